Source: an optimization exercise on an open RTL-to-GDS flow (aim: small area and a short achievable clock period). Production flows keep margins and buffers that such runs may drop. The RTL was checked by simulation tests, not by an equivalence proof against the original design. Order is by start time. A run may have started before the one above it ended, and the first run may already hold edits. Some runs may be left out. An edit can pass the tests and still lose a function that they never use.

===== config.mk =====
export PLATFORM = sky130hd
export DESIGN_NAME = cerxa_core
export DESIGN_NICKNAME = cerxa_core
export VERILOG_FILES = /design/flow/design.v
export SDC_FILE = /design/flow/constraint.sdc
export NUM_CORES = 4
export LEC_CHECK = 0
export CAP_MARGIN = 20
export CORE_MARGIN = 2
export CORE_UTILIZATION = 40
export PLACE_DENSITY = 0.6
export SLEW_MARGIN = 20

===== run.sh =====
#!/bin/bash
# synth_recipe.tcl (not shown) runs the flow's synth.tcl, then flattens the netlist and writes it again
# the make line also repeats each setting of config.mk as NAME=value (left out here)
make -C /OpenROAD-flow-scripts/flow DESIGN_CONFIG=/design/flow/config.mk WORK_HOME=/design/flow/orfs CLKGATE_MAP_FILE= SYNTH_SCRIPT=/design/flow/synth_recipe.tcl finish

===== design.v =====
module cerxa_core (
    input  wire        clk,
    input  wire        rst,
    output wire [15:0] imem_addr,
    output wire        imem_en,
    input  wire [23:0] imem_rdata,
    output wire        dmem_re,
    output wire        dmem_we,
    output wire [17:0] dmem_addr,
    output wire [7:0]  dmem_wdata,
    input  wire [7:0]  dmem_rdata,
    output wire        io_re,
    output wire        io_we,
    output wire [15:0] io_addr,
    output wire [7:0]  io_wdata,
    input  wire [7:0]  io_rdata
);
    localparam [7:0]                   OP_ADD   = 8'h01, OP_SUB    = 8'h02,
                     OP_ADDC  = 8'h03, OP_SUBC  = 8'h04, OP_CARRY  = 8'h05,
                     OP_CARRYC= 8'h06, OP_BORROW= 8'h07, OP_BORROWC= 8'h08,
                     OP_AND   = 8'h09, OP_OR    = 8'h0A, OP_XOR    = 8'h0B,
                     OP_SHL   = 8'h0C, OP_SHR   = 8'h0D, OP_SAR    = 8'h0E,
                     OP_MULL  = 8'h0F, OP_MULH  = 8'h10, OP_SEQ    = 8'h11,
                     OP_SLTU  = 8'h12, OP_SLTS  = 8'h13, OP_ADDD   = 8'h14,
                     OP_SUBD  = 8'h15, OP_DCAR  = 8'h16, OP_DAA    = 8'h17;
    localparam [7:0] OP_ADDI  = 8'h20, OP_ANDI  = 8'h21, OP_ORI    = 8'h22,
                     OP_XORI  = 8'h23, OP_SHLI  = 8'h24, OP_SHRI   = 8'h25,
                     OP_SARI  = 8'h26, OP_SEQI  = 8'h27, OP_SLTIU  = 8'h28,
                     OP_MOVI  = 8'h29, OP_ADDP  = 8'h2A;
    localparam [7:0] OP_MFS   = 8'h30, OP_MTS   = 8'h31;
    localparam [7:0] OP_LD    = 8'h40, OP_ST    = 8'h41, OP_LDP    = 8'h42,
                     OP_STP   = 8'h43;
    localparam [7:0] OP_IN    = 8'h50, OP_OUT   = 8'h51, OP_INR    = 8'h52,
                     OP_OUTR  = 8'h53;
    localparam [7:0] OP_BEQ   = 8'h60, OP_BNE   = 8'h61, OP_BLTU   = 8'h62,
                     OP_BGEU  = 8'h63, OP_BLTS  = 8'h64, OP_BGES   = 8'h65,
                     OP_BEQI  = 8'h68, OP_BNEI  = 8'h69;
    localparam [7:0] OP_JMP   = 8'h70, OP_CALL  = 8'h71, OP_JR     = 8'h72,
                     OP_CALLR = 8'h73, OP_RET   = 8'h74;
    reg  [7:0]  g [0:15];
    reg  [15:0] cnt_r, lnk_r, iob_r;
    reg  [2:0]  dsb_r;
    reg  [15:0] pc_f;
    reg  [23:0] ir_d;
    reg  [15:0] pc_d;
    reg         v_d;
    reg  [15:0] rep_cnt;
    reg  [23:0] ir_x;
    reg  [15:0] pc_x;
    reg         v_x;
    reg         m_ld, m_st, m_in, m_out;
    reg         m_zld;              
    reg  [3:0]  m_dst;
    reg  [17:0] m_addr;
    reg  [7:0]  m_data;
    reg         w_ld, w_in, w_zld;
    reg  [3:0]  w_dst;
    reg         w2_in;
    reg  [3:0]  w2_dst;
    reg  [7:0]  w2_data;
    function [7:0] dec_val;         
        input [7:0] x;
        dec_val = x[7:4] * 8'd10 + {4'd0, x[3:0]};
    endfunction
    function [7:0] to_bcd;          
        input [8:0] v;
        reg [8:0] tens, units;    
        begin
            tens   = v / 9'd10;
            units  = v % 9'd10;
            to_bcd = {tens[3:0], units[3:0]};
        end
    endfunction
    function [15:0] sext8;
        input [7:0] k;
        sext8 = {{8{k[7]}}, k};
    endfunction
    wire [7:0]  op_d      = ir_d[23:16];
    wire        d_is_pre  = v_d && (op_d[7:2] == 6'b100000);
    wire [15:0] d_pre_n   = op_d[1] ? cnt_r : ir_d[15:0];
    wire        hold_d    = v_d && !d_is_pre && (rep_cnt != 16'd0);
    wire [7:0] op   = ir_x[23:16];
    wire [3:0] fd   = ir_x[15:12];
    wire [3:0] fa   = ir_x[11:8];
    wire [3:0] fb   = ir_x[7:4];
    wire [3:0] fx   = ir_x[3:0];
    wire [7:0] imm8 = ir_x[7:0];
    wire [15:0] imm16 = ir_x[15:0];
    wire [7:0] ga = g[fa];
    wire [7:0] gb = g[fb];
    wire [7:0] gx = g[fx];
    wire [7:0] gd = g[fd];            
    wire [2:0]  pd = fd[2:0];
    wire [2:0]  pa = fa[2:0];
    wire [15:0] gp_a = {g[{pa, 1'b1}], g[{pa, 1'b0}]};
    wire        is_alu_n = (op >= OP_ADD) && (op <= OP_DAA);
    wire        is_alu_i = (op >= OP_ADDI) && (op <= OP_MOVI);
    wire [7:0]  opb      = is_alu_i ? imm8 : gb;
    wire        cin      = gx[0];
    wire [8:0]  sum9     = {1'b0, ga} + {1'b0, opb};
    wire [8:0]  sumc9    = {1'b0, ga} + {1'b0, opb} + {8'd0, cin};
    wire [8:0]  diff9    = {1'b0, ga} - {1'b0, opb};
    wire [8:0]  diffc9   = {1'b0, ga} - {1'b0, opb} - {8'd0, cin};
    wire [15:0] prod     = ga * opb;
    wire [7:0]  shl_r    = (opb >= 8'd8) ? 8'h00 : (ga << opb[2:0]);
    wire [7:0]  shr_r    = (opb >= 8'd8) ? 8'h00 : (ga >> opb[2:0]);
    wire [7:0]  sar_sh   = $signed(ga) >>> opb[2:0];
    wire [7:0]  sar_r    = (opb >= 8'd8) ? {8{ga[7]}} : sar_sh;
    wire [7:0]  dec_a    = dec_val(ga);
    wire [7:0]  dec_b    = dec_val(gb);
    wire [8:0]  dsum     = {1'b0, dec_a} + {1'b0, dec_b};
    wire [8:0]  ddiff    = {1'b0, dec_a} + 9'd200 - {1'b0, dec_b};
    wire [8:0]  dcar     = dsum / 9'd100;
    reg  [7:0]  alu_r;
    always @(*) begin
        case (op)
            OP_ADD,  OP_ADDI:  alu_r = sum9[7:0];
            OP_SUB:            alu_r = diff9[7:0];
            OP_ADDC:           alu_r = sumc9[7:0];
            OP_SUBC:           alu_r = diffc9[7:0];
            OP_CARRY:          alu_r = {7'd0, sum9[8]};
            OP_CARRYC:         alu_r = {7'd0, sumc9[8]};
            OP_BORROW:         alu_r = {7'd0, ga < gb};
            OP_BORROWC:        alu_r = {7'd0, {1'b0, ga} < ({1'b0, gb} + {8'd0, cin})};
            OP_AND,  OP_ANDI:  alu_r = ga & opb;
            OP_OR,   OP_ORI:   alu_r = ga | opb;
            OP_XOR,  OP_XORI:  alu_r = ga ^ opb;
            OP_SHL,  OP_SHLI:  alu_r = shl_r;
            OP_SHR,  OP_SHRI:  alu_r = shr_r;
            OP_SAR,  OP_SARI:  alu_r = sar_r;
            OP_MULL:           alu_r = prod[7:0];
            OP_MULH:           alu_r = prod[15:8];
            OP_SEQ,  OP_SEQI:  alu_r = {7'd0, ga == opb};
            OP_SLTU, OP_SLTIU: alu_r = {7'd0, ga < opb};
            OP_SLTS:           alu_r = {7'd0, $signed(ga) < $signed(gb)};
            OP_ADDD:           alu_r = to_bcd(dsum % 9'd100);
            OP_SUBD:           alu_r = to_bcd(ddiff % 9'd100);
            OP_DCAR:           alu_r = dcar[7:0];
            OP_DAA:            alu_r = to_bcd({1'b0, dec_a} % 9'd100);
            OP_MOVI:           alu_r = imm8;
            default:           alu_r = 8'h00;
        endcase
    end
    reg take;
    always @(*) begin
        case (op)
            OP_BEQ:  take = (gd == ga);
            OP_BNE:  take = (gd != ga);
            OP_BLTU: take = (gd < ga);
            OP_BGEU: take = (gd >= ga);
            OP_BLTS: take = ($signed(gd) < $signed(ga));
            OP_BGES: take = ($signed(gd) >= $signed(ga));
            OP_BEQI: take = (gd == {4'd0, fa});
            OP_BNEI: take = (gd != {4'd0, fa});
            OP_JMP, OP_CALL, OP_JR, OP_CALLR, OP_RET: take = 1'b1;
            default: take = 1'b0;
        endcase
    end
    reg [15:0] target;
    always @(*) begin
        case (op)
            OP_JMP, OP_CALL:   target = imm16;
            OP_JR,  OP_CALLR:  target = gp_a;
            OP_RET:            target = lnk_r;
            default:           target = pc_x + 16'd2 + sext8(imm8);
        endcase
    end
    wire take_x = v_x && take;
    wire [15:0] ea_disp = gp_a + sext8(imm8);
    wire        is_ld   = (op == OP_LD) || (op == OP_LDP);
    wire        is_st   = (op == OP_ST) || (op == OP_STP);
    wire        is_in   = (op == OP_IN) || (op == OP_INR);
    wire        is_out  = (op == OP_OUT) || (op == OP_OUTR);
    wire        is_post = (op == OP_LDP) || (op == OP_STP);
    wire [15:0] daddr   = is_post ? gp_a : ea_disp;
    wire [15:0] ioaddr  = ((op == OP_IN) || (op == OP_OUT)) ?
                          (iob_r + {4'd0, ir_x[11:0]}) : ea_disp;
    wire        d_resv  = daddr[15];                  
    wire [17:0] dphys   = daddr[14] ? {1'b1, dsb_r, daddr[13:0]}
                                    : {4'd0, daddr[13:0]};
    reg        xw_lo, xw_hi;
    reg [3:0]  xw_idx;              
    reg [15:0] xw_val;
    reg        xw_cnt, xw_lnk, xw_iob, xw_dsb;
    reg [15:0] xs_val;
    always @(*) begin
        xw_lo  = 1'b0;
        xw_hi  = 1'b0;
        xw_idx = fd;
        xw_val = {8'd0, alu_r};
        xw_cnt = 1'b0;
        xw_lnk = 1'b0;
        xw_iob = 1'b0;
        xw_dsb = 1'b0;
        xs_val = gp_a;
        if (v_x) begin
            if (is_alu_n || is_alu_i) begin
                xw_lo = 1'b1;
            end else if (op == OP_ADDP) begin
                xw_lo  = 1'b1;
                xw_hi  = 1'b1;
                xw_idx = {pd, 1'b0};
                xw_val = gp_a + sext8(imm8);
            end else if (is_post) begin
                xw_lo  = 1'b1;
                xw_hi  = 1'b1;
                xw_idx = {pa, 1'b0};
                xw_val = gp_a + sext8(imm8);
            end else if (op == OP_MFS) begin
                case (fb)
                    4'h0: begin xw_lo = 1'b1; xw_hi = 1'b1; xw_idx = {pd, 1'b0}; xw_val = cnt_r; end
                    4'h1: begin xw_lo = 1'b1; xw_hi = 1'b1; xw_idx = {pd, 1'b0}; xw_val = lnk_r; end
                    4'h2: begin xw_lo = 1'b1; xw_idx = fd; xw_val = {13'd0, dsb_r}; end
                    4'h3: begin xw_lo = 1'b1; xw_hi = 1'b1; xw_idx = {pd, 1'b0}; xw_val = iob_r; end
                    default: ;
                endcase
            end else if (op == OP_MTS) begin
                case (fb)
                    4'h0: xw_cnt = 1'b1;
                    4'h1: xw_lnk = 1'b1;
                    4'h2: begin xw_dsb = (ga < 8'd8); xs_val = {8'd0, ga}; end
                    4'h3: xw_iob = 1'b1;
                    default: ;
                endcase
            end else if ((op == OP_CALL) || (op == OP_CALLR)) begin
                xw_lnk = 1'b1;
                xs_val = pc_x + 16'd2;
            end
        end
    end
    wire [15:0] xw_mask = (xw_lo ? (16'd1 << xw_idx) : 16'd0) |
                          (xw_hi ? (16'd1 << (xw_idx + 4'd1)) : 16'd0);
    assign imem_addr  = take_x ? target : pc_f;
    assign imem_en    = !rst && !hold_d;
    assign dmem_re    = m_ld  && !rst;
    assign dmem_we    = m_st  && !rst;
    assign dmem_addr  = m_addr;
    assign dmem_wdata = m_data;
    assign io_re      = m_in  && !rst;
    assign io_we      = m_out && !rst;
    assign io_addr    = m_addr[15:0];
    assign io_wdata   = m_data;
    wire ld_land = w_ld  && !xw_mask[w_dst];
    wire in_land = w2_in && !xw_mask[w2_dst] && !(ld_land && (w_dst == w2_dst));
    integer i;
    always @(posedge clk) begin
        if (rst) begin
            for (i = 0; i < 16; i = i + 1) g[i] <= 8'h00;
            cnt_r   <= 16'd0;
            lnk_r   <= 16'd0;
            iob_r   <= 16'd0;
            dsb_r   <= 3'd0;
            pc_f    <= 16'd0;
            ir_d    <= 24'd0;
            pc_d    <= 16'd0;
            v_d     <= 1'b0;
            rep_cnt <= 16'd0;
            ir_x    <= 24'd0;
            pc_x    <= 16'd0;
            v_x     <= 1'b0;
            m_ld    <= 1'b0;
            m_zld   <= 1'b0;
            w_zld   <= 1'b0;
            m_st    <= 1'b0;
            m_in    <= 1'b0;
            m_out   <= 1'b0;
            m_dst   <= 4'd0;
            m_addr  <= 18'd0;
            m_data  <= 8'd0;
            w_ld    <= 1'b0;
            w_in    <= 1'b0;
            w_dst   <= 4'd0;
            w2_in   <= 1'b0;
            w2_dst  <= 4'd0;
            w2_data <= 8'd0;
        end else begin
            if (!hold_d) begin
                ir_d <= imem_rdata;
                pc_d <= imem_addr;
                v_d  <= !(d_is_pre && (d_pre_n == 16'd0));
                pc_f <= imem_addr + 16'd1;
            end
            if (d_is_pre)
                rep_cnt <= (d_pre_n == 16'd0) ? 16'd0 : d_pre_n - 16'd1;
            else if (hold_d)
                rep_cnt <= rep_cnt - 16'd1;
            ir_x <= ir_d;
            pc_x <= pc_d;
            v_x  <= v_d;
            m_ld   <= v_x && is_ld && !d_resv;
            m_st   <= v_x && is_st && !d_resv;
            m_in   <= v_x && is_in;
            m_out  <= v_x && is_out;
            m_dst  <= fd;
            m_addr <= (is_in || is_out) ? {2'b00, ioaddr} : dphys;
            m_data <= gd;
            m_zld  <= v_x && is_ld && d_resv;
            w_ld  <= (m_ld || m_zld) && !xw_mask[m_dst];
            w_in  <= m_in && !xw_mask[m_dst];
            w_dst <= m_dst;
            w_zld <= m_zld;
            w2_in   <= w_in && !xw_mask[w_dst];
            w2_dst  <= w_dst;
            w2_data <= io_rdata;
            if (in_land)
                g[w2_dst] <= w2_data;
            if (ld_land)
                g[w_dst] <= w_zld ? 8'h00 : dmem_rdata;
            if (xw_lo)
                g[xw_idx] <= xw_val[7:0];
            if (xw_hi)
                g[xw_idx + 4'd1] <= xw_val[15:8];
            if (xw_cnt) cnt_r <= xs_val;
            if (xw_lnk) lnk_r <= xs_val;
            if (xw_iob) iob_r <= xs_val;
            if (xw_dsb) dsb_r <= xs_val[2:0];
        end
    end
endmodule

===== constraint.sdc =====
create_clock -name core_clock -period 14.0 [get_ports {clk}]
set_input_delay 2.8000 -clock core_clock [delete_from_list [all_inputs] [get_ports {clk}]]
set_output_delay 2.8000 -clock core_clock [all_outputs]
set_load 0.01 [all_outputs]

==> metrics.md, run 1 <==
| Metric | Value |
|---|---|
| Worst Hold Path EP | w2_in |
| Flip-flop count of the largest register, all copies and words added | 128 |
| Total wire length after detailed routing | 126000 µm |
| Share of layout cells above drive strength 1 | 0.117 |
| Status | finished clean |
| Area taken by flip-flops and latches | 0.00826 mm² |
| Number of buffers created by CTS | 42 |
| Number of max-capacitance violations reported | 0 |
| Violation count after the first detailed-routing iteration | 3920 |
| Total GRT Usage | 0.302 |
| Net count of the mapped netlist | 3899 |
| Height of the die | 285 µm |
| Number of pins with negative max-slew slack in the final report | 0 |
| Number of sinks on the clock net | 348 |
| Gate Count Post-Synth | 3628 |
| Relative max-transition margin | 0.230 |
| Area Growth Syn to Fin | 11.6% |
| Detailed Place HPWL | 95100 µm |
| Syn Std Cell Area | 0.0316 mm² |
| Shortest period the worst path allows | 12.29 ns |
| Final worst-path cycle share | 0.878 |
| Number of port buffers | 112 |
| Fmax | 81.4 MHz |
| Largest net degree at the start of global routing | 71 |
| Reg clk slew, reported paths | 0.06 ns |
| Destination of the worst register-to-register timing path | g[11][2] |
| Netlist cell types | 109 |
| Hold wc startpoint | w_in |
| Horiz. Die Dim | 285 µm |
| Multi-input logic area | 0.0216 mm² |
| IO Pins | 113 |
| EDFF count, synth | 128 |
| Count of endpoints failing setup in the final report | 0 |
| Arrival time reported for the critical path endpoint | 12.60 ns |
| Number of setup buffers added after CTS | 0 |
| Category of the critical setup timing path | register to register |
| Crit Path Max Fanout | 46 |
| Global-route wire length before repair | 187000 µm |
| Root cell of the clock tree | clkbuf_16 |
| Crit path capture type | register |
| Number of remaining DRC errors | 0 |
| Setup repair after global routing missed its margin | false |
| Tightest Pin Transition | 1.15 ns |
| Flop2flop setup slack | 1.71 ns |
| Leftover overflow at the end of global routing | 0 |
| Initial standard-cell utilization of the core | 0.402 |
| Count of cells along the worst hold path | 1 |
| CTS Hold Bufs | 0 |
| Worst-path cell with the longest stage delay | dfxtp_4 |
| Number of hold violations in the final report | 0 |
| Gpl congestion | 1.00 |
| Ys Warns | 1 |
| Number of detailed-route iterations in the first pass | 6 |
| Largest regs | g: 128 flops, ir_d: 24 flops, ir_x: 24 flops |
| Element type at the critical path start | register |
| Buffer depth of the longest clock path | 3 |
| Most common flop cell mapped by yosys | dfxtp_1 |
| Part of the Yosys area used for sequential elements | 0.261 |
| Total negative slack | 0 ns |
| Post-Syn Area per Cell | 8.70 µm² |
| Antenna diode instance count | 0 |
| Filler cells | 7784 |
| Largest stage delay on the critical path | 0.90 ns |
| Average routed wire per standard cell | 26.8 µm |
| Worst endpoint required time | 14.31 ns |
| Number of flip-flops and latches in the synthesized netlist | 348 |
| Drt via density | 6.38 |
| Ys async rst share | 0 |
| Clock latency of the later-clocked register in the worst-skew pair | 0.61 ns |
| Site row count | 103 |
| Hold WC Path Type | register to register |
| Final setup skew | 0.0384 ns |
| R2r startpoint | ir_x[8] |
| Antenna Nets Post-Route | 0 |
| Number of cells on the worst reg-to-reg path | 41 |
| Vias in the first global route | 28400 |
| Core Footprint | 0.0786 mm² |
| CP most frequent cell | ha_1 |
| Via Count | 30100 |
| Number of nets in the finished design | 3895 |
| Full die area | 0.0812 mm² |
| Total number of H-tree levels | 2 |
| Largest Register | g |
| TritonCTS clock tree | done |
| Antenna violations before repair | 3 |
| Number of gates resized after CTS | 0 |
## layout by cell type, fill, tap and decap left out, types with 76 or more instances in the layout
master | synthesis | layout
nand2_1 | 361 | 361
nor2_1 | 343 | 341
a21oi_1 | 272 | 270
dfxtp_1 | 220 | 211
o21ai_0 | 190 | 190
inv_1 | 182 | 182
ha_1 | 182 | 182
mux4_2 | 149 | 149
edfxtp_1 | 128 | 128
a22oi_1 | 122 | 122
clkdlybuf4s50_1 | 0 | 111
xnor2_1 | 100 | 100
nor2b_1 | 97 | 96
buf_4 | 25 | 87
mux2i_1 | 77 | 76
## critical path: cells and delay by family, from the launching register on
kind | cells | cell delay (ns)
AOI/OAI and AO/OA | 17 | 4.28
adders and majority gates | 8 | 2.36
muxes | 3 | 1.63
and+or+nand+nor | 7 | 1.61
buffers and inverters | 5 | 0.93
DFF | 1 | 0.90
xor gates and xnor gates | 1 | 0.25
## cells in the mapped netlist, types with 27 or more instances
cell type,n,area share
a211oi_1,30,0.0071
a21o_1,34,0.0081
a21oi_1,272,0.043
a221oi_1,30,0.0083
a22oi_1,122,0.029
and2_1,34,0.0067
clkbuf_1,174,0.021
dfxtp_1,220,0.14
edfxtp_1,128,0.12
fa_1,47,0.030
ha_1,182,0.072
inv_1,182,0.022
mux2_2,34,0.012
mux2i_1,77,0.024
mux4_2,149,0.11
nand2_1,361,0.043
nand2b_1,28,0.0055
nand3_1,75,0.012
nor2_1,343,0.041
nor2b_1,97,0.019
nor3_1,69,0.011
o21ai_0,190,0.030
o21ai_1,38,0.0060
o22a_1,27,0.0075
xnor2_1,100,0.028
xor2_1,48,0.013
## kinds of logic after synthesis
kind of cell	after synthesis	synth area share
buf+inv	436	0.0563
xor+xnor	149	0.0416
fa+ha+maj	230	0.102
compound gates	1036	0.220
flops	348	0.261
mux	263	0.144
simple gates	1166	0.174
## final cells by class
cell class,count,share of cell area
clock inverters,21,0.00973
multi-input cells,2844,0.613
flip-flops and latches,348,0.235
inverters,189,0.0201
well taps,1050,0.0373
clock buffers,56,0.0348
repair buffers,199,0.0504
## layer usage
| metal | vias to the layer above | wire length (µm) | GRT usage | share of wire |
|---|---|---|---|---|
| met1 | 14500 | 52300 | 0.416 | 0.41 |
| met5 | - | 73 | 0.00640 | 0.00058 |
| met4 | 2 | 5740 | 0.121 | 0.046 |
| li1 | 13400 | - | - | - |
| met3 | 308 | 14300 | 0.0732 | 0.11 |
| met2 | 1834 | 53700 | 0.453 | 0.43 |
## stage by stage
step,util,hold slack (ns),setup WS [ns],area [µm²],instances
6_report,0.448,0.447,1.71,35200,4707
3_5_place_dp,0.428,0.439,1.76,33600,4630
2_1_floorplan,-,0.406,2.97,31600,3628
5_1_grt,0.448,0.458,0.612,35200,4707
3_3_place_gp,0.428,0.435,1.94,33600,4630
4_1_cts,0.448,0.449,1.74,35200,4707
## worst max path at each step
| stage | from | endpoint | slack, ns | cells past startpoint |
|---|---|---|---|---|
| floorplan | ir_x[8] | g[13][2] | 2.97 | 46 |
| global placement | ir_x[8] | g[11][2] | 1.94 | 39 |
| detailed placement | ir_x[8] | g[11][2] | 1.76 | 41 |
| CTS | ir_x[8] | g[11][2] | 1.74 | 41 |
| global route | ir_x[8] | g[11][2] | 0.61 | 41 |
| finish | ir_x[8] | g[11][2] | 1.71 | 41 |
Power of run 1 is left out: the tool's default activity adds up to more than one toggle a clock period on the data nets, which glitch-free logic cannot reach.
==> run 2: changes to the inputs <==
==> design.v (replaced) <==
module cerxa_core (
    input  wire        clk,
    input  wire        rst,
    output wire [15:0] imem_addr,
    output wire        imem_en,
    input  wire [23:0] imem_rdata,
    output wire        dmem_re,
    output wire        dmem_we,
    output wire [17:0] dmem_addr,
    output wire [7:0]  dmem_wdata,
    input  wire [7:0]  dmem_rdata,
    output wire        io_re,
    output wire        io_we,
    output wire [15:0] io_addr,
    output wire [7:0]  io_wdata,
    input  wire [7:0]  io_rdata
);
    localparam [7:0]                   OP_ADD   = 8'h01, OP_SUB    = 8'h02,
                     OP_ADDC  = 8'h03, OP_SUBC  = 8'h04, OP_CARRY  = 8'h05,
                     OP_CARRYC= 8'h06, OP_BORROW= 8'h07, OP_BORROWC= 8'h08,
                     OP_AND   = 8'h09, OP_OR    = 8'h0A, OP_XOR    = 8'h0B,
                     OP_SHL   = 8'h0C, OP_SHR   = 8'h0D, OP_SAR    = 8'h0E,
                     OP_MULL  = 8'h0F, OP_MULH  = 8'h10, OP_SEQ    = 8'h11,
                     OP_SLTU  = 8'h12, OP_SLTS  = 8'h13, OP_ADDD   = 8'h14,
                     OP_SUBD  = 8'h15, OP_DCAR  = 8'h16, OP_DAA    = 8'h17;
    localparam [7:0] OP_ADDI  = 8'h20, OP_ANDI  = 8'h21, OP_ORI    = 8'h22,
                     OP_XORI  = 8'h23, OP_SHLI  = 8'h24, OP_SHRI   = 8'h25,
                     OP_SARI  = 8'h26, OP_SEQI  = 8'h27, OP_SLTIU  = 8'h28,
                     OP_MOVI  = 8'h29, OP_ADDP  = 8'h2A;
    localparam [7:0] OP_MFS   = 8'h30, OP_MTS   = 8'h31;
    localparam [7:0] OP_LD    = 8'h40, OP_ST    = 8'h41, OP_LDP    = 8'h42,
                     OP_STP   = 8'h43;
    localparam [7:0] OP_IN    = 8'h50, OP_OUT   = 8'h51, OP_INR    = 8'h52,
                     OP_OUTR  = 8'h53;
    localparam [7:0] OP_BEQ   = 8'h60, OP_BNE   = 8'h61, OP_BLTU   = 8'h62,
                     OP_BGEU  = 8'h63, OP_BLTS  = 8'h64, OP_BGES   = 8'h65,
                     OP_BEQI  = 8'h68, OP_BNEI  = 8'h69;
    localparam [7:0] OP_JMP   = 8'h70, OP_CALL  = 8'h71, OP_JR     = 8'h72,
                     OP_CALLR = 8'h73, OP_RET   = 8'h74;
    reg  [127:0] gr;                
    reg  [15:0] cnt_r, lnk_r, iob_r;
    reg  [2:0]  dsb_r;
    reg  [15:0] pc_f;
    reg  [23:0] ir_d;
    reg         v_d;
    reg  [15:0] rep_cnt;
    reg  [23:0] ir_x;
    reg  [15:0] pc1_x;              
    reg         v_x;
    reg  [2:0]  xa_row;             
    reg         xa_odd;             
    reg  [3:0]  xb_reg;             
    reg         m_ld, m_st, m_in, m_out;
    reg         m_zld;              
    reg  [3:0]  m_dst;
    reg  [15:0] m_addr;
    reg  [7:0]  m_data;
    reg         w_ld, w_in, w_zld;
    reg  [3:0]  w_dst;
    reg         w2_in;
    reg  [3:0]  w2_dst;
    reg  [7:0]  w2_data;
    function [7:0] rev8;
        input [7:0] x;
        rev8 = {x[0], x[1], x[2], x[3], x[4], x[5], x[6], x[7]};
    endfunction
    function [6:0] divmod10;
        input [6:0] v;
        reg   [2:0] q;
        reg   [6:0] qs, r;
        begin
            if      ($signed(v) >= 7'sd30)  q = 3'd3;
            else if ($signed(v) >= 7'sd20)  q = 3'd2;
            else if ($signed(v) >= 7'sd10)  q = 3'd1;
            else if ($signed(v) >= 7'sd0)   q = 3'd0;
            else if ($signed(v) >= -7'sd10) q = 3'b111;
            else                            q = 3'b110;
            qs = {{4{q[2]}}, q};
            r  = v - {qs[3:0], 3'b000} - {qs[5:0], 1'b0};
            divmod10 = {q, r[3:0]};
        end
    endfunction
    wire [7:0] gv [0:15];
    wire [7:0] gev [0:7];
    wire [7:0] godv [0:7];
    genvar gi;
    generate
        for (gi = 0; gi < 16; gi = gi + 1) begin : gview
            assign gv[gi] = gr[8*gi +: 8];
        end
        for (gi = 0; gi < 8; gi = gi + 1) begin : bview
            assign gev[gi]  = gr[16*gi +: 8];
            assign godv[gi] = gr[16*gi + 8 +: 8];
        end
    endgenerate
    wire [7:0]  op_d      = ir_d[23:16];
    wire        d_is_pre  = v_d && (op_d[7:2] == 6'b100000);
    wire [15:0] d_pre_n   = op_d[1] ? cnt_r : ir_d[15:0];
    wire        d_pre_z   = (d_pre_n == 16'd0);
    wire        hold_d    = v_d && !d_is_pre && (rep_cnt != 16'd0);
    wire [3:0]  d_fd = ir_d[15:12];
    wire [3:0]  d_fa = ir_d[11:8];
    wire [3:0]  d_fb = ir_d[7:4];
    wire        d_br   = (op_d[7:4] == 4'h6);
    wire        d_alun = (op_d[7:5] == 3'b000);
    wire        d_pair = (op_d == OP_ADDP) || (op_d[7:4] == 4'h4) ||
                         (op_d == OP_INR) || (op_d == OP_OUTR) ||
                         (op_d == OP_JR) || (op_d == OP_CALLR) ||
                         ((op_d == OP_MTS) && (d_fb[1:0] != 2'd2));
    wire [3:0]  d_ra   = d_br ? d_fd : d_fa;
    wire [7:0] op   = ir_x[23:16];
    wire [3:0] fd   = ir_x[15:12];
    wire [3:0] fa   = ir_x[11:8];
    wire [3:0] fb   = ir_x[7:4];
    wire [3:0] fx   = ir_x[3:0];
    wire [7:0] imm8 = ir_x[7:0];
    wire [15:0] imm16 = ir_x[15:0];
    wire [7:0]  pa_lo = gev[xa_row];
    wire [7:0]  pa_hi = godv[xa_row];
    wire [15:0] gp    = {pa_hi, pa_lo};
    wire [7:0]  ra    = xa_odd ? pa_hi : pa_lo;
    wire [7:0]  rb    = gv[xb_reg];
    wire [7:0]  rx    = gv[fx];
    wire        cin   = rx[0];
    wire        is_alu_n = (op >= OP_ADD) && (op <= OP_DAA);
    wire        is_alu_i = (op >= OP_ADDI) && (op <= OP_MOVI);
    wire        is_bri   = (op == OP_BEQI) || (op == OP_BNEI);
    wire [7:0]  opb      = (op[7:4] == 4'h2) ? imm8 : is_bri ? {4'd0, fa} : rb;
    wire        is_add   = (op == OP_ADD) || (op == OP_ADDI) || (op == OP_ADDC) ||
                           (op == OP_CARRY) || (op == OP_CARRYC);
    wire        use_cin  = (op == OP_ADDC) || (op == OP_SUBC) ||
                           (op == OP_CARRYC) || (op == OP_BORROWC);
    wire        c0       = is_add ^ !(use_cin && cin);
    wire [8:0]  s9       = {1'b0, ra} + {1'b0, opb ^ {8{!is_add}}} + {8'd0, c0};
    wire        ltu      = !s9[8];
    wire        lts      = ltu ^ ra[7] ^ opb[7];
    wire        eq       = (ra == opb);
    wire        is_shl   = (op == OP_SHL) || (op == OP_SHLI);
    wire        sfill    = ((op == OP_SAR) || (op == OP_SARI)) && ra[7];
    wire [7:0]  sh_in    = is_shl ? rev8(ra) : ra;
    wire [15:0] sh_ext   = {{8{sfill}}, sh_in} >> opb[2:0];
    wire [7:0]  sh_r     = (opb[7:3] != 5'd0) ? {8{sfill}} : sh_ext[7:0];
    wire [15:0] prod     = ra * rb;
    wire        is_subd  = (op == OP_SUBD);
    wire [7:0]  bcd_b    = (op == OP_DAA) ? 8'd0 : rb;
    wire [6:0]  bu       = is_subd ? ({3'd0, ra[3:0]} - {3'd0, bcd_b[3:0]})
                                   : ({3'd0, ra[3:0]} + {3'd0, bcd_b[3:0]});
    wire [6:0]  bt       = is_subd ? ({3'd0, ra[7:4]} - {3'd0, bcd_b[7:4]})
                                   : ({3'd0, ra[7:4]} + {3'd0, bcd_b[7:4]});
    wire [6:0]  dmu      = divmod10(bu);
    wire [6:0]  bt2      = bt + {{4{dmu[6]}}, dmu[6:4]};
    wire [6:0]  dmt      = divmod10(bt2);
    reg  [7:0]  alu_r;
    always @(*) begin
        case (op)
            OP_ADD, OP_ADDI, OP_SUB,
            OP_ADDC, OP_SUBC:  alu_r = s9[7:0];
            OP_CARRY,
            OP_CARRYC:         alu_r = {7'd0, s9[8]};
            OP_BORROW, OP_BORROWC,
            OP_SLTU, OP_SLTIU: alu_r = {7'd0, ltu};
            OP_AND,  OP_ANDI:  alu_r = ra & opb;
            OP_OR,   OP_ORI:   alu_r = ra | opb;
            OP_XOR,  OP_XORI:  alu_r = ra ^ opb;
            OP_SHL,  OP_SHLI:  alu_r = rev8(sh_r);
            OP_SHR,  OP_SHRI,
            OP_SAR,  OP_SARI:  alu_r = sh_r;
            OP_MULL:           alu_r = prod[7:0];
            OP_MULH:           alu_r = prod[15:8];
            OP_SEQ,  OP_SEQI:  alu_r = {7'd0, eq};
            OP_SLTS:           alu_r = {7'd0, lts};
            OP_ADDD, OP_SUBD,
            OP_DAA:            alu_r = {dmt[3:0], dmu[3:0]};
            OP_DCAR:           alu_r = {6'd0, dmt[5:4]};
            OP_MOVI:           alu_r = imm8;
            default:           alu_r = 8'h00;
        endcase
    end
    reg take;
    always @(*) begin
        case (op)
            OP_BEQ, OP_BEQI:   take = eq;
            OP_BNE, OP_BNEI:   take = !eq;
            OP_BLTU:           take = ltu;
            OP_BGEU:           take = !ltu;
            OP_BLTS:           take = lts;
            OP_BGES:           take = !lts;
            OP_JMP, OP_CALL, OP_JR, OP_CALLR, OP_RET: take = 1'b1;
            default:           take = 1'b0;
        endcase
    end
    wire take_x = v_x && take;
    wire        is_br    = (op[7:4] == 4'h6);
    wire        is_iob   = (op == OP_IN) || (op == OP_OUT);
    wire        is_call  = (op == OP_CALL) || (op == OP_CALLR);
    wire        is_ret   = (op == OP_RET);
    wire [15:0] add_a    = (is_br || is_call) ? pc1_x :
                           is_iob ? iob_r : is_ret ? lnk_r : gp;
    wire [15:0] add_b    = is_iob ? {4'd0, ir_x[11:0]} :
                           (is_call || is_ret) ? 16'd0 : {{8{imm8[7]}}, imm8};
    wire [15:0] sum16    = add_a + add_b + {15'd0, is_br || is_call};
    wire [15:0] target   = ((op == OP_JMP) || (op == OP_CALL)) ? imm16 :
                           ((op == OP_JR) || (op == OP_CALLR)) ? gp : sum16;
    wire        is_ld   = (op == OP_LD) || (op == OP_LDP);
    wire        is_st   = (op == OP_ST) || (op == OP_STP);
    wire        is_in   = (op == OP_IN) || (op == OP_INR);
    wire        is_out  = (op == OP_OUT) || (op == OP_OUTR);
    wire        is_post = (op == OP_LDP) || (op == OP_STP);
    wire [15:0] maddr   = is_post ? gp : sum16;
    wire        d_resv  = maddr[15];                  
    wire        is_mfs  = (op == OP_MFS);
    wire        is_mts  = (op == OP_MTS);
    wire        xw_sgl  = v_x && (is_alu_n || is_alu_i || (is_mfs && fb == 4'h2));
    wire        xw_pair = v_x && ((op == OP_ADDP) || is_post ||
                                  (is_mfs && (fb == 4'h0 || fb == 4'h1 || fb == 4'h3)));
    wire [2:0]  xw_row  = xw_pair ? (is_post ? fa[2:0] : fd[2:0]) : fd[3:1];
    wire        xw_ev   = xw_pair || (xw_sgl && !fd[0]);
    wire        xw_od   = xw_pair || (xw_sgl &&  fd[0]);
    reg  [15:0] xw_val;
    always @(*) begin
        if (is_mfs) begin
            case (fb[1:0])
                2'd0:    xw_val = cnt_r;
                2'd1:    xw_val = lnk_r;
                2'd2:    xw_val = {13'd0, dsb_r};
                default: xw_val = iob_r;
            endcase
        end else if ((op == OP_ADDP) || is_post)
            xw_val = sum16;
        else
            xw_val = {8'd0, alu_r};
    end
    wire [7:0]  xw_even = xw_val[7:0];
    wire [7:0]  xw_odd  = xw_pair ? xw_val[15:8] : xw_val[7:0];
    function xhit;
        input [3:0] r;
        xhit = (r[0] ? xw_od : xw_ev) && (xw_row == r[3:1]);
    endfunction
    wire xw_cnt = v_x && is_mts && (fb == 4'h0);
    wire xw_lnk = v_x && ((is_mts && (fb == 4'h1)) || is_call);
    wire xw_dsb = v_x && is_mts && (fb == 4'h2) && (ra[7:3] == 5'd0);
    wire xw_iob = v_x && is_mts && (fb == 4'h3);
    assign imem_addr  = take_x ? target : pc_f;
    assign imem_en    = !rst && !hold_d;
    assign dmem_re    = m_ld  && !rst;
    assign dmem_we    = m_st  && !rst;
    assign dmem_addr  = {m_addr[14], m_addr[14] ? dsb_r : 3'd0, m_addr[13:0]};
    assign dmem_wdata = m_data;
    assign io_re      = m_in  && !rst;
    assign io_we      = m_out && !rst;
    assign io_addr    = m_addr;
    assign io_wdata   = m_data;
    wire [7:0] ld_data = w_zld ? 8'h00 : dmem_rdata;
    reg  [127:0] g_next;
    reg  [15:0]  g_we;
    integer i;
    always @(*) begin
        for (i = 0; i < 16; i = i + 1) begin
            if (rst) begin
                g_we[i] = 1'b1;
                g_next[8*i +: 8] = 8'h00;
            end else if (xhit(i)) begin
                g_we[i] = 1'b1;
                g_next[8*i +: 8] = i[0] ? xw_odd : xw_even;
            end else if (w_ld && (w_dst == i)) begin
                g_we[i] = 1'b1;
                g_next[8*i +: 8] = ld_data;
            end else begin
                g_we[i] = w2_in && (w2_dst == i);
                g_next[8*i +: 8] = w2_data;
            end
        end
    end
    always @(posedge clk) begin
        for (i = 0; i < 16; i = i + 1)
            if (g_we[i]) gr[8*i +: 8] <= g_next[8*i +: 8];
    end
    always @(posedge clk) begin
        if (rst) begin
            cnt_r   <= 16'd0;
            lnk_r   <= 16'd0;
            iob_r   <= 16'd0;
            dsb_r   <= 3'd0;
            pc_f    <= 16'd0;
            v_d     <= 1'b0;
            rep_cnt <= 16'd0;
            v_x     <= 1'b0;
            m_ld    <= 1'b0;
            m_zld   <= 1'b0;
            m_st    <= 1'b0;
            m_in    <= 1'b0;
            m_out   <= 1'b0;
            w_ld    <= 1'b0;
            w_in    <= 1'b0;
            w2_in   <= 1'b0;
        end else begin
            if (!hold_d) begin
                v_d  <= !(d_is_pre && d_pre_z);
                pc_f <= imem_addr + 16'd1;
            end
            if (d_is_pre)
                rep_cnt <= d_pre_z ? 16'd0 : d_pre_n - 16'd1;
            else if (hold_d)
                rep_cnt <= rep_cnt - 16'd1;
            v_x   <= v_d;
            m_ld  <= v_x && is_ld && !d_resv;
            m_st  <= v_x && is_st && !d_resv;
            m_in  <= v_x && is_in;
            m_out <= v_x && is_out;
            m_zld <= v_x && is_ld && d_resv;
            w_ld  <= (m_ld || m_zld) && !xhit(m_dst);
            w_in  <= m_in && !xhit(m_dst);
            w2_in <= w_in && !xhit(w_dst);
            if (xw_cnt) cnt_r <= gp;
            if (xw_lnk) lnk_r <= is_call ? sum16 : gp;
            if (xw_iob) iob_r <= gp;
            if (xw_dsb) dsb_r <= ra[2:0];
        end
    end
    always @(posedge clk) begin
        if (!hold_d)
            ir_d <= imem_rdata;
        ir_x   <= ir_d;
        pc1_x  <= pc_f;
        xa_row <= d_pair ? d_fa[2:0] : d_ra[3:1];
        xa_odd <= d_ra[0];
        xb_reg <= d_alun ? d_fb : d_br ? d_fa : d_fd;
        m_dst  <= fd;
        m_addr <= maddr;
        m_data <= rb;
        w_dst  <= m_dst;
        w_zld  <= m_zld;
        w2_dst  <= w_dst;
        w2_data <= io_rdata;
    end
endmodule
==> run 2 against run 1 <==
  * Clock skew is 0.0044 ns lower
  * Register-to-register slack improved by 2.7 ns
  * Non-clock buffer count shrank 12
  * Via count fell by 14%
  * Final cell count shrank 14%
  * Hold slack worse by 0.092 ns
==> metrics.md, run 2 <==
| Metric | Value |
|---|---|
| Shortest period the worst path allows | 10.68 ns |
| Detailed Place HPWL | 84700 µm |
| Drt via density | 6.37 |
| Net count of the mapped netlist | 3343 |
| Leftover overflow at the end of global routing | 0 |
| Hold WC Path Type | register to register |
| Final setup skew | 0.0339 ns |
| Count of endpoints failing setup in the final report | 0 |
| Number of setup buffers added after CTS | 0 |
| Synth cell count leaders | nor2_1, nand2_1, a21oi_1, dfxtp_1, a211oi_1 |
| Most common flop cell mapped by yosys | dfxtp_1 |
| R2r startpoint | xa_row[0] |
| Antenna violations before repair | 4 |
| Ys async rst share | 0 |
| Core Footprint | 0.0657 mm² |
| Crit path capture type | output pin |
| Post-Syn Area per Cell | 8.43 µm² |
| Number of hold violations in the final report | 0 |
| Most numerous cell in the Yosys netlist | nor2_1 |
| Category of the critical setup timing path | register to output pin |
| Clock latency of the later-clocked register in the worst-skew pair | 0.59 ns |
| Commonest non-fill, non-tap cells in the layout | nor2_1, nand2_1, a21oi_1 |
| Launching element of the worst setup path | xb_reg[1] |
| Full die area | 0.0685 mm² |
| Total wire length after detailed routing | 112000 µm |
| Ys Warns | 1 |
| Relative max-transition margin | 0.246 |
| Fmax | 93.6 MHz |
| Number of gates resized after CTS | 0 |
| TritonCTS clock tree | done |
| Global-route wire length before repair | 163000 µm |
| Violation count after the first detailed-routing iteration | 3730 |
| Site row count | 94 |
| IO Pins | 113 |
| Number of remaining DRC errors | 0 |
| Number of pins with negative max-slew slack in the final report | 0 |
| Share of layout cells above drive strength 1 | 0.0888 |
| Number of flip-flops and latches in the synthesized netlist | 338 |
| Complex-gate fraction of the synthesized area | 0.232 |
| Syn Std Cell Area | 0.0266 mm² |
| Main area contributors after synthesis | edfxtp_1, dfxtp_1, nor2_1 |
| Largest Register | gr |
| Worst endpoint required time | 11.20 ns |
| Initial standard-cell utilization of the core | 0.404 |
| Largest net degree at the start of global routing | 81 |
| Total number of H-tree levels | 2 |
| Share of synthesized area spent on multiplexers | 0.0791 |
| Combinational family with the most area after synthesis | compound AO/OA/AOI/OAI gates |
| Number of detailed-route iterations in the first pass | 6 |
| Average routed wire per standard cell | 27.7 µm |
| Netlist cell types | 116 |
| Final worst-path cycle share | 0.763 |
| Total GRT Usage | 0.321 |
| Tightest Pin Transition | 1.13 ns |
| Number of nets in the finished design | 3332 |
| EDFF count, synth | 152 |
| Setup repair after global routing missed its margin | false |
| Most common cell after layout, fill and taps aside | nor2_1 |
| Number of cells on the worst reg-to-reg path | 29 |
| Simple-gate area share of the yosys netlist | 0.202 |
| Destination of the worst register-to-register timing path | gr[127] |
| Antenna Nets Post-Route | 0 |
| CTS Hold Bufs | 0 |
| Via Count | 25700 |
| Number of sinks on the clock net | 338 |
| Reg clk slew, reported paths | 0.07 ns |
| Total negative slack | 0 ns |
| Setup crit end | imem_addr[0] |
| Flop2flop setup slack | 4.41 ns |
| Horiz. Die Dim | 262 µm |
| Gpl congestion | 0.986 |
| Status | finished clean |
| Part of the Yosys area used for sequential elements | 0.312 |
| Arrival time reported for the critical path endpoint | 7.88 ns |
| Number of port buffers | 112 |
| Root cell of the clock tree | clkbuf_16 |
| Synthesized-area fraction occupied by xor and xnor cells | 0.0315 |
| Gate Count Post-Synth | 3155 |
| Crit Path Max Fanout | 30 |
| Adder and majority cell fraction of the synthesized area | 0.0818 |
| Antenna diode instance count | 0 |
| Vias in the first global route | 23900 |
| Share of the synthesized area in the top cell type | 0.172 |
| Height of the die | 262 µm |
| Number of max-capacitance violations reported | 0 |
| Number of buffers created by CTS | 41 |
| Element type at the critical path start | register |
| Area Growth Syn to Fin | 11.9% |
| Largest regs | gr: 128 flops, ir_d: 24 flops, ir_x: 24 flops |
| Buffer depth of the longest clock path | 3 |
| Largest area contributor in the netlist | edfxtp_1 |
| Flip-flop count of the largest register, all copies and words added | 128 |
-- run 2: cell count changes after synthesis, sizes merged, moves of 63 or more --
| cell | delta |
|---|---|
| nand2 | -127 |
| a211oi | +143 |
| nor2 | +80 |
| a22oi | -105 |
| a21oi | -63 |
| mux4 | -129 |
| ha | -81 |
-- run 2: cells by family after synthesis --
kind of cell             after synthesis
buffers and inverters                376
XOR/XNOR                              94
AO/OA/AOI/OAI                        903
adder cells (fa/ha/maj)              147
AND/OR/NAND/NOR                     1116
flip-flops                           338
multiplexers                         181
-- run 2: cell type report --
cell class	instances	area (µm²)
flip-flops and latches	338	8290
clock inverters	20	254
well taps	864	1080
inverters	135	507
clock buffers	56	1250
fillers	6362	36000
multi-input cells	2441	16700
repair buffers	187	1680
-- run 2: per-stage QoR --
step,std cells,utilization,hold WS [ns],instance area [µm²],setup slack (ns)
2_1_floorplan,3155,-,0.329,26600,5.63
3_3_place_gp,3964,0.429,0.344,28200,4.33
3_5_place_dp,3964,0.429,0.350,28200,4.01
4_1_cts,4040,0.452,0.362,29700,3.39
5_1_grt,4041,0.453,0.371,29800,2.85
6_report,4041,0.453,0.355,29800,3.32
-- run 2: layer usage --
metal  wire, µm  vias to the layer above  part of all wire  GRT usage
met5         61                        -           0.00054          0
met1      47100                    12400              0.42      0.448
met3      12800                      211              0.11     0.0833
met2      48600                     1588              0.43      0.483
li1           -                    11500                 -          -
met4       3550                       10             0.032     0.0990
-- run 2: worst max-delay path, cell delays in order, from the launching register on --
cell             delay (ns)
dfxtp_1                0.80
buf_4                  0.43
nor4bb_1               0.10
o21ai_0                0.18
o2111ai_1              0.25
o31ai_4                0.63
nor2_1                 0.17
a221oi_4               0.63
xnor2_1                0.22
inv_1                  0.09
fa_1                   0.44
nor2b_1                0.13
o21a_1                 0.13
o21ai_0                0.12
a21oi_1                0.52
xor2_1                 0.29
xnor3_1                0.32
o21bai_4               0.27
nand2_2                0.42
o31ai_1                0.51
clkdlybuf4s50_1        0.61
-- run 2: worst min path at each step --
stage | from | end | slack, ns | cells after the start
after floorplan | w_dst[0] | w2_dst[0] | 0.33 | 0
after global placement | m_zld | w_zld | 0.34 | 0
after detailed placement | m_zld | w_zld | 0.35 | 0
after CTS | m_zld | w_zld | 0.36 | 0
after global routing | m_zld | w_zld | 0.37 | 0
final | m_dst[3] | w_dst[3] | 0.36 | 0
Power of run 2 is left out for the same reason.
==> run 3: changes to the inputs <==
--- a/design.v
+++ b/design.v
@@ -43,13 +43,15 @@
     reg  [15:0] pc_f;
     reg  [23:0] ir_d;
     reg         v_d;
-    reg  [15:0] rep_cnt;
+    reg  [15:0] rep_cnt;            
     reg  [23:0] ir_x;
-    reg  [15:0] pc1_x;              
     reg         v_x;
-    reg  [2:0]  xa_row;             
-    reg         xa_odd;             
-    reg  [3:0]  xb_reg;             
+    reg  [15:0] tgt_x;              
+    reg         take_x;             
+    reg  [15:0] opa_x;              
+    reg  [7:0]  opb_x;              
+    reg         cin_x;              
+    reg         x_add, x_cin;       
     reg         m_ld, m_st, m_in, m_out;
     reg         m_zld;              
     reg  [3:0]  m_dst;
@@ -64,20 +66,32 @@
         input [7:0] x;
         rev8 = {x[0], x[1], x[2], x[3], x[4], x[5], x[6], x[7]};
     endfunction
-    function [6:0] divmod10;
-        input [6:0] v;
+    function [6:0] dig10;
+        input       sub;
+        input [4:0] x;
+        reg   [6:0] v;
         reg   [2:0] q;
-        reg   [6:0] qs, r;
         begin
+            v = sub ? {{2{x[4]}}, x} : {2'b00, x};
             if      ($signed(v) >= 7'sd30)  q = 3'd3;
             else if ($signed(v) >= 7'sd20)  q = 3'd2;
             else if ($signed(v) >= 7'sd10)  q = 3'd1;
             else if ($signed(v) >= 7'sd0)   q = 3'd0;
             else if ($signed(v) >= -7'sd10) q = 3'b111;
             else                            q = 3'b110;
-            qs = {{4{q[2]}}, q};
-            r  = v - {qs[3:0], 3'b000} - {qs[5:0], 1'b0};
-            divmod10 = {q, r[3:0]};
+            v = v - {{4{q[2]}}, q} * 7'd10;
+            dig10 = {q, v[3:0]};
+        end
+    endfunction
+    function [4:0] dig10b;
+        input [3:0] m;
+        input [2:0] c;
+        reg   [4:0] v;
+        begin
+            v = {1'b0, m} + {{2{c[2]}}, c};
+            if ($signed(v) >= 5'sd10)     dig10b = {1'b1, v[3:0] - 4'd10};
+            else if ($signed(v) < 5'sd0)  dig10b = {1'b1, v[3:0] + 4'd10};
+            else                          dig10b = {1'b0, v[3:0]};
         end
     endfunction
     wire [7:0] gv [0:15];
@@ -93,45 +107,19 @@
             assign godv[gi] = gr[16*gi + 8 +: 8];
         end
     endgenerate
-    wire [7:0]  op_d      = ir_d[23:16];
-    wire        d_is_pre  = v_d && (op_d[7:2] == 6'b100000);
-    wire [15:0] d_pre_n   = op_d[1] ? cnt_r : ir_d[15:0];
-    wire        d_pre_z   = (d_pre_n == 16'd0);
-    wire        hold_d    = v_d && !d_is_pre && (rep_cnt != 16'd0);
-    wire [3:0]  d_fd = ir_d[15:12];
-    wire [3:0]  d_fa = ir_d[11:8];
-    wire [3:0]  d_fb = ir_d[7:4];
-    wire        d_br   = (op_d[7:4] == 4'h6);
-    wire        d_alun = (op_d[7:5] == 3'b000);
-    wire        d_pair = (op_d == OP_ADDP) || (op_d[7:4] == 4'h4) ||
-                         (op_d == OP_INR) || (op_d == OP_OUTR) ||
-                         (op_d == OP_JR) || (op_d == OP_CALLR) ||
-                         ((op_d == OP_MTS) && (d_fb[1:0] != 2'd2));
-    wire [3:0]  d_ra   = d_br ? d_fd : d_fa;
     wire [7:0] op   = ir_x[23:16];
     wire [3:0] fd   = ir_x[15:12];
     wire [3:0] fa   = ir_x[11:8];
     wire [3:0] fb   = ir_x[7:4];
-    wire [3:0] fx   = ir_x[3:0];
     wire [7:0] imm8 = ir_x[7:0];
     wire [15:0] imm16 = ir_x[15:0];
-    wire [7:0]  pa_lo = gev[xa_row];
-    wire [7:0]  pa_hi = godv[xa_row];
-    wire [15:0] gp    = {pa_hi, pa_lo};
-    wire [7:0]  ra    = xa_odd ? pa_hi : pa_lo;
-    wire [7:0]  rb    = gv[xb_reg];
-    wire [7:0]  rx    = gv[fx];
-    wire        cin   = rx[0];
+    wire [7:0]  ra   = opa_x[7:0];
+    wire [15:0] gp   = opa_x;
+    wire [7:0]  opb  = opb_x;
     wire        is_alu_n = (op >= OP_ADD) && (op <= OP_DAA);
     wire        is_alu_i = (op >= OP_ADDI) && (op <= OP_MOVI);
-    wire        is_bri   = (op == OP_BEQI) || (op == OP_BNEI);
-    wire [7:0]  opb      = (op[7:4] == 4'h2) ? imm8 : is_bri ? {4'd0, fa} : rb;
-    wire        is_add   = (op == OP_ADD) || (op == OP_ADDI) || (op == OP_ADDC) ||
-                           (op == OP_CARRY) || (op == OP_CARRYC);
-    wire        use_cin  = (op == OP_ADDC) || (op == OP_SUBC) ||
-                           (op == OP_CARRYC) || (op == OP_BORROWC);
-    wire        c0       = is_add ^ !(use_cin && cin);
-    wire [8:0]  s9       = {1'b0, ra} + {1'b0, opb ^ {8{!is_add}}} + {8'd0, c0};
+    wire        c0       = x_add ^ !(x_cin && cin_x);
+    wire [8:0]  s9       = {1'b0, ra} + {1'b0, opb ^ {8{!x_add}}} + {8'd0, c0};
     wire        ltu      = !s9[8];
     wire        lts      = ltu ^ ra[7] ^ opb[7];
     wire        eq       = (ra == opb);
@@ -140,16 +128,16 @@
     wire [7:0]  sh_in    = is_shl ? rev8(ra) : ra;
     wire [15:0] sh_ext   = {{8{sfill}}, sh_in} >> opb[2:0];
     wire [7:0]  sh_r     = (opb[7:3] != 5'd0) ? {8{sfill}} : sh_ext[7:0];
-    wire [15:0] prod     = ra * rb;
+    wire [15:0] prod     = ra * opb;
     wire        is_subd  = (op == OP_SUBD);
-    wire [7:0]  bcd_b    = (op == OP_DAA) ? 8'd0 : rb;
-    wire [6:0]  bu       = is_subd ? ({3'd0, ra[3:0]} - {3'd0, bcd_b[3:0]})
-                                   : ({3'd0, ra[3:0]} + {3'd0, bcd_b[3:0]});
-    wire [6:0]  bt       = is_subd ? ({3'd0, ra[7:4]} - {3'd0, bcd_b[7:4]})
-                                   : ({3'd0, ra[7:4]} + {3'd0, bcd_b[7:4]});
-    wire [6:0]  dmu      = divmod10(bu);
-    wire [6:0]  bt2      = bt + {{4{dmu[6]}}, dmu[6:4]};
-    wire [6:0]  dmt      = divmod10(bt2);
+    wire [4:0]  bu       = is_subd ? ({1'b0, ra[3:0]} - {1'b0, opb[3:0]})
+                                   : ({1'b0, ra[3:0]} + {1'b0, opb[3:0]});
+    wire [4:0]  bt       = is_subd ? ({1'b0, ra[7:4]} - {1'b0, opb[7:4]})
+                                   : ({1'b0, ra[7:4]} + {1'b0, opb[7:4]});
+    wire [6:0]  dmu      = dig10(is_subd, bu);      
+    wire [6:0]  dmt      = dig10(is_subd, bt);      
+    wire [4:0]  dm2      = dig10b(dmt[3:0], dmu[6:4]);   
+    wire [1:0]  dcar     = dmt[5:4] + {1'b0, dm2[4]};
     reg  [7:0]  alu_r;
     always @(*) begin
         case (op)
@@ -170,37 +158,20 @@
             OP_SEQ,  OP_SEQI:  alu_r = {7'd0, eq};
             OP_SLTS:           alu_r = {7'd0, lts};
             OP_ADDD, OP_SUBD,
-            OP_DAA:            alu_r = {dmt[3:0], dmu[3:0]};
-            OP_DCAR:           alu_r = {6'd0, dmt[5:4]};
+            OP_DAA:            alu_r = {dm2[3:0], dmu[3:0]};
+            OP_DCAR:           alu_r = {6'd0, dcar};
             OP_MOVI:           alu_r = imm8;
             default:           alu_r = 8'h00;
         endcase
     end
-    reg take;
-    always @(*) begin
-        case (op)
-            OP_BEQ, OP_BEQI:   take = eq;
-            OP_BNE, OP_BNEI:   take = !eq;
-            OP_BLTU:           take = ltu;
-            OP_BGEU:           take = !ltu;
-            OP_BLTS:           take = lts;
-            OP_BGES:           take = !lts;
-            OP_JMP, OP_CALL, OP_JR, OP_CALLR, OP_RET: take = 1'b1;
-            default:           take = 1'b0;
-        endcase
-    end
-    wire take_x = v_x && take;
-    wire        is_br    = (op[7:4] == 4'h6);
+    wire [15:0] target   = ((op == OP_JMP) || (op == OP_CALL)) ? imm16 :
+                           ((op == OP_JR) || (op == OP_CALLR)) ? gp :
+                           (op == OP_RET) ? lnk_r : tgt_x;
     wire        is_iob   = (op == OP_IN) || (op == OP_OUT);
     wire        is_call  = (op == OP_CALL) || (op == OP_CALLR);
-    wire        is_ret   = (op == OP_RET);
-    wire [15:0] add_a    = (is_br || is_call) ? pc1_x :
-                           is_iob ? iob_r : is_ret ? lnk_r : gp;
-    wire [15:0] add_b    = is_iob ? {4'd0, ir_x[11:0]} :
-                           (is_call || is_ret) ? 16'd0 : {{8{imm8[7]}}, imm8};
-    wire [15:0] sum16    = add_a + add_b + {15'd0, is_br || is_call};
-    wire [15:0] target   = ((op == OP_JMP) || (op == OP_CALL)) ? imm16 :
-                           ((op == OP_JR) || (op == OP_CALLR)) ? gp : sum16;
+    wire [15:0] add_a    = is_iob ? iob_r : gp;
+    wire [15:0] add_b    = is_iob ? {4'd0, ir_x[11:0]} : {{8{imm8[7]}}, imm8};
+    wire [15:0] sum16    = add_a + add_b;
     wire        is_ld   = (op == OP_LD) || (op == OP_LDP);
     wire        is_st   = (op == OP_ST) || (op == OP_STP);
     wire        is_in   = (op == OP_IN) || (op == OP_INR);
@@ -240,6 +211,66 @@
     wire xw_lnk = v_x && ((is_mts && (fb == 4'h1)) || is_call);
     wire xw_dsb = v_x && is_mts && (fb == 4'h2) && (ra[7:3] == 5'd0);
     wire xw_iob = v_x && is_mts && (fb == 4'h3);
+    wire [7:0] ld_data = w_zld ? 8'h00 : dmem_rdata;
+    function [7:0] rd_next;
+        input [3:0] r;
+        input [7:0] cur;
+        begin
+            if (xhit(r))
+                rd_next = r[0] ? xw_odd : xw_even;
+            else if (w_ld && (w_dst == r))
+                rd_next = ld_data;
+            else if (w2_in && (w2_dst == r))
+                rd_next = w2_data;
+            else
+                rd_next = cur;
+        end
+    endfunction
+    wire [7:0]  op_d      = ir_d[23:16];
+    wire        d_is_pre  = v_d && (op_d[7:2] == 6'b100000);
+    wire [15:0] d_pre_n   = op_d[1] ? cnt_r : ir_d[15:0];
+    wire        d_pre_z   = (d_pre_n == 16'd0);
+    wire        hold_d    = v_d && !d_is_pre && (rep_cnt[15:1] != 15'd0);
+    wire [3:0]  d_fd = ir_d[15:12];
+    wire [3:0]  d_fa = ir_d[11:8];
+    wire [3:0]  d_fb = ir_d[7:4];
+    wire [3:0]  d_fx = ir_d[3:0];
+    wire        d_br   = (op_d[7:4] == 4'h6);
+    wire        d_alun = (op_d[7:5] == 3'b000);
+    wire        d_pair = (op_d == OP_ADDP) || (op_d[7:4] == 4'h4) ||
+                         (op_d == OP_INR) || (op_d == OP_OUTR) ||
+                         (op_d == OP_JR) || (op_d == OP_CALLR) ||
+                         ((op_d == OP_MTS) && (d_fb[1:0] != 2'd2));
+    wire [3:0]  d_ra   = d_br ? d_fd : d_fa;
+    wire [2:0]  d_row  = d_pair ? d_fa[2:0] : d_ra[3:1];
+    wire        d_lodd = !d_pair && d_ra[0];
+    wire [3:0]  d_rb   = d_alun ? d_fb : d_br ? d_fa : d_fd;
+    wire [7:0]  d_gae  = gev[d_row];
+    wire [7:0]  d_gao  = godv[d_row];
+    wire [7:0]  d_ga   = rd_next({d_row, d_lodd}, d_lodd ? d_gao : d_gae);
+    wire [7:0]  d_gah  = rd_next({d_row, 1'b1}, d_gao);
+    wire [7:0]  d_gb   = rd_next(d_rb, gv[d_rb]);
+    wire [7:0]  d_gx   = rd_next(d_fx, gv[d_fx]);
+    wire        d_bimm = (op_d[7:4] == 4'h2);
+    wire        d_bri  = (op_d == OP_BEQI) || (op_d == OP_BNEI);
+    wire [7:0]  d_opb  = d_bimm ? ir_d[7:0] : d_bri ? {4'd0, d_fa} :
+                         (op_d == OP_DAA) ? 8'd0 : d_gb;
+    wire        d_eq   = (d_ga == d_opb);
+    wire        d_ltu  = (d_ga < d_opb);
+    wire        d_lts  = d_ltu ^ d_ga[7] ^ d_opb[7];
+    reg         d_take;
+    always @(*) begin
+        case (op_d)
+            OP_BEQ, OP_BEQI:   d_take = d_eq;
+            OP_BNE, OP_BNEI:   d_take = !d_eq;
+            OP_BLTU:           d_take = d_ltu;
+            OP_BGEU:           d_take = !d_ltu;
+            OP_BLTS:           d_take = d_lts;
+            OP_BGES:           d_take = !d_lts;
+            OP_JMP, OP_CALL, OP_JR, OP_CALLR, OP_RET: d_take = 1'b1;
+            default:           d_take = 1'b0;
+        endcase
+    end
     assign imem_addr  = take_x ? target : pc_f;
     assign imem_en    = !rst && !hold_d;
     assign dmem_re    = m_ld  && !rst;
@@ -250,7 +281,6 @@
     assign io_we      = m_out && !rst;
     assign io_addr    = m_addr;
     assign io_wdata   = m_data;
-    wire [7:0] ld_data = w_zld ? 8'h00 : dmem_rdata;
     reg  [127:0] g_next;
     reg  [15:0]  g_we;
     integer i;
@@ -285,6 +315,7 @@
             v_d     <= 1'b0;
             rep_cnt <= 16'd0;
             v_x     <= 1'b0;
+            take_x  <= 1'b0;
             m_ld    <= 1'b0;
             m_zld   <= 1'b0;
             m_st    <= 1'b0;
@@ -299,10 +330,11 @@
                 pc_f <= imem_addr + 16'd1;
             end
             if (d_is_pre)
-                rep_cnt <= d_pre_z ? 16'd0 : d_pre_n - 16'd1;
+                rep_cnt <= d_pre_n;
             else if (hold_d)
                 rep_cnt <= rep_cnt - 16'd1;
-            v_x   <= v_d;
+            v_x    <= v_d;
+            take_x <= v_d && d_take;
             m_ld  <= v_x && is_ld && !d_resv;
             m_st  <= v_x && is_st && !d_resv;
             m_in  <= v_x && is_in;
@@ -312,7 +344,7 @@
             w_in  <= m_in && !xhit(m_dst);
             w2_in <= w_in && !xhit(w_dst);
             if (xw_cnt) cnt_r <= gp;
-            if (xw_lnk) lnk_r <= is_call ? sum16 : gp;
+            if (xw_lnk) lnk_r <= is_call ? tgt_x : gp;
             if (xw_iob) iob_r <= gp;
             if (xw_dsb) dsb_r <= ra[2:0];
         end
@@ -321,13 +353,17 @@
         if (!hold_d)
             ir_d <= imem_rdata;
         ir_x   <= ir_d;
-        pc1_x  <= pc_f;
-        xa_row <= d_pair ? d_fa[2:0] : d_ra[3:1];
-        xa_odd <= d_ra[0];
-        xb_reg <= d_alun ? d_fb : d_br ? d_fa : d_fd;
+        tgt_x  <= pc_f + 16'd1 + (d_br ? {{8{ir_d[7]}}, ir_d[7:0]} : 16'd0);
+        opa_x  <= {d_gah, d_ga};
+        opb_x  <= d_opb;
+        cin_x  <= d_gx[0];
+        x_add  <= (op_d == OP_ADD) || (op_d == OP_ADDI) || (op_d == OP_ADDC) ||
+                  (op_d == OP_CARRY) || (op_d == OP_CARRYC);
+        x_cin  <= (op_d == OP_ADDC) || (op_d == OP_SUBC) ||
+                  (op_d == OP_CARRYC) || (op_d == OP_BORROWC);
         m_dst  <= fd;
         m_addr <= maddr;
-        m_data <= rb;
+        m_data <= opb;
         w_dst  <= m_dst;
         w_zld  <= m_zld;
         w2_dst  <= w_dst;
==> run 3 against run 2 <==
  * Still clean
  * Final cell count increased by 8.3%
  * Routed wire length rose by 4.5%
  * First-iteration DRC count increased by 12%
  * Die area is 8.0% higher
  * Hold slack better by 0.0060 ns
  * Synthesized area grew 8.1%
  * Sequential share of layout area is 0.81 points lower
  * Sequential cell count grew 20
  * Design area is 8.0% higher
  * Core utilization down 0.25 points
  * Global-route usage fell by 1.6 points
  * Critical path depth rose by 18
  * Critical path type is now register to register
  * Largest cell class unchanged
==> metrics.md, run 3 <==
| Metric | Value |
|---|---|
| Number of max-capacitance violations reported | 0 |
| Launching element of the worst setup path | ir_x[20] |
| Count of cells along the worst hold path | 0 |
| Ys async rst share | 0 |
| Number of sinks on the clock net | 358 |
| Detailed Place HPWL | 85300 µm |
| Drt via density | 6.42 |
| Buffer depth of the longest clock path | 3 |
| Number of detailed-route iterations in the first pass | 8 |
| R2r startpoint | ir_x[20] |
| Number of setup buffers added after CTS | 0 |
| Leftover overflow at the end of global routing | 0 |
| Total number of H-tree levels | 2 |
| Hold WC Path Type | register to register |
| Post-Syn Area per Cell | 8.35 µm² |
| Element type at the critical path start | register |
| Crit Path Max Fanout | 19 |
| Multi-input logic area | 0.0184 mm² |
| Number of remaining DRC errors | 0 |
| Most common flop cell mapped by yosys | dfxtp_1 |
| Destination of the worst register-to-register timing path | take_x |
| Full die area | 0.0740 mm² |
| Buffers plus inverters on the worst setup path | 2 |
| Main area contributors after synthesis | edfxtp_1, dfxtp_1, a211oi_1 |
| Category of the critical setup timing path | register to register |
| Core Footprint | 0.0714 mm² |
| Largest stage delay on the critical path | 0.95 ns |
| Number of flip-flops and latches in the synthesized netlist | 358 |
| Fmax | 95.1 MHz |
| Number of pins with negative max-slew slack in the final report | 0 |
| Filler cells | 7043 |
| Part of the Yosys area used for sequential elements | 0.302 |
| Most common cell after layout, fill and taps aside | nor2_1 |
| Vias in the first global route | 25500 |
| Antenna Nets Post-Route | 0 |
| Worst endpoint required time | 14.52 ns |
| Antenna violations before repair | 3 |
| Adder and majority cell fraction of the synthesized area | 0.0827 |
| Total wire length after detailed routing | 117000 µm |
| Final setup skew | 0.0316 ns |
| Final core utilization | 0.450 |
| Worst Hold Path EP | w_zld |
| Site row count | 98 |
| Crit path capture type | register |
| Synthesized-area fraction occupied by xor and xnor cells | 0.0397 |
| Total GRT Usage | 0.305 |
| Netlist cell types | 119 |
| Number of buffers created by CTS | 43 |
| Worst-path cell with the longest stage delay | o32ai_2 |
| Largest Register | gr |
| Violation count after the first detailed-routing iteration | 4181 |
| Flip-flop count of the largest register, all copies and words added | 128 |
| Ys Warns | 1 |
| CP delay by family, top | compound AO/OA/AOI/OAI gates |
| Share of synthesized area spent on multiplexers | 0.0679 |
| Commonest non-fill, non-tap cells in the layout | nor2_1, nand2_1, a211oi_1 |
| Net count of the mapped netlist | 3646 |
| Global-route wire length before repair | 171000 µm |
| Number of hold violations in the final report | 0 |
| Syn Std Cell Area | 0.0287 mm² |
| Combinational family with the most area after synthesis | compound AO/OA/AOI/OAI gates |
| Reg clk slew, reported paths | 0.06 ns |
| Final worst-path cycle share | 0.751 |
| CP most frequent cell | o21ai_0 |
| Number of cells on the worst reg-to-reg path | 38 |
| Tightest Pin Transition | 1.25 ns |
| Number of gates resized after CTS | 0 |
| Share of the synthesized area in the top cell type | 0.159 |
| Root cell of the clock tree | clkbuf_16 |
| Average routed wire per standard cell | 26.8 µm |
| Antenna diode instance count | 0 |
| EDFF count, synth | 152 |
| Relative max-transition margin | 0.161 |
| Complex-gate fraction of the synthesized area | 0.241 |
| Area Growth Syn to Fin | 11.7% |
| Height of the die | 272 µm |
| Share of layout cells above drive strength 1 | 0.0937 |
| Number of nets in the finished design | 3596 |
| Count of endpoints failing setup in the final report | 0 |
| Via Count | 28100 |
| Status | finished clean |
| Number of port buffers | 112 |
| Initial standard-cell utilization of the core | 0.403 |
| Clock latency of the later-clocked register in the worst-skew pair | 0.60 ns |
| Gpl congestion | 1.03 |
| Largest regs | gr: 128 flops, ir_d: 24 flops, ir_x: 24 flops |
| Most numerous cell in the Yosys netlist | nor2_1 |
| Setup repair after global routing missed its margin | false |
| CTS Hold Bufs | 0 |
| Horiz. Die Dim | 272 µm |
| IO Pins | 113 |
| Largest area contributor in the netlist | edfxtp_1 |
| Gate Count Post-Synth | 3441 |
| TritonCTS clock tree | done |
| Synth cell count leaders | nor2_1, nand2_1, a211oi_1, dfxtp_1 |
| Simple-gate area share of the yosys netlist | 0.205 |
| Total negative slack | 0 ns |
| Shortest period the worst path allows | 10.52 ns |
| Area taken by flip-flops and latches | 0.00869 mm² |
| Hold wc startpoint | m_zld |
| Flop2flop setup slack | 3.48 ns |
| Largest net degree at the start of global routing | 88 |
| Arrival time reported for the critical path endpoint | 11.04 ns |
run 3: changes by cell type after synthesis, sizes merged, moves of 24 or more:
cell and delta:
mux2i -24, nand3 +36, nor2 -24, xnor2 +32, nand2 +93, o21ai -28, clkbuf +44, a211oi +113
a21oi -25
run 3: worst max path at each step:
stage                     cells after the start  slack, ns  endpoint
after global placement                       37       3.72    take_x
after floorplan                              43       6.09    take_x
final                                        38       3.48    take_x
after CTS                                    36       3.62    take_x
after detailed placement                     36       3.67    take_x
after global routing                         39       2.89    take_x
run 3: area by class of cell:
cell class / count / area share
multi-input cells: 2660 / 0.574
flip-flops and latches: 358 / 0.270
repair buffers: 198 / 0.0552
clock buffers: 60 / 0.0396
well taps: 950 / 0.0370
inverters: 130 / 0.0152
clock inverters: 20 / 0.00876
run 3: per-layer routing:
| layer | vias up | GRT usage | part of all wire |
|---|---|---|---|
| met3 | 359 | 0.0613 | 0.11 |
| met4 | 4 | 0.129 | 0.048 |
| met5 | - | 0 | 0.00023 |
| li1 | 12600 | - | - |
| met2 | 1832 | 0.448 | 0.42 |
| met1 | 13300 | 0.434 | 0.42 |
run 3: cell families after synthesis:
family          Yosys count
buf+inv                 423
simple gates           1210
compound gates          988
xor+xnor                128
mux                     171
fa+ha+maj               163
flops                   358
run 3: per-stage QoR:
step / worst slack [ns] / cell area [µm²] / cells / hold WS, ns
global placement: 3.72 / 30500 / 4294 / 0.356
finish: 3.48 / 32100 / 4376 / 0.361
CTS: 3.62 / 32100 / 4375 / 0.364
floorplan: 6.09 / 28700 / 3441 / 0.329
detailed placement: 3.67 / 30500 / 4295 / 0.352
global route: 2.89 / 32100 / 4376 / 0.367
Power of run 3 is not shown: the default activity estimate is doubtful for this run.
==> run 4: changes to the inputs <==
--- a/design.v
+++ b/design.v
@@ -44,10 +44,10 @@
     reg  [23:0] ir_d;
     reg         v_d;
     reg  [15:0] rep_cnt;            
-    reg  [23:0] ir_x;
+    reg  [23:0] ir_x;               
     reg         v_x;
-    reg  [15:0] tgt_x;              
-    reg         take_x;             
+    reg         c_unc, c_eq, c_ne, c_lt, c_ge, c_lts, c_ges;   
+    reg         x_subd;             
     reg  [15:0] opa_x;              
     reg  [7:0]  opb_x;              
     reg         cin_x;              
@@ -59,7 +59,7 @@
     reg  [7:0]  m_data;
     reg         w_ld, w_in, w_zld;
     reg  [3:0]  w_dst;
-    reg         w2_in;
+    reg         w2_v;
     reg  [3:0]  w2_dst;
     reg  [7:0]  w2_data;
     function [7:0] rev8;
@@ -94,6 +94,26 @@
             else                          dig10b = {1'b0, v[3:0]};
         end
     endfunction
+    function lt8;
+        input [7:0] a, b;
+        reg   [7:0] l1, e1;
+        reg   [3:0] l2, e2;
+        reg   [1:0] l3, e3;
+        integer k;
+        begin
+            l1 = ~a & b;
+            e1 = ~(a ^ b);
+            for (k = 0; k < 4; k = k + 1) begin
+                l2[k] = l1[2*k+1] | (e1[2*k+1] & l1[2*k]);
+                e2[k] = e1[2*k+1] & e1[2*k];
+            end
+            for (k = 0; k < 2; k = k + 1) begin
+                l3[k] = l2[2*k+1] | (e2[2*k+1] & l2[2*k]);
+                e3[k] = e2[2*k+1] & e2[2*k];
+            end
+            lt8 = l3[1] | (e3[1] & l3[0]);
+        end
+    endfunction
     wire [7:0] gv [0:15];
     wire [7:0] gev [0:7];
     wire [7:0] godv [0:7];
@@ -112,7 +132,7 @@
     wire [3:0] fa   = ir_x[11:8];
     wire [3:0] fb   = ir_x[7:4];
     wire [7:0] imm8 = ir_x[7:0];
-    wire [15:0] imm16 = ir_x[15:0];
+    wire [15:0] tgt_x = ir_x[15:0];
     wire [7:0]  ra   = opa_x[7:0];
     wire [15:0] gp   = opa_x;
     wire [7:0]  opb  = opb_x;
@@ -129,7 +149,7 @@
     wire [15:0] sh_ext   = {{8{sfill}}, sh_in} >> opb[2:0];
     wire [7:0]  sh_r     = (opb[7:3] != 5'd0) ? {8{sfill}} : sh_ext[7:0];
     wire [15:0] prod     = ra * opb;
-    wire        is_subd  = (op == OP_SUBD);
+    wire        is_subd  = x_subd;
     wire [4:0]  bu       = is_subd ? ({1'b0, ra[3:0]} - {1'b0, opb[3:0]})
                                    : ({1'b0, ra[3:0]} + {1'b0, opb[3:0]});
     wire [4:0]  bt       = is_subd ? ({1'b0, ra[7:4]} - {1'b0, opb[7:4]})
@@ -164,9 +184,12 @@
             default:           alu_r = 8'h00;
         endcase
     end
-    wire [15:0] target   = ((op == OP_JMP) || (op == OP_CALL)) ? imm16 :
-                           ((op == OP_JR) || (op == OP_CALLR)) ? gp :
-                           (op == OP_RET) ? lnk_r : tgt_x;
+    wire        b_eq     = (ra == opb);
+    wire        b_ltu    = lt8(ra, opb);
+    wire        b_lts    = lt8({~ra[7], ra[6:0]}, {~opb[7], opb[6:0]});
+    wire        take_x   = c_unc || (c_eq && b_eq) || (c_ne && !b_eq) ||
+                           (c_lt && b_ltu) || (c_ge && !b_ltu) ||
+                           (c_lts && b_lts) || (c_ges && !b_lts);
     wire        is_iob   = (op == OP_IN) || (op == OP_OUT);
     wire        is_call  = (op == OP_CALL) || (op == OP_CALLR);
     wire [15:0] add_a    = is_iob ? iob_r : gp;
@@ -203,25 +226,35 @@
     end
     wire [7:0]  xw_even = xw_val[7:0];
     wire [7:0]  xw_odd  = xw_pair ? xw_val[15:8] : xw_val[7:0];
-    function xhit;
-        input [3:0] r;
-        xhit = (r[0] ? xw_od : xw_ev) && (xw_row == r[3:1]);
-    endfunction
+    wire [15:0] xhv;
+    generate
+        for (gi = 0; gi < 16; gi = gi + 1) begin : xhit
+            assign xhv[gi] = ((gi & 1) ? xw_od : xw_ev) && (xw_row == (gi >> 1));
+        end
+    endgenerate
     wire xw_cnt = v_x && is_mts && (fb == 4'h0);
     wire xw_lnk = v_x && ((is_mts && (fb == 4'h1)) || is_call);
     wire xw_dsb = v_x && is_mts && (fb == 4'h2) && (ra[7:3] == 5'd0);
     wire xw_iob = v_x && is_mts && (fb == 4'h3);
     wire [7:0] ld_data = w_zld ? 8'h00 : dmem_rdata;
     function [7:0] rd_next;
-        input [3:0] r;
-        input [7:0] cur;
+        input [3:0]  r;           
+        input [7:0]  cur;         
+        input [15:0] xh;          
+        input [7:0]  xo, xe;      
+        input        wl;          
+        input [3:0]  wd;
+        input [7:0]  wdat;
+        input        w2;          
+        input [3:0]  w2d;
+        input [7:0]  w2dat;
         begin
-            if (xhit(r))
-                rd_next = r[0] ? xw_odd : xw_even;
-            else if (w_ld && (w_dst == r))
-                rd_next = ld_data;
-            else if (w2_in && (w2_dst == r))
-                rd_next = w2_data;
+            if (xh[r])
+                rd_next = r[0] ? xo : xe;
+            else if (wl && (wd == r))
+                rd_next = wdat;
+            else if (w2 && (w2d == r))
+                rd_next = w2dat;
             else
                 rd_next = cur;
         end
@@ -247,31 +280,23 @@
     wire [3:0]  d_rb   = d_alun ? d_fb : d_br ? d_fa : d_fd;
     wire [7:0]  d_gae  = gev[d_row];
     wire [7:0]  d_gao  = godv[d_row];
-    wire [7:0]  d_ga   = rd_next({d_row, d_lodd}, d_lodd ? d_gao : d_gae);
-    wire [7:0]  d_gah  = rd_next({d_row, 1'b1}, d_gao);
-    wire [7:0]  d_gb   = rd_next(d_rb, gv[d_rb]);
-    wire [7:0]  d_gx   = rd_next(d_fx, gv[d_fx]);
+    wire [7:0]  d_ga   = rd_next({d_row, d_lodd}, d_lodd ? d_gao : d_gae, xhv, xw_odd, xw_even,
+                                 w_ld, w_dst, ld_data, w2_v, w2_dst, w2_data);
+    wire [7:0]  d_gah  = rd_next({d_row, 1'b1}, d_gao, xhv, xw_odd, xw_even,
+                                 w_ld, w_dst, ld_data, w2_v, w2_dst, w2_data);
+    wire [7:0]  d_gb   = rd_next(d_rb, gv[d_rb], xhv, xw_odd, xw_even,
+                                 w_ld, w_dst, ld_data, w2_v, w2_dst, w2_data);
+    wire [7:0]  d_gx   = rd_next(d_fx, gv[d_fx], xhv, xw_odd, xw_even,
+                                 w_ld, w_dst, ld_data, w2_v, w2_dst, w2_data);
+    wire [15:0] d_lnk  = xw_lnk ? (is_call ? pc_f : gp) : lnk_r;
+    wire [15:0] d_word = ((op_d == OP_JR) || (op_d == OP_CALLR)) ? {d_gah, d_ga} :
+                         (op_d == OP_RET) ? d_lnk :
+                         d_br ? pc_f + 16'd1 + {{8{ir_d[7]}}, ir_d[7:0]} : ir_d[15:0];
     wire        d_bimm = (op_d[7:4] == 4'h2);
     wire        d_bri  = (op_d == OP_BEQI) || (op_d == OP_BNEI);
     wire [7:0]  d_opb  = d_bimm ? ir_d[7:0] : d_bri ? {4'd0, d_fa} :
                          (op_d == OP_DAA) ? 8'd0 : d_gb;
-    wire        d_eq   = (d_ga == d_opb);
-    wire        d_ltu  = (d_ga < d_opb);
-    wire        d_lts  = d_ltu ^ d_ga[7] ^ d_opb[7];
-    reg         d_take;
-    always @(*) begin
-        case (op_d)
-            OP_BEQ, OP_BEQI:   d_take = d_eq;
-            OP_BNE, OP_BNEI:   d_take = !d_eq;
-            OP_BLTU:           d_take = d_ltu;
-            OP_BGEU:           d_take = !d_ltu;
-            OP_BLTS:           d_take = d_lts;
-            OP_BGES:           d_take = !d_lts;
-            OP_JMP, OP_CALL, OP_JR, OP_CALLR, OP_RET: d_take = 1'b1;
-            default:           d_take = 1'b0;
-        endcase
-    end
-    assign imem_addr  = take_x ? target : pc_f;
+    assign imem_addr  = take_x ? tgt_x : pc_f;
     assign imem_en    = !rst && !hold_d;
     assign dmem_re    = m_ld  && !rst;
     assign dmem_we    = m_st  && !rst;
@@ -284,26 +309,20 @@
     reg  [127:0] g_next;
     reg  [15:0]  g_we;
     integer i;
+    wire [7:0] xr_even = rst ? 8'h00 : xw_even;
+    wire [7:0] xr_odd  = rst ? 8'h00 : xw_odd;
+    reg        selx;
     always @(*) begin
         for (i = 0; i < 16; i = i + 1) begin
-            if (rst) begin
-                g_we[i] = 1'b1;
-                g_next[8*i +: 8] = 8'h00;
-            end else if (xhit(i)) begin
-                g_we[i] = 1'b1;
-                g_next[8*i +: 8] = i[0] ? xw_odd : xw_even;
-            end else if (w_ld && (w_dst == i)) begin
-                g_we[i] = 1'b1;
-                g_next[8*i +: 8] = ld_data;
-            end else begin
-                g_we[i] = w2_in && (w2_dst == i);
-                g_next[8*i +: 8] = w2_data;
-            end
+            selx = rst || xhv[i];
+            g_we[i] = selx || (w2_v && (w2_dst == i));
+            g_next[8*i +: 8] = selx ? (i[0] ? xr_odd : xr_even) : w2_data;
         end
     end
+    integer j;
     always @(posedge clk) begin
-        for (i = 0; i < 16; i = i + 1)
-            if (g_we[i]) gr[8*i +: 8] <= g_next[8*i +: 8];
+        for (j = 0; j < 16; j = j + 1)
+            if (g_we[j]) gr[8*j +: 8] <= g_next[8*j +: 8];
     end
     always @(posedge clk) begin
         if (rst) begin
@@ -315,7 +334,13 @@
             v_d     <= 1'b0;
             rep_cnt <= 16'd0;
             v_x     <= 1'b0;
-            take_x  <= 1'b0;
+            c_unc   <= 1'b0;
+            c_eq    <= 1'b0;
+            c_ne    <= 1'b0;
+            c_lt    <= 1'b0;
+            c_ge    <= 1'b0;
+            c_lts   <= 1'b0;
+            c_ges   <= 1'b0;
             m_ld    <= 1'b0;
             m_zld   <= 1'b0;
             m_st    <= 1'b0;
@@ -323,7 +348,7 @@
             m_out   <= 1'b0;
             w_ld    <= 1'b0;
             w_in    <= 1'b0;
-            w2_in   <= 1'b0;
+            w2_v    <= 1'b0;
         end else begin
             if (!hold_d) begin
                 v_d  <= !(d_is_pre && d_pre_z);
@@ -334,17 +359,24 @@
             else if (hold_d)
                 rep_cnt <= rep_cnt - 16'd1;
             v_x    <= v_d;
-            take_x <= v_d && d_take;
+            c_unc  <= v_d && ((op_d == OP_JMP) || (op_d == OP_CALL) || (op_d == OP_JR) ||
+                              (op_d == OP_CALLR) || (op_d == OP_RET));
+            c_eq   <= v_d && ((op_d == OP_BEQ) || (op_d == OP_BEQI));
+            c_ne   <= v_d && ((op_d == OP_BNE) || (op_d == OP_BNEI));
+            c_lt   <= v_d && (op_d == OP_BLTU);
+            c_ge   <= v_d && (op_d == OP_BGEU);
+            c_lts  <= v_d && (op_d == OP_BLTS);
+            c_ges  <= v_d && (op_d == OP_BGES);
             m_ld  <= v_x && is_ld && !d_resv;
             m_st  <= v_x && is_st && !d_resv;
             m_in  <= v_x && is_in;
             m_out <= v_x && is_out;
             m_zld <= v_x && is_ld && d_resv;
-            w_ld  <= (m_ld || m_zld) && !xhit(m_dst);
-            w_in  <= m_in && !xhit(m_dst);
-            w2_in <= w_in && !xhit(w_dst);
+            w_ld  <= (m_ld || m_zld) && !xhv[m_dst];
+            w_in  <= m_in && !xhv[m_dst];
+            w2_v  <= (w_ld || w_in) && !xhv[w_dst];
             if (xw_cnt) cnt_r <= gp;
-            if (xw_lnk) lnk_r <= is_call ? tgt_x : gp;
+            if (xw_lnk) lnk_r <= is_call ? pc_f : gp;
             if (xw_iob) iob_r <= gp;
             if (xw_dsb) dsb_r <= ra[2:0];
         end
@@ -352,13 +384,13 @@
     always @(posedge clk) begin
         if (!hold_d)
             ir_d <= imem_rdata;
-        ir_x   <= ir_d;
-        tgt_x  <= pc_f + 16'd1 + (d_br ? {{8{ir_d[7]}}, ir_d[7:0]} : 16'd0);
+        ir_x   <= {ir_d[23:16], d_word};
         opa_x  <= {d_gah, d_ga};
         opb_x  <= d_opb;
         cin_x  <= d_gx[0];
         x_add  <= (op_d == OP_ADD) || (op_d == OP_ADDI) || (op_d == OP_ADDC) ||
                   (op_d == OP_CARRY) || (op_d == OP_CARRYC);
+        x_subd <= (op_d == OP_SUBD);
         x_cin  <= (op_d == OP_ADDC) || (op_d == OP_SUBC) ||
                   (op_d == OP_CARRYC) || (op_d == OP_BORROWC);
         m_dst  <= fd;
@@ -367,6 +399,6 @@
         w_dst  <= m_dst;
         w_zld  <= m_zld;
         w2_dst  <= w_dst;
-        w2_data <= io_rdata;
+        w2_data <= w_ld ? ld_data : io_rdata;
     end
 endmodule
==> flow/run.sh (new file) <==
#!/bin/bash
set -euo pipefail
bash standard.sh BUFFER_PORTS_ARGS="-buffer_cell sky130_fd_sc_hd__buf_2" SETUP_SLACK_MARGIN=7 finish > standard_flow.log 2>&1
==> standard.sh (new file) <==
#!/bin/bash
# synth_recipe.tcl (not shown) runs the flow's synth.tcl, then flattens the netlist and writes it again
# the make line also repeats each setting of config.mk as NAME=value (left out here)
make -C /OpenROAD-flow-scripts/flow DESIGN_CONFIG=/design/flow/config.mk WORK_HOME=/design/flow/orfs CLKGATE_MAP_FILE= SYNTH_SCRIPT=/design/flow/synth_recipe.tcl "${@:-finish}"
--- a/config.mk
+++ b/config.mk
@@ -5,8 +5,10 @@
 export SDC_FILE = /design/flow/constraint.sdc
 export NUM_CORES = 4
 export LEC_CHECK = 0
+export ABC_AREA = 1
 export CAP_MARGIN = 20
 export CORE_MARGIN = 2
-export CORE_UTILIZATION = 40
-export PLACE_DENSITY = 0.6
+export CORE_UTILIZATION = 55
+export CTS_BUF_LIST = sky130_fd_sc_hd__clkbuf_8
+export PLACE_DENSITY = 0.65
 export SLEW_MARGIN = 20
removed: run.sh
==> run 4 against run 3 <==
  * Still clean
  * Via count grew 3.3%
  * Synthesized area shrank 5.8%
  * Non-clock buffer count shrank 31
  * Synthesized cell count grew 19%
  * Die area shrank 31%
  * Critical path depth shrank 25
  * Worst setup slack gained 3.7 ns
  * Clock skew grew 0.0065 ns
==> metrics.md, run 4 <==
| Metric | Value |
|---|---|
| Status | finished clean |
| Count of endpoints failing setup in the final report | 0 |
| Largest stage delay on the critical path | 0.43 ns |
| Violation count after the first detailed-routing iteration | 4529 |
| Relative max-transition margin | 0.249 |
| Syn Std Cell Area | 0.0271 mm² |
| Number of max-capacitance violations reported | 0 |
| Share of layout cells above drive strength 1 | 0.0895 |
| Gpl congestion | 1.07 |
| Cell area reported after detailed placement | 0.0281 mm² |
| Arrival time reported for the critical path endpoint | 3.98 ns |
| Average routed wire per standard cell | 23.1 µm |
| Number of buffers created by CTS | 60 |
| Netlist cell types | 63 |
| Number of port buffers | 112 |
| EDFF count, synth | 152 |
| Root cell of the clock tree | clkbuf_8 |
| Height of the die | 226 µm |
| Cells along the critical path | buf_4, clkinvlp_4, ha_1, nor2_1, o21ai_0, a21oi_1, nor3_2, nor2_1, nor2_4, nand2_4, o21ai_0, inv_1, buf_2 |
| Site row count | 81 |
| Final worst-path cycle share | 0.484 |
| Number of pins with negative max-slew slack in the final report | 0 |
| Category of the critical setup timing path | register to output pin |
| Number of flip-flops and latches in the synthesized netlist | 349 |
| Core Footprint | 0.0487 mm² |
| Vias in the first global route | 26100 |
| Main area contributors after synthesis | nand2_1, edfxtp_1, dfxtp_1 |
| Largest regs | gr: 128 flops, ir_d: 24 flops, ir_x: 24 flops |
| Ys async rst share | 0 |
| Most common cell after layout, fill and taps aside | nand2_1 |
| Antenna Nets Post-Route | 0 |
| Hold WS | 0.373 ns |
| Antenna violations before repair | 2 |
| Flip-flop count of the largest register, all copies and words added | 128 |
| Gate Count Post-Synth | 4092 |
| Total GRT Usage | 0.433 |
| Count of placed standard cells including taps | 4752 |
| Via Count | 29000 |
| Buffer depth of the longest clock path | 3 |
| Hold WC Path Type | register to register |
| IO Pins | 113 |
| Number of detailed-route iterations in the first pass | 7 |
| Total wire length after detailed routing | 112000 µm |
| Tightest Pin Transition | 1.12 ns |
| Drt via density | 5.96 |
| Leftover overflow at the end of global routing | 0 |
| Shortest period the worst path allows | 6.78 ns |
| Total number of H-tree levels | 2 |
| Ys Warns | 1 |
| Worst endpoint required time | 11.20 ns |
| Worst-path cell with the longest stage delay | ha_1 |
| Largest net degree at the start of global routing | 71 |
| Crit Path Max Fanout | 26 |
| Commonest non-fill, non-tap cells in the layout | nand2_1, inv_1, o21ai_0 |
| Reg clk slew, reported paths | 0.06 ns |
| Fmax | 147 MHz |
| Area Growth Syn to Fin | 8.88% |
| Share of the synthesized area in the top cell type | 0.171 |
| Full die area | 0.0510 mm² |
| Global-route wire length before repair | 163000 µm |
| Setup repair after global routing missed its margin | true |
| Largest area contributor in the netlist | nand2_1 |
| Number of standard cells in the layout, taps in and fillers out | 4867 |
| Largest Register | gr |
| Number of remaining DRC errors | 0 |
| Most common flop cell mapped by yosys | dfxtp_1 |
| Crit path capture type | output pin |
| Most numerous cell in the Yosys netlist | nand2_1 |
| Net count of the mapped netlist | 4296 |
| Post-Syn Area per Cell | 6.62 µm² |
| Post-route cell area | 0.0295 mm² |
| Horiz. Die Dim | 226 µm |
| Number of nets in the finished design | 4357 |
| Total negative slack | 0 ns |
| TritonCTS clock tree | done |
| Number of sinks on the clock net | 349 |
| Number of hold violations in the final report | 0 |
| Clock latency of the later-clocked register in the worst-skew pair | 0.71 ns |
| Element type at the critical path start | register |
| Initial standard-cell utilization of the core | 0.555 |
| Detailed Place HPWL | 86000 µm |
| Part of the Yosys area used for sequential elements | 0.314 |
| Synth cell count leaders | nand2_1, inv_1, o21ai_0, nor2_1, nand3_1 |
| Final setup skew | 0.0381 ns |
[run 4: cell type report]
cell class | count | area [µm²]
Multi-Input combinational cell | 3054 | 15900
Inverter | 521 | 1970
Clock buffer | 67 | 922
Fill cell | 4698 | 19300
Sequential cell | 349 | 8520
Antenna cell | 3 | 7.51
Tap cell | 664 | 831
Clock inverter | 42 | 343
Timing Repair Buffer | 167 | 973
[run 4: cell families after synthesis]
kind of cell    synth area share
fa+ha+maj                 0.0874
xor+xnor                  0.0214
flops                      0.314
compound gates             0.158
buf+inv                    0.101
simple gates               0.318
[run 4: layer usage]
layer	part of all wire	wire length [µm]	vias up	track usage
li1	-	-	13500	-
met1	0.39	43800	13100	0.576
met2	0.41	46300	2043	0.633
met3	0.14	15300	338	0.126
met4	0.061	6790	0	0.232
met5	0	0	-	0
[run 4: worst paths after layout]
check / to / slack [ns] / depth (start not counted) / start
worst max-delay path: imem_addr[10] / 7.22 / 13 / opb_x[1]
worst min-delay path: w_dst[3] / 0.37 / 0 / m_dst[3]
worst max register to register: gr[25] / 7.52 / 35 / opb_x[4]
worst min register to register: w_dst[3] / 0.37 / 0 / m_dst[3]
[run 4: what timing repair did]
action / 4_1_cts / 5_1_grt
setup buffers: 0 / 2
hold buffers: 0 / 0
setup endpoints to repair: 16 / 86
gates resized for setup: 7 / 12
pin swaps: 0 / 0
[run 4: per-stage QoR]
stage / utilization / worst slack (ns)
after CTS: 0.603 / 7.12
after detailed placement: 0.577 / 7.22
after global placement: 0.577 / 7.36
after global routing: 0.605 / 6.99
after floorplan: - / 7.44
final: 0.605 / 7.22
[run 4: worst max-delay path: cells and delay by family, from the launching register on]
family                     cells  cell delay [ns]
buffers and inverters          4             0.85
and+or+nand+nor                5             0.92
AOI/OAI and AO/OA              3             0.76
adders and majority gates      1             0.43
DFF                            1             0.31
Power of run 4 is not shown: the default activity estimate is doubtful for this run.
==> run 5: changes to the inputs <==
--- a/design.v
+++ b/design.v
@@ -226,12 +226,12 @@
     end
     wire [7:0]  xw_even = xw_val[7:0];
     wire [7:0]  xw_odd  = xw_pair ? xw_val[15:8] : xw_val[7:0];
-    wire [15:0] xhv;
-    generate
-        for (gi = 0; gi < 16; gi = gi + 1) begin : xhit
-            assign xhv[gi] = ((gi & 1) ? xw_od : xw_ev) && (xw_row == (gi >> 1));
-        end
-    endgenerate
+    function xhit;
+        input [3:0] r;
+        input       xwo, xwe;    
+        input [2:0] xrow;        
+        xhit = (r[0] ? xwo : xwe) && (xrow == r[3:1]);
+    endfunction
     wire xw_cnt = v_x && is_mts && (fb == 4'h0);
     wire xw_lnk = v_x && ((is_mts && (fb == 4'h1)) || is_call);
     wire xw_dsb = v_x && is_mts && (fb == 4'h2) && (ra[7:3] == 5'd0);
@@ -240,7 +240,8 @@
     function [7:0] rd_next;
         input [3:0]  r;           
         input [7:0]  cur;         
-        input [15:0] xh;          
+        input        xwo, xwe;    
+        input [2:0]  xrow;        
         input [7:0]  xo, xe;      
         input        wl;          
         input [3:0]  wd;
@@ -249,7 +250,7 @@
         input [3:0]  w2d;
         input [7:0]  w2dat;
         begin
-            if (xh[r])
+            if (xhit(r, xwo, xwe, xrow))
                 rd_next = r[0] ? xo : xe;
             else if (wl && (wd == r))
                 rd_next = wdat;
@@ -280,13 +281,13 @@
     wire [3:0]  d_rb   = d_alun ? d_fb : d_br ? d_fa : d_fd;
     wire [7:0]  d_gae  = gev[d_row];
     wire [7:0]  d_gao  = godv[d_row];
-    wire [7:0]  d_ga   = rd_next({d_row, d_lodd}, d_lodd ? d_gao : d_gae, xhv, xw_odd, xw_even,
+    wire [7:0]  d_ga   = rd_next({d_row, d_lodd}, d_lodd ? d_gao : d_gae, xw_od, xw_ev, xw_row, xw_odd, xw_even,
                                  w_ld, w_dst, ld_data, w2_v, w2_dst, w2_data);
-    wire [7:0]  d_gah  = rd_next({d_row, 1'b1}, d_gao, xhv, xw_odd, xw_even,
+    wire [7:0]  d_gah  = rd_next({d_row, 1'b1}, d_gao, xw_od, xw_ev, xw_row, xw_odd, xw_even,
                                  w_ld, w_dst, ld_data, w2_v, w2_dst, w2_data);
-    wire [7:0]  d_gb   = rd_next(d_rb, gv[d_rb], xhv, xw_odd, xw_even,
+    wire [7:0]  d_gb   = rd_next(d_rb, gv[d_rb], xw_od, xw_ev, xw_row, xw_odd, xw_even,
                                  w_ld, w_dst, ld_data, w2_v, w2_dst, w2_data);
-    wire [7:0]  d_gx   = rd_next(d_fx, gv[d_fx], xhv, xw_odd, xw_even,
+    wire [7:0]  d_gx   = rd_next(d_fx, gv[d_fx], xw_od, xw_ev, xw_row, xw_odd, xw_even,
                                  w_ld, w_dst, ld_data, w2_v, w2_dst, w2_data);
     wire [15:0] d_lnk  = xw_lnk ? (is_call ? pc_f : gp) : lnk_r;
     wire [15:0] d_word = ((op_d == OP_JR) || (op_d == OP_CALLR)) ? {d_gah, d_ga} :
@@ -314,7 +315,7 @@
     reg        selx;
     always @(*) begin
         for (i = 0; i < 16; i = i + 1) begin
-            selx = rst || xhv[i];
+            selx = rst || xhit(i, xw_od, xw_ev, xw_row);
             g_we[i] = selx || (w2_v && (w2_dst == i));
             g_next[8*i +: 8] = selx ? (i[0] ? xr_odd : xr_even) : w2_data;
         end
@@ -350,14 +351,10 @@
             w_in    <= 1'b0;
             w2_v    <= 1'b0;
         end else begin
-            if (!hold_d) begin
+            pc_f <= imem_addr + {15'd0, !hold_d};
+            if (!hold_d)
                 v_d  <= !(d_is_pre && d_pre_z);
-                pc_f <= imem_addr + 16'd1;
-            end
-            if (d_is_pre)
-                rep_cnt <= d_pre_n;
-            else if (hold_d)
-                rep_cnt <= rep_cnt - 16'd1;
+            rep_cnt <= d_is_pre ? d_pre_n : rep_cnt - {15'd0, hold_d};
             v_x    <= v_d;
             c_unc  <= v_d && ((op_d == OP_JMP) || (op_d == OP_CALL) || (op_d == OP_JR) ||
                               (op_d == OP_CALLR) || (op_d == OP_RET));
@@ -372,9 +369,9 @@
             m_in  <= v_x && is_in;
             m_out <= v_x && is_out;
             m_zld <= v_x && is_ld && d_resv;
-            w_ld  <= (m_ld || m_zld) && !xhv[m_dst];
-            w_in  <= m_in && !xhv[m_dst];
-            w2_v  <= (w_ld || w_in) && !xhv[w_dst];
+            w_ld  <= (m_ld || m_zld) && !xhit(m_dst, xw_od, xw_ev, xw_row);
+            w_in  <= m_in && !xhit(m_dst, xw_od, xw_ev, xw_row);
+            w2_v  <= (w_ld || w_in) && !xhit(w_dst, xw_od, xw_ev, xw_row);
             if (xw_cnt) cnt_r <= gp;
             if (xw_lnk) lnk_r <= is_call ? pc_f : gp;
             if (xw_iob) iob_r <= gp;
--- a/config.mk
+++ b/config.mk
@@ -8,7 +8,7 @@
 export ABC_AREA = 1
 export CAP_MARGIN = 20
 export CORE_MARGIN = 2
-export CORE_UTILIZATION = 55
+export CORE_UTILIZATION = 50
 export CTS_BUF_LIST = sky130_fd_sc_hd__clkbuf_8
-export PLACE_DENSITY = 0.65
+export PLACE_DENSITY = 0.62
 export SLEW_MARGIN = 20
==> run 5 against run 4 <==
  * Clock-buffer cell count rose by 5
  * Still clean on timing, DRC and antenna
  * Highest routed layer is now met5
  * Sequential cell count did not move
  * Die area rose by 5.9%
  * Hold slack got worse by 0.018 ns
  * Design area fell by 2.8%
  * Core utilization fell by 4.7 points
  * Critical path depth did not move
  * Sequential share of layout area rose by 0.84 points
  * Global-route usage fell by 3.3 points
==> metrics.md, run 5 <==
| Metric | Value |
|---|---|
| Status | finished clean |
| Reg clk slew, reported paths | 0.07 ns |
| Worst-path cell with the longest stage delay | dfxtp_2 |
| Relative max-transition margin | 0.243 |
| Synth cell count leaders | nand2_1, inv_1, o21ai_0, nor2_1, nand3_1 |
| Violation count after the first detailed-routing iteration | 4047 |
| Category of the critical setup timing path | register to output pin |
| Number of nets in the finished design | 4096 |
| Drt via density | 6.04 |
| TritonCTS clock tree | done |
| Crit Path Max Fanout | 19 |
| Largest stage delay on the critical path | 0.58 ns |
| Buffer depth of the longest clock path | 3 |
| Syn Std Cell Area | 0.0261 mm² |
| EDFF count, synth | 152 |
| Full die area | 0.0540 mm² |
| Antenna Nets Post-Route | 0 |
| Total GRT Usage | 0.400 |
| Number of detailed-route iterations in the first pass | 9 |
| Hold wc startpoint | ir_x[15] |
| Element type at the critical path start | register |
| Count of endpoints failing setup in the final report | 0 |
| Share of layout cells above drive strength 1 | 0.0984 |
| Total negative slack | 0 ns |
| Commonest non-fill, non-tap cells in the layout | nand2_1, inv_1, o21ai_0 |
| Cells along the critical path | inv_1, ha_1, nor2_1, o21ai_0, a21oi_1, nor3_1, nor2_1, nor3_4, buf_12, nand2_2, o21ai_0, inv_1, buf_2 |
| Worst Hold Path EP | m_dst[3] |
| Number of sinks on the clock net | 349 |
| Total wire length after detailed routing | 110000 µm |
| Vias in the first global route | 25300 |
| Setup repair after global routing missed its margin | false |
| Number of remaining DRC errors | 0 |
| Number of buffers created by CTS | 61 |
| Clock latency of the later-clocked register in the worst-skew pair | 0.72 ns |
| Flip-flop count of the largest register, all copies and words added | 128 |
| Hold WC Path Type | register to register |
| Initial standard-cell utilization of the core | 0.508 |
| Number of flip-flops and latches in the synthesized netlist | 349 |
| Height of the die | 232 µm |
| IO Pins | 113 |
| Ys async rst share | 0 |
| Flop2flop setup slack | 7.34 ns |
| Post-Syn Area per Cell | 6.84 µm² |
| Area Growth Syn to Fin | 9.78% |
| Multi-input logic area | 0.0151 mm² |
| Most common cell after layout, fill and taps aside | nand2_1 |
| R2r startpoint | opb_x[5] |
| Horiz. Die Dim | 232 µm |
| Number of max-capacitance violations reported | 0 |
| Crit path capture type | output pin |
| Site row count | 83 |
| Shortest period the worst path allows | 6.70 ns |
| Most numerous cell in the Yosys netlist | nand2_1 |
| Antenna violations before repair | 6 |
| Destination of the worst register-to-register timing path | gr[40] |
| Largest Register | gr |
| Netlist cell types | 66 |
| Most common flop cell mapped by yosys | dfxtp_1 |
| Gpl congestion | 1.09 |
| Area taken by flip-flops and latches | 0.00852 mm² |
| Core Footprint | 0.0514 mm² |
| Number of cells on the worst reg-to-reg path | 35 |
| Root cell of the clock tree | clkbuf_8 |
| Part of the Yosys area used for sequential elements | 0.326 |
| Gate Count Post-Synth | 3814 |
| Count of cells along the worst hold path | 0 |
| Total number of H-tree levels | 2 |
| Global-route wire length before repair | 161000 µm |
| Ys Warns | 1 |
| Detailed Place HPWL | 85900 µm |
| Number of pins with negative max-slew slack in the final report | 0 |
| Largest area contributor in the netlist | edfxtp_1 |
| Largest regs | gr: 128 flops, ir_d: 24 flops, ir_x: 24 flops |
| Final worst-path cycle share | 0.479 |
| Share of the synthesized area in the top cell type | 0.175 |
| Filler cells | 5076 |
| Main area contributors after synthesis | edfxtp_1, nand2_1, dfxtp_1 |
| Tightest Pin Transition | 1.13 ns |
| Largest net degree at the start of global routing | 48 |
| CTS Hold Bufs | 0 |
| Net count of the mapped netlist | 4020 |
| Arrival time reported for the critical path endpoint | 3.90 ns |
| Leftover overflow at the end of global routing | 0 |
| Final setup skew | 0.0406 ns |
| Number of hold violations in the final report | 0 |
| Via Count | 27900 |
| Average routed wire per standard cell | 23.9 µm |
| Fmax | 149 MHz |
| Worst endpoint required time | 11.20 ns |
| Number of port buffers | 112 |
-- run 5: changes by cell type in the layout (fill, tap and decap cells not counted), moves of 16 or more --
cell	change
o21ai_0	-20
inv_1	-37
nand2_1	-119
nor2_1	-35
nand3_1	-78
o211ai_1	-16
-- run 5: per-stage QoR --
| stage | cell area [µm²] | setup slack (ns) | std cells | util | hold slack (ns) |
|---|---|---|---|---|---|
| after detailed placement | 27100 | 6.78 | 4493 | 0.527 | 0.344 |
| after CTS | 28400 | 7.01 | 4608 | 0.553 | 0.355 |
| after global placement | 27100 | 7.10 | 4493 | 0.527 | 0.340 |
| after floorplan | 26100 | 7.03 | 3814 | - | 0.326 |
| final | 28600 | 7.30 | 4626 | 0.557 | 0.355 |
| after global routing | 28600 | 6.96 | 4624 | 0.557 | 0.374 |
-- run 5: worst max-delay path by stage --
stage	startpoint	end	slack, ns	cells after the start
2_1_floorplan	rst	dmem_re	7.03	5
3_3_place_gp	opb_x[5]	gr[88]	7.10	36
3_5_place_dp	opb_x[5]	gr[40]	6.78	36
4_1_cts	opb_x[6]	imem_addr[15]	7.01	12
5_1_grt	opb_x[5]	gr[24]	6.96	36
6_report	opb_x[1]	imem_addr[15]	7.30	13
-- run 5: final cells by class --
class                   instances  area share
clock buffers                  72      0.0346
well taps                     680      0.0297
repair buffers                172      0.0357
inverters                     487      0.0640
diodes                          4    0.000349
multi-input cells            2819       0.527
flip-flops and latches        349       0.297
clock inverters                43      0.0108
-- run 5: cells by family (layout without fill, tap and decap cells) --
family / after synthesis / count (layout) / synth area share
AO/OA/AOI/OAI: 751 / 751 / 0.163
XOR/XNOR: 76 / 76 / 0.0258
adder cells (fa/ha/maj): 164 / 164 / 0.0916
buffers and inverters: 646 / 774 / 0.0996
flip-flops: 349 / 349 / 0.326
other: 0 / 4 / 0
AND/OR/NAND/NOR: 1828 / 1828 / 0.294
-- run 5: critical path, delay by kind of cell, from the launching register on --
| kind | cells | cell delay, ns |
|---|---|---|
| AOI/OAI and AO/OA | 3 | 0.70 |
| adders and majority gates | 1 | 0.37 |
| buffers and inverters | 4 | 0.64 |
| DFF | 1 | 0.58 |
| and+or+nand+nor | 5 | 0.89 |
-- run 5: per-layer routing --
layer	track usage	up-vias	routed length, µm
met2	0.582	1912	45900
li1	-	12700	-
met3	0.111	297	14400
met1	0.563	13100	45200
met5	0	-	46
met4	0.152	8	4850
-- run 5: timing repair --
| item | in CTS | in global routing |
|---|---|---|
| pin swaps | 0 | 4 |
| gates resized for setup | 8 | 18 |
| setup endpoints to repair | 25 | 74 |
| setup buffers | 0 | 14 |
Power of run 5 is not shown: the default activity estimate is doubtful for this run.
==> run 6: changes to the inputs <==
==> flow/run.sh (replaced) <==
#!/bin/bash
set -euo pipefail
bash standard.sh BUFFER_PORTS_ARGS="-buffer_cell sky130_fd_sc_hd__buf_2" SETUP_SLACK_MARGIN=7.5 finish > standard_flow.log 2>&1
==> run 6 against run 5 <==
  * Still clean on timing, DRC and antenna
  * Maximum frequency increased by 4.9%
  * Sequential share of layout area decreased by 0.28 points
  * Core utilization increased by 0.66 points
  * Die area unchanged
  * Global-route usage increased by 0.18 points
  * Clock-buffer cell count increased by 8
==> metrics.md, run 6 <==
| Metric | Value |
|---|---|
| Number of buffers created by CTS | 66 |
| Global-route wire length before repair | 161000 µm |
| TritonCTS clock tree | done |
| Gpl congestion | 1.04 |
| Total negative slack | 0 ns |
| Most numerous cell in the Yosys netlist | nand2_1 |
| Worst endpoint required time | 14.37 ns |
| Area Growth Syn to Fin | 11.1% |
| Count of endpoints failing setup in the final report | 0 |
| Number of flip-flops and latches in the synthesized netlist | 349 |
| Height of the die | 232 µm |
| Total wire length after detailed routing | 110000 µm |
| Reg clk slew, reported paths | 0.06 ns |
| Ys Warns | 1 |
| Number of port buffers | 112 |
| Tightest Pin Transition | 1.21 ns |
| Flip-flop count of the largest register, all copies and words added | 128 |
| Violation count after the first detailed-routing iteration | 3361 |
| Largest Register | gr |
| Number of remaining DRC errors | 0 |
| Hold WC Path Type | register to register |
| Largest net degree at the start of global routing | 68 |
| Most common flop cell mapped by yosys | dfxtp_1 |
| Number of nets in the finished design | 4112 |
| Most common cell after layout, fill and taps aside | nand2_1 |
| Synth cell count leaders | nand2_1, inv_1, o21ai_0, nor2_1, nand3_1 |
| Ys async rst share | 0 |
| Syn Std Cell Area | 0.0261 mm² |
| Setup repair after global routing missed its margin | false |
| Gate Count Post-Synth | 3814 |
| Part of the Yosys area used for sequential elements | 0.326 |
| Average routed wire per standard cell | 23.7 µm |
| Antenna violations before repair | 2 |
| Final worst-path cycle share | 0.456 |
| Total number of H-tree levels | 3 |
| Largest stage delay on the critical path | 0.49 ns |
| Largest area contributor in the netlist | edfxtp_1 |
| Site row count | 83 |
| Arrival time reported for the critical path endpoint | 6.76 ns |
| Buffer depth of the longest clock path | 3 |
| Netlist cell types | 66 |
| EDFF count, synth | 152 |
| Commonest non-fill, non-tap cells in the layout | nand2_1, inv_1, o21ai_0 |
| Initial standard-cell utilization of the core | 0.508 |
| Net count of the mapped netlist | 4020 |
| Buffers plus inverters on the worst setup path | 7 |
| Share of layout cells above drive strength 1 | 0.111 |
| Number of pins with negative max-slew slack in the final report | 0 |
| Number of detailed-route iterations in the first pass | 6 |
| Number of sinks on the clock net | 349 |
| Relative max-transition margin | 0.188 |
| Worst-path cell with the longest stage delay | dfxtp_4 |
| Root cell of the clock tree | clkbuf_8 |
| Drt via density | 6.00 |
| Fmax | 157 MHz |
| Number of hold violations in the final report | 0 |
| Status | finished clean |
| CP most frequent cell | inv_1 |
| Horiz. Die Dim | 232 µm |
| Category of the critical setup timing path | register to register |
| CP delay by family, top | adder cells |
| Full die area | 0.0540 mm² |
| Main area contributors after synthesis | edfxtp_1, nand2_1, dfxtp_1 |
| Filler cells | 5032 |
| Post-Syn Area per Cell | 6.84 µm² |
| Shortest period the worst path allows | 6.39 ns |
| Largest regs | gr: 128 flops, ir_d: 24 flops, ir_x: 24 flops |
| IO Pins | 113 |
| Final setup skew | 0.0478 ns |
| Crit Path Max Fanout | 15 |
| Antenna Nets Post-Route | 0 |
| Via Count | 27800 |
| CTS Hold Bufs | 0 |
| Clock latency of the later-clocked register in the worst-skew pair | 0.67 ns |
| Detailed Place HPWL | 84100 µm |
| Total GRT Usage | 0.402 |
| Element type at the critical path start | register |
| Crit path capture type | register |
| Share of the synthesized area in the top cell type | 0.175 |
| Vias in the first global route | 26000 |
| Number of max-capacitance violations reported | 0 |
| Core Footprint | 0.0514 mm² |
| Leftover overflow at the end of global routing | 0 |
==> run 6: cell counts after synthesis <==
No cell type changed its count.
==> run 6: metrics by stage <==
step,instances,utilization,hold slack (ns),cell area (µm²),setup slack (ns)
detailed placement,4490,0.527,0.357,27100,6.55
floorplan,3814,-,0.326,26100,7.55
global route,4638,0.564,0.373,29000,7.33
finish,4639,0.564,0.373,29000,7.61
global placement,4490,0.527,0.356,27100,6.96
CTS,4616,0.556,0.371,28600,7.51
==> run 6: worst reg2reg max path, stage by stage (launching register included) <==
cell      delay [ns]
dfxtp_4         0.49
inv_1           0.16
ha_1            0.27
fa_1            0.44
xnor2_2         0.22
inv_1           0.11
nor2_1          0.19
o21ai_0         0.16
nand2_1         0.10
a32o_2          0.15
ha_1            0.20
inv_1           0.09
fa_1            0.47
xnor2_2         0.15
xnor2_1         0.17
inv_1           0.09
ha_4            0.29
a21oi_2         0.07
xnor2_1         0.25
inv_1           0.13
buf_4           0.16
buf_4           0.12
o211ai_1        0.48
nand4_1         0.24
nand3_1         0.17
nand2_1         0.16
nand2_1         0.41
o21ai_0         0.18
==> run 6: cells by family (layout without fill, tap and decap cells) <==
kind of cell,after synthesis,count (layout),synth area share
flops,349,349,0.326
compound gates,751,751,0.163
fa+ha+maj,164,164,0.0916
other cells,0,1,0
buf+inv,646,790,0.0996
xor+xnor,76,76,0.0258
simple gates,1828,1828,0.294
==> run 6: path summary, 6_finish.rpt <==
| check | startpoint | endpoint | slack, ns | cells after the start |
|---|---|---|---|---|
| worst max-delay path | opa_x[4] | gr[62] | 7.61 | 27 |
| worst max register to register | opa_x[4] | gr[62] | 7.61 | 27 |
| worst min-delay path | m_dst[1] | w_dst[1] | 0.37 | 0 |
| worst min register to register | m_dst[1] | w_dst[1] | 0.37 | 0 |
==> run 6: layout make-up <==
class | instances | area (µm²) | share of cell area
clock buffers | 80 | 1100 | 0.0380
diodes | 1 | 2.50 | 0.0000863
clock inverters | 40 | 245 | 0.00846
inverters | 487 | 1850 | 0.0638
flip-flops and latches | 349 | 8540 | 0.295
well taps | 680 | 851 | 0.0294
multi-input cells | 2819 | 15200 | 0.526
repair buffers | 183 | 1140 | 0.0395
==> run 6: layer usage <==
metal,vias up,track usage,share of wire
met5,-,0,0.00021
met4,2,0.206,0.058
met3,350,0.0882,0.12
met2,1846,0.629,0.44
met1,12900,0.522,0.38
li1,12700,-,-
==> run 6: repair_timing <==
action,in CTS,in global routing
setup endpoints to repair,98,82
resized for setup,34,45
pin swaps,0,9
setup buffers,6,22
Power of run 6 is not shown: the default activity estimate is doubtful for this run.
==> run 7: changes to the inputs <==
==> flow/run.sh (replaced) <==
#!/bin/bash
set -euo pipefail
bash standard.sh BUFFER_PORTS_ARGS="-buffer_cell sky130_fd_sc_hd__buf_2" SETUP_SLACK_MARGIN=7.7 finish > standard_flow.log 2>&1
==> run 7 against run 6 <==
  * Synthesized cell count unchanged
  * Register-to-register slack gained 0.42 ns
  * Core utilization is 0.54 points higher
  * Final cell count hardly changed
  * Worst setup slack improved by 0.13 ns
  * Hold slack worse by 0.0081 ns
  * Maximum frequency is 2.0% higher
==> metrics.md, run 7 <==
| Metric | Value |
|---|---|
| Status | finished clean |
| Number of remaining DRC errors | 0 |
| Hold WC Path Type | register to register |
| Number of max-capacitance violations reported | 0 |
| TritonCTS clock tree | done |
| Main area contributors after synthesis | edfxtp_1, nand2_1, dfxtp_1 |
| Area Growth Syn to Fin | 12.1% |
| Full die area | 0.0540 mm² |
| Largest area contributor in the netlist | edfxtp_1 |
| Total wire length after detailed routing | 112000 µm |
| Drt via density | 6.07 |
| Shortest period the worst path allows | 6.26 ns |
| Number of hold violations in the final report | 0 |
| Global-route wire length before repair | 164000 µm |
| Largest stage delay on the critical path | 0.23 ns |
| Category of the critical setup timing path | primary input to output pin |
| Share of layout cells above drive strength 1 | 0.115 |
| Netlist cell types | 66 |
| Cells along the critical path | buf_8, buf_16, nor2_4, buf_2 |
| Leftover overflow at the end of global routing | 0 |
| Horiz. Die Dim | 232 µm |
| Synth cell count leaders | nand2_1, inv_1, o21ai_0, nor2_1, nand3_1 |
| Via Count | 28100 |
| Number of buffers created by CTS | 61 |
| Number of port buffers | 112 |
| Root cell of the clock tree | clkbuf_8 |
| Gpl congestion | 1.07 |
| Commonest non-fill, non-tap cells in the layout | nand2_1, inv_1, o21ai_0 |
| Detailed Place HPWL | 84100 µm |
| Part of the Yosys area used for sequential elements | 0.326 |
| IO Pins | 113 |
| Hold wc startpoint | m_dst[3] |
| Buffer depth of the longest clock path | 3 |
| Final setup skew | 0.0695 ns |
| Final worst-path cycle share | 0.447 |
| Worst-path cell with the longest stage delay | buf_8 |
| Initial standard-cell utilization of the core | 0.508 |
| Element type at the critical path start | primary input |
| Setup repair after global routing missed its margin | true |
| Number of flip-flops and latches in the synthesized netlist | 349 |
| EDFF count, synth | 152 |
| Flip-flop count of the largest register, all copies and words added | 128 |
| Reg clk slew, reported paths | 0.06 ns |
| Area taken by flip-flops and latches | 0.00853 mm² |
| Ys Warns | 1 |
| Height of the die | 232 µm |
| Relative max-transition margin | 0.249 |
| Net count of the mapped netlist | 4020 |
| Antenna violations before repair | 2 |
| Number of detailed-route iterations in the first pass | 7 |
| Crit path capture type | output pin |
| Average routed wire per standard cell | 24.1 µm |
| Core Footprint | 0.0514 mm² |
| CTS Hold Bufs | 0 |
| Number of nets in the finished design | 4109 |
| Total GRT Usage | 0.409 |
| Number of sinks on the clock net | 349 |
| Ys async rst share | 0 |
| Largest Register | gr |
| Launching element of the worst setup path | rst |
| Total number of H-tree levels | 2 |
| R2r startpoint | opb_x[1] |
| Share of the synthesized area in the top cell type | 0.175 |
| Violation count after the first detailed-routing iteration | 3704 |
| Multi-input logic area | 0.0154 mm² |
| Most common flop cell mapped by yosys | dfxtp_1 |
| Largest regs | gr: 128 flops, ir_d: 24 flops, ir_x: 24 flops |
| Vias in the first global route | 26300 |
| Count of endpoints failing setup in the final report | 0 |
| Worst endpoint required time | 11.20 ns |
| Site row count | 83 |
| Syn Std Cell Area | 0.0261 mm² |
| Arrival time reported for the critical path endpoint | 3.46 ns |
| Number of pins with negative max-slew slack in the final report | 0 |
| Gate Count Post-Synth | 3814 |
| Clock latency of the later-clocked register in the worst-skew pair | 0.72 ns |
| Post-Syn Area per Cell | 6.84 µm² |
| Most common cell after layout, fill and taps aside | nand2_1 |
| Total negative slack | 0 ns |
| Fmax | 160 MHz |
| Most numerous cell in the Yosys netlist | nand2_1 |
| Tightest Pin Transition | 1.12 ns |
| Antenna Nets Post-Route | 0 |
| Filler cells | 4924 |
| Largest net degree at the start of global routing | 54 |
| Crit Path Max Fanout | 26 |
## run 7: cell types whose count changed in the layout (fill, tap and decap cells not counted), moves of 5 or more
| cell | previous run | this run |
|---|---|---|
| bufinv_16 | 2 | 7 |
| inv_1 | 470 | 460 |
| nor2_4 | 1 | 7 |
| clkbuf_8 | 80 | 70 |
| nor2_1 | 299 | 294 |
## run 7: routing by layer
metal  GRT usage  vias to the layer above  share of wire
met1       0.531                    13100           0.38
met5           0                        -       0.000099
li1            -                    12700              -
met4       0.212                        2          0.058
met2       0.632                     1947           0.44
met3      0.0963                      383           0.12
## run 7: cells by family (layout without fill, tap and decap cells)
family | after synthesis | count (layout) | synth area share
AO/OA/AOI/OAI | 751 | 751 | 0.163
XOR/XNOR | 76 | 76 | 0.0258
adder cells (fa/ha/maj) | 164 | 164 | 0.0916
buffers and inverters | 646 | 784 | 0.0996
flip-flops | 349 | 349 | 0.326
other | 0 | 4 | 0
AND/OR/NAND/NOR | 1828 | 1828 | 0.294
## run 7: metrics by stage
step / cells / setup slack [ns] / area (µm²) / hold WS (ns) / util
floorplan: 3814 / 7.71 / 26200 / 0.326 / -
global placement: 4490 / 6.79 / 27100 / 0.358 / 0.528
detailed placement: 4490 / 6.71 / 27200 / 0.357 / 0.528
CTS: 4613 / 7.70 / 28800 / 0.365 / 0.561
global route: 4632 / 7.64 / 29200 / 0.377 / 0.569
finish: 4636 / 7.74 / 29300 / 0.365 / 0.569
## run 7: layout make-up
type                       count  area share
antenna                        4    0.000342
clock buffer                  70      0.0329
clock inverter                42      0.0139
inverter                     487      0.0632
multi-input combinational   2819       0.526
sequential                   349       0.292
tap                          680      0.0291
timing repair buffer         185      0.0433
## run 7: what timing repair did
item | in CTS | in global routing
endpoints found under the setup margin | 126 | 81
pin swaps | 1 | 16
setup buffers | 9 | 19
gates resized for setup | 55 | 46
gates cloned | 2 | 0
## run 7: final timing paths
path	to	slack [ns]	cells after the start
setup / recovery	imem_en	7.74	4
setup reg to reg	gr[8]	8.03	37
hold reg to reg	w_dst[3]	0.37	0
hold / removal	w_dst[3]	0.37	0
## run 7: critical path, delay by kind of cell
family | cells | cell delay, ns
buffers and inverters | 3 | 0.61
and+or+nand+nor | 1 | 0.04
Power of run 7 is not shown: the default activity estimate is doubtful for this run.
==> run 8: changes to the inputs <==
--- a/config.mk
+++ b/config.mk
@@ -10,5 +10,7 @@
 export CORE_MARGIN = 2
 export CORE_UTILIZATION = 50
 export CTS_BUF_LIST = sky130_fd_sc_hd__clkbuf_8
+export CTS_CLUSTER_DIAMETER = 80
+export CTS_CLUSTER_SIZE = 12
 export PLACE_DENSITY = 0.62
 export SLEW_MARGIN = 20
==> run 8 against run 7 <==
  * Hold slack worse by 0.0057 ns
  * Non-clock buffer count is 1 higher
  * Routed wire length is 0.59% lower
  * Maximum frequency is 0.51% lower
  * Global-route usage is 0.38 points lower
  * Core utilization is 1.4 points lower
  * Critical path depth stayed put
  * Critical path type unchanged
  * Synthesized area stayed put
  * Clock-buffer cell count is 31 lower
  * Final cell count is 1.1% lower
  * Still clean
==> metrics.md, run 8 <==
| Metric | Value |
|---|---|
| Largest net degree at the start of global routing | 54 |
| Tightest Pin Transition | 1.15 ns |
| Fmax | 159 MHz |
| Total number of H-tree levels | 2 |
| Number of port buffers | 112 |
| Met1 layer usage reported by global route | 0.523 |
| Ys Warns | 1 |
| Launching element of the worst setup path | rst |
| Violation count after the first detailed-routing iteration | 3543 |
| Vias in the first global route | 26000 |
| Leftover overflow at the end of global routing | 0 |
| Largest area contributor in the netlist | edfxtp_1 |
| Flip-flop count of the largest register, all copies and words added | 128 |
| Final setup skew | 0.0655 ns |
| Number of remaining DRC errors | 0 |
| Worst-case setup margin in the final layout | 7.71 ns |
| Detailed Place HPWL | 84100 µm |
| Relative max-transition margin | 0.233 |
| Hold WC Path Type | register to register |
| Netlist cell types | 66 |
| Arrival time reported for the critical path endpoint | 3.49 ns |
| Reg clk slew, reported paths | 0.10 ns |
| Count of placed standard cells including taps | 4490 |
| Root cell of the clock tree | clkbuf_8 |
| Total wire length after detailed routing | 111000 µm |
| Post-route cell area | 0.0285 mm² |
| Number of cells on the worst reg-to-reg path | 37 |
| Number of pins with negative max-slew slack in the final report | 0 |
| Number of buffers created by CTS | 37 |
| Most numerous cell in the Yosys netlist | nand2_1 |
| Setup repair after global routing missed its margin | false |
| Area Growth Syn to Fin | 9.31% |
| Via Count | 27700 |
| Shortest period the worst path allows | 6.29 ns |
| Core Footprint | 0.0514 mm² |
| Number of standard cells in the layout, taps in and fillers out | 4587 |
| Part of the Yosys area used for sequential elements | 0.326 |
| Average routed wire per standard cell | 24.2 µm |
| Cell area reported after detailed placement | 0.0272 mm² |
| Busiest grt layer | met2 |
| Total GRT Usage | 0.405 |
| Commonest non-fill, non-tap cells in the layout | nand2_1, inv_1, o21ai_0 |
| Most common cell after layout, fill and taps aside | nand2_1 |
| Number of hold violations in the final report | 0 |
| Filler cells | 5041 |
| CTS Hold Bufs | 0 |
| Drt via density | 6.04 |
| Height of the die | 232 µm |
| Largest regs | gr: 128 flops, ir_d: 24 flops, ir_x: 24 flops |
| Worst endpoint required time | 11.20 ns |
| Syn Std Cell Area | 0.0261 mm² |
| Number of nets in the finished design | 4086 |
| Final worst-path cycle share | 0.450 |
| R2r startpoint | opb_x[5] |
| Crit path capture type | output pin |
| Ys async rst share | 0 |
| Buffer depth of the longest clock path | 3 |
| Destination of the worst register-to-register timing path | gr[8] |
| EDFF count, synth | 152 |
| Total negative slack | 0 ns |
| Global-route wire length before repair | 162000 µm |
| Net count of the mapped netlist | 4020 |
| Antenna violations before repair | 4 |
| Largest Register | gr |
| TritonCTS clock tree | done |
| IO Pins | 113 |
| Number of flip-flops and latches in the synthesized netlist | 349 |
| Antenna Nets Post-Route | 0 |
| Routing usage on met3 | 0.100 |
| Met2 capacity usage during global routing | 0.617 |
| Gate Count Post-Synth | 3814 |
| Element type at the critical path start | primary input |
| Clock latency of the later-clocked register in the worst-skew pair | 0.66 ns |
| Full die area | 0.0540 mm² |
| Most common flop cell mapped by yosys | dfxtp_1 |
| Category of the critical setup timing path | primary input to output pin |
| Number of sinks on the clock net | 349 |
| Share of layout cells above drive strength 1 | 0.103 |
| Synth cell count leaders | nand2_1, inv_1, o21ai_0, nor2_1, nand3_1 |
| Number of max-capacitance violations reported | 0 |
| Worst Setup Slack post-DPL | 6.71 ns |
| Setup crit end | imem_en |
| Share of the synthesized area in the top cell type | 0.175 |
| Main area contributors after synthesis | edfxtp_1, nand2_1, dfxtp_1 |
| Crit Path Max Fanout | 26 |
| Count of endpoints failing setup in the final report | 0 |
| Flop2flop setup slack | 8.05 ns |
| Horiz. Die Dim | 232 µm |
| Number of detailed-route iterations in the first pass | 6 |
| Post-Syn Area per Cell | 6.84 µm² |
| Gpl congestion | 1.07 |
| Status | finished clean |
| Site row count | 83 |
| Initial standard-cell utilization of the core | 0.508 |
run 8: cell counts after synthesis:
Identical to the previous run, type by type.
run 8: worst min-delay path by stage:
stage	startpoint	to	slack, ns	depth (start not counted)
detailed placement	m_dst[0]	w_dst[0]	0.36	0
finish	m_dst[0]	w_dst[0]	0.36	0
global route	m_dst[0]	w_dst[0]	0.38	0
global placement	m_dst[1]	w_dst[1]	0.36	0
CTS	m_dst[0]	w_dst[0]	0.36	0
floorplan	m_zld	w_zld	0.33	0
run 8: logic make-up after synthesis:
group,synth area share
XOR/XNOR,0.0258
flip-flops,0.326
buffers and inverters,0.0996
AND/OR/NAND/NOR,0.294
AO/OA/AOI/OAI,0.163
adder cells (fa/ha/maj),0.0916
run 8: timing repair:
action                                  in CTS  in global routing
setup buffers                                7                 22
endpoints found under the setup margin     124                 88
pin swaps                                    0                 13
gates cloned                                 1                  1
endpoints found under the hold margin        0                  0
resized for setup                           49                 50
run 8: final cells by class:
cell class                 instances  area (µm²)  area share
tap                              680         851      0.0298
multi-input combinational       2819       15300       0.537
timing repair buffer             186        1260      0.0442
clock inverter                    24         153     0.00535
sequential                       349        8530       0.299
clock buffer                      39         537      0.0188
inverter                         487        1850      0.0648
antenna                            3        7.51    0.000263
run 8: critical path: stages:
cell	delay [ns]
buf_8	0.24
buf_16	0.25
nor2_4	0.03
buf_2	0.15
run 8: per-stage QoR:
step	hold WS, ns	utilization
after detailed placement	0.357	0.528
after global placement	0.358	0.528
after floorplan	0.326	-
after CTS	0.358	0.546
final	0.360	0.555
after global routing	0.375	0.555
run 8: per-layer routing:
layer,vias to the layer above,part of all wire,routed length (µm)
met4,4,0.062,6900
met2,1916,0.43,47600
met1,12800,0.38,42200
met5,-,0.00063,70
met3,378,0.13,14100
li1,12600,-,-
Power of run 8 is not shown: the default activity estimate is doubtful for this run.
==> run 9: changes to the inputs <==
==> flow/run.sh (replaced) <==
#!/bin/bash
set -euo pipefail
bash standard.sh BUFFER_PORTS_ARGS="-buffer_cell sky130_fd_sc_hd__buf_2" SETUP_SLACK_MARGIN=8 finish > standard_flow.log 2>&1
--- a/config.mk
+++ b/config.mk
@@ -10,7 +10,5 @@
 export CORE_MARGIN = 2
 export CORE_UTILIZATION = 50
 export CTS_BUF_LIST = sky130_fd_sc_hd__clkbuf_8
-export CTS_CLUSTER_DIAMETER = 80
-export CTS_CLUSTER_SIZE = 12
 export PLACE_DENSITY = 0.62
 export SLEW_MARGIN = 20
==> run 9 against run 8 <==
  * Die area stayed put
  * Largest cell class unchanged
  * Final cell count is 2.2% higher
  * Worst setup slack gained 0.27 ns
  * Critical path depth grew 13
==> metrics.md, run 9 <==
| Metric | Value |
|---|---|
| Most common cell after layout, fill and taps aside | nand2_1 |
| CTS Hold Bufs | 0 |
| Number of remaining DRC errors | 0 |
| Crit Path Max Fanout | 8 |
| Shortest period the worst path allows | 6.02 ns |
| Detailed Place HPWL | 84200 µm |
| Final setup skew | 0.0610 ns |
| Buffer depth of the longest clock path | 3 |
| Tightest Pin Transition | 1.22 ns |
| Relative max-transition margin | 0.178 |
| Area Growth Syn to Fin | 15.1% |
| Number of max-capacitance violations reported | 0 |
| Total number of H-tree levels | 3 |
| Count of endpoints failing setup in the final report | 0 |
| Number of detailed-route iterations in the first pass | 6 |
| Initial standard-cell utilization of the core | 0.508 |
| Category of the critical setup timing path | register to output pin |
| Clock latency of the later-clocked register in the worst-skew pair | 0.69 ns |
| Synth cell count leaders | nand2_1, inv_1, o21ai_0, nor2_1, nand3_1 |
| Multi-input logic area | 0.0158 mm² |
| EDFF count, synth | 152 |
| Via Count | 28200 |
| Fmax | 166 MHz |
| Status | finished clean |
| Horiz. Die Dim | 232 µm |
| Ys Warns | 1 |
| Arrival time reported for the critical path endpoint | 3.22 ns |
| Number of port buffers | 112 |
| Number of flip-flops and latches in the synthesized netlist | 349 |
| Largest regs | gr: 128 flops, ir_d: 24 flops, ir_x: 24 flops |
| Most numerous cell in the Yosys netlist | nand2_1 |
| Net count of the mapped netlist | 4020 |
| Vias in the first global route | 26400 |
| Final worst-path cycle share | 0.430 |
| Worst-case setup margin in the final layout | 7.98 ns |
| Reg clk slew, reported paths | 0.06 ns |
| Netlist cell types | 66 |
| Crit path capture type | output pin |
| Ys async rst share | 0 |
| Root cell of the clock tree | clkbuf_8 |
| Largest Register | gr |
| Gate Count Post-Synth | 3814 |
| Site row count | 83 |
| Main area contributors after synthesis | edfxtp_1, nand2_1, dfxtp_1 |
| Element type at the critical path start | register |
| Violation count after the first detailed-routing iteration | 3922 |
| Drt via density | 6.00 |
| Average routed wire per standard cell | 24.3 µm |
| IO Pins | 113 |
| Antenna Nets Post-Route | 0 |
| Leftover overflow at the end of global routing | 0 |
| Most common flop cell mapped by yosys | dfxtp_1 |
| Share of layout cells above drive strength 1 | 0.146 |
| Gpl congestion | 1.06 |
| Flip-flop count of the largest register, all copies and words added | 128 |
| Syn Std Cell Area | 0.0261 mm² |
| Number of hold violations in the final report | 0 |
| Largest area contributor in the netlist | edfxtp_1 |
| Global-route wire length before repair | 165000 µm |
| Largest net degree at the start of global routing | 68 |
| Number of buffers created by CTS | 66 |
| TritonCTS clock tree | done |
| Number of pins with negative max-slew slack in the final report | 0 |
| Hold WC Path Type | register to register |
| Total negative slack | 0 ns |
| Total wire length after detailed routing | 114000 µm |
| Worst Setup Slack post-DPL | 6.69 ns |
| Number of nets in the finished design | 4163 |
| Area taken by flip-flops and latches | 0.00854 mm² |
| Share of the synthesized area in the top cell type | 0.175 |
| Part of the Yosys area used for sequential elements | 0.326 |
| Commonest non-fill, non-tap cells in the layout | nand2_1, inv_1, o21ai_0 |
| Filler cells | 4957 |
| Worst endpoint required time | 11.20 ns |
| Height of the die | 232 µm |
| Full die area | 0.0540 mm² |
| Post-Syn Area per Cell | 6.84 µm² |
| Core Footprint | 0.0514 mm² |
| Setup repair after global routing missed its margin | true |
| Antenna violations before repair | 2 |
| Number of sinks on the clock net | 349 |
| Total GRT Usage | 0.413 |
-- run 9: final timing paths --
check           start             to  slack (ns)  cells past startpoint
max          opb_x[6]  imem_addr[11]        7.98                     17
min             m_zld          w_zld        0.36                      0
min reg2reg     m_zld          w_zld        0.36                      0
max reg2reg  opb_x[4]       opb_x[0]        8.04                     37
-- run 9: logic make-up (layout without fill, tap and decap cells) --
group / Yosys count / count (layout) / share of synthesized area
AO/OA/AOI/OAI: 751 / 751 / 0.163
buffers and inverters: 646 / 836 / 0.0996
other: 0 / 4 / 0
XOR/XNOR: 76 / 76 / 0.0258
AND/OR/NAND/NOR: 1828 / 1830 / 0.294
adder cells (fa/ha/maj): 164 / 164 / 0.0916
flip-flops: 349 / 349 / 0.326
-- run 9: metrics by stage --
step                      hold WS [ns]  cells  area, µm²  utilization
after floorplan                  0.326   3814      26200            -
final                            0.363   4690      30000        0.584
after CTS                        0.366   4653      29200        0.567
after detailed placement         0.359   4494      27100        0.528
after global placement           0.349   4493      27100        0.528
after global routing             0.371   4686      30000        0.584
-- run 9: what timing repair did --
action | in CTS | in global routing
cloned | 0 | 3
pin swaps | 14 | 53
resized for setup | 88 | 157
endpoints found under the setup margin | 150 | 135
setup buffers | 42 | 30
-- run 9: metal layers --
layer	wire length, µm	vias up	GRT usage
met4	6680	0	0.212
met3	14500	385	0.117
met5	0	-	0
met1	43100	13000	0.527
met2	49800	1937	0.637
li1	-	12800	-
-- run 9: cell type report --
cell class | count | area share
diodes | 4 | 0.000333
clock buffers | 73 | 0.0334
clock inverters | 44 | 0.0117
inverters | 487 | 0.0619
multi-input cells | 2821 | 0.526
flip-flops and latches | 349 | 0.284
well taps | 680 | 0.0283
repair buffers | 232 | 0.0541
-- run 9: worst max-delay path, stage by stage (launching register included) --
cell and delay, ns:
dfxtp_2 0.34, buf_12 0.12, clkinvlp_4 0.10, buf_6 0.13, ha_4 0.23, nor3_4 0.18
nand2_2 0.11, a21oi_4 0.22, nor3_4 0.09, nand2_1 0.09, nand2_2 0.06, nor2_4 0.13
buf_12 0.18, buf_6 0.11, nand3b_1 0.11, nand2_2 0.13, inv_1 0.05, buf_2 0.13
Power of run 9 is not shown: the default activity estimate is doubtful for this run.
==> run 10: changes to the inputs <==
--- a/config.mk
+++ b/config.mk
@@ -10,5 +10,7 @@
 export CORE_MARGIN = 2
 export CORE_UTILIZATION = 50
 export CTS_BUF_LIST = sky130_fd_sc_hd__clkbuf_8
+export CTS_CLUSTER_DIAMETER = 80
+export CTS_CLUSTER_SIZE = 12
 export PLACE_DENSITY = 0.62
 export SLEW_MARGIN = 20
==> run 10 against run 9 <==
  * Final cell count decreased by 1.2%
  * Clock skew increased by 0.0048 ns
  * Sequential cell count is the same
  * Global-route usage down 0.39 points
  * Critical endpoint is now imem_addr[4]
  * First-iteration DRC count shrank 0.94%
  * Largest cell class unchanged
  * Design area down 2.5%
  * Via count shrank 0.42%
  * Synthesized cell count unchanged
==> metrics.md, run 10 <==
| Metric | Value |
|---|---|
| Status | finished clean |
| R2r startpoint | opb_x[5] |
| Number of cells on the worst reg-to-reg path | 37 |
| Count of endpoints failing setup in the final report | 0 |
| Worst Setup Slack post-DPL | 6.69 ns |
| IO Pins | 113 |
| Number of flip-flops and latches in the synthesized netlist | 349 |
| Area Growth Syn to Fin | 12.2% |
| Reg clk slew, reported paths | 0.09 ns |
| Worst endpoint required time | 11.20 ns |
| Buffer depth of the longest clock path | 3 |
| Number of buffers created by CTS | 38 |
| Number of standard cells in the layout, taps in and fillers out | 4633 |
| Category of the critical setup timing path | register to output pin |
| Most common cell after layout, fill and taps aside | nand2_1 |
| TritonCTS clock tree | done |
| Most numerous cell in the Yosys netlist | nand2_1 |
| Number of nets in the finished design | 4130 |
| Flop2flop setup slack | 8.08 ns |
| Full die area | 0.0540 mm² |
| Hold WC Path Type | register to register |
| Number of pins with negative max-slew slack in the final report | 0 |
| Arrival time reported for the critical path endpoint | 3.22 ns |
| Share of layout cells above drive strength 1 | 0.130 |
| Relative max-transition margin | 0.226 |
| Syn Std Cell Area | 0.0261 mm² |
| Crit path capture type | output pin |
| Vias in the first global route | 26000 |
| Crit Path Max Fanout | 20 |
| Clock latency of the later-clocked register in the worst-skew pair | 0.67 ns |
| Largest regs | gr: 128 flops, ir_d: 24 flops, ir_x: 24 flops |
| Count of placed standard cells including taps | 4494 |
| Drt via density | 6.05 |
| Number of max-capacitance violations reported | 0 |
| Largest Register | gr |
| Ys Warns | 1 |
| Root cell of the clock tree | clkbuf_8 |
| Average routed wire per standard cell | 24.5 µm |
| Largest net degree at the start of global routing | 68 |
| Core Footprint | 0.0514 mm² |
| Antenna Nets Post-Route | 0 |
| Netlist cell types | 66 |
| CTS Hold Bufs | 0 |
| Ys async rst share | 0 |
| Number of detailed-route iterations in the first pass | 6 |
| Worst-path cell with the longest stage delay | dfxtp_1 |
| Element type at the critical path start | register |
| Share of the synthesized area in the top cell type | 0.175 |
| Main area contributors after synthesis | edfxtp_1, nand2_1, dfxtp_1 |
| EDFF count, synth | 152 |
| Number of port buffers | 112 |
| Part of the Yosys area used for sequential elements | 0.326 |
| Hold wc startpoint | m_dst[3] |
| Global-route wire length before repair | 164000 µm |
| Height of the die | 232 µm |
| Commonest non-fill, non-tap cells in the layout | nand2_1, inv_1, o21ai_0 |
| Total negative slack | 0 ns |
| Gpl congestion | 1.06 |
| Destination of the worst register-to-register timing path | gr[104] |
| Number of remaining DRC errors | 0 |
| Post-Syn Area per Cell | 6.84 µm² |
| Detailed Place HPWL | 84200 µm |
| Via Count | 28000 |
| Setup repair after global routing missed its margin | true |
| Initial standard-cell utilization of the core | 0.508 |
| Total GRT Usage | 0.409 |
| Violation count after the first detailed-routing iteration | 3885 |
| Total wire length after detailed routing | 113000 µm |
| Largest area contributor in the netlist | edfxtp_1 |
| Fmax | 166 MHz |
| Total number of H-tree levels | 2 |
| Worst-case setup margin in the final layout | 7.98 ns |
| Site row count | 83 |
| Worst Hold Path EP | w_dst[3] |
| Filler cells | 5053 |
| Largest stage delay on the critical path | 0.41 ns |
| Flip-flop count of the largest register, all copies and words added | 128 |
| Final worst-path cycle share | 0.430 |
| Cells along the critical path | buf_12, clkinv_4, ha_1, nor2_1, nand2_1, nor2_2, nor2_1, nor3_4, buf_12, buf_8, nand3_1, nand2_2, inv_2, buf_2 |
| Number of hold violations in the final report | 0 |
| Most common flop cell mapped by yosys | dfxtp_1 |
| Net count of the mapped netlist | 4020 |
| Tightest Pin Transition | 1.15 ns |
| Synth cell count leaders | nand2_1, inv_1, o21ai_0, nor2_1, nand3_1 |
| Horiz. Die Dim | 232 µm |
| Shortest period the worst path allows | 6.02 ns |
| Number of sinks on the clock net | 349 |
| Launching element of the worst setup path | opb_x[0] |
| Antenna violations before repair | 11 |
| Leftover overflow at the end of global routing | 0 |
| Final setup skew | 0.0658 ns |
| Gate Count Post-Synth | 3814 |
| Count of cells along the worst hold path | 0 |
==> run 10: changes by cell type in the layout (fill, tap and decap cells not counted), sizes merged, moves of 2 or more <==
cell	before	now
clkbuf	73	42
inv	500	498
buf	232	225
bufinv	5	0
clkinv	20	7
==> run 10: routing by layer <==
layer / routed length, µm / up-vias / global-route usage
met4: 6440 / 14 / 0.205
met5: 95 / - / 0
met3: 14200 / 407 / 0.111
li1: - / 12700 / -
met2: 49900 / 1868 / 0.637
met1: 42900 / 13000 / 0.522
==> run 10: cells by family (layout without fill, tap and decap cells) <==
kind of cell | count (synthesis) | in the layout | synth area share
xor gates and xnor gates | 76 | 76 | 0.0258
and+or+nand+nor | 1828 | 1831 | 0.294
DFF | 349 | 349 | 0.326
adders and majority gates | 164 | 164 | 0.0916
buffers and inverters | 646 | 779 | 0.0996
other | 0 | 3 | 0
AOI/OAI and AO/OA | 751 | 751 | 0.163
==> run 10: worst max-delay path, delay by kind of cell, from the launching register on <==
family        cells  cell delay, ns
fa+ha+maj         1            0.30
flops             1            0.41
buf+inv           6            0.86
simple gates      7            0.95
==> run 10: area by class of cell <==
type	count	area (µm²)	share of cell area
clock inverters	25	131	0.00449
multi-input cells	2822	15700	0.537
flip-flops and latches	349	8540	0.292
diodes	3	7.51	0.000256
clock buffers	41	564	0.0193
well taps	680	851	0.0291
repair buffers	226	1610	0.0550
inverters	487	1860	0.0634
==> run 10: timing repair <==
action                                  CTS  global route
cloned                                    0             5
setup buffers                            35            29
endpoints found under the setup margin  138           132
pin swaps                                12            52
gates resized for setup                  83           135
==> run 10: how the worst max path moves through the flow <==
stage | endpoint | slack [ns] | cells after the start
floorplan | dmem_re | 7.74 | 5
detailed placement | imem_addr[15] | 6.69 | 12
finish | imem_addr[4] | 7.98 | 14
global placement | imem_addr[15] | 6.97 | 12
global route | gr[40] | 7.85 | 37
CTS | gr[104] | 8.00 | 36
==> run 10: metrics by stage <==
| step | instance area (µm²) | util | hold slack, ns |
|---|---|---|---|
| 6_report | 29300 | 0.570 | 0.366 |
| 5_1_grt | 29300 | 0.570 | 0.376 |
| 4_1_cts | 28400 | 0.553 | 0.363 |
| 3_5_place_dp | 27100 | 0.528 | 0.359 |
| 3_3_place_gp | 27100 | 0.528 | 0.349 |
| 2_1_floorplan | 26200 | - | 0.326 |
Power of run 10 is not shown: the default activity estimate is doubtful for this run.
==> run 11: changes to the inputs <==
==> flow/run.sh (replaced) <==
#!/bin/bash
set -euo pipefail
bash standard.sh BUFFER_PORTS_ARGS="-buffer_cell sky130_fd_sc_hd__buf_2" SETUP_SLACK_MARGIN=8.3 finish > standard_flow.log 2>&1
==> run 11 against run 10 <==
  * Still clean on timing, DRC and antenna
  * Hold slack better by 0.016 ns
  * Final cell count is 1.2% higher
  * Non-clock buffer count is 59 higher
  * Sequential cell count unchanged
  * Clock-buffer cell count decreased by 2
  * Routed wire length up 0.59%
  * Die area unchanged
  * Clock skew increased by 0.0093 ns
  * Critical endpoint is now dmem_re
==> metrics.md, run 11 <==
| Metric | Value |
|---|---|
| Status | finished clean |
| Final core utilization | 0.591 |
| Simple-gate area share of the yosys netlist | 0.294 |
| Violation count after the first detailed-routing iteration | 4406 |
| Share of synthesized area spent on multiplexers | 0 |
| Total number of H-tree levels | 2 |
| Total negative slack | 0 ns |
| Initial standard-cell utilization of the core | 0.508 |
| Number of standard cells in the layout, taps in and fillers out | 4687 |
| Ys async rst share | 0 |
| Tightest Pin Transition | 1.21 ns |
| Number of remaining DRC errors | 0 |
| Final worst-path cycle share | 0.433 |
| Number of buffers created by CTS | 37 |
| Most common cell after layout, fill and taps aside | nand2_1 |
| Detailed Place HPWL | 83800 µm |
| Ys Warns | 1 |
| Count of endpoints failing setup in the final report | 0 |
| Shortest period the worst path allows | 6.06 ns |
| Vias in the first global route | 26600 |
| Via Count | 28500 |
| Adder and majority cell fraction of the synthesized area | 0.0916 |
| Crit path capture type | output pin |
| Number of max-capacitance violations reported | 0 |
| Antenna Nets Post-Route | 0 |
| Most common flop cell mapped by yosys | dfxtp_1 |
| Element type at the critical path start | primary input |
| IO Pins | 113 |
| CTS Hold Bufs | 0 |
| EDFF count, synth | 152 |
| Filler cells | 4785 |
| Total GRT Usage | 0.415 |
| Crit Path Max Fanout | 7 |
| Combinational family with the most area after synthesis | simple AND/OR/NAND/NOR gates |
| Hold WC Path Type | register to register |
| Number of pins with negative max-slew slack in the final report | 0 |
| Syn Std Cell Area | 0.0261 mm² |
| Full die area | 0.0540 mm² |
| TritonCTS clock tree | done |
| Largest net degree at the start of global routing | 54 |
| Number of flip-flops and latches in the synthesized netlist | 349 |
| Buffer depth of the longest clock path | 3 |
| Post-Syn Area per Cell | 6.84 µm² |
| Drt via density | 6.09 |
| Largest regs | gr: 128 flops, ir_d: 24 flops, ir_x: 24 flops |
| Horiz. Die Dim | 232 µm |
| Synth cell count leaders | nand2_1, inv_1, o21ai_0, nor2_1, nand3_1 |
| Clock latency of the later-clocked register in the worst-skew pair | 0.68 ns |
| Main area contributors after synthesis | edfxtp_1, nand2_1, dfxtp_1 |
| Count of placed standard cells including taps | 4487 |
| Number of sinks on the clock net | 349 |
| Core Footprint | 0.0514 mm² |
| Gpl congestion | 1.06 |
| Reg clk slew, reported paths | 0.09 ns |
| Flip-flop count of the largest register, all copies and words added | 128 |
| Share of layout cells above drive strength 1 | 0.163 |
| Arrival time reported for the critical path endpoint | 3.26 ns |
| Final setup skew | 0.0750 ns |
| Number of nets in the finished design | 4187 |
| Netlist cell types | 66 |
| Antenna violations before repair | 3 |
| Part of the Yosys area used for sequential elements | 0.326 |
| Number of detailed-route iterations in the first pass | 7 |
| Relative max-transition margin | 0.194 |
| Most numerous cell in the Yosys netlist | nand2_1 |
| Synthesized-area fraction occupied by xor and xnor cells | 0.0258 |
| Global-route wire length before repair | 168000 µm |
| Complex-gate fraction of the synthesized area | 0.163 |
| Largest area contributor in the netlist | edfxtp_1 |
| Commonest non-fill, non-tap cells in the layout | nand2_1, inv_1, o21ai_0 |
| Total wire length after detailed routing | 114000 µm |
| Share of the synthesized area in the top cell type | 0.175 |
| Largest Register | gr |
| Height of the die | 232 µm |
| Gate Count Post-Synth | 3814 |
| Setup repair after global routing missed its margin | true |
| Site row count | 83 |
| Area Growth Syn to Fin | 16.5% |
| Net count of the mapped netlist | 4020 |
| Number of port buffers | 112 |
| Root cell of the clock tree | clkbuf_8 |
| Number of hold violations in the final report | 0 |
| Worst endpoint required time | 11.20 ns |
| Fmax | 165 MHz |
| Leftover overflow at the end of global routing | 0 |
| Average routed wire per standard cell | 24.4 µm |
| Category of the critical setup timing path | primary input to output pin |
==> run 11: cell counts after synthesis <==
Identical to the previous run, type by type.
==> run 11: cells by family after synthesis <==
logic type | Yosys count
AND/OR/NAND/NOR | 1828
AO/OA/AOI/OAI | 751
buffers and inverters | 646
flip-flops | 349
adder cells (fa/ha/maj) | 164
XOR/XNOR | 76
==> run 11: per-layer routing <==
layer,share of wire,up-vias,routed length [µm],track usage
met5,0.00058,-,66,0
met4,0.062,4,7030,0.220
met3,0.11,412,13000,0.0849
met2,0.44,1908,49700,0.639
met1,0.39,13400,44300,0.549
li1,-,12800,-,-
==> run 11: worst max-delay path: stages <==
cell,delay (ns)
buf_16,0.11
buf_16,0.15
nor2_4,0.09
buf_6,0.10
==> run 11: cell type report <==
| cell class | count | area [µm²] | area share |
|---|---|---|---|
| multi-input combinational | 2821 | 16200 | 0.533 |
| sequential | 349 | 8550 | 0.281 |
| timing repair buffer | 285 | 2230 | 0.0735 |
| inverter | 487 | 1870 | 0.0614 |
| tap | 680 | 851 | 0.0280 |
| clock buffer | 39 | 537 | 0.0177 |
| clock inverter | 24 | 150 | 0.00494 |
| antenna | 2 | 5.00 | 0.000165 |
==> run 11: worst paths after layout <==
| path | start | endpoint | slack [ns] | depth (start not counted) |
|---|---|---|---|---|
| setup / recovery | rst | dmem_re | 7.94 | 4 |
| hold reg to reg | ir_x[15] | m_dst[3] | 0.38 | 0 |
| setup reg to reg | opb_x[5] | gr[120] | 8.12 | 38 |
| hold / removal | ir_x[15] | m_dst[3] | 0.38 | 0 |
==> run 11: per-stage QoR <==
step | setup WS (ns) | cell area (µm²) | hold slack (ns)
after floorplan | 7.74 | 26200 | 0.326
after global placement | 7.05 | 27100 | 0.360
after detailed placement | 6.82 | 27100 | 0.362
after CTS | 7.95 | 29500 | 0.369
after global routing | 7.84 | 30400 | 0.381
final | 7.94 | 30400 | 0.381
==> run 11: timing repair <==
item | 4_1_cts | 5_1_grt
pin swaps | 43 | 79
setup buffers | 97 | 33
gates cloned | 4 | 0
endpoints found under the setup margin | 186 | 175
resized for setup | 212 | 189
Power of run 11 is not shown: the default activity estimate is doubtful for this run.

-- port drivers added, routing unchanged --
In the flow no input, the clock included, has a driving cell. The finished layouts below were timed again as built, in two steps.
Step 1 sets driving cells, clkbuf_16 on the clock port and buf_2 on the other inputs (assumed; they add their load-dependent delay and slew).
Step 2, shift: input delay + t, output delay - t, t = (earliest + latest rising clock arrival at the registers) / 2. This alone moves slack from input paths to output paths.
Slacks: ideal ports / drivers / drivers and shift; pairs: ideal ports / drivers.
run | t, ns | setup slack, ns | worst setup path after step 2 | worst register clock-pin slew, ns
run 1 | 0.655 | 1.708 / 1.708 / 1.708 | register to register | 0.06 / 0.06
run 2 | 0.643 | 3.319 / 3.254 / 3.898 | register to output | 0.07 / 0.07
run 3 | 0.643 | 3.483 / 3.483 / 3.483 | register to register | 0.07 / 0.07
run 4 | 0.749 | 7.218 / 7.157 / 7.517 | register to register | 0.08 / 0.08
run 5 | 0.762 | 7.300 / 7.238 / 7.342 | register to register | 0.07 / 0.07
run 6 | 0.711 | 7.613 / 7.613 / 7.613 | register to register | 0.07 / 0.07
run 7 | 0.747 | 7.739 / 7.676 / 7.676 | input to output | 0.08 / 0.08
run 8 | 0.694 | 7.707 / 7.645 / 7.645 | input to output | 0.10 / 0.10
run 9 | 0.724 | 7.979 / 7.917 / 7.947 | input to output | 0.07 / 0.07
run 10 | 0.706 | 7.985 / 7.920 / 7.952 | input to output | 0.10 / 0.10
run 11 | 0.709 | 7.945 / 7.811 / 7.811 | input to output | 0.10 / 0.10
After both steps every run listed still meets setup and hold. For run 11, which loses most, drivers alone change the setup slack by -0.134 ns; drivers and shift together by -0.134 ns.
